Context: an optimization exercise on an open-source flow, tuned for small area, a short achievable clock period and few clock cycles per item. The choices shown serve that exercise and are no tape-out recipe. Where RTL was checked, it was by simulation tests only, not by an equivalence proof against the original. Order is by start time. A run may have started before the one above it ended, and the first run may already hold edits. The series may have gaps, and a smaller design here may also do less where the tests do not look. Only the layout flow was run in runs 3 to 7, 9 and 11; the RTL was not checked for function there.

==> design/flow/design.v <==
module kz_pwl (
    input  wire        clk,
    input  wire        rst,
    input  wire        in_valid,
    output wire        in_ready,
    input  wire [31:0] q,
    input  wire [31:0] xa,
    input  wire [31:0] xb,
    input  wire [31:0] ya,
    input  wire [31:0] yb,
    output wire        out_valid,
    input  wire        out_ready,
    output wire [31:0] y,
    output wire        clip_lo,
    output wire        clip_hi
);
    localparam [1:0] S_IDLE = 2'd0,
                     S_MUL  = 2'd1,
                     S_DIV  = 2'd2,
                     S_DONE = 2'd3;
    reg [1:0] state;
    reg signed [31:0] q_r, xa_r, xb_r, ya_r, yb_r;
    wire signed [32:0] d  = {xb_r[31], xb_r} - {xa_r[31], xa_r};
    wire signed [32:0] dq = {q_r[31], q_r} - {xa_r[31], xa_r};
    wire signed [32:0] dy = {yb_r[31], yb_r} - {ya_r[31], ya_r};
    wire signed [66:0] n  = ya_r * d + dq * dy;
    wire        [66:0] n_abs = n[66] ? -n : n;
    wire        [68:0] num = {n_abs, 1'b0} + {36'd0, d};
    wire        [33:0] den = {d, 1'b0};
    reg  [35:0] rem;
    reg  [33:0] dvd;       
    reg  [33:0] quo;
    reg  [33:0] den_r;
    reg  [5:0]  cnt;
    reg         neg;
    reg  [31:0] y_r;
    reg         clo_r, chi_r;
    wire [35:0] rem_sh  = {rem[34:0], dvd[33]};
    wire        rem_ge  = rem_sh >= {2'b00, den_r};
    wire [33:0] quo_next = {quo[32:0], rem_ge};
    wire [33:0] res_mag  = quo_next;
    wire [33:0] res      = neg ? -res_mag : res_mag;
    always @(posedge clk) begin
        if (rst) begin
            state <= S_IDLE;
        end else begin
            case (state)
                S_IDLE: if (in_valid) begin
                    q_r  <= q;
                    xa_r <= xa;
                    xb_r <= xb;
                    ya_r <= ya;
                    yb_r <= yb;
                    state <= S_MUL;
                end
                S_MUL: begin
                    if (q_r < xa_r) begin
                        y_r   <= ya_r;
                        clo_r <= 1'b1;
                        chi_r <= 1'b0;
                        state <= S_DONE;
                    end else if (q_r > xb_r) begin
                        y_r   <= yb_r;
                        clo_r <= 1'b0;
                        chi_r <= 1'b1;
                        state <= S_DONE;
                    end else begin
                        clo_r <= 1'b0;
                        chi_r <= 1'b0;
                        neg   <= n[66];
                        rem   <= {1'b0, num[68:34]};
                        dvd   <= num[33:0];
                        den_r <= den;
                        quo   <= 34'd0;
                        cnt   <= 6'd0;
                        state <= S_DIV;
                    end
                end
                S_DIV: begin
                    rem <= rem_ge ? rem_sh - {2'b00, den_r} : rem_sh;
                    dvd <= {dvd[32:0], 1'b0};
                    quo <= quo_next;
                    cnt <= cnt + 6'd1;
                    if (cnt == 6'd33) begin
                        y_r   <= res[31:0];
                        state <= S_DONE;
                    end
                end
                S_DONE: if (out_ready) state <= S_IDLE;
                default: state <= S_IDLE;
            endcase
        end
    end
    assign in_ready  = (state == S_IDLE);
    assign out_valid = (state == S_DONE);
    assign y         = y_r;
    assign clip_lo   = clo_r;
    assign clip_hi   = chi_r;
endmodule
==> design/flow/run.sh <==
#!/bin/bash
# synth_recipe.tcl (not shown) runs the flow's synth.tcl, then flattens the netlist and writes it again
# the make line also repeats each setting of config.mk as NAME=value (left out here)
make -C /OpenROAD-flow-scripts/flow DESIGN_CONFIG=/design/flow/config.mk WORK_HOME=/design/flow/orfs CLKGATE_MAP_FILE= SYNTH_SCRIPT=/design/flow/synth_recipe.tcl finish
==> design/flow/config.mk <==
export PLATFORM = sky130hd
export DESIGN_NAME = kz_pwl
export DESIGN_NICKNAME = kz_pwl
export VERILOG_FILES = /design/flow/design.v
export SDC_FILE = /design/flow/constraint.sdc
export NUM_CORES = 4
export LEC_CHECK = 0
export CAP_MARGIN = 20
export CORE_MARGIN = 2
export CORE_UTILIZATION = 40
export SLEW_MARGIN = 20
==> design/flow/constraint.sdc <==
create_clock -name core_clock -period 22.0 [get_ports {clk}]
set_input_delay 4.4000 -clock core_clock [delete_from_list [all_inputs] [get_ports {clk}]]
set_output_delay 4.4000 -clock core_clock [all_outputs]
set_load 0.01 [all_outputs]
==> results of run 1 <==
## critical path, delay by kind of cell (launching register included)
| kind | cells | cell delay (ns) |
|---|---|---|
| muxes | 1 | 0.26 |
| DFF | 1 | 0.38 |
| buffers and inverters | 9 | 1.42 |
| xor gates and xnor gates | 1 | 0.11 |
| adders and majority gates | 14 | 7.06 |
| and+or+nand+nor | 13 | 3.67 |
| AOI/OAI and AO/OA | 25 | 6.89 |
## flip-flops by register name, summed over array words and instances, names as in the netlist
name   flops
rem       35
dvd       34
den_r     33
q_r       32
xa_r      32
xb_r      32
y_r       32
ya_r      32
yb_r      32
quo       31
cnt        6
state      2
chi_r      1
clo_r      1
neg        1
## metal layers
layer	wire [µm]	up-vias
li1	-	31881
met1	141000	38844
met3	36700	619
met4	16400	8
met2	147000	3767
met5	143	-
## path summary, 6_finish.rpt
check,end,cells past startpoint,start,slack (ns)
setup / recovery,rem[21],63,q_r[0],1.92
hold / removal,dvd[11],2,dvd[10],0.53
setup reg to reg,rem[21],63,q_r[0],1.92
hold reg to reg,dvd[11],2,dvd[10],0.53
## cell type report
type / count / area, µm² / share of cell area
antenna: 4 / 10.0 / 0.0000920
sequential: 336 / 10100 / 0.0926
clock buffer: 54 / 1120 / 0.0103
timing repair buffer: 400 / 3560 / 0.0327
tap: 3348 / 4190 / 0.0385
inverter: 2486 / 9330 / 0.0858
clock inverter: 26 / 333 / 0.00306
multi-input combinational: 7398 / 80200 / 0.737
## through the flow
stage / hold WS [ns] / worst slack, ns / utilization / cell area (µm²)
floorplan: 0.498 / 4.73 / - / 100000
global placement: 0.515 / 1.83 / 0.428 / 107000
detailed placement: 0.516 / 1.95 / 0.428 / 107000
CTS: 0.535 / 1.87 / 0.434 / 109000
global route: 0.542 / 0.470 / 0.434 / 109000
finish: 0.529 / 1.92 / 0.434 / 109000
## kinds of logic (layout without fill, tap and decap cells)
family / after synthesis / after routing / synth area share
flops: 336 / 336 / 0.100
compound gates: 931 / 931 / 0.0602
xor+xnor: 347 / 347 / 0.0303
other cells: 0 / 4 / 0
fa+ha+maj: 2954 / 2954 / 0.551
buf+inv: 2981 / 2966 / 0.112
simple gates: 3106 / 3106 / 0.141
mux: 60 / 60 / 0.00613
## cells in the mapped netlist, types with 12 or more instances
master and n:
a21oi_1 228, nor3_1 83, inv_1 2482, o41ai_1 13, or3_1 32, a31o_2 12, ha_1 503, o31ai_1 39
and2_1 438, fa_1 2451, mux2_2 12, mux2i_1 48, a31oi_1 37, a211oi_1 27, xnor2_1 246, edfxtp_1 334
nand3_1 73, o21bai_1 37, nor2_1 464, a21o_1 99, o21ai_0 224, clkbuf_1 460, or2_2 24, nand2b_1 97
or4_1 16, o21a_1 41, a21boi_0 16, xor2_1 100, buf_2 21, o211ai_1 33, nor2b_1 54, nor4_1 18
and3_1 45, nand4_1 47, nand2_1 1664
==> out/metrics.csv, run 1 <==
stage,metric,value,unit
floorplan,core box area,250000,µm²
sta,Slew Limit Fails,0,
final_layout,"most common cell after layout, fill and taps aside",inv_1,
sta,worst-margin pin slew,1.25,ns
logic_synthesis,"Distinct cells, synth",98,
clock_network,Sink Count,336,
sta,unrepaired setup endpoints after global routing,false,
sta,Slew HR,0.160,
logic_synthesis,Syn Nets,13833,
grt,largest net degree at the start of global routing,157,
final_layout,share of cells above drive strength 1,0.0431,
clock_network,post-CTS setup buffers,0,
grt,Top Usage Layer GRT,met2,
critical_path,"Top cell by count, worst path",fa_1,
sta,final setup violation count,0,
routing,First DRT Iteration DRCs,6892,
final_layout,Final #Nets,13783,
logic_synthesis,"area leader, netlist",fa_1,
routing,Post-DRT Antenna Nets,0,
clock_network,PostCTS Resize Cnt,0,
floorplan,die width,505,µm
min_path,hold crit path type,flop to flop,
grt,initial antenna violation count,14,
final_layout,"commonest cells after routing, fill and taps aside","inv_1, fa_1, nand2_1",
critical_path,Crit-path slowest cell,a21o_1,
routing,via count,75119,
logic_synthesis,Synth Cell Area,100000,µm²
critical_path,crit path max fanout,26,
clock_network,clk slew on worst S/H paths,0.06,ns
final_layout,Final Non-Filler Cells,14052,
logic_synthesis,Async SR Flop Fraction,0,
logic_synthesis,Mapped Avg Cell Area,9.38,µm²
clock_network,hold_buf cts,0,
sta,FMAX,0.0498,GHz
logic_synthesis,Post-synth EDFFs,334,
critical_path,max incr delay on CP,0.83,ns
floorplan,IO Pins,200,
sta,final worst path period need,20.08,ns
floorplan,row cnt,184,
sta,period utilization,0.913,
placed_design,port bufs,199,
floorplan,die height,505,µm
floorplan,Initial Utilization,0.401,
routing,DRC viols,0,
grt,met3 usage,0.0651,
final_layout,# fillers,24303,
job,maxcap violations,0,
logic_synthesis,Mapped Cells,10715,
logic_synthesis,Yosys top cell area share,0.488,
clock_network,Longest Clk Path Bufs,3,
logic_synthesis,Synth Warn #,1,
logic_synthesis,Yosys reg bits,336,
clock_network,worst skew pair latency,0.71,ns
placed_design,Placed Cells,13966,
critical_path,Critical Path End Type,flop,
floorplan,Die ar.,255000,µm²
placed_design,RD Place Congestion,0.958,
clock_network,CTS tree,built,
grt,GR Util met1,0.381,
grt,M2 GR Usage,0.408,
clock_network,H-tree depth,2,
grt,vias in the first global route,81088,
sta,setup_tns,0,ns
critical_path,WP data arrival,20.54,ns
critical_path,crit start category,flop,
critical_path,WS Path Type,flop to flop,
routing,via/cell ratio,5.35,
grt,total gr overflow,0,
logic_synthesis,top post-synthesis cells by area,"fa_1, edfxtp_1, inv_1",
clock_network,CTS Buf Count,43,
grt,global-route wire length before repair,520,mm
sta,Final Hold Vio Count,0,
grt,Total GRT Usage,0.273,
final_layout,Area Growth Syn to Fin,8.26,%
logic_synthesis,"Primary FF master, synth",edfxtp_1,
routing,Avg WL per Cell,24.3,µm
status,status,"complete, no violations",
critical_path,Worst EP required,22.46,ns
clock_network,root buf cell,clkbuf_16,
sta,clk_skew,0.0430,ns
routing,WL final,341,mm
placed_design,dpl hpwl,285,mm
routing,Initial DRT Pass Iterations,6,
logic_synthesis,sequential element share of the synthesized area,0.100,
Testbench counts, summed over its fixed seeds: cycles 69,044, items 2,048.
Power of run 1 is left out: the tool's default activity adds up to more than one toggle a clock period on the data nets, which glitch-free logic cannot reach.
==> run 2, diff against run 1 <==
==> design/flow/design.v (replaced) <==
module kz_pwl (
    input  wire        clk,
    input  wire        rst,
    input  wire        in_valid,
    output wire        in_ready,
    input  wire [31:0] q,
    input  wire [31:0] xa,
    input  wire [31:0] xb,
    input  wire [31:0] ya,
    input  wire [31:0] yb,
    output wire        out_valid,
    input  wire        out_ready,
    output wire [31:0] y,
    output wire        clip_lo,
    output wire        clip_hi
);
    reg        in_ready_r;
    reg        va;
    reg [31:0] aq, axa, axb, aya, ayb;
    wire [32:0] e33  = {aq[31], aq}   - {axa[31], axa};    
    wire [32:0] h33  = {aq[31], aq}   - {axb[31], axb};    
    wire [31:0] dseg = axb - axa;                           
    wire [32:0] dy33 = {ayb[31], ayb} - {aya[31], aya};    
    wire [32:0] ny33 = {aya[31], aya} - {ayb[31], ayb};    
    wire        sgn  = dy33[32];
    wire [31:0] amag = sgn ? ny33[31:0] : dy33[31:0];       
    wire        q_lt = e33[32];                  
    wire        q_le = q_lt | (aq == axa);       
    wire        q_gt = ~h33[32] & (aq != axb);   
    wire        q_ge = ~h33[32];                 
    wire        byp  = q_le | q_ge;
    reg  [4:0]  npair;
    integer     i;
    always @* begin
        npair = 5'd0;
        for (i = 0; i < 16; i = i + 1)
            if (amag[2*i +: 2] != 2'b00) npair = i + 1;
    end
    wire [31:0] anorm = amag << {5'd16 - npair, 1'b0};
    wire [4:0]  cnt_init = byp ? 5'd0 : npair;
    wire [31:0] x_init   = q_le ? 32'd0 : (q_ge ? amag : anorm);
    reg        busy;
    reg  [4:0] cnt;
    reg [31:0] R, D, E, X, YA;
    reg        sg, ecl, ech;
    reg        out_valid_r;
    reg [31:0] y_r;
    reg        clo_r, chi_r;
    wire done  = busy & (cnt == 5'd0);
    wire fin   = done & ~out_valid_r;
    wire eload = va & (~busy | fin);
    function [33:0] step;    
        input [31:0] r;
        input        b;
        input [31:0] ev;
        input [31:0] dv;
        reg   [33:0] t;
        reg   [34:0] t1, t2;
        begin
            t  = {1'b0, r, 1'b0} + (b ? {2'b00, ev} : 34'd0);
            t1 = {1'b0, t} - {3'b000, dv};
            t2 = {1'b0, t} - {2'b00, dv, 1'b0};
            if (!t2[34])      step = {2'd2, t2[31:0]};
            else if (!t1[34]) step = {2'd1, t1[31:0]};
            else              step = {2'd0, t[31:0]};
        end
    endfunction
    wire [33:0] s1 = step(R,         X[31], E, D);
    wire [33:0] s2 = step(s1[31:0],  X[30], E, D);
    wire [2:0]  v  = {s1[33:32], 1'b0} + {1'b0, s2[33:32]};    
    wire [31:0] xi = X + {31'd0, v[2]};
    wire [31:0] x_next = {xi[29:0], v[1:0]};
    wire [31:0] xo  = sg ? ~X : X;
    wire [31:0] m0  = YA + xo;             
    wire [31:0] m1  = YA + xo + 32'd1;     
    wire [33:0] c2  = {1'b0, R, 1'b0} - {2'b00, D};      
    wire        rtie = (c2 == 34'd0);
    wire        rgt  = ~c2[33] & ~rtie;
    wire        mle0 = m1[31] | m0[31];    
    wire [31:0] y_fin = sg ? ((rgt | (rtie & mle0))    ? m0 : m1)
                           : ((rgt | (rtie & ~m0[31])) ? m1 : m0);
    wire       va_n   = in_ready_r ? in_valid : (va & ~eload);
    wire       busy_n = eload | (busy & ~fin);
    wire [4:0] cnt_n  = eload ? cnt_init : ((busy & (cnt != 5'd0)) ? cnt - 5'd1 : cnt);
    wire       ov_n   = fin | (out_valid_r & ~out_ready);
    wire       fin_n  = busy_n & (cnt_n == 5'd0) & ~ov_n;
    wire       rdy_n  = ~va_n | ~busy_n | fin_n;
    always @(posedge clk) begin
        if (in_ready_r) begin
            aq  <= q;
            axa <= xa;
            axb <= xb;
            aya <= ya;
            ayb <= yb;
        end
        if (eload) begin
            R   <= 32'd0;
            D   <= dseg;
            E   <= e33[31:0];
            X   <= x_init;
            YA  <= aya;
            sg  <= sgn;
            ecl <= q_lt;
            ech <= q_gt;
        end else if (busy && cnt != 5'd0) begin
            R   <= s2[31:0];
            X   <= x_next;
        end
        cnt <= cnt_n;
        if (fin) begin
            y_r   <= y_fin;
            clo_r <= ecl;
            chi_r <= ech;
        end
        if (rst) begin
            in_ready_r  <= 1'b1;
            va          <= 1'b0;
            busy        <= 1'b0;
            out_valid_r <= 1'b0;
        end else begin
            in_ready_r  <= rdy_n;
            va          <= va_n;
            busy        <= busy_n;
            out_valid_r <= ov_n;
        end
    end
    assign in_ready  = in_ready_r;
    assign out_valid = out_valid_r;
    assign y         = y_r;
    assign clip_lo   = clo_r;
    assign clip_hi   = chi_r;
endmodule
==> run 2 against run 1 <==
Die area is 64% lower. Critical path depth did not move. Design area shrank 63%. Count of clock-buffer cells in the layout fell by 6. Critical path type unchanged. Largest cell class unchanged.
==> out/metrics.csv, run 2 <==
stage,metric,value,unit
job,maxcap violations,0,
grt,global-route wire length before repair,167,mm
floorplan,die height,304,µm
sta,WHS,0.431,ns
placed_design,pre-CTS setup slack,5.51,ns
logic_synthesis,"Primary FF master, synth",edfxtp_1,
logic_synthesis,Async SR Flop Fraction,0,
grt,initial antenna violation count,2,
grt,largest net degree at the start of global routing,79,
logic_synthesis,sequential element share of the synthesized area,0.293,
routing,via/cell ratio,5.77,
routing,First DRT Iteration DRCs,2962,
floorplan,core box area,89700,µm²
clock_network,hold_buf cts,0,
logic_synthesis,Syn Nets,4637,
critical_path,WS Path Type,flop to flop,
routing,Post-DRT Antenna Nets,0,
sta,Final Hold Vio Count,0,
logic_synthesis,top post-synthesis cells by area,"edfxtp_1, ha_1, xnor2_1",
final_layout,"commonest cells after routing, fill and taps aside","ha_1, a21oi_1, edfxtp_1",
final_layout,"most common cell after layout, fill and taps aside",ha_1,
sta,period utilization,0.754,
logic_synthesis,Yosys top cell area share,0.271,
routing,Avg WL per Cell,19.9,µm
clock_network,root buf cell,clkbuf_16,
clock_network,Longest Clk Path Bufs,3,
grt,vias in the first global route,29166,
critical_path,Critical Path End Type,flop,
floorplan,IO Pins,200,
logic_synthesis,most instantiated cells after synthesis,"ha_1, a21oi_1, edfxtp_1",
grt,total gr overflow,0,
logic_synthesis,Post-synth EDFFs,325,
routing,WL final,108,mm
sta,Slew HR,0.253,
final_layout,Area Growth Syn to Fin,12.8,%
floorplan,row cnt,110,
final_layout,post-layout util,0.454,
grt,Total GRT Usage,0.227,
sta,setup_tns,0,ns
routing,Initial DRT Pass Iterations,6,
sta,final setup violation count,0,
floorplan,Die ar.,92600,µm²
sta,worst-margin pin slew,1.11,ns
sta,FMAX,0.0602,GHz
critical_path,"Top cell by count, worst path",ha_1,
clock_network,worst skew pair latency,0.61,ns
sta,Slew Limit Fails,0,
logic_synthesis,"area leader, netlist",edfxtp_1,
critical_path,Worst R2R Setup Slack,5.40,ns
sta,fin worst setup slack,5.40,ns
min_path,Hold Path Cell Cnt,0,
critical_path,crit path max fanout,33,
floorplan,Initial Utilization,0.402,
sta,clk_skew,0.0276,ns
sta,unrepaired setup endpoints after global routing,false,
logic_synthesis,Mapped Avg Cell Area,8.92,µm²
logic_synthesis,"Distinct cells, synth",118,
sta,final worst path period need,16.60,ns
placed_design,port bufs,199,
logic_synthesis,Mapped Cells,4045,
critical_path,WP data arrival,16.95,ns
critical_path,crit start category,flop,
critical_path,FF-to-FF path depth,63,
critical_path,max incr delay on CP,0.90,ns
placed_design,dpl hpwl,87.0,mm
routing,via count,31217,
logic_synthesis,Synth Warn #,1,
status,status,"complete, no violations",
clock_network,H-tree depth,2,
min_path,hold crit path type,flop to flop,
clock_network,clk slew on worst S/H paths,0.06,ns
clock_network,PostCTS Resize Cnt,0,
clock_network,CTS tree,built,
clock_network,CTS Buf Count,42,
logic_synthesis,Yosys reg bits,366,
logic_synthesis,Synth Cell Area,36100,µm²
critical_path,Crit-path slowest cell,edfxtp_1,
clock_network,Sink Count,366,
final_layout,share of cells above drive strength 1,0.0482,
clock_network,post-CTS setup buffers,0,
floorplan,die width,304,µm
routing,DRC viols,0,
final_layout,Final #Nets,4795,
logic_synthesis,top-count cell post-synth,ha_1,
placed_design,RD Place Congestion,0.926,
critical_path,Worst EP required,22.35,ns
-- run 2: area by class of cell --
class                           count  area (µm²)
Inverter                          291        1100
Tap cell                         1176        1470
Fill cell                        8843       49000
Antenna cell                        1        2.50
Clock inverter                     29         407
Clock buffer                       48        1070
Multi-Input combinational cell   3277       23900
Timing Repair Buffer              225        2190
Sequential cell                   366       10600
-- run 2: final timing paths --
check | endpoint | startpoint
hold / removal | chi_r | ech
hold reg to reg | chi_r | ech
setup / recovery | X[28] | X[31]
setup reg to reg | X[28] | X[31]
-- run 2: worst max-delay path: cells and delay by family (launching register included) --
family                     cells  cell delay [ns]
AOI/OAI and AO/OA             25             6.52
and+or+nand+nor               23             5.24
adders and majority gates      7             2.07
DFF                            1             0.90
xor gates and xnor gates       4             0.73
buffers and inverters          3             0.66
muxes                          1             0.17
-- run 2: metrics by stage --
step	area [µm²]	cells
4_1_cts	40700	5412
2_1_floorplan	36100	4045
6_report	40700	5413
3_3_place_gp	39200	5335
3_5_place_dp	39200	5335
5_1_grt	40700	5412
-- run 2: cell families (layout without fill, tap and decap cells) --
| kind of cell | Yosys count | after routing | share of synthesized area |
|---|---|---|---|
| other | 0 | 1 | 0 |
| xor gates and xnor gates | 362 | 362 | 0.0893 |
| adders and majority gates | 428 | 428 | 0.151 |
| DFF | 366 | 366 | 0.293 |
| muxes | 82 | 82 | 0.0287 |
| and+or+nand+nor | 1157 | 1157 | 0.160 |
| buffers and inverters | 402 | 593 | 0.0457 |
| AOI/OAI and AO/OA | 1248 | 1248 | 0.232 |
-- run 2: metal layers --
layer  track usage  vias up  share of wire  routed length [µm]
met5             0        -        0.00011                  12
met4        0.0486        2          0.019                2080
met3        0.0256      119          0.068                7290
met2         0.326      973           0.40               43500
met1         0.359    14765           0.51               55000
li1              -    15358              -                   -
Testbench counts for the RTL of run 2, summed over its fixed seeds: cycles 15,148, items 2,048.
Power of run 2 is left out for the same reason.
==> run 3, diff against run 2 <==
--- a/design/flow/design.v
+++ b/design/flow/design.v
@@ -55,10 +55,18 @@
         input [31:0] ev;
         input [31:0] dv;
-        reg   [33:0] t;
-        reg   [34:0] t1, t2;
+        reg   [34:0] a, be, n1, n2, s1, c1, s2, c2;
+        reg   [34:0] t, t1, t2;
         begin
-            t  = {1'b0, r, 1'b0} + (b ? {2'b00, ev} : 34'd0);
-            t1 = {1'b0, t} - {3'b000, dv};
-            t2 = {1'b0, t} - {2'b00, dv, 1'b0};
+            a  = {2'b00, r, 1'b0};
+            be = b ? {3'b000, ev} : 35'd0;
+            n1 = ~{3'b000, dv};
+            n2 = ~{2'b00, dv, 1'b0};
+            s1 = a ^ be ^ n1;
+            c1 = ((a & be) | (a & n1) | (be & n1)) << 1;
+            s2 = a ^ be ^ n2;
+            c2 = ((a & be) | (a & n2) | (be & n2)) << 1;
+            t  = a + be;
+            t1 = s1 + c1 + 35'd1;
+            t2 = s2 + c2 + 35'd1;
             if (!t2[34])      step = {2'd2, t2[31:0]};
             else if (!t1[34]) step = {2'd1, t1[31:0]};
@@ -68,7 +76,13 @@
     wire [33:0] s1 = step(R,         X[31], E, D);
     wire [33:0] s2 = step(s1[31:0],  X[30], E, D);
-    wire [2:0]  v  = {s1[33:32], 1'b0} + {1'b0, s2[33:32]};    
-    wire [31:0] xi = X + {31'd0, v[2]};
-    wire [31:0] x_next = {xi[29:0], v[1:0]};
+    wire        j1one = s1[32];
+    wire        j1two = s1[33];
+    wire        j2one = s2[32];
+    wire        j2two = s2[33];
+    wire        qc    = j1two | (j1one & j2two);
+    wire [1:0]  qlo   = {j2two ^ j1one, j2one};
+    wire [31:0] xp    = X + 32'd1;
+    wire [31:0] xi    = qc ? xp : X;
+    wire [31:0] x_next = {xi[29:0], qlo};
     wire [31:0] xo  = sg ? ~X : X;
     wire [31:0] m0  = YA + xo;             
==> design/flow/flow/run.sh (new file) <==
#!/bin/bash
export SETUP_SLACK_MARGIN=15
cp standard.sh standard_sh_copy.log
bash standard.sh > standard.log 2>&1
==> design/flow/standard.sh (new file) <==
#!/bin/bash
# synth_recipe.tcl (not shown) runs the flow's synth.tcl, then flattens the netlist and writes it again
# the make line also repeats each setting of config.mk as NAME=value (left out here)
make -C /OpenROAD-flow-scripts/flow DESIGN_CONFIG=/design/flow/config.mk WORK_HOME=/design/flow/orfs CLKGATE_MAP_FILE= SYNTH_SCRIPT=/design/flow/synth_recipe.tcl "${@:-finish}"
removed: design/flow/run.sh
==> run 3 against run 2 <==
Clock skew grew 0.025 ns. Worst hold slack worse by 0.0011 ns. Largest cell class unchanged. Maximum frequency rose by 89%. Count of clock-buffer cells in the layout rose by 9. Die area grew 7.0%. Setup slack better by 7.8 ns.
==> out/metrics.csv, run 3 <==
stage,metric,value,unit
status,status,"complete, no violations",
logic_synthesis,Mapped Avg Cell Area,9.06,µm²
placed_design,port bufs,199,
sta,unrepaired setup endpoints after global routing,true,
logic_synthesis,"Primary FF master, synth",edfxtp_1,
logic_synthesis,Async SR Flop Fraction,0,
logic_synthesis,top post-synthesis cells by area,"edfxtp_1, ha_1, fa_1",
final_layout,Final #Nets,5276,
grt,vias in the first global route,32018,
critical_path,max incr delay on CP,0.50,ns
logic_synthesis,Synth Warn #,1,
final_layout,cell area after layout,46400,µm²
placed_design,dpl hpwl,99.5,mm
logic_synthesis,Post-synth EDFFs,325,
logic_synthesis,top-count cell post-synth,inv_1,
floorplan,row cnt,114,
sta,final setup violation count,0,
critical_path,"Top cell by count, worst path",buf_6,
clock_network,Longest Clk Path Bufs,3,
clock_network,H-tree depth,2,
sta,clk_skew,0.0530,ns
final_layout,"most common cell after layout, fill and taps aside",inv_1,
routing,WL final,129,mm
grt,largest net degree at the start of global routing,70,
floorplan,Die ar.,99100,µm²
logic_synthesis,"area leader, netlist",edfxtp_1,
critical_path,Critical Path End Type,flop,
critical_path,Worst EP required,22.33,ns
critical_path,crit path max fanout,6,
floorplan,die height,315,µm
routing,Post-DRT Antenna Nets,0,
routing,First DRT Iteration DRCs,3082,
clock_network,clk slew on worst S/H paths,0.06,ns
clock_network,Sink Count,366,
routing,via count,34064,
sta,Slew HR,0.290,
min_path,Hold Crit Start,ecl,
sta,final worst path period need,8.78,ns
placed_design,dpl cell area,42200,µm²
placed_design,RD Place Congestion,0.974,
logic_synthesis,most instantiated cells after synthesis,"inv_1, ha_1, edfxtp_1",
clock_network,CTS Buf Count,44,
logic_synthesis,Yosys top cell area share,0.252,
logic_synthesis,sequential element share of the synthesized area,0.274,
critical_path,FF-to-FF Start,X[31],
final_layout,share of cells above drive strength 1,0.122,
routing,via/cell ratio,5.80,
final_layout,Area Growth Syn to Fin,20.0,%
grt,Total GRT Usage,0.251,
final_layout,"commonest cells after routing, fill and taps aside","inv_1, ha_1, edfxtp_1",
routing,DRC viols,0,
clock_network,worst skew pair latency,0.64,ns
critical_path,WS Path Type,flop to flop,
critical_path,Crit-path slowest cell,fa_1,
sta,FMAX,0.114,GHz
logic_synthesis,Synth Cell Area,38700,µm²
critical_path,WP data arrival,9.11,ns
sta,setup_tns,0,ns
clock_network,CTS tree,built,
min_path,hold crit path type,flop to flop,
logic_synthesis,Yosys reg bits,366,
routing,Avg WL per Cell,21.9,µm
logic_synthesis,"Distinct cells, synth",106,
floorplan,core box area,96300,µm²
floorplan,Initial Utilization,0.401,
sta,worst-margin pin slew,1.06,ns
sta,period utilization,0.399,
logic_synthesis,Mapped Cells,4267,
grt,total gr overflow,0,
job,maxcap violations,0,
critical_path,crit path launch,X[31],
sta,Slew Limit Fails,0,
routing,Initial DRT Pass Iterations,6,
floorplan,die width,315,µm
grt,global-route wire length before repair,191,mm
logic_synthesis,Syn Nets,4984,
clock_network,root buf cell,clkbuf_16,
sta,Final Hold Vio Count,0,
grt,initial antenna violation count,4,
critical_path,crit start category,flop,
floorplan,IO Pins,200,
run 3: cell count changes after synthesis, moves of 13 or more:
cell	delta
nor2b_1	-18
xnor2_1	-19
inv_1	+134
nand2_1	+23
fa_1	+123
or2_2	+13
nand3_1	-28
and2_1	-20
o21ai_0	+44
a31oi_1	-14
o22ai_1	+13
run 3: per-layer routing:
layer | up-vias | global-route usage | share of wire
li1 | 16165 | - | -
met1 | 16364 | 0.356 | 0.45
met2 | 1320 | 0.380 | 0.43
met3 | 215 | 0.0560 | 0.089
met4 | 0 | 0.0785 | 0.033
met5 | - | 0 | 0
run 3: worst paths after layout:
| check | to | slack [ns] | depth (start not counted) |
|---|---|---|---|
| worst max register to register | X[14] | 13.22 | 45 |
| worst min-delay path | clo_r | 0.43 | 0 |
| worst min register to register | clo_r | 0.43 | 0 |
| worst max-delay path | X[14] | 13.22 | 45 |
run 3: logic make-up after synthesis:
logic type / share of synthesized area
multiplexers: 0.0259
buffers and inverters: 0.0543
AO/OA/AOI/OAI: 0.211
adder cells (fa/ha/maj): 0.205
flip-flops: 0.274
AND/OR/NAND/NOR: 0.151
XOR/XNOR: 0.0793
run 3: layout make-up:
type / instances / area, µm²
Antenna cell: 2 / 5.00
Clock buffer: 57 / 1190
Clock inverter: 24 / 273
Fill cell: 9013 / 49900
Inverter: 424 / 1600
Multi-Input combinational cell: 3370 / 27600
Sequential cell: 366 / 10600
Tap cell: 1276 / 1600
Timing Repair Buffer: 353 / 3580
run 3: what timing repair did:
| item | 4_1_cts | 5_1_grt |
|---|---|---|
| gates cloned | 10 | 1 |
| gates resized for setup | 223 | 122 |
| endpoints found under the hold margin | 0 | 0 |
| pin swaps | 78 | 85 |
| endpoints found under the setup margin | 64 | 85 |
| setup buffers | 85 | 39 |
| hold buffers | 0 | 0 |
run 3: worst max-delay path, delay by kind of cell (launching register included):
kind / cells / cell delay (ns)
fa+ha+maj: 5 / 1.54
compound gates: 23 / 4.61
buf+inv: 12 / 1.33
xor+xnor: 1 / 0.20
flops: 1 / 0.46
simple gates: 4 / 0.32
run 3: stage by stage:
step | hold slack, ns | setup WS [ns] | utilization | cells
finish | 0.430 | 13.22 | 0.482 | 5872
global route | 0.447 | 12.98 | 0.482 | 5872
CTS | 0.431 | 13.31 | 0.472 | 5830
detailed placement | 0.405 | 11.56 | 0.439 | 5654
global placement | 0.403 | 11.67 | 0.439 | 5654
floorplan | 0.400 | 13.65 | - | 4267
Power of run 3 is left out for the same reason.
==> run 4, diff against run 3 <==
==> design/flow/design.v (replaced) <==
module kz_pwl (
    input  wire        clk,
    input  wire        rst,
    input  wire        in_valid,
    output wire        in_ready,
    input  wire [31:0] q,
    input  wire [31:0] xa,
    input  wire [31:0] xb,
    input  wire [31:0] ya,
    input  wire [31:0] yb,
    output wire        out_valid,
    input  wire        out_ready,
    output wire [31:0] y,
    output wire        clip_lo,
    output wire        clip_hi
);
    reg        in_ready_r;
    reg        va;
    reg [31:0] aq, axa, axb, aya, ayb;
    wire [32:0] e33  = {aq[31], aq}   - {axa[31], axa};    
    wire [31:0] dseg = axb - axa;                           
    wire [32:0] dy33 = {ayb[31], ayb} - {aya[31], aya};    
    wire [32:0] ny33 = {aya[31], aya} - {ayb[31], ayb};    
    wire        sgn  = dy33[32];
    wire [31:0] amag = sgn ? ny33[31:0] : dy33[31:0];       
    wire        q_lt = e33[32];                          
    wire        q_le = q_lt | (aq == axa);               
    wire        q_ge = ~($signed(aq) < $signed(axb));    
    wire        q_gt = q_ge & (aq != axb);               
    wire        byp  = q_le | q_ge;
    reg  [4:0]  npair;
    reg  [4:0]  lz;
    integer     i;
    always @* begin
        npair = 5'd0;
        for (i = 0; i < 16; i = i + 1)
            if (amag[2*i +: 2] != 2'b00) npair = i + 1;
        lz = 5'd0;
        for (i = 0; i < 32; i = i + 1)
            if (dseg[i]) lz = 31 - i;
    end
    wire [31:0] anorm = amag << {5'd16 - npair, 1'b0};
    wire [31:0] dnorm = dseg << lz;
    wire [31:0] enorm = e33[31:0] << lz;
    wire [4:0]  cnt_init = byp ? 5'd0 : npair;
    wire [31:0] x_init   = q_le ? 32'd0 : (q_ge ? amag : anorm);
    reg        busy;
    reg  [4:0] cnt;
    reg [34:0] RS, RC;           
    reg [31:0] D, E, X, YA;
    reg        sg, ecl, ech;
    function [72:0] step;
        input [34:0] rs;
        input [34:0] rc;
        input        b;
        input [31:0] ev;
        input [31:0] dv;
        reg   [34:0] a0, a1, a2, s1, c1, z, s2, c2;
        reg   [6:0]  th;
        reg          jm1, j1, j2;
        begin
            a0 = {rs[33:0], 1'b0};
            a1 = {rc[33:0], 1'b0};
            a2 = b ? {3'b000, ev} : 35'd0;
            s1 = a0 ^ a1 ^ a2;
            c1 = {((a0[33:0] & a1[33:0]) | (a0[33:0] & a2[33:0]) | (a1[33:0] & a2[33:0])), 1'b0};
            th = s1[34:28] + c1[34:28];      
            j2  = ($signed(th) >= $signed(dv[30] ? 7'sd16 : 7'sd12));
            j1  = ~j2 & ($signed(th) >= 7'sd2);
            jm1 = ($signed(th) < -7'sd4);
            z   = j2 ? ~{2'b00, dv, 1'b0} : (j1 ? ~{3'b000, dv} : (jm1 ? {3'b000, dv} : 35'd0));
            s2  = s1 ^ c1 ^ z;
            c2  = {((s1[33:0] & c1[33:0]) | (s1[33:0] & z[33:0]) | (c1[33:0] & z[33:0])), j1 | j2};
            step = {jm1, j1, j2, s2, c2};
        end
    endfunction
    wire [72:0] st1 = step(RS, RC, X[31], E, D);
    wire [72:0] st2 = step(st1[69:35], st1[34:0], X[30], E, D);
    wire        am1 = st1[72], aone = st1[71], atwo = st1[70];
    wire        bm1 = st2[72], bone = st2[71], btwo = st2[70];
    wire        c_up = (atwo & ~bm1) | (aone & btwo);      
    reg  [1:0]  lo;
    reg         cdn;
    always @* begin
        case ({am1, aone, atwo, bm1, bone, btwo})
            6'b000_100: begin lo = 2'd3; cdn = 1'b1; end    
            6'b000_000: begin lo = 2'd0; cdn = 1'b0; end    
            6'b000_010: begin lo = 2'd1; cdn = 1'b0; end    
            6'b000_001: begin lo = 2'd2; cdn = 1'b0; end    
            6'b010_100: begin lo = 2'd1; cdn = 1'b0; end    
            6'b010_000: begin lo = 2'd2; cdn = 1'b0; end    
            6'b010_010: begin lo = 2'd3; cdn = 1'b0; end    
            6'b010_001: begin lo = 2'd0; cdn = 1'b0; end    
            6'b001_100: begin lo = 2'd3; cdn = 1'b0; end    
            6'b001_000: begin lo = 2'd0; cdn = 1'b0; end    
            6'b001_010: begin lo = 2'd1; cdn = 1'b0; end    
            6'b001_001: begin lo = 2'd2; cdn = 1'b0; end    
            6'b100_100: begin lo = 2'd1; cdn = 1'b1; end    
            6'b100_000: begin lo = 2'd2; cdn = 1'b1; end    
            6'b100_010: begin lo = 2'd3; cdn = 1'b1; end    
            default:    begin lo = 2'd0; cdn = 1'b0; end    
        endcase
    end
    wire [31:0] xp = X + 32'd1;
    wire [31:0] xm = X - 32'd1;
    wire [31:0] xi = c_up ? xp : (cdn ? xm : X);
    wire [31:0] x_next = {xi[29:0], lo};
    wire [34:0] u1 = {RS[33:0], 1'b0} + {RC[33:0], 1'b0} + {3'b000, D};
    wire [34:0] u2 = {RS[33:0], 1'b0} + {RC[33:0], 1'b0} - {3'b000, D};
    wire        dl_dn = u1[34];
    wire        dl_up = ~u2[34];
    wire        ftie  = (u1 == 35'd0) | (u2 == 35'd0);
    wire [31:0] xm2   = X - 32'd2;
    wire [31:0] qm    = dl_up ? X : (dl_dn ? xm2 : xm);    
    reg        vf;
    reg [31:0] FQ, FY;
    reg        fsg, ftie_r, fcl, fch;
    reg        out_valid_r;
    reg [31:0] y_r;
    reg        clo_r, chi_r;
    wire [31:0] fb  = fsg ? ~FQ : FQ;
    wire [31:0] s0  = FY + fb;             
    wire [31:0] s1p = FY + fb + 32'd1;     
    wire [31:0] y_fin = fsg ? ((ftie_r & ~s0[31]) ? s1p : s0)
                            : ((ftie_r &  s0[31]) ? s0 : s1p);
    wire done  = busy & (cnt == 5'd0);
    wire fmove = vf & ~out_valid_r;
    wire efin  = done & (~vf | fmove);
    wire eload = va & (~busy | efin);
    wire       va_n   = in_ready_r ? in_valid : (va & ~eload);
    wire       busy_n = eload | (busy & ~efin);
    wire [4:0] cnt_n  = eload ? cnt_init : ((busy & (cnt != 5'd0)) ? cnt - 5'd1 : cnt);
    wire       vf_n   = efin | (vf & ~fmove);
    wire       ov_n   = fmove | (out_valid_r & ~out_ready);
    wire       fmove_n = vf_n & ~ov_n;
    wire       efin_n = busy_n & (cnt_n == 5'd0) & (~vf_n | fmove_n);
    wire       rdy_n  = ~va_n | ~busy_n | efin_n;
    always @(posedge clk) begin
        if (in_ready_r) begin
            aq  <= q;
            axa <= xa;
            axb <= xb;
            aya <= ya;
            ayb <= yb;
        end
        if (eload) begin
            RS  <= 35'd0;
            RC  <= 35'd0;
            D   <= dnorm;
            E   <= enorm;
            X   <= x_init;
            YA  <= aya;
            sg  <= sgn;
            ecl <= q_lt;
            ech <= q_gt;
        end else if (busy && cnt != 5'd0) begin
            RS  <= st2[69:35];
            RC  <= st2[34:0];
            X   <= x_next;
        end
        cnt <= cnt_n;
        if (efin) begin
            FQ     <= qm;
            FY     <= YA;
            fsg    <= sg;
            ftie_r <= ftie;
            fcl    <= ecl;
            fch    <= ech;
        end
        if (fmove) begin
            y_r   <= y_fin;
            clo_r <= fcl;
            chi_r <= fch;
        end
        if (rst) begin
            in_ready_r  <= 1'b1;
            va          <= 1'b0;
            busy        <= 1'b0;
            vf          <= 1'b0;
            out_valid_r <= 1'b0;
        end else begin
            in_ready_r  <= rdy_n;
            va          <= va_n;
            busy        <= busy_n;
            vf          <= vf_n;
            out_valid_r <= ov_n;
        end
    end
    assign in_ready  = in_ready_r;
    assign out_valid = out_valid_r;
    assign y         = y_r;
    assign clip_lo   = clo_r;
    assign clip_hi   = chi_r;
endmodule
==> run 4 against run 3 <==
Largest cell class unchanged. Area after synthesis grew 9.7%. Wire length grew 7.6%. Highest routed layer is now met5. Setup slack gained 0.65 ns. Clock skew shrank 0.021 ns.
==> out/metrics.csv, run 4 <==
stage,metric,value,unit
routing,WL final,138,mm
grt,global-route wire length before repair,208,mm
placed_design,dpl hpwl,104,mm
placed_design,RD Place Congestion,0.946,
final_layout,post-layout util,0.471,
logic_synthesis,sequential element share of the synthesized area,0.315,
floorplan,die height,330,µm
min_path,hold endpoint,FY[3],
grt,initial antenna violation count,3,
sta,final setup violation count,0,
final_layout,Area Growth Syn to Fin,17.1,%
critical_path,crit path max fanout,5,
routing,via count,36490,
clock_network,clk slew on worst S/H paths,0.06,ns
critical_path,Crit-path slowest cell,fa_1,
status,status,"complete, no violations",
logic_synthesis,Syn Nets,5332,
sta,Slew HR,0.237,
clock_network,worst skew pair latency,0.68,ns
critical_path,FF-to-FF Start,X[31],
sta,worst-margin pin slew,1.13,ns
sta,unrepaired setup endpoints after global routing,true,
logic_synthesis,"area leader, netlist",edfxtp_1,
routing,Post-DRT Antenna Nets,0,
sta,setup_tns,0,ns
routing,Avg WL per Cell,21.9,µm
logic_synthesis,Post-synth EDFFs,393,
grt,vias in the first global route,34853,
clock_network,CTS tree,built,
floorplan,die width,330,µm
floorplan,core box area,105000,µm²
routing,via/cell ratio,5.78,
critical_path,WS Path Type,flop to flop,
job,maxcap violations,0,
final_layout,n_diodes,0,
grt,largest net degree at the start of global routing,141,
logic_synthesis,top post-synthesis cells by area,"edfxtp_1, ha_1, fa_1",
logic_synthesis,Async SR Flop Fraction,0,
critical_path,max incr delay on CP,0.58,ns
floorplan,IO Pins,200,
min_path,Hold Crit Start,YA[3],
logic_synthesis,Synth Warn #,1,
logic_synthesis,Yosys top cell area share,0.278,
final_layout,"most common cell after layout, fill and taps aside",nand2_1,
routing,Initial DRT Pass Iterations,6,
critical_path,Critical Path End Type,flop,
logic_synthesis,most instantiated cells after synthesis,"nand2_1, inv_1, edfxtp_1",
sta,Slew Limit Fails,0,
critical_path,WP data arrival,8.55,ns
grt,total gr overflow,0,
critical_path,crit start category,flop,
sta,FMAX,0.123,GHz
final_layout,"commonest cells after routing, fill and taps aside","nand2_1, inv_1, edfxtp_1",
min_path,Hold Path Cell Cnt,0,
floorplan,row cnt,119,
logic_synthesis,Synth Cell Area,42400,µm²
clock_network,CTS Buf Count,52,
floorplan,Initial Utilization,0.403,
logic_synthesis,"Distinct cells, synth",111,
sta,clk_skew,0.0323,ns
final_layout,Final #Nets,5512,
clock_network,root buf cell,clkbuf_16,
min_path,hold crit path type,flop to flop,
critical_path,Worst EP required,22.42,ns
logic_synthesis,"Primary FF master, synth",edfxtp_1,
final_layout,Largest regs,"RC x34, RS x34",
critical_path,R2R Path End,X[18],
sta,period utilization,0.370,
critical_path,Worst R2R Setup Slack,13.87,ns
routing,First DRT Iteration DRCs,3559,
logic_synthesis,Mapped Cells,4702,
placed_design,port bufs,199,
final_layout,share of cells above drive strength 1,0.101,
clock_network,Sink Count,471,
clock_network,H-tree depth,2,
logic_synthesis,top-count cell post-synth,nand2_1,
grt,Total GRT Usage,0.245,
clock_network,hold_buf cts,0,
sta,final worst path period need,8.13,ns
routing,DRC viols,0,
floorplan,Die ar.,109000,µm²
logic_synthesis,Mapped Avg Cell Area,9.02,µm²
clock_network,Longest Clk Path Bufs,3,
logic_synthesis,Yosys reg bits,471,
critical_path,FF-to-FF path depth,36,
sta,Final Hold Vio Count,0,
## run 4: cell count changes after synthesis, sizes merged, moves of 62 or more
cell and change:
nor2 +69, ha -87, clkbuf +62, nand2 +224, edfxtp +68, mux2i +122
## run 4: critical path, delay by kind of cell (launching register included)
family	cells	cell delay, ns
DFF	1	0.43
AOI/OAI and AO/OA	13	2.28
buffers and inverters	6	0.54
adders and majority gates	9	3.31
and+or+nand+nor	6	0.97
xor gates and xnor gates	2	0.35
## run 4: worst max-delay path by stage
stage	end	slack (ns)	cells after the start	start
floorplan	X[20]	14.06	38	X[31]
global placement	X[20]	13.00	34	X[31]
global route	X[18]	13.62	37	X[31]
finish	X[18]	13.87	36	X[31]
detailed placement	X[22]	12.85	34	X[31]
CTS	X[18]	14.02	36	X[31]
## run 4: timing repair
item / CTS / global route
cloned: 6 / 5
endpoints found under the setup margin: 134 / 132
pin swaps: 38 / 43
resized for setup: 92 / 181
setup buffers: 47 / 30
endpoints found under the hold margin: 0 / 0
## run 4: kinds of logic (layout without fill, tap and decap cells)
family,Yosys count,in the layout,synth area share
xor gates and xnor gates,290,290,0.0603
DFF,471,471,0.315
adders and majority gates,466,466,0.161
and+or+nand+nor,1405,1408,0.157
muxes,210,210,0.0520
buffers and inverters,608,826,0.0570
AOI/OAI and AO/OA,1252,1253,0.197
## run 4: layout make-up
cell class,count,area [µm²]
clock buffer,56,1320
clock inverter,40,392
fill,10007,55600
inverter,417,1580
multi-input combinational,3627,28000
sequential,471,13400
tap,1391,1740
timing repair buffer,313,3220
## run 4: metrics by stage
stage / worst slack [ns] / area [µm²] / std cells / hold slack [ns]
floorplan: 14.06 / 42600 / 4702 / 0.400
finish: 13.87 / 49600 / 6315 / 0.417
CTS: 14.02 / 48400 / 6280 / 0.419
detailed placement: 12.85 / 45800 / 6131 / 0.405
global placement: 13.00 / 45800 / 6131 / 0.402
global route: 13.62 / 49600 / 6315 / 0.424
## run 4: per-layer routing
metal,wire length [µm],global-route usage,vias to the layer above,part of all wire
met3,10500,0.0431,226,0.076
met4,4290,0.0696,2,0.031
li1,-,-,17338,-
met1,64900,0.364,17553,0.47
met2,58600,0.364,1371,0.42
met5,13,0,-,0.000094
Power of run 4 is left out for the same reason.
==> run 5, diff against run 4 <==
--- a/design/flow/design.v
+++ b/design/flow/design.v
@@ -49,5 +49,7 @@
     reg [34:0] RS, RC;           
     reg [31:0] D, E, X, YA;
-    reg        sg, ecl, ech;
+    reg        sg, ecl, ech, ebyp;
+    reg        pup, pdn;
+    reg  [1:0] plo;
     function [72:0] step;
         input [34:0] rs;
@@ -104,13 +106,31 @@
     wire [31:0] xp = X + 32'd1;
     wire [31:0] xm = X - 32'd1;
-    wire [31:0] xi = c_up ? xp : (cdn ? xm : X);
-    wire [31:0] x_next = {xi[29:0], lo};
-    wire [34:0] u1 = {RS[33:0], 1'b0} + {RC[33:0], 1'b0} + {3'b000, D};
-    wire [34:0] u2 = {RS[33:0], 1'b0} + {RC[33:0], 1'b0} - {3'b000, D};
+    wire [31:0] xi = pup ? xp : (pdn ? xm : X);
+    wire [31:0] x_next = {xi[29:0], plo};
+    wire [34:0] ra  = {RS[33:0], 1'b0};
+    wire [34:0] rb  = {RC[33:0], 1'b0};
+    wire [34:0] dp  = {3'b000, D};
+    wire [34:0] dn  = ~{3'b000, D};
+    wire [34:0] ps  = ra ^ rb ^ dp;
+    wire [34:0] pc  = {((ra[33:0] & rb[33:0]) | (ra[33:0] & dp[33:0]) | (rb[33:0] & dp[33:0])), 1'b0};
+    wire [34:0] ns  = ra ^ rb ^ dn;
+    wire [34:0] nc  = {((ra[33:0] & rb[33:0]) | (ra[33:0] & dn[33:0]) | (rb[33:0] & dn[33:0])), 1'b1};
+    wire [34:0] u1  = ps + pc;             
+    wire [34:0] u2  = ns + nc;             
     wire        dl_dn = u1[34];
     wire        dl_up = ~u2[34];
-    wire        ftie  = (u1 == 35'd0) | (u2 == 35'd0);
-    wire [31:0] xm2   = X - 32'd2;
-    wire [31:0] qm    = dl_up ? X : (dl_dn ? xm2 : xm);    
+    wire        z1  = ((ps ^ pc) == {(ps[33:0] | pc[33:0]), 1'b0});
+    wire        z2  = ((ns ^ nc) == {(ns[33:0] | nc[33:0]), 1'b0});
+    wire        ftie = z1 | z2;
+    wire [31:0] xm2 = X - 32'd2;
+    wire        kneg = dl_dn ? (plo[1] == 1'b0) : (~dl_up & (plo == 2'd0));
+    wire [1:0]  klo  = plo + {dl_up ? 2'b00 : (dl_dn ? 2'b10 : 2'b11)};
+    wire [1:0]  adj  = {pup, pdn, kneg} == 3'b100 ? 2'd1 :         
+                       {pup, pdn, kneg} == 3'b101 ? 2'd0 :         
+                       {pup, pdn, kneg} == 3'b000 ? 2'd0 :
+                       {pup, pdn, kneg} == 3'b001 ? 2'd3 :         
+                       {pup, pdn, kneg} == 3'b010 ? 2'd3 : 2'd2;   
+    wire [31:0] xa_ = (adj == 2'd1) ? xp : (adj == 2'd0) ? X : (adj == 2'd3) ? xm : xm2;
+    wire [31:0] qm  = ebyp ? xm : {xa_[29:0], klo};
     reg        vf;
     reg [31:0] FQ, FY;
@@ -150,4 +170,8 @@
             E   <= enorm;
             X   <= x_init;
+            pup <= 1'b0;
+            pdn <= 1'b0;
+            plo <= 2'd0;
+            ebyp <= (cnt_init == 5'd0);
             YA  <= aya;
             sg  <= sgn;
@@ -158,4 +182,7 @@
             RC  <= st2[34:0];
             X   <= x_next;
+            pup <= c_up;
+            pdn <= cdn;
+            plo <= lo;
         end
         cnt <= cnt_n;
==> run 5 against run 4 <==
Non-clock buffer count is 12 higher. Utilization is 0.68 points lower. Sequential share of layout area is 1.5 points lower.
==> out/metrics.csv, run 5 <==
stage,metric,value,unit
placed_design,port bufs,199,
logic_synthesis,"Distinct cells, synth",106,
logic_synthesis,top-count cell post-synth,inv_1,
placed_design,RD Place Congestion,1.01,
critical_path,"Top cell by count, worst path",nand2_1,
floorplan,Initial Utilization,0.401,
grt,Total GRT Usage,0.260,
routing,First DRT Iteration DRCs,4301,
logic_synthesis,Async SR Flop Fraction,0,
floorplan,Die ar.,117000,µm²
logic_synthesis,"area leader, netlist",edfxtp_1,
logic_synthesis,Syn Nets,5803,
critical_path,Worst EP required,22.53,ns
sta,WHS,0.407,ns
grt,total gr overflow,0,
placed_design,pre-CTS setup slack,13.10,ns
final_layout,share of cells above drive strength 1,0.0938,
grt,largest net degree at the start of global routing,103,
clock_network,Sink Count,476,
floorplan,die width,342,µm
logic_synthesis,top post-synthesis cells by area,"edfxtp_1, ha_1, fa_1",
grt,initial antenna violation count,4,
logic_synthesis,Mapped Cells,5093,
critical_path,Critical Path End Type,flop,
sta,FMAX,0.130,GHz
clock_network,H-tree depth,2,
routing,Post-DRT Antenna Nets,0,
clock_network,hold_buf cts,0,
sta,Slew HR,0.227,
final_layout,Final #Nets,5936,
final_layout,"commonest cells after routing, fill and taps aside","inv_1, nand2_1, edfxtp_1",
min_path,hold crit path type,flop to flop,
routing,Initial DRT Pass Iterations,7,
grt,GR Util met1,0.376,
logic_synthesis,most instantiated cells after synthesis,"inv_1, nand2_1, edfxtp_1",
logic_synthesis,"Primary FF master, synth",edfxtp_1,
clock_network,CTS Buf Count,53,
final_layout,Area Growth Syn to Fin,15.8,%
final_layout,multi-input logic area,30300,µm²
status,status,"complete, no violations",
critical_path,WS Path Type,flop to flop,
sta,worst-margin pin slew,1.15,ns
routing,Avg WL per Cell,23.0,µm
sta,fin worst setup slack,14.32,ns
final_layout,Largest regs,"RC x34, RS x34",
sta,Final Hold Vio Count,0,
clock_network,root buf cell,clkbuf_16,
grt,M2 GR Usage,0.397,
grt,met3 usage,0.0371,
clock_network,CTS tree,built,
routing,via count,39980,
routing,via/cell ratio,5.90,
routing,DRC viols,0,
sta,final setup violation count,0,
placed_design,dpl hpwl,117,mm
logic_synthesis,sequential element share of the synthesized area,0.295,
critical_path,Worst R2R Setup Slack,14.32,ns
logic_synthesis,Yosys reg bits,476,
clock_network,worst skew pair latency,0.70,ns
routing,WL final,156,mm
floorplan,row cnt,124,
grt,vias in the first global route,38622,
logic_synthesis,Synth Warn #,1,
critical_path,WP data arrival,8.21,ns
critical_path,crit path max fanout,8,
sta,final worst path period need,7.68,ns
sta,Slew Limit Fails,0,
final_layout,n_diodes,0,
final_layout,"most common cell after layout, fill and taps aside",inv_1,
job,maxcap violations,0,
grt,global-route wire length before repair,236,mm
clock_network,clk slew on worst S/H paths,0.07,ns
critical_path,max incr delay on CP,0.53,ns
placed_design,Placed Cells,6601,
final_layout,register area,13500,µm²
final_layout,Final Non-Filler Cells,6779,
logic_synthesis,Synth Cell Area,45700,µm²
critical_path,crit start category,flop,
logic_synthesis,Post-synth EDFFs,394,
sta,clk_skew,0.0415,ns
sta,unrepaired setup endpoints after global routing,true,
sta,period utilization,0.349,
grt,Top Usage Layer GRT,met2,
final_layout,# fillers,10933,
floorplan,die height,342,µm
clock_network,Longest Clk Path Bufs,3,
logic_synthesis,Mapped Avg Cell Area,8.97,µm²
floorplan,core box area,114000,µm²
critical_path,Crit-path slowest cell,fa_1,
sta,setup_tns,0,ns
floorplan,IO Pins,200,
logic_synthesis,Yosys top cell area share,0.259,
[run 5: changes by cell type after synthesis, moves of 28 or more]
cell and change:
nor4_1 +34, xnor2_1 +33, xor2_1 +28, nor3_1 +67
nand2_1 -28, fa_1 +59, inv_1 +127, clkbuf_1 +48
a21o_1 +30, nor2_1 -84, mux2i_1 -75, a211oi_1 +37
o31ai_1 +63, o21ai_0 -48
[run 5: repair_timing]
item | CTS | global route
gates resized for setup | 121 | 97
gates cloned | 15 | 4
setup buffers | 38 | 24
setup endpoints to repair | 106 | 115
pin swaps | 23 | 29
[run 5: layout make-up]
cell class / instances / area share
multi-input combinational: 3824 / 0.573
sequential: 476 / 0.255
timing repair buffer: 325 / 0.0633
inverter: 545 / 0.0391
tap: 1512 / 0.0358
clock buffer: 65 / 0.0261
clock inverter: 31 / 0.00816
timing repair inverter: 1 / 0.000142
[run 5: stage by stage]
step	utilization	area, µm²
2_1_floorplan	-	45900
3_3_place_gp	0.432	49100
3_5_place_dp	0.432	49100
4_1_cts	0.458	52200
5_1_grt	0.465	52900
6_report	0.465	52900
[run 5: final timing paths]
check | startpoint | endpoint | cells after the start
setup / recovery | X[31] | RS[23] | 38
hold / removal | fcl | clo_r | 0
hold reg to reg | fcl | clo_r | 0
setup reg to reg | X[31] | RS[23] | 38
[run 5: critical path: cells and delay by family, from the launching register on]
kind	cells	cell delay, ns
adder cells (fa/ha/maj)	10	3.69
AO/OA/AOI/OAI	8	1.24
buffers and inverters	10	1.11
AND/OR/NAND/NOR	8	0.74
flip-flops	1	0.43
XOR/XNOR	2	0.32
[run 5: kinds of logic after synthesis]
| kind of cell | synth area share |
|---|---|
| compound gates | 0.209 |
| simple gates | 0.147 |
| buf+inv | 0.0676 |
| fa+ha+maj | 0.181 |
| flops | 0.295 |
| xor+xnor | 0.0672 |
| mux | 0.0328 |
[run 5: per-layer routing]
metal	vias up	routed length (µm)
met1	19223	69900
met4	0	5680
li1	18688	-
met3	286	12500
met2	1783	68100
met5	-	0
Power of run 5 is left out for the same reason.
==> run 6, diff against run 5 <==
==> design/flow/design.v (replaced) <==
module kz_pwl_eng (
    input  wire        clk,
    input  wire        rst,
    input  wire        load,
    input  wire        take,
    input  wire [4:0]  ld_cnt,
    input  wire [31:0] ld_d,
    input  wire [31:0] ld_e,
    input  wire [31:0] ld_x,
    input  wire [31:0] ld_ya,
    input  wire        ld_sg,
    input  wire        ld_cl,
    input  wire        ld_ch,
    output wire        busy_o,
    output wire        done_o,
    output wire        done_n,
    output wire [34:0] rs_o,
    output wire [34:0] rc_o,
    output wire [31:0] d_o,
    output wire [31:0] x_o,
    output wire [31:0] ya_o,
    output wire [3:0]  p_o,
    output wire [3:0]  fl_o       
);
    reg        busy;
    reg  [4:0] cnt;
    reg [34:0] RS, RC;           
    reg [31:0] D, E, X, YA;
    reg        sg, ecl, ech, ebyp;
    reg        pup, pdn;
    reg  [1:0] plo;
    function [72:0] step;
        input [34:0] rs;
        input [34:0] rc;
        input        b;
        input [31:0] ev;
        input [31:0] dv;
        reg   [34:0] a0, a1, a2, s1, c1, z, s2, c2;
        reg   [6:0]  th;
        reg          jm1, j1, j2;
        begin
            a0 = {rs[33:0], 1'b0};
            a1 = {rc[33:0], 1'b0};
            a2 = b ? {3'b000, ev} : 35'd0;
            s1 = a0 ^ a1 ^ a2;
            c1 = {((a0[33:0] & a1[33:0]) | (a0[33:0] & a2[33:0]) | (a1[33:0] & a2[33:0])), 1'b0};
            th = s1[34:28] + c1[34:28];      
            j2  = ($signed(th) >= $signed(dv[30] ? 7'sd16 : 7'sd12));
            j1  = ~j2 & ($signed(th) >= 7'sd2);
            jm1 = ($signed(th) < -7'sd4);
            z   = j2 ? ~{2'b00, dv, 1'b0} : (j1 ? ~{3'b000, dv} : (jm1 ? {3'b000, dv} : 35'd0));
            s2  = s1 ^ c1 ^ z;
            c2  = {((s1[33:0] & c1[33:0]) | (s1[33:0] & z[33:0]) | (c1[33:0] & z[33:0])), j1 | j2};
            step = {jm1, j1, j2, s2, c2};
        end
    endfunction
    wire [72:0] st1 = step(RS, RC, X[31], E, D);
    wire [72:0] st2 = step(st1[69:35], st1[34:0], X[30], E, D);
    wire        am1 = st1[72], aone = st1[71], atwo = st1[70];
    wire        bm1 = st2[72], bone = st2[71], btwo = st2[70];
    wire        c_up = (atwo & ~bm1) | (aone & btwo);
    reg  [1:0]  lo;
    reg         cdn;
    always @* begin
        case ({am1, aone, atwo, bm1, bone, btwo})
            6'b000_100: begin lo = 2'd3; cdn = 1'b1; end    
            6'b000_000: begin lo = 2'd0; cdn = 1'b0; end    
            6'b000_010: begin lo = 2'd1; cdn = 1'b0; end    
            6'b000_001: begin lo = 2'd2; cdn = 1'b0; end    
            6'b010_100: begin lo = 2'd1; cdn = 1'b0; end    
            6'b010_000: begin lo = 2'd2; cdn = 1'b0; end    
            6'b010_010: begin lo = 2'd3; cdn = 1'b0; end    
            6'b010_001: begin lo = 2'd0; cdn = 1'b0; end    
            6'b001_100: begin lo = 2'd3; cdn = 1'b0; end    
            6'b001_000: begin lo = 2'd0; cdn = 1'b0; end    
            6'b001_010: begin lo = 2'd1; cdn = 1'b0; end    
            6'b001_001: begin lo = 2'd2; cdn = 1'b0; end    
            6'b100_100: begin lo = 2'd1; cdn = 1'b1; end    
            6'b100_000: begin lo = 2'd2; cdn = 1'b1; end    
            6'b100_010: begin lo = 2'd3; cdn = 1'b1; end    
            default:    begin lo = 2'd0; cdn = 1'b0; end    
        endcase
    end
    wire [31:0] xi = pup ? X + 32'd1 : (pdn ? X - 32'd1 : X);
    wire [31:0] x_next = {xi[29:0], plo};
    wire stepping = busy & (cnt != 5'd0);
    always @(posedge clk) begin
        if (load) begin
            RS   <= 35'd0;
            RC   <= 35'd0;
            D    <= ld_d;
            E    <= ld_e;
            X    <= ld_x;
            pup  <= 1'b0;
            pdn  <= 1'b0;
            plo  <= 2'd0;
            ebyp <= (ld_cnt == 5'd0);
            YA   <= ld_ya;
            sg   <= ld_sg;
            ecl  <= ld_cl;
            ech  <= ld_ch;
        end else if (stepping) begin
            RS   <= st2[69:35];
            RC   <= st2[34:0];
            X    <= x_next;
            pup  <= c_up;
            pdn  <= cdn;
            plo  <= lo;
        end
        cnt <= cnt_n;
        if (rst) busy <= 1'b0;
        else     busy <= busy_n;
    end
    wire [4:0] cnt_n  = load ? ld_cnt : (stepping ? cnt - 5'd1 : cnt);
    wire       busy_n = load | (busy & ~take);
    assign busy_o = busy;
    assign done_o = busy & (cnt == 5'd0);
    assign done_n = busy_n & (cnt_n == 5'd0);
    assign rs_o   = RS;
    assign rc_o   = RC;
    assign d_o    = D;
    assign x_o    = X;
    assign ya_o   = YA;
    assign p_o    = {pup, pdn, plo};
    assign fl_o   = {ebyp, ech, ecl, sg};
endmodule
module kz_pwl (
    input  wire        clk,
    input  wire        rst,
    input  wire        in_valid,
    output wire        in_ready,
    input  wire [31:0] q,
    input  wire [31:0] xa,
    input  wire [31:0] xb,
    input  wire [31:0] ya,
    input  wire [31:0] yb,
    output wire        out_valid,
    input  wire        out_ready,
    output wire [31:0] y,
    output wire        clip_lo,
    output wire        clip_hi
);
    localparam NENG = 3;
    reg        in_ready_r;
    reg        va;
    reg [31:0] aq, axa, axb, aya, ayb;
    wire [32:0] e33  = {aq[31], aq}   - {axa[31], axa};    
    wire [31:0] dseg = axb - axa;                           
    wire [32:0] dy33 = {ayb[31], ayb} - {aya[31], aya};    
    wire [32:0] ny33 = {aya[31], aya} - {ayb[31], ayb};    
    wire        sgn  = dy33[32];
    wire [31:0] amag = sgn ? ny33[31:0] : dy33[31:0];       
    wire        q_lt = e33[32];                          
    wire        q_le = q_lt | (aq == axa);               
    wire        q_ge = ~($signed(aq) < $signed(axb));    
    wire        q_gt = q_ge & (aq != axb);               
    wire        byp  = q_le | q_ge;
    reg  [4:0]  npair;
    reg  [4:0]  lz;
    integer     i;
    always @* begin
        npair = 5'd0;
        for (i = 0; i < 16; i = i + 1)
            if (amag[2*i +: 2] != 2'b00) npair = i + 1;
        lz = 5'd0;
        for (i = 0; i < 32; i = i + 1)
            if (dseg[i]) lz = 31 - i;
    end
    wire [31:0] anorm = amag << {5'd16 - npair, 1'b0};
    wire [31:0] dnorm = dseg << lz;
    wire [31:0] enorm = e33[31:0] << lz;
    wire [4:0]  cnt_init = byp ? 5'd0 : npair;
    wire [31:0] x_init   = q_le ? 32'd0 : (q_ge ? amag : anorm);
    reg  [1:0]  wp, rp;            
    wire [NENG-1:0] e_busy, e_done, e_done_n, e_load, e_take;
    wire [34:0] e_rs [0:NENG-1];
    wire [34:0] e_rc [0:NENG-1];
    wire [31:0] e_d  [0:NENG-1];
    wire [31:0] e_x  [0:NENG-1];
    wire [31:0] e_ya [0:NENG-1];
    wire [3:0]  e_p  [0:NENG-1];
    wire [3:0]  e_fl [0:NENG-1];
    genvar g;
    generate
        for (g = 0; g < NENG; g = g + 1) begin : eng
            kz_pwl_eng u (
                .clk(clk), .rst(rst), .load(e_load[g]), .take(e_take[g]),
                .ld_cnt(cnt_init), .ld_d(dnorm), .ld_e(enorm), .ld_x(x_init),
                .ld_ya(aya), .ld_sg(sgn), .ld_cl(q_lt), .ld_ch(q_gt),
                .busy_o(e_busy[g]), .done_o(e_done[g]), .done_n(e_done_n[g]),
                .rs_o(e_rs[g]), .rc_o(e_rc[g]), .d_o(e_d[g]), .x_o(e_x[g]),
                .ya_o(e_ya[g]), .p_o(e_p[g]), .fl_o(e_fl[g]));
        end
    endgenerate
    function [1:0] inc;
        input [1:0] v;
        inc = (v == NENG - 1) ? 2'd0 : v + 2'd1;
    endfunction
    wire [34:0] RS = e_rs[rp];
    wire [34:0] RC = e_rc[rp];
    wire [31:0] D  = e_d[rp];
    wire [31:0] X  = e_x[rp];
    wire        pup = e_p[rp][3];
    wire        pdn = e_p[rp][2];
    wire [1:0]  plo = e_p[rp][1:0];
    wire [3:0]  fl  = e_fl[rp];
    wire [34:0] ra  = {RS[33:0], 1'b0};
    wire [34:0] rb  = {RC[33:0], 1'b0};
    wire [34:0] dp  = {3'b000, D};
    wire [34:0] dn  = ~{3'b000, D};
    wire [34:0] ps  = ra ^ rb ^ dp;
    wire [34:0] pc  = {((ra[33:0] & rb[33:0]) | (ra[33:0] & dp[33:0]) | (rb[33:0] & dp[33:0])), 1'b0};
    wire [34:0] ns  = ra ^ rb ^ dn;
    wire [34:0] nc  = {((ra[33:0] & rb[33:0]) | (ra[33:0] & dn[33:0]) | (rb[33:0] & dn[33:0])), 1'b1};
    wire [34:0] u1  = ps + pc;             
    wire [34:0] u2  = ns + nc;             
    wire        dl_dn = u1[34];
    wire        dl_up = ~u2[34];
    wire        z1  = ((ps ^ pc) == {(ps[33:0] | pc[33:0]), 1'b0});
    wire        z2  = ((ns ^ nc) == {(ns[33:0] | nc[33:0]), 1'b0});
    wire        ftie = z1 | z2;
    wire [31:0] xp  = X + 32'd1;
    wire [31:0] xm  = X - 32'd1;
    wire [31:0] xm2 = X - 32'd2;
    wire        kneg = dl_dn ? (plo[1] == 1'b0) : (~dl_up & (plo == 2'd0));
    wire [1:0]  klo  = plo + {dl_up ? 2'b00 : (dl_dn ? 2'b10 : 2'b11)};
    wire [1:0]  adj  = {pup, pdn, kneg} == 3'b100 ? 2'd1 :         
                       {pup, pdn, kneg} == 3'b101 ? 2'd0 :         
                       {pup, pdn, kneg} == 3'b000 ? 2'd0 :
                       {pup, pdn, kneg} == 3'b001 ? 2'd3 :         
                       {pup, pdn, kneg} == 3'b010 ? 2'd3 : 2'd2;   
    wire [31:0] xa_ = (adj == 2'd1) ? xp : (adj == 2'd0) ? X : (adj == 2'd3) ? xm : xm2;
    wire [31:0] qm  = fl[3] ? xm : {xa_[29:0], klo};
    reg        vf;
    reg [31:0] FQ, FY;
    reg        fsg, ftie_r, fcl, fch;
    reg        out_valid_r;
    reg [31:0] y_r;
    reg        clo_r, chi_r;
    wire [31:0] fb  = fsg ? ~FQ : FQ;
    wire [31:0] s0  = FY + fb;             
    wire [31:0] s1p = FY + fb + 32'd1;     
    wire [31:0] y_fin = fsg ? ((ftie_r & ~s0[31]) ? s1p : s0)
                            : ((ftie_r &  s0[31]) ? s0 : s1p);
    wire fmove = vf & ~out_valid_r;
    wire efin  = e_done[rp] & (~vf | fmove);
    wire wfree = ~e_busy[wp] | (efin & (rp == wp));
    wire eload = va & wfree;
    generate
        for (g = 0; g < NENG; g = g + 1) begin : sel
            assign e_load[g] = eload & (wp == g);
            assign e_take[g] = efin  & (rp == g);
        end
    endgenerate
    wire       va_n    = in_ready_r ? in_valid : (va & ~eload);
    wire [1:0] wp_n    = eload ? inc(wp) : wp;
    wire [1:0] rp_n    = efin  ? inc(rp) : rp;
    wire       vf_n    = efin | (vf & ~fmove);
    wire       ov_n    = fmove | (out_valid_r & ~out_ready);
    wire       fmove_n = vf_n & ~ov_n;
    wire [NENG-1:0] busy_n = e_load | (e_busy & ~e_take);
    wire       efin_n  = e_done_n[rp_n] & (~vf_n | fmove_n);
    wire       wfree_n = ~busy_n[wp_n] | (efin_n & (rp_n == wp_n));
    wire       rdy_n   = ~va_n | wfree_n;
    always @(posedge clk) begin
        if (in_ready_r) begin
            aq  <= q;
            axa <= xa;
            axb <= xb;
            aya <= ya;
            ayb <= yb;
        end
        if (efin) begin
            FQ     <= qm;
            FY     <= e_ya[rp];
            fsg    <= fl[0];
            ftie_r <= ftie;
            fcl    <= fl[1];
            fch    <= fl[2];
        end
        if (fmove) begin
            y_r   <= y_fin;
            clo_r <= fcl;
            chi_r <= fch;
        end
        if (rst) begin
            in_ready_r  <= 1'b1;
            va          <= 1'b0;
            vf          <= 1'b0;
            out_valid_r <= 1'b0;
            wp          <= 2'd0;
            rp          <= 2'd0;
        end else begin
            in_ready_r  <= rdy_n;
            va          <= va_n;
            vf          <= vf_n;
            out_valid_r <= ov_n;
            wp          <= wp_n;
            rp          <= rp_n;
        end
    end
    assign in_ready  = in_ready_r;
    assign out_valid = out_valid_r;
    assign y         = y_r;
    assign clip_lo   = clo_r;
    assign clip_hi   = chi_r;
endmodule
==> run 6 against run 5 <==
Via count is 70% higher. Highest routed layer is now met5. Still clean on timing, DRC and antenna. Critical path depth is 2 higher. Count of clock-buffer cells in the layout is 57 higher. Area after synthesis is 65% higher.
==> out/metrics.csv, run 6 <==
stage,metric,value,unit
logic_synthesis,most instantiated cells after synthesis,"nand2_1, inv_1, nor2_1",
logic_synthesis,Post-synth EDFFs,658,
placed_design,RD Place Congestion,1.01,
routing,via count,67798,
logic_synthesis,Async SR Flop Fraction,0,
grt,M2 GR Usage,0.439,
logic_synthesis,Adder-Cell Fraction of Synth Area,0.188,
floorplan,Initial Utilization,0.401,
floorplan,die width,438,µm
critical_path,FF-to-FF path depth,40,
sta,final setup violation count,0,
critical_path,Buffers & Inverters on Critical Path,14,
sta,unrepaired setup endpoints after global routing,true,
grt,met3 usage,0.0754,
critical_path,max incr delay on CP,0.54,ns
logic_synthesis,fraction of synthesized area in multiplexers,0.0276,
final_layout,# fillers,17242,
routing,Initial DRT Pass Iterations,7,
logic_synthesis,simple-gate share of the synthesized area,0.157,
final_layout,Final Non-Filler Cells,11311,
clock_network,Sink Count,900,
placed_design,Placed Cells,10777,
routing,via/cell ratio,5.99,
logic_synthesis,"area leader, netlist",edfxtp_1,
logic_synthesis,post-synthesis xor/xnor area fraction,0.0504,
logic_synthesis,top post-synthesis cells by area,"edfxtp_1, fa_1, ha_1",
job,maxcap violations,0,
final_layout,share of cells above drive strength 1,0.159,
clock_network,CTS Buf Count,104,
sta,period utilization,0.354,
grt,total gr overflow,0,
grt,vias in the first global route,65095,
logic_synthesis,top-count cell post-synth,nand2_1,
critical_path,Crit-path slowest cell,fa_1,
floorplan,IO Pins,200,
grt,GR Util met1,0.419,
critical_path,crit path launch,eng[1].u.X[31],
final_layout,Largest regs,"eng.u.RC x102, eng.u.RS x102",
placed_design,dpl hpwl,206,mm
min_path,Hold Crit Start,fch,
floorplan,core box area,187000,µm²
logic_synthesis,Yosys top cell area share,0.263,
sta,FMAX,0.128,GHz
critical_path,Critical Path Stages,40,
sta,WHS,0.425,ns
logic_synthesis,Synth Cell Area,75200,µm²
final_layout,register area,24600,µm²
min_path,hold crit path type,flop to flop,
sta,worst-margin pin slew,1.31,ns
final_layout,Area Growth Syn to Fin,22.4,%
logic_synthesis,"Primary FF master, synth",edfxtp_1,
sta,Slew Limit Fails,0,
routing,Avg WL per Cell,26.2,µm
final_layout,post-layout util,0.492,
critical_path,WP data arrival,8.44,ns
final_layout,multi-input logic area,50600,µm²
floorplan,die height,438,µm
routing,DRC viols,0,
critical_path,WS Path Type,flop to flop,
logic_synthesis,sequential element share of the synthesized area,0.327,
status,status,"complete, no violations",
logic_synthesis,Syn Nets,9452,
grt,Total GRT Usage,0.299,
clock_network,H-tree depth,3,
critical_path,crit path max fanout,7,
grt,largest net degree at the start of global routing,85,
routing,WL final,297,mm
critical_path,Critical Path End Type,flop,
critical_path,FF-to-FF Start,eng[1].u.X[31],
sta,clk_skew,0.0710,ns
logic_synthesis,Yosys reg bits,900,
clock_network,root buf cell,clkbuf_16,
final_layout,Final #Nets,9753,
grt,Top Usage Layer GRT,met2,
clock_network,CTS tree,built,
critical_path,crit start category,flop,
floorplan,row cnt,159,
grt,initial antenna violation count,16,
final_layout,"most common cell after layout, fill and taps aside",nand2_1,
logic_synthesis,Mapped Avg Cell Area,8.93,µm²
critical_path,"Top cell by count, worst path",buf_4,
routing,First DRT Iteration DRCs,7675,
clock_network,Longest Clk Path Bufs,3,
floorplan,Die ar.,192000,µm²
placed_design,port bufs,199,
grt,global-route wire length before repair,431,mm
sta,Final Hold Vio Count,0,
clock_network,clk slew on worst S/H paths,0.07,ns
logic_synthesis,largest family of logic cells by synthesized area,compound AO/OA/AOI/OAI gates,
logic_synthesis,Synth Warn #,2,
routing,Post-DRT Antenna Nets,0,
min_path,Hold Path Cell Cnt,0,
sta,final worst path period need,7.80,ns
clock_network,worst skew pair latency,0.81,ns
logic_synthesis,compound-cell area share of the yosys netlist,0.188,
critical_path,Worst EP required,22.64,ns
critical_path,Crit path max-delay family,adder cells,
sta,setup_tns,0,ns
logic_synthesis,Mapped Cells,8423,
final_layout,"commonest cells after routing, fill and taps aside","nand2_1, inv_1, edfxtp_1",
sta,Slew HR,0.126,
logic_synthesis,"Distinct cells, synth",111,
run 6: cell types whose count changed after synthesis, moves of 68 or more:
| cell | previous run | this run |
|---|---|---|
| and2_1 | 61 | 151 |
| edfxtp_1 | 394 | 658 |
| dfxtp_1 | 82 | 242 |
| inv_1 | 540 | 756 |
| nor2_1 | 256 | 672 |
| ha_1 | 353 | 421 |
| a22oi_1 | 39 | 194 |
| a21oi_1 | 277 | 606 |
| fa_1 | 193 | 444 |
| nand2_1 | 465 | 1060 |
| clkbuf_1 | 183 | 366 |
| o21ai_0 | 236 | 558 |
run 6: final cells by class:
cell class              instances  share of cell area
inverters                     759              0.0316
multi-input cells            6329               0.550
repair buffers                630              0.0773
diodes                          7            0.000190
clock inverters                69              0.0101
well taps                    2495              0.0339
clock buffers                 122              0.0300
flip-flops and latches        900               0.267
run 6: timing repair:
item                                    4_1_cts  5_1_grt
endpoints found under the setup margin      525      389
hold buffers                                  0        0
gates resized for setup                     491      285
pin swaps                                   155      151
setup buffers                               210       75
gates cloned                                 44        7
run 6: cell families after synthesis:
group / after synthesis
mux: 192
compound gates: 2237
flops: 900
buf+inv: 1200
fa+ha+maj: 865
xor+xnor: 429
simple gates: 2600
run 6: worst paths after layout:
check,to,slack [ns]
worst min-delay path,chi_r,0.42
worst max-delay path,eng[1].u.RS[16],14.20
worst max register to register,eng[1].u.RS[16],14.20
worst min register to register,chi_r,0.42
run 6: stage by stage:
step | worst slack (ns) | area [µm²]
finish | 14.20 | 92100
global route | 13.93 | 92100
CTS | 14.32 | 90100
detailed placement | 12.37 | 81100
global placement | 12.50 | 81100
floorplan | 14.39 | 77300
run 6: metal layers:
metal / vias to the layer above / part of all wire
met5: - / 0.00056
met4: 10 / 0.048
met3: 697 / 0.11
met1: 33283 / 0.42
li1: 30220 / -
met2: 3588 / 0.42
Power of run 6 is left out for the same reason.
==> run 7, diff against run 6 <==
--- a/design/flow/design.v
+++ b/design/flow/design.v
@@ -30,31 +30,59 @@
     reg        pup, pdn;
     reg  [1:0] plo;
-    function [72:0] step;
-        input [34:0] rs;
-        input [34:0] rc;
-        input        b;
-        input [31:0] ev;
+    function [69:0] csa;
+        input [34:0] x;
+        input [34:0] y;
+        input [34:0] z;
+        csa = {x ^ y ^ z, (x[33:0] & y[33:0]) | (x[33:0] & z[33:0]) | (y[33:0] & z[33:0]), 1'b0};
+    endfunction
+    function [2:0] digit;
+        input [34:0] s;
+        input [34:0] c;
+        input        d30;
+        reg   [5:0]  th;
+        reg          j2, j1, jm1;
+        begin
+            th  = s[34:29] + c[34:29];
+            j2  = ($signed(th) >= $signed(d30 ? 6'sd8 : 6'sd6));
+            j1  = ~j2 & ~th[5];
+            jm1 = ($signed(th) < -6'sd2);
+            digit = {jm1, j1, j2};
+        end
+    endfunction
+    function [34:0] zsel;
+        input [2:0]  j;
         input [31:0] dv;
-        reg   [34:0] a0, a1, a2, s1, c1, z, s2, c2;
-        reg   [6:0]  th;
-        reg          jm1, j1, j2;
+        zsel = j[0] ? ~{2'b00, dv, 1'b0} : (j[1] ? ~{3'b000, dv} : (j[2] ? {3'b000, dv} : 35'd0));
+    endfunction
+    wire [34:0] a2a = X[31] ? {3'b000, E} : 35'd0;
+    wire [69:0] p1  = csa({RS[33:0], 1'b0}, {RC[33:0], 1'b0}, a2a);
+    wire [2:0]  ja  = digit(p1[69:35], p1[34:0], D[30]);
+    wire [69:0] r1  = csa(p1[69:35], p1[34:0], zsel(ja, D));
+    wire [34:0] rs1 = r1[69:35];
+    wire [34:0] rc1 = {r1[34:1], ja[1] | ja[0]};
+    wire [34:0] a2b = X[30] ? {3'b000, E} : 35'd0;
+    wire [2:0]  jb_z, jb_m1, jb_one, jb_two;
+    function [2:0] spec;
+        input [34:0] s;
+        input [34:0] c;
+        input [34:0] z;
+        input [34:0] bb;
+        input        d30;
+        reg   [69:0] r, t;
         begin
-            a0 = {rs[33:0], 1'b0};
-            a1 = {rc[33:0], 1'b0};
-            a2 = b ? {3'b000, ev} : 35'd0;
-            s1 = a0 ^ a1 ^ a2;
-            c1 = {((a0[33:0] & a1[33:0]) | (a0[33:0] & a2[33:0]) | (a1[33:0] & a2[33:0])), 1'b0};
-            th = s1[34:28] + c1[34:28];      
-            j2  = ($signed(th) >= $signed(dv[30] ? 7'sd16 : 7'sd12));
-            j1  = ~j2 & ($signed(th) >= 7'sd2);
-            jm1 = ($signed(th) < -7'sd4);
-            z   = j2 ? ~{2'b00, dv, 1'b0} : (j1 ? ~{3'b000, dv} : (jm1 ? {3'b000, dv} : 35'd0));
-            s2  = s1 ^ c1 ^ z;
-            c2  = {((s1[33:0] & c1[33:0]) | (s1[33:0] & z[33:0]) | (c1[33:0] & z[33:0])), j1 | j2};
-            step = {jm1, j1, j2, s2, c2};
+            r = csa(s, c, z);
+            t = csa({r[68:35], 1'b0}, {r[33:0], 1'b0}, bb);
+            spec = digit(t[69:35], t[34:0], d30);
         end
     endfunction
-    wire [72:0] st1 = step(RS, RC, X[31], E, D);
-    wire [72:0] st2 = step(st1[69:35], st1[34:0], X[30], E, D);
+    assign jb_z   = spec(p1[69:35], p1[34:0], 35'd0,                 a2b, D[30]);
+    assign jb_m1  = spec(p1[69:35], p1[34:0], {3'b000, D},           a2b, D[30]);
+    assign jb_one = spec(p1[69:35], p1[34:0], ~{3'b000, D},          a2b, D[30]);
+    assign jb_two = spec(p1[69:35], p1[34:0], ~{2'b00, D, 1'b0},     a2b, D[30]);
+    wire [2:0]  jb  = ja[0] ? jb_two : ja[1] ? jb_one : ja[2] ? jb_m1 : jb_z;
+    wire [69:0] p2  = csa({rs1[33:0], 1'b0}, {rc1[33:0], 1'b0}, a2b);
+    wire [69:0] r2  = csa(p2[69:35], p2[34:0], zsel(jb, D));
+    wire [72:0] st1 = {ja, 70'd0};
+    wire [72:0] st2 = {jb, r2[69:35], r2[34:1], jb[1] | jb[0]};
     wire        am1 = st1[72], aone = st1[71], atwo = st1[70];
     wire        bm1 = st2[72], bone = st2[71], btwo = st2[70];
==> run 7 against run 6 <==
Global-route usage down 0.94 points. Clock skew up 0.00068 ns. Final cell count grew 6.8%. Die area grew 8.9%. Design area fell by 0.18%. Largest cell class unchanged.
==> out/metrics.csv, run 7 <==
stage,metric,value,unit
grt,global-route wire length before repair,459,mm
sta,setup_tns,0,ns
grt,total gr overflow,0,
routing,First DRT Iteration DRCs,7852,
floorplan,Die ar.,209000,µm²
routing,via count,72005,
final_layout,Area Growth Syn to Fin,12.1,%
critical_path,Worst EP required,22.53,ns
sta,period utilization,0.310,
sta,clk_skew,0.0717,ns
min_path,Hold Path Cell Cnt,0,
grt,vias in the first global route,70203,
sta,unrepaired setup endpoints after global routing,true,
clock_network,Sink Count,900,
routing,Initial DRT Pass Iterations,9,
logic_synthesis,Syn Nets,10532,
sta,Slew Limit Fails,0,
final_layout,share of cells above drive strength 1,0.0716,
min_path,hold crit path type,flop to flop,
sta,FMAX,0.147,GHz
placed_design,port bufs,199,
floorplan,row cnt,166,
final_layout,"most common cell after layout, fill and taps aside",nand2_1,
critical_path,WP data arrival,7.35,ns
sta,final setup violation count,0,
sta,Final Hold Vio Count,0,
logic_synthesis,Yosys reg bits,900,
clock_network,Longest Clk Path Bufs,3,
logic_synthesis,Post-synth EDFFs,658,
logic_synthesis,Mapped Avg Cell Area,8.82,µm²
placed_design,dpl hpwl,235,mm
routing,via/cell ratio,5.96,
logic_synthesis,"Distinct cells, synth",114,
clock_network,CTS Buf Count,103,
logic_synthesis,Async SR Flop Fraction,0,
status,status,"complete, no violations",
clock_network,worst skew pair latency,0.80,ns
logic_synthesis,top post-synthesis cells by area,"edfxtp_1, fa_1, ha_1",
logic_synthesis,"area leader, netlist",edfxtp_1,
critical_path,WS Path Type,flop to flop,
logic_synthesis,top-count cell post-synth,nand2_1,
final_layout,Final #Nets,10522,
sta,Slew HR,0.224,
routing,Post-DRT Antenna Nets,0,
logic_synthesis,Synth Cell Area,82000,µm²
sta,final worst path period need,6.82,ns
clock_network,root buf cell,clkbuf_16,
logic_synthesis,"Primary FF master, synth",edfxtp_1,
grt,Total GRT Usage,0.290,
floorplan,core box area,204000,µm²
placed_design,RD Place Congestion,0.994,
routing,Avg WL per Cell,25.6,µm
clock_network,CTS tree,built,
routing,WL final,310,mm
logic_synthesis,Synth Warn #,2,
grt,largest net degree at the start of global routing,99,
critical_path,FF-to-FF path depth,27,
floorplan,die width,457,µm
logic_synthesis,most instantiated cells after synthesis,"nand2_1, inv_1, edfxtp_1",
clock_network,clk slew on worst S/H paths,0.06,ns
clock_network,hold_buf cts,0,
logic_synthesis,sequential element share of the synthesized area,0.300,
job,maxcap violations,0,
critical_path,Critical Path End Type,flop,
floorplan,die height,457,µm
final_layout,"commonest cells after routing, fill and taps aside","nand2_1, inv_1, edfxtp_1",
grt,initial antenna violation count,21,
routing,DRC viols,0,
sta,worst-margin pin slew,1.16,ns
logic_synthesis,Mapped Cells,9304,
critical_path,crit path max fanout,19,
clock_network,H-tree depth,3,
final_layout,Largest regs,"eng.u.RC x102, eng.u.RS x102",
logic_synthesis,Yosys top cell area share,0.241,
final_layout,# fillers,19663,
floorplan,IO Pins,200,
critical_path,crit start category,flop,
floorplan,Initial Utilization,0.402,
-- run 7: cell types whose count changed in the layout (fill, tap and decap cells not counted), sizes merged, moves of 30 or more --
cell	change
o221ai	-64
ha	+99
a21oi	-42
nand3	+78
nand2	+196
o21ai	+30
inv	+211
buf	-226
a32oi	+81
xor2	+38
nor2	-47
fa	+100
-- run 7: timing repair --
| action | CTS | global route |
|---|---|---|
| setup buffers | 32 | 21 |
| pin swaps | 18 | 19 |
| cloned | 0 | 1 |
| endpoints found under the setup margin | 310 | 405 |
| gates resized for setup | 125 | 129 |
-- run 7: stage by stage --
stage	hold WS [ns]	cell area [µm²]	utilization	std cells	worst slack, ns
floorplan	0.400	82100	-	9304	14.99
global placement	0.404	86700	0.425	11823	12.96
detailed placement	0.420	86700	0.425	11823	12.72
CTS	0.433	91200	0.446	12044	14.93
global route	0.433	91900	0.450	12068	14.95
finish	0.428	92000	0.450	12075	15.18
-- run 7: cell families (layout without fill, tap and decap cells) --
family,count (synthesis),after routing,share of synthesized area
AOI/OAI and AO/OA,2313,2313,0.182
other,0,9,0
and+or+nand+nor,2858,2858,0.158
adders and majority gates,1070,1070,0.213
xor gates and xnor gates,485,485,0.0518
muxes,209,209,0.0272
DFF,900,900,0.300
buffers and inverters,1469,1543,0.0682
-- run 7: layout make-up --
cell class,count,area (µm²),share of cell area
Antenna cell,9,22.5,0.000245
Clock buffer,121,2700,0.0293
Clock inverter,68,877,0.00954
Inverter,973,3690,0.0401
Multi-Input combinational cell,6935,53100,0.577
Sequential cell,900,24600,0.268
Tap cell,2688,3360,0.0366
Timing Repair Buffer,381,3650,0.0397
-- run 7: critical path, cell delays in order, from the launching register on --
cell and delay, ns:
edfxtp_1 0.42, ha_1 0.24, inv_1 0.09, fa_2 0.27, a211oi_2 0.09, o21a_2 0.26
a2111o_1 0.45, a211oi_4 0.27, buf_6 0.19, buf_4 0.13, o21ai_1 0.07, a311o_1 0.37
a2111o_1 0.47, a21boi_4 0.21, o21bai_4 0.13, or3_4 0.43, a21oi_4 0.18, nor2_4 0.09
inv_8 0.14, ha_2 0.24, clkinv_2 0.14, buf_12 0.20, nor4_4 0.21, o2111a_2 0.34
o31a_4 0.21, nor2_4 0.09, a22o_1 0.33, mux2_2 0.31
-- run 7: layer usage --
metal  GRT usage  share of wire  vias to the layer above
li1            -              -                    32473
met1       0.413           0.44                    35419
met4      0.0916          0.034                       16
met2       0.429           0.42                     3544
met5           0        0.00055                        -
met3      0.0733           0.10                      553
-- run 7: worst paths after layout --
check / from / to / slack [ns]
setup / recovery: aya[0] / eng[2].u.X[10] / 15.18
hold / removal: fch / chi_r / 0.43
setup reg to reg: aya[0] / eng[2].u.X[10] / 15.18
hold reg to reg: fch / chi_r / 0.43
Power of run 7 is left out for the same reason.
==> run 8, diff against run 7 <==
--- a/design/flow/design.v
+++ b/design/flow/design.v
@@ -40,11 +40,11 @@
         input [34:0] c;
         input        d30;
-        reg   [5:0]  th;
+        reg signed [5:0] th;
         reg          j2, j1, jm1;
         begin
             th  = s[34:29] + c[34:29];
-            j2  = ($signed(th) >= $signed(d30 ? 6'sd8 : 6'sd6));
+            j2  = (th >= (d30 ? 6'sd8 : 6'sd6));
             j1  = ~j2 & ~th[5];
-            jm1 = ($signed(th) < -6'sd2);
+            jm1 = (th < -6'sd2);
             digit = {jm1, j1, j2};
         end
@@ -181,5 +181,7 @@
     wire        q_lt = e33[32];                          
     wire        q_le = q_lt | (aq == axa);               
-    wire        q_ge = ~($signed(aq) < $signed(axb));    
+    wire signed [31:0] aqs = aq;
+    wire signed [31:0] axbs = axb;
+    wire        q_ge = ~(aqs < axbs);                 
     wire        q_gt = q_ge & (aq != axb);               
     wire        byp  = q_le | q_ge;
==> run 8 against run 7 <==
Via count unchanged. Clock skew unchanged. Area after synthesis is the same. Critical path type unchanged. Sequential share of layout area stayed put. Global-route usage did not move. Register-to-register slack hardly changed.
==> out/metrics.csv, run 8 <==
stage,metric,value,unit
critical_path,WP data arrival,7.35,ns
clock_network,clk slew on worst S/H paths,0.06,ns
sta,setup_tns,0,ns
min_path,hold crit path type,flop to flop,
placed_design,port bufs,199,
logic_synthesis,Mapped Avg Cell Area,8.82,µm²
routing,Avg WL per Cell,25.6,µm
sta,WHS,0.428,ns
clock_network,hold_buf cts,0,
grt,largest net degree at the start of global routing,99,
critical_path,crit path max fanout,19,
floorplan,die height,457,µm
sta,FMAX,0.147,GHz
critical_path,WS Path Type,flop to flop,
clock_network,Sink Count,900,
logic_synthesis,Yosys reg bits,900,
logic_synthesis,Yosys top cell area share,0.241,
floorplan,IO Pins,200,
floorplan,Die ar.,209000,µm²
routing,First DRT Iteration DRCs,7852,
logic_synthesis,sequential element share of the synthesized area,0.300,
grt,total gr overflow,0,
routing,Post-DRT Antenna Nets,0,
clock_network,H-tree depth,3,
clock_network,Longest Clk Path Bufs,3,
sta,Final Hold Vio Count,0,
final_layout,"commonest cells after routing, fill and taps aside","nand2_1, inv_1, edfxtp_1",
final_layout,register area,24600,µm²
critical_path,max incr delay on CP,0.47,ns
grt,Total GRT Usage,0.290,
routing,DRC viols,0,
logic_synthesis,Syn Nets,10532,
floorplan,Initial Utilization,0.402,
placed_design,RD Place Congestion,0.994,
sta,unrepaired setup endpoints after global routing,true,
logic_synthesis,Post-synth EDFFs,658,
grt,vias in the first global route,70203,
grt,initial antenna violation count,21,
clock_network,CTS Buf Count,103,
critical_path,Worst EP required,22.53,ns
logic_synthesis,Synth Warn #,2,
final_layout,share of cells above drive strength 1,0.0716,
sta,Slew HR,0.224,
clock_network,CTS tree,built,
routing,WL final,310,mm
final_layout,"most common cell after layout, fill and taps aside",nand2_1,
clock_network,root buf cell,clkbuf_16,
status,status,"complete, no violations",
final_layout,Largest regs,"eng.u.RC x102, eng.u.RS x102",
logic_synthesis,top-count cell post-synth,nand2_1,
sta,worst-margin pin slew,1.16,ns
critical_path,Crit-path slowest cell,a2111o_1,
final_layout,Area Growth Syn to Fin,12.1,%
logic_synthesis,top post-synthesis cells by area,"edfxtp_1, fa_1, ha_1",
placed_design,pre-CTS setup slack,12.72,ns
logic_synthesis,"Primary FF master, synth",edfxtp_1,
critical_path,crit start category,flop,
final_layout,# fillers,19663,
floorplan,row cnt,166,
sta,fin worst setup slack,15.18,ns
logic_synthesis,Async SR Flop Fraction,0,
logic_synthesis,"Distinct cells, synth",114,
sta,final worst path period need,6.82,ns
sta,period utilization,0.310,
logic_synthesis,Mapped Cells,9304,
logic_synthesis,most instantiated cells after synthesis,"nand2_1, inv_1, edfxtp_1",
sta,clk_skew,0.0717,ns
job,maxcap violations,0,
sta,final setup violation count,0,
grt,global-route wire length before repair,459,mm
floorplan,die width,457,µm
clock_network,worst skew pair latency,0.80,ns
logic_synthesis,Synth Cell Area,82000,µm²
critical_path,Critical Path End Type,flop,
routing,via count,72005,
floorplan,core box area,204000,µm²
final_layout,multi-input logic area,53100,µm²
final_layout,Final #Nets,10522,
placed_design,dpl hpwl,235,mm
sta,Slew Limit Fails,0,
routing,via/cell ratio,5.96,
logic_synthesis,"area leader, netlist",edfxtp_1,
routing,Initial DRT Pass Iterations,9,
[run 8: cell counts after synthesis]
Identical to the previous run, type by type.
[run 8: stage by stage]
step / area (µm²) / std cells / util
after floorplan: 82100 / 9304 / -
final: 92000 / 12075 / 0.450
after detailed placement: 86700 / 11823 / 0.425
after CTS: 91200 / 12044 / 0.446
after global placement: 86700 / 11823 / 0.425
after global routing: 91900 / 12068 / 0.450
[run 8: critical path: cells and delay by family, from the launching register on]
family	cells	cell delay, ns
AOI/OAI and AO/OA	13	3.38
adders and majority gates	3	0.75
buffers and inverters	6	0.89
DFF	1	0.42
muxes	1	0.31
and+or+nand+nor	4	0.82
[run 8: final timing paths]
| kind | start | to | slack [ns] | cells past startpoint |
|---|---|---|---|---|
| setup / recovery | aya[0] | eng[2].u.X[10] | 15.18 | 27 |
| hold / removal | fch | chi_r | 0.43 | 0 |
| setup reg to reg | aya[0] | eng[2].u.X[10] | 15.18 | 27 |
| hold reg to reg | fch | chi_r | 0.43 | 0 |
[run 8: layer usage]
| metal | vias to the layer above | global-route usage | part of all wire |
|---|---|---|---|
| li1 | 32473 | - | - |
| met1 | 35419 | 0.413 | 0.44 |
| met2 | 3544 | 0.429 | 0.42 |
| met3 | 553 | 0.0733 | 0.10 |
| met4 | 16 | 0.0916 | 0.034 |
| met5 | - | 0 | 0.00055 |
[run 8: cell type report]
class / count / area share
multi-input cells: 6935 / 0.577
repair buffers: 381 / 0.0397
diodes: 9 / 0.000245
flip-flops and latches: 900 / 0.268
clock buffers: 121 / 0.0293
well taps: 2688 / 0.0366
inverters: 973 / 0.0401
clock inverters: 68 / 0.00954
[run 8: kinds of logic (layout without fill, tap and decap cells)]
logic type      Yosys count  in the layout  synth area share
mux                     209            209            0.0272
other cells               0              9                 0
fa+ha+maj              1070           1070             0.213
flops                   900            900             0.300
simple gates           2858           2858             0.158
buf+inv                1469           1543            0.0682
xor+xnor                485            485            0.0518
compound gates         2313           2313             0.182
[run 8: timing repair]
action,4_1_cts,5_1_grt
endpoints found under the hold margin,0,0
gates resized for setup,125,129
cloned,0,1
setup endpoints to repair,310,405
setup buffers,32,21
pin swaps,18,19
Testbench counts for the RTL of run 8, summed over its fixed seeds: cycles 6,225, items 2,048.
Power of run 8 is left out for the same reason.
==> run 9, diff against run 8 <==
--- a/design/flow/design.v
+++ b/design/flow/design.v
@@ -26,6 +26,8 @@
     reg  [4:0] cnt;
     reg [34:0] RS, RC;           
-    reg [31:0] D, E, X, YA;
+    reg [31:0] D, E, YA;
+    reg [31:0] X;
     reg        sg, ecl, ech, ebyp;
+    reg  [2:0] J;                
     reg        pup, pdn;
     reg  [1:0] plo;
@@ -55,59 +57,52 @@
         zsel = j[0] ? ~{2'b00, dv, 1'b0} : (j[1] ? ~{3'b000, dv} : (j[2] ? {3'b000, dv} : 35'd0));
     endfunction
-    wire [34:0] a2a = X[31] ? {3'b000, E} : 35'd0;
-    wire [69:0] p1  = csa({RS[33:0], 1'b0}, {RC[33:0], 1'b0}, a2a);
-    wire [2:0]  ja  = digit(p1[69:35], p1[34:0], D[30]);
-    wire [69:0] r1  = csa(p1[69:35], p1[34:0], zsel(ja, D));
-    wire [34:0] rs1 = r1[69:35];
-    wire [34:0] rc1 = {r1[34:1], ja[1] | ja[0]};
-    wire [34:0] a2b = X[30] ? {3'b000, E} : 35'd0;
-    wire [2:0]  jb_z, jb_m1, jb_one, jb_two;
-    function [2:0] spec;
+    function [2:0] digit7;
+        input signed [6:0] th;
+        input       d30;
+        reg         j2, j1, jm1;
+        begin
+            j2  = (th >= (d30 ? 7'sd16 : 7'sd12));
+            j1  = ~j2 & ~th[6];
+            jm1 = (th < -7'sd4);
+            digit7 = {jm1, j1, j2};
+        end
+    endfunction
+    function [2:0] nextj;
         input [34:0] s;
         input [34:0] c;
-        input [34:0] z;
         input [34:0] bb;
-        input        d30;
-        reg   [69:0] r, t;
+        input [2:0]  j;
+        input [31:0] dv;
+        reg   [6:0]  base;
         begin
-            r = csa(s, c, z);
-            t = csa({r[68:35], 1'b0}, {r[33:0], 1'b0}, bb);
-            spec = digit(t[69:35], t[34:0], d30);
+            base  = s[33:27] + c[33:27] + bb[34:28];
+            nextj = j[0] ? digit7(base + ~{1'b0, dv[31:26]}, dv[30]) :
+                    j[1] ? digit7(base + ~{2'b00, dv[31:27]}, dv[30]) :
+                    j[2] ? digit7(base + {2'b00, dv[31:27]}, dv[30]) :
+                           digit7(base, dv[30]);
         end
     endfunction
-    assign jb_z   = spec(p1[69:35], p1[34:0], 35'd0,                 a2b, D[30]);
-    assign jb_m1  = spec(p1[69:35], p1[34:0], {3'b000, D},           a2b, D[30]);
-    assign jb_one = spec(p1[69:35], p1[34:0], ~{3'b000, D},          a2b, D[30]);
-    assign jb_two = spec(p1[69:35], p1[34:0], ~{2'b00, D, 1'b0},     a2b, D[30]);
-    wire [2:0]  jb  = ja[0] ? jb_two : ja[1] ? jb_one : ja[2] ? jb_m1 : jb_z;
-    wire [69:0] p2  = csa({rs1[33:0], 1'b0}, {rc1[33:0], 1'b0}, a2b);
-    wire [69:0] r2  = csa(p2[69:35], p2[34:0], zsel(jb, D));
-    wire [72:0] st1 = {ja, 70'd0};
-    wire [72:0] st2 = {jb, r2[69:35], r2[34:1], jb[1] | jb[0]};
-    wire        am1 = st1[72], aone = st1[71], atwo = st1[70];
-    wire        bm1 = st2[72], bone = st2[71], btwo = st2[70];
-    wire        c_up = (atwo & ~bm1) | (aone & btwo);
-    reg  [1:0]  lo;
-    reg         cdn;
-    always @* begin
-        case ({am1, aone, atwo, bm1, bone, btwo})
-            6'b000_100: begin lo = 2'd3; cdn = 1'b1; end    
-            6'b000_000: begin lo = 2'd0; cdn = 1'b0; end    
-            6'b000_010: begin lo = 2'd1; cdn = 1'b0; end    
-            6'b000_001: begin lo = 2'd2; cdn = 1'b0; end    
-            6'b010_100: begin lo = 2'd1; cdn = 1'b0; end    
-            6'b010_000: begin lo = 2'd2; cdn = 1'b0; end    
-            6'b010_010: begin lo = 2'd3; cdn = 1'b0; end    
-            6'b010_001: begin lo = 2'd0; cdn = 1'b0; end    
-            6'b001_100: begin lo = 2'd3; cdn = 1'b0; end    
-            6'b001_000: begin lo = 2'd0; cdn = 1'b0; end    
-            6'b001_010: begin lo = 2'd1; cdn = 1'b0; end    
-            6'b001_001: begin lo = 2'd2; cdn = 1'b0; end    
-            6'b100_100: begin lo = 2'd1; cdn = 1'b1; end    
-            6'b100_000: begin lo = 2'd2; cdn = 1'b1; end    
-            6'b100_010: begin lo = 2'd3; cdn = 1'b1; end    
-            default:    begin lo = 2'd0; cdn = 1'b0; end    
-        endcase
-    end
+    wire [34:0] ee  = {3'b000, E};
+    wire [34:0] b1e = X[31] ? ee : 35'd0;
+    wire [34:0] b2e = X[30] ? ee : 35'd0;
+    wire [34:0] b3e = X[29] ? ee : 35'd0;
+    wire [69:0] p1  = csa({RS[33:0], 1'b0}, {RC[33:0], 1'b0}, b1e);
+    wire [2:0]  j1  = J;
+    wire [69:0] r1  = csa(p1[69:35], p1[34:0], zsel(j1, D));
+    wire [34:0] rs1 = r1[69:35];
+    wire [34:0] rc1 = {r1[34:1], j1[1] | j1[0]};
+    wire [2:0]  j2  = nextj(p1[69:35], p1[34:0], b2e, j1, D);
+    wire [69:0] p2  = csa({rs1[33:0], 1'b0}, {rc1[33:0], 1'b0}, b2e);
+    wire [69:0] r2  = csa(p2[69:35], p2[34:0], zsel(j2, D));
+    wire [34:0] rs2 = r2[69:35];
+    wire [34:0] rc2 = {r2[34:1], j2[1] | j2[0]};
+    wire [2:0]  j3  = nextj(p2[69:35], p2[34:0], b3e, j2, D);
+    function signed [4:0] jv;
+        input [2:0] j;
+        jv = j[0] ? 5'sd2 : j[1] ? 5'sd1 : j[2] ? -5'sd1 : 5'sd0;
+    endfunction
+    wire signed [4:0] v = 2 * jv(j1) + jv(j2);
+    wire        c_up = (v >= 5'sd4);
+    wire        c_dn = v[4];
     wire [31:0] xi = pup ? X + 32'd1 : (pdn ? X - 32'd1 : X);
     wire [31:0] x_next = {xi[29:0], plo};
@@ -120,4 +115,5 @@
             E    <= ld_e;
             X    <= ld_x;
+            J    <= 3'b010;      
             pup  <= 1'b0;
             pdn  <= 1'b0;
@@ -129,10 +125,11 @@
             ech  <= ld_ch;
         end else if (stepping) begin
-            RS   <= st2[69:35];
-            RC   <= st2[34:0];
+            RS   <= rs2;
+            RC   <= rc2;
             X    <= x_next;
+            J    <= j3;
             pup  <= c_up;
-            pdn  <= cdn;
-            plo  <= lo;
+            pdn  <= c_dn;
+            plo  <= v[1:0];
         end
         cnt <= cnt_n;
@@ -144,5 +141,5 @@
     assign busy_o = busy;
     assign done_o = busy & (cnt == 5'd0);
-    assign done_n = busy_n & (cnt_n == 5'd0);
+    assign done_n = ~load & busy_n & (cnt_n == 5'd0);
     assign rs_o   = RS;
     assign rc_o   = RC;
@@ -169,5 +166,5 @@
     output wire        clip_hi
 );
-    localparam NENG = 3;
+    localparam NENG = 4;
     reg        in_ready_r;
     reg        va;
@@ -186,19 +183,28 @@
     wire        q_gt = q_ge & (aq != axb);               
     wire        byp  = q_le | q_ge;
-    reg  [4:0]  npair;
+    reg  [4:0]  ngp, ngn;
     reg  [4:0]  lz;
     integer     i;
     always @* begin
-        npair = 5'd0;
-        for (i = 0; i < 16; i = i + 1)
-            if (amag[2*i +: 2] != 2'b00) npair = i + 1;
+        ngp = 5'd0;
+        ngn = 5'd0;
+        for (i = 0; i < 16; i = i + 1) begin
+            if (dy33[31:0] >> (2*i) != 32'd0) ngp = i + 1;
+            if (ny33[31:0] >> (2*i) != 32'd0) ngn = i + 1;
+        end
         lz = 5'd0;
         for (i = 0; i < 32; i = i + 1)
             if (dseg[i]) lz = 31 - i;
     end
-    wire [31:0] anorm = amag << {5'd16 - npair, 1'b0};
+    wire [4:0]  ngrp = sgn ? ngn : ngp;
+    reg  [31:0] anorm;
+    always @* begin
+        anorm = 32'd0;
+        for (i = 1; i <= 16; i = i + 1)
+            if (ngrp == i) anorm = amag << (32 - 2*i);
+    end
     wire [31:0] dnorm = dseg << lz;
     wire [31:0] enorm = e33[31:0] << lz;
-    wire [4:0]  cnt_init = byp ? 5'd0 : npair;
+    wire [4:0]  cnt_init = byp ? 5'd0 : ngrp;
     wire [31:0] x_init   = q_le ? 32'd0 : (q_ge ? amag : anorm);
     reg  [1:0]  wp, rp;            
@@ -250,19 +256,20 @@
     wire        z2  = ((ns ^ nc) == {(ns[33:0] | nc[33:0]), 1'b0});
     wire        ftie = z1 | z2;
-    wire [31:0] xp  = X + 32'd1;
-    wire [31:0] xm  = X - 32'd1;
-    wire [31:0] xm2 = X - 32'd2;
-    wire        kneg = dl_dn ? (plo[1] == 1'b0) : (~dl_up & (plo == 2'd0));
-    wire [1:0]  klo  = plo + {dl_up ? 2'b00 : (dl_dn ? 2'b10 : 2'b11)};
-    wire [1:0]  adj  = {pup, pdn, kneg} == 3'b100 ? 2'd1 :         
-                       {pup, pdn, kneg} == 3'b101 ? 2'd0 :         
-                       {pup, pdn, kneg} == 3'b000 ? 2'd0 :
-                       {pup, pdn, kneg} == 3'b001 ? 2'd3 :         
-                       {pup, pdn, kneg} == 3'b010 ? 2'd3 : 2'd2;   
-    wire [31:0] xa_ = (adj == 2'd1) ? xp : (adj == 2'd0) ? X : (adj == 2'd3) ? xm : xm2;
-    wire [31:0] qm  = fl[3] ? xm : {xa_[29:0], klo};
     reg        vf;
-    reg [31:0] FQ, FY;
-    reg        fsg, ftie_r, fcl, fch;
+    reg [31:0] FX, FY;
+    reg        fpup, fpdn, fdn, fup, fbyp, fsg, ftie_r, fcl, fch;
+    reg  [1:0] fplo;
+    wire [31:0] xp  = FX + 32'd1;
+    wire [31:0] xm  = FX - 32'd1;
+    wire [31:0] xm2 = FX - 32'd2;
+    wire        kneg = fdn ? (fplo[1] == 1'b0) : (~fup & (fplo == 2'd0));
+    wire [1:0]  klo  = fplo + {fup ? 2'b00 : (fdn ? 2'b10 : 2'b11)};
+    wire [1:0]  adj  = {fpup, fpdn, kneg} == 3'b100 ? 2'd1 :         
+                       {fpup, fpdn, kneg} == 3'b101 ? 2'd0 :         
+                       {fpup, fpdn, kneg} == 3'b000 ? 2'd0 :
+                       {fpup, fpdn, kneg} == 3'b001 ? 2'd3 :         
+                       {fpup, fpdn, kneg} == 3'b010 ? 2'd3 : 2'd2;   
+    wire [31:0] xa_ = (adj == 2'd1) ? xp : (adj == 2'd0) ? FX : (adj == 2'd3) ? xm : xm2;
+    wire [31:0] FQ  = fbyp ? xm : {xa_[29:0], klo};
     reg        out_valid_r;
     reg [31:0] y_r;
@@ -283,4 +290,5 @@
         end
     endgenerate
+    wire       a_en    = ~va | wfree;
     wire       va_n    = in_ready_r ? in_valid : (va & ~eload);
     wire [1:0] wp_n    = eload ? inc(wp) : wp;
@@ -294,5 +302,5 @@
     wire       rdy_n   = ~va_n | wfree_n;
     always @(posedge clk) begin
-        if (in_ready_r) begin
+        if (a_en) begin
             aq  <= q;
             axa <= xa;
@@ -302,5 +310,11 @@
         end
         if (efin) begin
-            FQ     <= qm;
+            FX     <= X;
+            fplo   <= plo;
+            fpup   <= pup;
+            fpdn   <= pdn;
+            fdn    <= dl_dn;
+            fup    <= dl_up;
+            fbyp   <= fl[3];
             FY     <= e_ya[rp];
             fsg    <= fl[0];
==> design/flow/flow/run.sh (replaced) <==
#!/bin/bash
export SETUP_SLACK_MARGIN=16
cp standard.sh standard_sh_copy.log
bash standard.sh > standard.log 2>&1
==> run 9 against run 8 <==
Worst hold slack worse by 0.010 ns. Clock skew down 0.018 ns. Sequential share of layout area down 0.44 points. Design area up 26%. Area after synthesis up 21%. Largest cell class unchanged. Utilization up 2.2 points. Count of clock-buffer cells in the layout up 35. Global-route usage up 0.13 points. Maximum frequency up 13%. Final cell count up 23%. Highest routed layer unchanged. Non-clock buffer count up 251.
==> out/metrics.csv, run 9 <==
stage,metric,value,unit
placed_design,port bufs,199,
routing,First DRT Iteration DRCs,11420,
final_layout,"most common cell after layout, fill and taps aside",nand2_1,
clock_network,CTS Buf Count,133,
final_layout,Area Growth Syn to Fin,17.3,%
placed_design,dpl hpwl,277,mm
critical_path,WS Path Type,flop to flop,
min_path,Hold Crit Start,fcl,
floorplan,IO Pins,200,
clock_network,CTS tree,built,
logic_synthesis,Yosys top cell area share,0.242,
grt,global-route wire length before repair,553,mm
logic_synthesis,Synth Cell Area,99100,µm²
sta,clk_skew,0.0536,ns
critical_path,crit start category,flop,
critical_path,max incr delay on CP,0.56,ns
logic_synthesis,"area leader, netlist",edfxtp_1,
critical_path,Buffers & Inverters on Critical Path,5,
floorplan,core box area,246000,µm²
grt,largest net degree at the start of global routing,86,
routing,Met1 Wirelength,163,mm
logic_synthesis,top-count cell post-synth,nand2_1,
clock_network,clk slew on worst S/H paths,0.06,ns
sta,worst-margin pin slew,1.26,ns
job,maxcap violations,0,
critical_path,WP data arrival,6.77,ns
clock_network,H-tree depth,4,
logic_synthesis,most instantiated cells after synthesis,"nand2_1, inv_1, edfxtp_1, o21ai_0, a21oi_1",
min_path,Hold Path Cell Cnt,0,
critical_path,Critical Path Stages,24,
critical_path,Critical Path End Type,flop,
grt,total gr overflow,0,
floorplan,die width,502,µm
min_path,hold crit path type,flop to flop,
logic_synthesis,top post-synthesis cells by area,"edfxtp_1, fa_1, ha_1",
routing,Avg WL per Cell,26.3,µm
logic_synthesis,Synth Warn #,2,
sta,WHS,0.418,ns
logic_synthesis,Syn Nets,12569,
logic_synthesis,"Primary FF master, synth",edfxtp_1,
critical_path,Worst EP required,22.74,ns
floorplan,row cnt,182,
routing,Post-DRT Antenna Nets,0,
sta,Final Hold Vio Count,0,
critical_path,crit-path cells,buf_12 > and2_4 > fa_2 > buf_4 > fa_1 > ha_2 > fa_2 > xor2_4 > ha_1 > inv_1 > o21bai_1 > a21oi_1 > xnor2_1 > nand4b_1 > and2_1 > a32o_4 > clkinv_8 > bufbuf_16 > nand2_1 > o21ai_0 > o21ai_1 > fa_1 > nand2_1 > a21oi_1,
final_layout,Largest regs,"eng.u.RC x136, eng.u.RS x136",
sta,setup_tns,0,ns
sta,FMAX,0.166,GHz
logic_synthesis,Mapped Cells,11128,
floorplan,die height,502,µm
routing,via count,88571,
grt,Total GRT Usage,0.291,
routing,Initial DRT Pass Iterations,11,
critical_path,FF-to-FF path depth,24,
sta,final setup violation count,0,
sta,final worst path period need,6.03,ns
sta,Slew Limit Fails,0,
final_layout,post-layout util,0.472,
final_layout,share of cells above drive strength 1,0.133,
final_layout,"commonest cells after routing, fill and taps aside","nand2_1, inv_1, edfxtp_1",
grt,vias in the first global route,84861,
critical_path,FF-to-FF Start,eng[2].u.X[31],
sta,unrepaired setup endpoints after global routing,true,
critical_path,Crit-path slowest cell,fa_1,
routing,routed wl met2,164,mm
final_layout,# fillers,23274,
floorplan,Die ar.,252000,µm²
clock_network,worst skew pair latency,0.84,ns
routing,met3 WL,45.5,mm
routing,via/cell ratio,5.99,
logic_synthesis,"Distinct cells, synth",129,
logic_synthesis,Post-synth EDFFs,797,
critical_path,R2R Path End,eng[2].u.RS[21],
critical_path,Worst R2R Setup Slack,15.97,ns
clock_network,hold_buf cts,0,
status,status,"complete, no violations",
routing,DRC viols,0,
clock_network,Longest Clk Path Bufs,3,
critical_path,crit path max fanout,6,
critical_path,crit path launch,eng[2].u.X[31],
clock_network,Sink Count,1129,
placed_design,RD Place Congestion,0.976,
logic_synthesis,Mapped Avg Cell Area,8.90,µm²
logic_synthesis,Yosys reg bits,1129,
min_path,hold endpoint,clo_r,
sta,period utilization,0.274,
critical_path,Crit path max-delay family,adder cells,
routing,WL final,389,mm
sta,Slew HR,0.162,
final_layout,Final #Nets,12798,
logic_synthesis,sequential element share of the synthesized area,0.309,
floorplan,Initial Utilization,0.402,
clock_network,root buf cell,clkbuf_16,
grt,initial antenna violation count,34,
logic_synthesis,Async SR Flop Fraction,0,
routing,Max Used Layer,met5,
==> run 9: cell type report <==
type                    count  area [µm²]  area share
repair buffers            632        6470      0.0557
well taps                3312        4140      0.0357
clock inverters            91        1070     0.00919
inverters                1118        4330      0.0373
flip-flops and latches   1129       30600       0.263
repair inverters            4        63.8    0.000549
multi-input cells        8339       66000       0.568
diodes                     15        37.5    0.000323
clock buffers             156        3530      0.0304
==> run 9: repair_timing <==
action | in CTS | in global routing
setup buffers | 89 | 165
endpoints found under the setup margin | 849 | 712
cloned | 15 | 28
pin swaps | 69 | 292
gates resized for setup | 397 | 667
==> run 9: how the worst max path moves through the flow <==
stage / endpoint / slack, ns
2_1_floorplan: eng[2].u.pup / 16.03
3_3_place_gp: y_r[31] / 14.68
3_5_place_dp: y_r[12] / 14.75
4_1_cts: eng[0].u.pup / 15.97
5_1_grt: eng[2].u.RS[21] / 15.80
6_report: eng[2].u.RS[21] / 15.97
==> run 9: routing by layer <==
metal / up-vias / GRT usage
li1: 39324 / -
met1: 43627 / 0.420
met2: 4767 / 0.423
met3: 833 / 0.0738
met4: 20 / 0.0931
met5: - / 0
==> run 9: logic make-up after synthesis <==
kind of cell	Yosys count	synth area share
xor+xnor	643	0.0568
buf+inv	1663	0.0644
compound gates	2803	0.181
simple gates	3344	0.151
fa+ha+maj	1277	0.209
flops	1129	0.309
mux	269	0.0289
==> run 9: worst reg2reg max path, cell delays in order (launching register included) <==
cell and delay, ns:
edfxtp_1 0.51, buf_12 0.20, and2_4 0.14, fa_2 0.50
buf_4 0.16, fa_1 0.47, ha_2 0.21, fa_2 0.44
xor2_4 0.23, ha_1 0.36, inv_1 0.09, o21bai_1 0.16
a21oi_1 0.10, xnor2_1 0.25, nand4b_1 0.16, and2_1 0.20
a32o_4 0.30, clkinv_8 0.11, bufbuf_16 0.31, nand2_1 0.06
o21ai_0 0.09, o21ai_1 0.14, fa_1 0.56, nand2_1 0.06
a21oi_1 0.15
==> run 9: stage by stage <==
stage          std cells  area (µm²)  setup WS, ns
2_1_floorplan      11128       99100         16.03
3_3_place_gp       14226      104000         14.68
3_5_place_dp       14230      104000         14.75
4_1_cts            14581      112000         15.97
5_1_grt            14783      116000         15.80
6_report           14796      116000         15.97
Power of run 9 is left out for the same reason.
==> run 10, diff against run 9 <==
--- a/design/flow/design.v
+++ b/design/flow/design.v
@@ -166,5 +166,5 @@
     output wire        clip_hi
 );
-    localparam NENG = 4;
+    localparam NENG = 3;
     reg        in_ready_r;
     reg        va;
==> run 10 against run 9 <==
Critical path type is now flop to output port. Count of clock-buffer cells in the layout is 38 lower. Area after synthesis is 16% lower. Design area is 18% lower. Synthesized cell count fell by 15%. Register-to-register slack improved by 0.04 ns. Clock skew grew 0.029 ns. Highest routed layer unchanged. Critical path depth decreased by 23. Global-route usage decreased by 1.4 points.
==> out/metrics.csv, run 10 <==
stage,metric,value,unit
logic_synthesis,Synth Warn #,2,
logic_synthesis,Mapped Cells,9498,
clock_network,clk slew on worst S/H paths,0.06,ns
sta,clk_skew,0.0825,ns
logic_synthesis,"Distinct cells, synth",128,
sta,Final Hold Vio Count,0,
sta,final worst path period need,5.98,ns
sta,Slew Limit Fails,0,
routing,via count,73580,
critical_path,Crit-path slowest cell,edfxtp_1,
final_layout,cell area after layout,95700,µm²
critical_path,crit start category,flop,
floorplan,die width,459,µm
logic_synthesis,simple-gate share of the synthesized area,0.162,
final_layout,"most common cell after layout, fill and taps aside",nand2_1,
sta,Slew HR,0.230,
critical_path,crit-path cells,buf_2,
logic_synthesis,Yosys top cell area share,0.241,
floorplan,IO Pins,200,
floorplan,Die ar.,211000,µm²
routing,First DRT Iteration DRCs,8339,
clock_network,Longest Clk Path Bufs,3,
sta,FMAX,0.167,GHz
placed_design,RD Place Congestion,0.993,
logic_synthesis,Synth Cell Area,82900,µm²
clock_network,Sink Count,916,
critical_path,FF-to-FF path depth,27,
logic_synthesis,Mapped Avg Cell Area,8.73,µm²
floorplan,Initial Utilization,0.401,
sta,unrepaired setup endpoints after global routing,true,
clock_network,CTS tree,built,
grt,global-route wire length before repair,449,mm
sta,worst-margin pin slew,1.15,ns
logic_synthesis,sequential element share of the synthesized area,0.301,
routing,via/cell ratio,5.92,
logic_synthesis,fraction of synthesized area in multiplexers,0.0278,
final_layout,Area Growth Syn to Fin,15.5,%
clock_network,worst skew pair latency,0.79,ns
final_layout,share of cells above drive strength 1,0.104,
logic_synthesis,post-synthesis xor/xnor area fraction,0.0590,
critical_path,Critical Path Stages,1,
logic_synthesis,most instantiated cells after synthesis,"nand2_1, inv_1, o21ai_0",
placed_design,dpl hpwl,219,mm
final_layout,# fillers,19622,
logic_synthesis,Async SR Flop Fraction,0,
sta,final setup violation count,0,
routing,Post-DRT Antenna Nets,0,
routing,Initial DRT Pass Iterations,6,
grt,vias in the first global route,70500,
routing,Avg WL per Cell,24.8,µm
critical_path,Worst EP required,17.60,ns
logic_synthesis,Adder-Cell Fraction of Synth Area,0.203,
sta,period utilization,0.272,
grt,initial antenna violation count,20,
critical_path,Buffers & Inverters on Critical Path,1,
final_layout,"commonest cells after routing, fill and taps aside","nand2_1, inv_1, o21ai_0",
status,status,"complete, no violations",
final_layout,Largest regs,"eng.u.RC x102, eng.u.RS x102",
sta,setup_tns,0,ns
logic_synthesis,Syn Nets,10718,
logic_synthesis,Yosys reg bits,916,
logic_synthesis,compound-cell area share of the yosys netlist,0.182,
logic_synthesis,"area leader, netlist",edfxtp_1,
grt,Total GRT Usage,0.277,
routing,WL final,308,mm
clock_network,CTS Buf Count,103,
logic_synthesis,"Primary FF master, synth",edfxtp_1,
min_path,hold crit path type,flop to flop,
logic_synthesis,top-count cell post-synth,nand2_1,
job,maxcap violations,0,
critical_path,max incr delay on CP,0.60,ns
critical_path,WS Path Type,flop to output port,
floorplan,die height,459,µm
clock_network,H-tree depth,3,
critical_path,WP data arrival,1.58,ns
placed_design,port bufs,199,
critical_path,Crit path max-delay family,flip-flops,
grt,largest net degree at the start of global routing,135,
critical_path,crit path max fanout,1,
final_layout,Final #Nets,10849,
routing,DRC viols,0,
grt,total gr overflow,0,
placed_design,dpl cell area,87200,µm²
logic_synthesis,top post-synthesis cells by area,"edfxtp_1, fa_1, ha_1",
critical_path,Critical Path End Type,output port,
clock_network,root buf cell,clkbuf_16,
min_path,Hold Path Cell Cnt,0,
logic_synthesis,Post-synth EDFFs,665,
logic_synthesis,largest family of logic cells by synthesized area,adder cells,
floorplan,row cnt,167,
floorplan,core box area,207000,µm²
==> run 10: changes by cell type in the layout (fill, tap and decap cells not counted), moves of 122 or more <==
cell / change
nand2_1: -361
inv_1: -186
a21oi_1: -149
a222oi_1: -143
edfxtp_1: -132
fa_1: -130
a22oi_1: +122
==> run 10: path summary, 6_finish.rpt <==
kind | slack, ns | from | endpoint
worst max-delay path | 16.02 | chi_r | clip_hi
worst min-delay path | 0.43 | fch | chi_r
worst max register to register | 16.02 | fup | y_r[25]
worst min register to register | 0.43 | fch | chi_r
==> run 10: final cells by class <==
class                      instances  area [µm²]  share of cell area
clock inverter                    77         997              0.0104
timing repair buffer             513        5260              0.0550
multi-input combinational       7185       54900               0.573
clock buffer                     118        2700              0.0282
sequential                       916       25000               0.261
tap                             2704        3380              0.0353
antenna                            7        17.5            0.000183
inverter                         910        3480              0.0363
==> run 10: logic make-up (layout without fill, tap and decap cells) <==
group,after synthesis,after routing
compound gates,2423,2423
flops,916,916
simple gates,2929,2929
other cells,0,7
fa+ha+maj,1056,1056
mux,219,219
buf+inv,1397,1618
xor+xnor,558,558
==> run 10: routing by layer <==
layer	global-route usage	up-vias	wire, µm
met5	0	-	92
met4	0.0903	16	11500
met3	0.0585	630	32100
met2	0.415	3702	132000
met1	0.396	35881	132000
li1	-	33351	-
==> run 10: through the flow <==
stage | cells | hold WS, ns | setup slack, ns | utilization
after detailed placement | 12002 | 0.418 | 14.55 | 0.422
after global placement | 12002 | 0.416 | 14.63 | 0.422
final | 12430 | 0.431 | 16.02 | 0.463
after floorplan | 9498 | 0.400 | 16.00 | -
after CTS | 12303 | 0.433 | 15.92 | 0.450
after global routing | 12424 | 0.453 | 15.77 | 0.463
==> run 10: repair_timing <==
action / in CTS / in global routing
cloned: 8 / 16
endpoints found under the setup margin: 573 / 523
hold buffers: 0 / 0
pin swaps: 40 / 130
setup buffers: 98 / 104
resized for setup: 277 / 356
Testbench counts for the RTL of run 10, summed over its fixed seeds: cycles 6,225, items 2,048.
Power of run 10 is left out for the same reason.
==> run 11, diff against run 10 <==
--- a/design/flow/design.v
+++ b/design/flow/design.v
@@ -166,5 +166,5 @@
     output wire        clip_hi
 );
-    localparam NENG = 3;
+    localparam NENG = 4;
     reg        in_ready_r;
     reg        va;
@@ -280,5 +280,5 @@
     wire [31:0] y_fin = fsg ? ((ftie_r & ~s0[31]) ? s1p : s0)
                             : ((ftie_r &  s0[31]) ? s0 : s1p);
-    wire fmove = vf & ~out_valid_r;
+    wire fmove = vf & (~out_valid_r | out_ready);
     wire efin  = e_done[rp] & (~vf | fmove);
     wire wfree = ~e_busy[wp] | (efin & (rp == wp));
==> run 11 against run 10 <==
Setup slack worse by 0.32 ns. Wire length is 27% higher. Utilization is 1.3 points higher. Clock skew is 0.031 ns lower. Critical endpoint is now y_r[31]. Largest cell class unchanged. Highest routed layer unchanged.
==> out/metrics.csv, run 11 <==
stage,metric,value,unit
logic_synthesis,Mapped Cells,11156,
critical_path,WP data arrival,6.86,ns
logic_synthesis,Async SR Flop Fraction,0,
final_layout,post-layout util,0.476,
grt,Total GRT Usage,0.294,
logic_synthesis,Yosys reg bits,1129,
sta,worst-margin pin slew,1.30,ns
logic_synthesis,top post-synthesis cells by area,"edfxtp_1, fa_1, ha_1",
clock_network,hold_buf cts,0,
routing,First DRT Iteration DRCs,10945,
placed_design,RD Place Congestion,0.980,
logic_synthesis,Adder-Cell Fraction of Synth Area,0.209,
clock_network,Longest Clk Path Bufs,3,
logic_synthesis,Yosys top cell area share,0.242,
grt,initial antenna violation count,31,
critical_path,Critical Path End Type,flop,
logic_synthesis,post-synthesis xor/xnor area fraction,0.0571,
floorplan,die height,501,µm
floorplan,core box area,246000,µm²
routing,Avg WL per Cell,26.5,µm
logic_synthesis,Synth Warn #,2,
min_path,hold crit path type,flop to flop,
grt,total gr overflow,0,
min_path,Hold Path Cell Cnt,0,
logic_synthesis,compound-cell area share of the yosys netlist,0.176,
logic_synthesis,fraction of synthesized area in multiplexers,0.0309,
logic_synthesis,top-count cell post-synth,nand2_1,
logic_synthesis,"Primary FF master, synth",edfxtp_1,
routing,Post-DRT Antenna Nets,0,
logic_synthesis,simple-gate share of the synthesized area,0.152,
sta,final setup violation count,0,
final_layout,# fillers,23015,
sta,Final Hold Vio Count,0,
placed_design,port bufs,199,
final_layout,Final #Nets,12865,
sta,clk_skew,0.0511,ns
placed_design,dpl hpwl,274,mm
logic_synthesis,"Distinct cells, synth",104,
critical_path,crit path launch,fpdn,
critical_path,Worst EP required,22.56,ns
logic_synthesis,"area leader, netlist",edfxtp_1,
floorplan,Initial Utilization,0.402,
sta,unrepaired setup endpoints after global routing,true,
sta,FMAX,0.159,GHz
routing,via/cell ratio,6.04,
clock_network,H-tree depth,4,
final_layout,"most common cell after layout, fill and taps aside",nand2_1,
critical_path,FF-to-FF path depth,24,
grt,vias in the first global route,84978,
clock_network,CTS tree,built,
critical_path,crit path max fanout,17,
logic_synthesis,sequential element share of the synthesized area,0.309,
logic_synthesis,Post-synth EDFFs,797,
clock_network,Sink Count,1129,
floorplan,Die ar.,251000,µm²
logic_synthesis,Synth Cell Area,98900,µm²
floorplan,die width,501,µm
floorplan,IO Pins,200,
grt,global-route wire length before repair,555,mm
sta,final worst path period need,6.30,ns
sta,Slew HR,0.134,
final_layout,share of cells above drive strength 1,0.133,
clock_network,worst skew pair latency,0.85,ns
logic_synthesis,largest family of logic cells by synthesized area,adder cells,
final_layout,Largest regs,"eng.u.RC x136, eng.u.RS x136",
critical_path,Worst R2R Setup Slack,15.70,ns
routing,Initial DRT Pass Iterations,12,
routing,DRC viols,0,
sta,Slew Limit Fails,0,
critical_path,FF-to-FF Start,fpdn,
logic_synthesis,Syn Nets,12597,
floorplan,row cnt,182,
final_layout,"commonest cells after routing, fill and taps aside","nand2_1, inv_1, edfxtp_1",
job,maxcap violations,0,
grt,largest net degree at the start of global routing,141,
routing,via count,89302,
sta,setup_tns,0,ns
clock_network,root buf cell,clkbuf_16,
clock_network,CTS Buf Count,132,
sta,period utilization,0.286,
critical_path,R2R Path End,y_r[31],
logic_synthesis,most instantiated cells after synthesis,"nand2_1, inv_1, edfxtp_1",
routing,WL final,392,mm
final_layout,Area Growth Syn to Fin,18.5,%
placed_design,dpl cell area,104000,µm²
status,status,"complete, no violations",
logic_synthesis,Mapped Avg Cell Area,8.86,µm²
clock_network,clk slew on worst S/H paths,0.07,ns
critical_path,WS Path Type,flop to flop,
critical_path,CP Capture Point,y_r[31],
final_layout,cell area after layout,117000,µm²
critical_path,crit start category,flop,
-- run 11: cell types whose count changed after synthesis, moves of 81 or more --
cell,delta
inv_1,+211
edfxtp_1,+132
clkbuf_1,+93
fa_1,+140
a222oi_1,+144
a22oi_1,-133
nand2_1,+388
a21oi_1,+225
ha_1,+81
dfxtp_1,+81
-- run 11: worst min path at each step --
stage	startpoint	end
after CTS	fcl	clo_r
after detailed placement	fcl	clo_r
after global placement	eng[0].u.RS[30]	eng[0].u.RS[30]
final	fcl	clo_r
after floorplan	fch	chi_r
after global routing	fcl	clo_r
-- run 11: routing by layer --
layer	global-route usage	wire, µm
met5	0	81
met4	0.110	18000
met3	0.0782	46900
met2	0.436	167000
met1	0.407	159000
-- run 11: area by class of cell --
class,count,area (µm²),share of cell area
Multi-Input combinational cell,8337,66000,0.563
Sequential cell,1129,30600,0.261
Timing Repair Buffer,689,7480,0.0639
Inverter,1122,4370,0.0373
Tap cell,3220,4030,0.0344
Clock buffer,168,3600,0.0308
Clock inverter,74,851,0.00726
Timing Repair inverter,13,134,0.00114
Antenna cell,26,65.1,0.000555
-- run 11: logic make-up (layout without fill, tap and decap cells) --
logic type               count (synthesis)  in the layout
buffers and inverters                 1697           2066
AND/OR/NAND/NOR                       3338           3345
adder cells (fa/ha/maj)               1279           1279
multiplexers                           288            288
AO/OA/AOI/OAI                         2780           2780
XOR/XNOR                               645            645
other                                    0             26
flip-flops                            1129           1129
-- run 11: worst max-delay path, stage by stage, from the launching register on --
cell      delay, ns
edfxtp_1       0.77
xnor2_1        0.25
or3_4          0.41
a211o_1        0.32
nor2_4         0.19
buf_6          0.13
a21oi_4        0.05
xor2_1         0.17
o21ai_1        0.21
xor2_1         0.25
ha_1           0.30
a21o_1         0.21
a21oi_4        0.21
nand3_1        0.10
o211ai_1       0.24
buf_4          0.20
o311ai_4       0.15
a31oi_1        0.32
xnor2_2        0.19
nor4bb_4       0.36
nand4_1        0.17
or2_4          0.31
nor4_4         0.18
nor4b_2        0.27
nor2_1         0.10
-- run 11: through the flow --
step | setup slack, ns | instances | hold slack [ns]
after CTS | 15.81 | 14533 | 0.448
final | 15.70 | 14778 | 0.444
after global routing | 15.49 | 14755 | 0.463
after global placement | 12.85 | 14130 | 0.444
after floorplan | 14.27 | 11156 | 0.400
after detailed placement | 12.80 | 14131 | 0.434
-- run 11: repair_timing --
item | in CTS | in global routing
hold endpoints to repair | 0 | 0
cloned | 37 | 23
setup buffers | 123 | 188
endpoints found under the setup margin | 1377 | 622
gates resized for setup | 482 | 600
pin swaps | 92 | 289
Power of run 11 is left out for the same reason.
==> run 12, diff against run 11 <==
--- a/design/flow/design.v
+++ b/design/flow/design.v
@@ -166,5 +166,5 @@
     output wire        clip_hi
 );
-    localparam NENG = 4;
+    localparam NENG = 3;
     reg        in_ready_r;
     reg        va;
@@ -280,5 +280,5 @@
     wire [31:0] y_fin = fsg ? ((ftie_r & ~s0[31]) ? s1p : s0)
                             : ((ftie_r &  s0[31]) ? s0 : s1p);
-    wire fmove = vf & (~out_valid_r | out_ready);
+    wire fmove = vf & ~out_valid_r;
     wire efin  = e_done[rp] & (~vf | fmove);
     wire wfree = ~e_busy[wp] | (efin & (rp == wp));
--- a/design/flow/config.mk
+++ b/design/flow/config.mk
@@ -8,4 +8,5 @@
 export CAP_MARGIN = 20
 export CORE_MARGIN = 2
-export CORE_UTILIZATION = 40
+export CORE_UTILIZATION = 55
+export PLACE_DENSITY = 0.7
 export SLEW_MARGIN = 20
==> run 12 against run 11 <==
Still clean on timing, DRC and antenna. Wire length down 21%. Critical path depth unchanged. Maximum frequency up 4.5%. Via count down 16%. Setup slack better by 0.27 ns. Synthesized cell count down 15%. Clock skew down 0.0091 ns. Final cell count down 20%. Die area down 39%.
==> out/metrics.csv, run 12 <==
stage,metric,value,unit
status,status,"complete, no violations",
routing,WL final,311,mm
logic_synthesis,"Distinct cells, synth",128,
floorplan,Die ar.,154000,µm²
final_layout,Final #Nets,10909,
routing,Avg WL per Cell,26.3,µm
final_layout,"commonest cells after routing, fill and taps aside","nand2_1, inv_1, edfxtp_1",
logic_synthesis,"Primary FF master, synth",edfxtp_1,
placed_design,RD Place Congestion,0.998,
floorplan,IO Pins,200,
logic_synthesis,Mapped Avg Cell Area,8.73,µm²
critical_path,Crit path max-delay family,adder cells,
floorplan,die height,392,µm
logic_synthesis,most instantiated cells after synthesis,"nand2_1, inv_1, o21ai_0",
sta,final worst path period need,6.03,ns
critical_path,Critical Path End Type,flop,
logic_synthesis,Post-synth EDFFs,665,
logic_synthesis,Mapped Cells,9498,
grt,initial antenna violation count,18,
logic_synthesis,Syn Nets,10718,
clock_network,Sink Count,916,
logic_synthesis,Async SR Flop Fraction,0,
clock_network,clk slew on worst S/H paths,0.06,ns
sta,period utilization,0.274,
final_layout,Largest regs,"eng.u.RC x102, eng.u.RS x102",
sta,Slew Limit Fails,0,
final_layout,"most common cell after layout, fill and taps aside",nand2_1,
critical_path,WS Path Type,flop to flop,
critical_path,Crit-path slowest cell,fa_2,
sta,clk_skew,0.0420,ns
routing,Initial DRT Pass Iterations,9,
job,maxcap violations,0,
grt,largest net degree at the start of global routing,115,
clock_network,worst skew pair latency,0.76,ns
clock_network,CTS tree,built,
logic_synthesis,top-count cell post-synth,nand2_1,
floorplan,row cnt,142,
final_layout,# fillers,12510,
logic_synthesis,Yosys reg bits,916,
clock_network,Longest Clk Path Bufs,3,
critical_path,max incr delay on CP,0.64,ns
critical_path,"Top cell by count, worst path",buf_12,
routing,DRC viols,0,
sta,final setup violation count,0,
min_path,hold crit path type,flop to flop,
logic_synthesis,top post-synthesis cells by area,"edfxtp_1, fa_1, ha_1",
final_layout,Area Growth Syn to Fin,16.1,%
critical_path,crit path max fanout,7,
clock_network,CTS Buf Count,101,
grt,Total GRT Usage,0.385,
grt,vias in the first global route,71305,
logic_synthesis,Synth Warn #,2,
routing,Post-DRT Antenna Nets,0,
routing,via/cell ratio,6.36,
floorplan,Initial Utilization,0.554,
logic_synthesis,Yosys top cell area share,0.241,
clock_network,root buf cell,clkbuf_16,
logic_synthesis,"area leader, netlist",edfxtp_1,
sta,Slew HR,0.201,
sta,Final Hold Vio Count,0,
grt,total gr overflow,0,
placed_design,dpl hpwl,223,mm
critical_path,Buffers & Inverters on Critical Path,5,
critical_path,crit start category,flop,
sta,unrepaired setup endpoints after global routing,true,
floorplan,core box area,150000,µm²
logic_synthesis,sequential element share of the synthesized area,0.301,
critical_path,crit-path cells,buf_12 > buf_12 > and2_4 > fa_1 > fa_1 > ha_2 > fa_2 > ha_4 > xor2_2 > ha_1 > nand2_1 > o21ai_0 > a21o_1 > a211oi_2 > o21ai_1 > a31o_2 > a21oi_4 > buf_6 > buf_12 > buf_16 > o21ai_4 > fa_2 > nand2_1 > o21ai_1,
critical_path,Worst EP required,22.68,ns
logic_synthesis,Synth Cell Area,82900,µm²
sta,FMAX,0.166,GHz
placed_design,port bufs,199,
final_layout,share of cells above drive strength 1,0.124,
floorplan,die width,392,µm
critical_path,WP data arrival,6.71,ns
sta,setup_tns,0,ns
grt,global-route wire length before repair,447,mm
sta,worst-margin pin slew,1.19,ns
clock_network,H-tree depth,3,
routing,First DRT Iteration DRCs,8767,
routing,via count,75159,
## run 12: cell types whose count changed in the layout (fill, tap and decap cells not counted), moves of 132 or more
cell / previous run / this run
a222oi_1: 145 / 1
edfxtp_1: 797 / 665
fa_1: 592 / 448
a21oi_1: 703 / 502
inv_1: 1085 / 887
a22oi_1: 49 / 187
nand2_1: 1615 / 1238
## run 12: area by class of cell
type | instances | area (µm²) | share of cell area
Inverter | 910 | 3490 | 0.0362
Timing Repair Buffer | 574 | 5850 | 0.0608
Clock inverter | 62 | 827 | 0.00859
Clock buffer | 128 | 2700 | 0.0281
Sequential cell | 916 | 25000 | 0.260
Timing Repair inverter | 1 | 16.3 | 0.000169
Multi-Input combinational cell | 7185 | 55800 | 0.580
Antenna cell | 19 | 47.5 | 0.000494
Tap cell | 2016 | 2520 | 0.0262
## run 12: stage by stage
stage / cell area, µm² / setup slack, ns / cells / hold slack, ns / utilization
detailed placement: 86400 / 14.59 / 11324 / 0.420 / 0.577
finish: 96200 / 15.97 / 11811 / 0.435 / 0.643
global placement: 86400 / 14.78 / 11324 / 0.423 / 0.577
global route: 96200 / 15.79 / 11798 / 0.434 / 0.642
floorplan: 82900 / 16.00 / 9498 / 0.400 / -
CTS: 91900 / 15.89 / 11601 / 0.436 / 0.614
## run 12: layer usage
layer,track usage,up-vias,routed length [µm]
li1,-,33510,-
met1,0.535,36408,124000
met2,0.557,4452,130000
met3,0.125,781,42200
met4,0.145,8,14500
met5,0,-,368
## run 12: logic make-up (layout without fill, tap and decap cells)
| group | Yosys count | in the layout | synth area share |
|---|---|---|---|
| simple gates | 2929 | 2929 | 0.162 |
| compound gates | 2423 | 2423 | 0.182 |
| buf+inv | 1397 | 1675 | 0.0651 |
| fa+ha+maj | 1056 | 1056 | 0.203 |
| flops | 916 | 916 | 0.301 |
| xor+xnor | 558 | 558 | 0.0590 |
| mux | 219 | 219 | 0.0278 |
| other cells | 0 | 19 | 0 |
## run 12: what timing repair did
item / 4_1_cts / 5_1_grt
gates resized for setup: 274 / 694
setup buffers: 79 / 172
hold buffers: 0 / 0
setup endpoints to repair: 565 / 580
pin swaps: 53 / 217
cloned: 8 / 18
## run 12: worst paths after layout
check	endpoint	depth (start not counted)	slack, ns	from
max	eng[0].u.RS[23]	24	15.97	eng[0].u.X[31]
min	chi_r	0	0.43	fch
max reg2reg	eng[0].u.RS[23]	24	15.97	eng[0].u.X[31]
min reg2reg	chi_r	0	0.43	fch
Testbench counts for the RTL of run 12, summed over its fixed seeds: cycles 6,225, items 2,048.
Power of run 12 is left out for the same reason.
==> run 13, diff against run 12 <==
--- a/design/flow/design.v
+++ b/design/flow/design.v
@@ -8,4 +8,5 @@
     input  wire [31:0] ld_e,
     input  wire [31:0] ld_x,
+    input  wire [1:0]  ld_plo,
     input  wire [31:0] ld_ya,
     input  wire        ld_sg,
@@ -21,5 +22,5 @@
     output wire [31:0] ya_o,
     output wire [3:0]  p_o,
-    output wire [3:0]  fl_o       
+    output wire [2:0]  fl_o       
 );
     reg        busy;
@@ -28,5 +29,5 @@
     reg [31:0] D, E, YA;
     reg [31:0] X;
-    reg        sg, ecl, ech, ebyp;
+    reg        sg, ecl, ech;
     reg  [2:0] J;                
     reg        pup, pdn;
@@ -118,6 +119,5 @@
             pup  <= 1'b0;
             pdn  <= 1'b0;
-            plo  <= 2'd0;
-            ebyp <= (ld_cnt == 5'd0);
+            plo  <= ld_plo;
             YA   <= ld_ya;
             sg   <= ld_sg;
@@ -148,5 +148,5 @@
     assign ya_o   = YA;
     assign p_o    = {pup, pdn, plo};
-    assign fl_o   = {ebyp, ech, ecl, sg};
+    assign fl_o   = {ech, ecl, sg};
 endmodule
 module kz_pwl (
@@ -166,5 +166,5 @@
     output wire        clip_hi
 );
-    localparam NENG = 3;
+    localparam NENG = 4;
     reg        in_ready_r;
     reg        va;
@@ -207,5 +207,6 @@
     wire [31:0] enorm = e33[31:0] << lz;
     wire [4:0]  cnt_init = byp ? 5'd0 : ngrp;
-    wire [31:0] x_init   = q_le ? 32'd0 : (q_ge ? amag : anorm);
+    wire [31:0] x_init   = q_le ? 32'd0 : (q_ge ? {2'b00, amag[31:2]} : anorm);
+    wire [1:0]  plo_init = (q_ge & ~q_le) ? amag[1:0] : 2'd0;
     reg  [1:0]  wp, rp;            
     wire [NENG-1:0] e_busy, e_done, e_done_n, e_load, e_take;
@@ -216,5 +217,5 @@
     wire [31:0] e_ya [0:NENG-1];
     wire [3:0]  e_p  [0:NENG-1];
-    wire [3:0]  e_fl [0:NENG-1];
+    wire [2:0]  e_fl [0:NENG-1];
     genvar g;
     generate
@@ -222,5 +223,5 @@
             kz_pwl_eng u (
                 .clk(clk), .rst(rst), .load(e_load[g]), .take(e_take[g]),
-                .ld_cnt(cnt_init), .ld_d(dnorm), .ld_e(enorm), .ld_x(x_init),
+                .ld_cnt(cnt_init), .ld_d(dnorm), .ld_e(enorm), .ld_x(x_init), .ld_plo(plo_init),
                 .ld_ya(aya), .ld_sg(sgn), .ld_cl(q_lt), .ld_ch(q_gt),
                 .busy_o(e_busy[g]), .done_o(e_done[g]), .done_n(e_done_n[g]),
@@ -240,5 +241,5 @@
     wire        pdn = e_p[rp][2];
     wire [1:0]  plo = e_p[rp][1:0];
-    wire [3:0]  fl  = e_fl[rp];
+    wire [2:0]  fl  = e_fl[rp];
     wire [34:0] ra  = {RS[33:0], 1'b0};
     wire [34:0] rb  = {RC[33:0], 1'b0};
@@ -258,5 +259,5 @@
     reg        vf;
     reg [31:0] FX, FY;
-    reg        fpup, fpdn, fdn, fup, fbyp, fsg, ftie_r, fcl, fch;
+    reg        fpup, fpdn, fdn, fup, fsg, ftie_r, fcl, fch;
     reg  [1:0] fplo;
     wire [31:0] xp  = FX + 32'd1;
@@ -271,5 +272,5 @@
                        {fpup, fpdn, kneg} == 3'b010 ? 2'd3 : 2'd2;   
     wire [31:0] xa_ = (adj == 2'd1) ? xp : (adj == 2'd0) ? FX : (adj == 2'd3) ? xm : xm2;
-    wire [31:0] FQ  = fbyp ? xm : {xa_[29:0], klo};
+    wire [31:0] FQ  = {xa_[29:0], klo};
     reg        out_valid_r;
     reg [31:0] y_r;
@@ -316,5 +317,4 @@
             fdn    <= dl_dn;
             fup    <= dl_up;
-            fbyp   <= fl[3];
             FY     <= e_ya[rp];
             fsg    <= fl[0];
==> run 13 against run 12 <==
Still clean on timing, DRC and antenna. Utilization increased by 0.13 points. Sequential share of layout area increased by 0.48 points. Wire length increased by 24%. Highest routed layer unchanged.
==> out/metrics.csv, run 13 <==
stage,metric,value,unit
status,status,"complete, no violations",
critical_path,crit start category,flop,
sta,final worst path period need,6.14,ns
clock_network,H-tree depth,4,
floorplan,Die ar.,184000,µm²
min_path,hold crit path type,flop to flop,
clock_network,worst skew pair latency,0.85,ns
grt,largest net degree at the start of global routing,102,
final_layout,"commonest cells after routing, fill and taps aside","nand2_1, inv_1, edfxtp_1",
critical_path,Critical Path End Type,flop,
critical_path,Buffers & Inverters on Critical Path,5,
sta,unrepaired setup endpoints after global routing,true,
grt,global-route wire length before repair,548,mm
routing,via/cell ratio,6.56,
floorplan,die height,428,µm
floorplan,die width,428,µm
job,maxcap violations,0,
routing,DRC viols,0,
logic_synthesis,"area leader, netlist",edfxtp_1,
clock_network,hold_buf cts,0,
sta,worst-margin pin slew,1.24,ns
routing,Avg WL per Cell,28.0,µm
sta,Final Hold Vio Count,0,
floorplan,row cnt,155,
final_layout,# fillers,14520,
critical_path,Crit path max-delay family,adder cells,
logic_synthesis,Syn Nets,12482,
clock_network,CTS Buf Count,132,
grt,initial antenna violation count,35,
critical_path,Crit-path slowest cell,fa_2,
logic_synthesis,Synth Cell Area,99100,µm²
placed_design,RD Place Congestion,0.984,
sta,clk_skew,0.0457,ns
routing,via count,90128,
routing,Post-DRT Antenna Nets,0,
floorplan,core box area,179000,µm²
routing,Initial DRT Pass Iterations,11,
logic_synthesis,Post-synth EDFFs,798,
clock_network,CTS tree,built,
final_layout,Largest regs,"eng.u.RC x136, eng.u.RS x136",
floorplan,IO Pins,200,
sta,setup_tns,0,ns
critical_path,WS Path Type,flop to flop,
logic_synthesis,Async SR Flop Fraction,0,
logic_synthesis,Yosys top cell area share,0.242,
clock_network,Sink Count,1122,
critical_path,crit path max fanout,6,
logic_synthesis,"Distinct cells, synth",107,
logic_synthesis,top-count cell post-synth,nand2_1,
logic_synthesis,Mapped Cells,11037,
grt,vias in the first global route,85853,
sta,Slew Limit Fails,0,
logic_synthesis,sequential element share of the synthesized area,0.307,
sta,period utilization,0.279,
logic_synthesis,most instantiated cells after synthesis,"nand2_1, inv_1, a21oi_1",
clock_network,Longest Clk Path Bufs,3,
critical_path,max incr delay on CP,0.63,ns
clock_network,clk slew on worst S/H paths,0.06,ns
sta,Slew HR,0.174,
floorplan,Initial Utilization,0.554,
clock_network,root buf cell,clkbuf_16,
logic_synthesis,Synth Warn #,2,
grt,Total GRT Usage,0.396,
final_layout,"most common cell after layout, fill and taps aside",nand2_1,
routing,WL final,385,mm
final_layout,share of cells above drive strength 1,0.135,
logic_synthesis,"Primary FF master, synth",edfxtp_1,
placed_design,dpl hpwl,276,mm
grt,total gr overflow,0,
placed_design,port bufs,199,
critical_path,Worst EP required,22.74,ns
logic_synthesis,Mapped Avg Cell Area,8.98,µm²
routing,First DRT Iteration DRCs,12704,
final_layout,Area Growth Syn to Fin,16.2,%
logic_synthesis,Yosys reg bits,1122,
critical_path,WP data arrival,6.87,ns
final_layout,Final #Nets,12693,
logic_synthesis,top post-synthesis cells by area,"edfxtp_1, fa_1, ha_1",
sta,FMAX,0.163,GHz
sta,final setup violation count,0,
## run 13: per-stage QoR
step	instances	worst slack (ns)	instance area [µm²]	utilization	hold slack (ns)
floorplan	11037	16.01	99100	-	0.400
global placement	13183	14.97	103000	0.579	0.406
detailed placement	13183	14.81	103000	0.579	0.405
CTS	13525	15.93	111000	0.619	0.419
global route	13715	15.68	115000	0.644	0.444
finish	13732	15.86	115000	0.644	0.419
## run 13: path summary, 6_finish.rpt
path	startpoint	end	slack, ns	cells after the start
setup / recovery	eng[1].u.X[31]	eng[1].u.RS[32]	15.86	25
hold / removal	fcl	clo_r	0.42	0
hold reg to reg	fcl	clo_r	0.42	0
setup reg to reg	eng[1].u.X[31]	eng[1].u.RS[32]	15.86	25
## run 13: cells by family (layout without fill, tap and decap cells)
family	count (synthesis)	count (layout)	share of synthesized area
simple gates	3198	3200	0.146
compound gates	2725	2725	0.175
buf+inv	1690	2009	0.0645
fa+ha+maj	1282	1282	0.209
flops	1122	1122	0.307
xor+xnor	617	617	0.0550
mux	403	403	0.0428
other cells	0	19	0
## run 13: area by class of cell
| type | count | area, µm² | area share |
|---|---|---|---|
| Sequential cell | 1122 | 30500 | 0.265 |
| Antenna cell | 19 | 47.5 | 0.000413 |
| Tap cell | 2355 | 2950 | 0.0256 |
| Clock inverter | 75 | 800 | 0.00694 |
| Multi-Input combinational cell | 8227 | 66300 | 0.576 |
| Timing Repair Buffer | 634 | 6690 | 0.0581 |
| Clock buffer | 169 | 3550 | 0.0309 |
| Inverter | 1131 | 4320 | 0.0375 |
## run 13: layer usage
layer	wire length, µm	up-vias	part of all wire	track usage
li1	-	39117	-	-
met3	56400	1070	0.15	0.143
met1	150000	44012	0.39	0.546
met4	19300	20	0.050	0.155
met2	159000	5909	0.41	0.565
met5	271	-	0.00070	0.00651
## run 13: what timing repair did
action,in CTS,in global routing
setup buffers,83,159
cloned,15,15
endpoints found under the setup margin,806,730
gates resized for setup,418,702
pin swaps,88,326
Testbench counts for the RTL of run 13, summed over its fixed seeds: cycles 5,003, items 2,048.
Power of run 13 is left out for the same reason.
==> run 14, diff against run 13 <==
--- a/design/flow/design.v
+++ b/design/flow/design.v
@@ -166,5 +166,5 @@
     output wire        clip_hi
 );
-    localparam NENG = 4;
+    localparam NENG = 3;
     reg        in_ready_r;
     reg        va;
--- a/design/flow/config.mk
+++ b/design/flow/config.mk
@@ -8,5 +8,4 @@
 export CAP_MARGIN = 20
 export CORE_MARGIN = 2
-export CORE_UTILIZATION = 55
-export PLACE_DENSITY = 0.7
+export CORE_UTILIZATION = 40
 export SLEW_MARGIN = 20
==> run 14 against run 13 <==
Flip-flop and latch count decreased by 212. Critical endpoint is now eng[0].u.E[4]. First-iteration DRC count fell by 38%. Highest routed layer unchanged. Clock skew is 0.0049 ns higher.
==> out/metrics.csv, run 14 <==
stage,metric,value,unit
critical_path,R2R Path End,eng[0].u.E[4],
logic_synthesis,most instantiated cells after synthesis,"nand2_1, inv_1, edfxtp_1",
final_layout,# fillers,19333,
routing,Avg WL per Cell,25.2,µm
logic_synthesis,Mapped Avg Cell Area,8.95,µm²
final_layout,Area Growth Syn to Fin,14.9,%
sta,final worst path period need,6.01,ns
critical_path,FF-to-FF path depth,15,
logic_synthesis,"Distinct cells, synth",130,
routing,met3 WL,32.9,mm
clock_network,CTS tree,built,
routing,DRC viols,0,
logic_synthesis,Post-synth EDFFs,665,
placed_design,port bufs,199,
logic_synthesis,Synth Cell Area,82300,µm²
floorplan,IO Pins,200,
sta,Slew HR,0.215,
floorplan,die height,458,µm
critical_path,Critical Path End Type,flop,
clock_network,Sink Count,910,
final_layout,share of cells above drive strength 1,0.108,
sta,period utilization,0.273,
sta,Final Hold Vio Count,0,
job,maxcap violations,0,
floorplan,core box area,205000,µm²
min_path,hold endpoint,chi_r,
logic_synthesis,"Primary FF master, synth",edfxtp_1,
logic_synthesis,"area leader, netlist",edfxtp_1,
clock_network,worst skew pair latency,0.80,ns
floorplan,Die ar.,209000,µm²
sta,final setup violation count,0,
grt,largest net degree at the start of global routing,131,
final_layout,"commonest cells after routing, fill and taps aside","nand2_1, inv_1, edfxtp_1",
routing,Met1 Wirelength,129,mm
placed_design,dpl hpwl,219,mm
floorplan,row cnt,166,
logic_synthesis,sequential element share of the synthesized area,0.302,
clock_network,CTS Buf Count,105,
floorplan,Initial Utilization,0.402,
routing,WL final,305,mm
routing,via count,72056,
sta,setup_tns,0,ns
critical_path,crit start category,flop,
sta,FMAX,0.166,GHz
routing,First DRT Iteration DRCs,7931,
min_path,Hold Crit Start,fch,
clock_network,root buf cell,clkbuf_16,
critical_path,Worst R2R Setup Slack,15.99,ns
placed_design,RD Place Congestion,0.975,
grt,initial antenna violation count,19,
critical_path,crit path max fanout,43,
grt,total gr overflow,0,
logic_synthesis,Yosys reg bits,910,
logic_synthesis,Yosys top cell area share,0.243,
logic_synthesis,Mapped Cells,9193,
routing,routed wl met2,130,mm
sta,worst-margin pin slew,1.18,ns
sta,clk_skew,0.0507,ns
clock_network,clk slew on worst S/H paths,0.06,ns
logic_synthesis,Async SR Flop Fraction,0,
final_layout,"most common cell after layout, fill and taps aside",nand2_1,
clock_network,Longest Clk Path Bufs,3,
grt,vias in the first global route,68782,
routing,Initial DRT Pass Iterations,10,
grt,Total GRT Usage,0.277,
logic_synthesis,Synth Warn #,2,
min_path,Hold Path Cell Cnt,0,
sta,WHS,0.436,ns
sta,Slew Limit Fails,0,
logic_synthesis,top post-synthesis cells by area,"edfxtp_1, fa_1, ha_1",
logic_synthesis,Syn Nets,10413,
final_layout,Final #Nets,10508,
min_path,hold crit path type,flop to flop,
status,status,"complete, no violations",
sta,unrepaired setup endpoints after global routing,true,
critical_path,FF-to-FF Start,axa[1],
clock_network,hold_buf cts,0,
clock_network,H-tree depth,3,
routing,Max Used Layer,met5,
critical_path,WS Path Type,flop to flop,
logic_synthesis,top-count cell post-synth,nand2_1,
critical_path,Worst EP required,22.42,ns
routing,via/cell ratio,5.96,
final_layout,Largest regs,"eng.u.RC x102, eng.u.RS x102",
routing,Post-DRT Antenna Nets,0,
critical_path,WP data arrival,6.43,ns
grt,global-route wire length before repair,442,mm
floorplan,die width,458,µm
run 14: cell types whose count changed after synthesis, moves of 60 or more:
cell / previous run / this run
a21oi_1: 802 / 542
a222oi_1: 143 / 5
a22oi_1: 53 / 191
clkbuf_1: 475 / 354
dfxtp_1: 324 / 245
edfxtp_1: 798 / 665
fa_1: 627 / 487
ha_1: 654 / 569
inv_1: 1124 / 895
mux2i_1: 287 / 212
nand2_1: 1477 / 1133
o21ai_0: 724 / 659
xnor2_1: 428 / 368
run 14: timing repair:
item,CTS,global route
pin swaps,22,123
setup buffers,35,95
resized for setup,234,366
cloned,11,13
endpoints found under the setup margin,567,448
run 14: cell families after synthesis:
logic type / share of synthesized area
buf+inv: 0.0649
xor+xnor: 0.0566
simple gates: 0.153
mux: 0.0376
fa+ha+maj: 0.205
flops: 0.302
compound gates: 0.181
run 14: cell type report:
cell class                      instances  area (µm²)  area share
Timing Repair Buffer                  452        4810      0.0509
Multi-Input combinational cell       6921       54400       0.576
Inverter                              898        3420      0.0362
Clock inverter                         68         762     0.00806
Sequential cell                       910       24900       0.263
Clock buffer                          129        2810      0.0297
Antenna cell                           14        35.0    0.000371
Tap cell                             2688        3360      0.0356
run 14: metrics by stage:
stage / utilization / instance area, µm² / std cells / worst slack (ns)
floorplan: - / 82300 / 9193 / 16.03
global placement: 0.424 / 86700 / 11713 / 15.08
detailed placement: 0.424 / 86700 / 11714 / 15.00
CTS: 0.449 / 91800 / 11957 / 15.97
global route: 0.462 / 94500 / 12073 / 15.84
finish: 0.462 / 94500 / 12080 / 15.99
run 14: routing by layer:
layer,track usage,up-vias
met5,0.00138,-
met4,0.101,10
met3,0.0631,666
met2,0.413,3629
met1,0.389,35320
li1,-,32431
run 14: how the worst max path moves through the flow:
| stage | startpoint | to | slack, ns | depth (start not counted) |
|---|---|---|---|---|
| 2_1_floorplan | eng[2].u.X[31] | eng[2].u.pup | 16.03 | 27 |
| 3_3_place_gp | eng[1].u.X[31] | eng[1].u.RS[32] | 15.08 | 22 |
| 3_5_place_dp | eng[1].u.X[31] | eng[1].u.RS[32] | 15.00 | 22 |
| 4_1_cts | aq[0] | eng[1].u.X[19] | 15.97 | 20 |
| 5_1_grt | axa[1] | eng[1].u.D[29] | 15.84 | 18 |
| 6_report | axa[1] | eng[0].u.E[4] | 15.99 | 15 |
run 14: critical path, cell delays in order, from the launching register on:
cell and delay (ns):
edfxtp_1 0.42, inv_1 0.16, ha_1 0.26, nor2b_4 0.14, o2111ai_4 0.23, a31oi_1 0.19, o311a_4 0.44, a311oi_4 0.38
o21ai_1 0.17, a21oi_1 0.24, mux2_2 0.38, o211ai_1 0.49, or2_4 0.65, and2_1 0.45, a311oi_2 0.20, nor2_1 0.83
Testbench counts for the RTL of run 14, summed over its fixed seeds: cycles 6,225, items 2,048.
Power of run 14 is left out for the same reason.
==> run 15, diff against run 14 <==
--- a/design/flow/config.mk
+++ b/design/flow/config.mk
@@ -9,3 +9,5 @@
 export CORE_MARGIN = 2
 export CORE_UTILIZATION = 40
+export CTS_CLUSTER_DIAMETER = 120
+export CTS_CLUSTER_SIZE = 24
 export SLEW_MARGIN = 20
==> run 15 against run 14 <==
Still clean on timing, DRC and antenna. Global-route usage down 0.28 points. Count of clock-buffer cells in the layout shrank 55. Clock skew up 0.034 ns.
==> out/metrics.csv, run 15 <==
stage,metric,value,unit
sta,Slew Limit Fails,0,
grt,largest net degree at the start of global routing,131,
clock_network,hold_buf cts,0,
routing,WL final,302,mm
critical_path,crit path max fanout,5,
sta,unrepaired setup endpoints after global routing,true,
logic_synthesis,most instantiated cells after synthesis,"nand2_1, inv_1, edfxtp_1",
grt,total gr overflow,0,
logic_synthesis,Synth Cell Area,82300,µm²
clock_network,CTS tree,built,
final_layout,"most common cell after layout, fill and taps aside",nand2_1,
critical_path,WP data arrival,6.59,ns
grt,initial antenna violation count,16,
final_layout,Largest regs,"eng.u.RC x102, eng.u.RS x102",
critical_path,crit start category,flop,
placed_design,port bufs,199,
logic_synthesis,Async SR Flop Fraction,0,
critical_path,Critical Path End Type,flop,
sta,period utilization,0.273,
clock_network,clk slew on worst S/H paths,0.11,ns
placed_design,dpl hpwl,219,mm
routing,DRC viols,0,
min_path,Hold Path Cell Cnt,0,
logic_synthesis,Yosys reg bits,910,
critical_path,Worst EP required,22.59,ns
routing,First DRT Iteration DRCs,7543,
critical_path,WS Path Type,flop to flop,
clock_network,Longest Clk Path Bufs,3,
final_layout,Final #Nets,10464,
logic_synthesis,Mapped Avg Cell Area,8.95,µm²
floorplan,IO Pins,200,
placed_design,RD Place Congestion,0.975,
sta,worst-margin pin slew,1.18,ns
routing,Initial DRT Pass Iterations,8,
min_path,hold crit path type,flop to flop,
clock_network,H-tree depth,2,
logic_synthesis,Post-synth EDFFs,665,
sta,clk_skew,0.0851,ns
logic_synthesis,Yosys top cell area share,0.243,
final_layout,"commonest cells after routing, fill and taps aside","nand2_1, inv_1, edfxtp_1",
sta,setup_tns,0,ns
clock_network,worst skew pair latency,0.75,ns
grt,global-route wire length before repair,440,mm
logic_synthesis,Mapped Cells,9193,
grt,Total GRT Usage,0.274,
clock_network,root buf cell,clkbuf_16,
floorplan,die width,458,µm
logic_synthesis,top-count cell post-synth,nand2_1,
routing,Avg WL per Cell,25.2,µm
floorplan,Initial Utilization,0.402,
logic_synthesis,"Primary FF master, synth",edfxtp_1,
grt,vias in the first global route,68338,
sta,Final Hold Vio Count,0,
floorplan,die height,458,µm
logic_synthesis,"Distinct cells, synth",130,
logic_synthesis,sequential element share of the synthesized area,0.302,
sta,final setup violation count,0,
floorplan,core box area,205000,µm²
sta,FMAX,0.167,GHz
clock_network,CTS Buf Count,48,
routing,Post-DRT Antenna Nets,0,
logic_synthesis,"area leader, netlist",edfxtp_1,
routing,via count,71480,
floorplan,Die ar.,209000,µm²
critical_path,FF-to-FF path depth,24,
routing,via/cell ratio,5.97,
final_layout,share of cells above drive strength 1,0.0994,
sta,final worst path period need,6.00,ns
clock_network,Sink Count,910,
logic_synthesis,Syn Nets,10413,
floorplan,row cnt,166,
logic_synthesis,Synth Warn #,2,
sta,Slew HR,0.211,
status,status,"complete, no violations",
job,maxcap violations,0,
final_layout,Area Growth Syn to Fin,12.6,%
logic_synthesis,top post-synthesis cells by area,"edfxtp_1, fa_1, ha_1",
-- run 15: cell counts after synthesis --
No cell type changed its count.
-- run 15: area by class of cell --
| type | count | area (µm²) |
|---|---|---|
| Timing Repair Buffer | 465 | 5000 |
| Tap cell | 2688 | 3360 |
| Clock buffer | 74 | 1370 |
| Antenna cell | 9 | 22.5 |
| Sequential cell | 910 | 24900 |
| Multi-Input combinational cell | 6921 | 54400 |
| Clock inverter | 15 | 181 |
| Fill cell | 19549 | 112000 |
| Inverter | 898 | 3420 |
-- run 15: path summary, 6_finish.rpt --
| check | from | endpoint | slack, ns |
|---|---|---|---|
| max | eng[0].u.X[31] | eng[0].u.J[1] | 16.00 |
| min | fcl | clo_r | 0.44 |
| max reg2reg | eng[0].u.X[31] | eng[0].u.J[1] | 16.00 |
| min reg2reg | fcl | clo_r | 0.44 |
-- run 15: per-stage QoR --
| stage | area (µm²) | hold WS [ns] | instances | setup slack, ns | util |
|---|---|---|---|---|---|
| after global routing | 92700 | 0.456 | 11974 | 15.85 | 0.453 |
| after CTS | 89700 | 0.442 | 11844 | 15.96 | 0.438 |
| after detailed placement | 86700 | 0.420 | 11714 | 15.00 | 0.424 |
| final | 92700 | 0.435 | 11980 | 16.00 | 0.453 |
| after global placement | 86700 | 0.409 | 11713 | 15.08 | 0.424 |
| after floorplan | 82300 | 0.400 | 9193 | 16.03 | - |
-- run 15: routing by layer --
metal	vias to the layer above	GRT usage	wire [µm]
met3	580	0.0600	31300
met4	12	0.0979	12700
met1	35137	0.387	129000
li1	32289	-	-
met5	-	0	289
met2	3462	0.410	129000
-- run 15: critical path, cell delays in order, from the launching register on --
cell	delay (ns)
edfxtp_1	0.45
buf_12	0.17
buf_4	0.14
buf_4	0.15
and2_1	0.15
fa_1	0.44
fa_1	0.45
inv_1	0.12
fa_2	0.49
fa_1	0.56
inv_1	0.05
ha_2	0.18
fa_2	0.59
buf_4	0.16
ha_1	0.29
xnor2_2	0.18
inv_1	0.06
ha_1	0.28
nand2_1	0.05
o21ai_1	0.16
a21o_1	0.16
a211oi_2	0.07
a21oi_1	0.18
nor3_2	0.07
a211o_1	0.26
-- run 15: kinds of logic (layout without fill, tap and decap cells) --
kind of cell / Yosys count / in the layout / share of synthesized area
flops: 910 / 910 / 0.302
buf+inv: 1364 / 1452 / 0.0649
fa+ha+maj: 1057 / 1057 / 0.205
simple gates: 2727 / 2728 / 0.153
mux: 292 / 292 / 0.0376
other cells: 0 / 9 / 0
xor+xnor: 532 / 532 / 0.0566
compound gates: 2311 / 2312 / 0.181
-- run 15: what timing repair did --
action	in CTS	in global routing
gates resized for setup	235	434
gates cloned	10	16
setup buffers	31	110
pin swaps	25	170
endpoints found under the setup margin	566	458
Power of run 15 is left out for the same reason.
==> run 16, diff against run 15 <==
--- a/design/flow/design.v
+++ b/design/flow/design.v
@@ -166,5 +166,5 @@
     output wire        clip_hi
 );
-    localparam NENG = 3;
+    localparam NENG = 4;
     reg        in_ready_r;
     reg        va;
==> run 16 against run 15 <==
Still clean on timing, DRC and antenna. Utilization is 0.70 points higher. Register-to-register slack lost 0.08 ns. First-iteration DRC count is 36% higher. Critical path depth increased by 2. Area after synthesis grew 20%. Critical path type unchanged.
==> out/metrics.csv, run 16 <==
stage,metric,value,unit
sta,Slew HR,0.130,
routing,Initial DRT Pass Iterations,14,
grt,global-route wire length before repair,562,mm
logic_synthesis,Yosys top cell area share,0.242,
clock_network,Sink Count,1122,
placed_design,dpl hpwl,288,mm
status,status,"complete, no violations",
floorplan,IO Pins,200,
critical_path,Crit-path slowest cell,fa_2,
sta,worst-margin pin slew,1.30,ns
critical_path,Worst EP required,22.73,ns
logic_synthesis,"Distinct cells, synth",107,
final_layout,cell area after layout,113000,µm²
job,maxcap violations,0,
logic_synthesis,Post-synth EDFFs,798,
clock_network,H-tree depth,2,
logic_synthesis,top-count cell post-synth,nand2_1,
logic_synthesis,"Primary FF master, synth",edfxtp_1,
clock_network,CTS Buf Count,56,
final_layout,Area Growth Syn to Fin,14.3,%
placed_design,port bufs,199,
routing,First DRT Iteration DRCs,10271,
logic_synthesis,Mapped Cells,11037,
grt,total gr overflow,0,
sta,FMAX,0.164,GHz
critical_path,Critical Path End Type,flop,
final_layout,Final #Nets,12588,
critical_path,WS Path Type,flop to flop,
placed_design,pre-CTS setup slack,14.46,ns
logic_synthesis,Yosys reg bits,1122,
floorplan,Die ar.,252000,µm²
grt,Total GRT Usage,0.298,
clock_network,root buf cell,clkbuf_16,
placed_design,RD Place Congestion,0.965,
logic_synthesis,"area leader, netlist",edfxtp_1,
logic_synthesis,Async SR Flop Fraction,0,
floorplan,Initial Utilization,0.403,
floorplan,die height,502,µm
sta,WHS,0.431,ns
min_path,hold crit path type,flop to flop,
final_layout,"most common cell after layout, fill and taps aside",nand2_1,
floorplan,core box area,246000,µm²
logic_synthesis,Syn Nets,12482,
sta,fin worst setup slack,15.92,ns
placed_design,dpl cell area,105000,µm²
clock_network,CTS tree,built,
routing,Post-DRT Antenna Nets,0,
final_layout,share of cells above drive strength 1,0.116,
routing,via count,87469,
sta,period utilization,0.276,
logic_synthesis,Synth Cell Area,99100,µm²
final_layout,"commonest cells after routing, fill and taps aside","nand2_1, inv_1, edfxtp_1",
routing,DRC viols,0,
grt,vias in the first global route,84136,
grt,initial antenna violation count,37,
routing,WL final,392,mm
sta,final worst path period need,6.08,ns
sta,Slew Limit Fails,0,
clock_network,worst skew pair latency,0.81,ns
floorplan,row cnt,182,
critical_path,WP data arrival,6.81,ns
final_layout,Largest regs,"eng.u.RC x136, eng.u.RS x136",
grt,largest net degree at the start of global routing,107,
logic_synthesis,Synth Warn #,2,
critical_path,crit path max fanout,6,
sta,unrepaired setup endpoints after global routing,true,
sta,setup_tns,0,ns
clock_network,Longest Clk Path Bufs,3,
routing,via/cell ratio,6.02,
logic_synthesis,Mapped Avg Cell Area,8.98,µm²
floorplan,die width,502,µm
logic_synthesis,top post-synthesis cells by area,"edfxtp_1, fa_1, ha_1",
critical_path,max incr delay on CP,0.67,ns
clock_network,clk slew on worst S/H paths,0.11,ns
sta,Final Hold Vio Count,0,
logic_synthesis,sequential element share of the synthesized area,0.307,
logic_synthesis,most instantiated cells after synthesis,"nand2_1, inv_1, a21oi_1",
critical_path,crit start category,flop,
sta,clk_skew,0.0601,ns
routing,Avg WL per Cell,27.0,µm
clock_network,hold_buf cts,0,
sta,final setup violation count,0,
-- run 16: cell count changes after synthesis, sizes merged, moves of 79 or more --
cell and change:
nand2 +343, a21oi +255, inv +230, fa +140, a222oi +138, a22oi -137
edfxtp +133, clkbuf +120, ha +85, dfxtp +79
-- run 16: metal layers --
layer  global-route usage  part of all wire  up-vias
met3               0.0813              0.11      714
li1                     -                 -    38817
met2                0.451              0.43     4472
met4                0.102             0.042       12
met1                0.409              0.42    43454
met5                    0           0.00023        -
-- run 16: worst paths after layout --
| check | end | from | cells past startpoint | slack [ns] |
|---|---|---|---|---|
| max | eng[2].u.RS[21] | eng[2].u.X[31] | 26 | 15.92 |
| max reg2reg | eng[2].u.RS[21] | eng[2].u.X[31] | 26 | 15.92 |
| min reg2reg | clo_r | fcl | 0 | 0.43 |
| min | clo_r | fcl | 0 | 0.43 |
-- run 16: repair_timing --
item,4_1_cts,5_1_grt
pin swaps,98,292
gates cloned,20,12
resized for setup,435,575
setup buffers,89,111
setup endpoints to repair,738,672
-- run 16: kinds of logic after synthesis --
logic type                 after synthesis  share of synthesized area
AOI/OAI and AO/OA                     2725                      0.175
adders and majority gates             1282                      0.209
buffers and inverters                 1690                     0.0645
xor gates and xnor gates               617                     0.0550
and+or+nand+nor                       3198                      0.146
muxes                                  403                     0.0428
DFF                                   1122                      0.307
-- run 16: final cells by class --
| class | instances | area, µm² |
|---|---|---|
| fillers | 23230 | 133000 |
| multi-input cells | 8226 | 66100 |
| flip-flops and latches | 1122 | 30500 |
| repair buffers | 605 | 6390 |
| inverters | 1131 | 4330 |
| well taps | 3312 | 4140 |
| clock buffers | 93 | 1570 |
| clock inverters | 13 | 171 |
| diodes | 17 | 42.5 |
| repair inverters | 1 | 8.76 |
-- run 16: worst max-delay path: cells and delay by family (launching register included) --
family | cells | cell delay, ns
buf+inv | 5 | 0.77
xor+xnor | 1 | 0.15
mux | 1 | 0.13
flops | 1 | 0.51
compound gates | 7 | 0.93
fa+ha+maj | 7 | 2.96
simple gates | 5 | 0.55
-- run 16: stage by stage --
stage                     instances   util
after floorplan               11037      -
after global placement        14135  0.425
after detailed placement      14142  0.425
after CTS                     14357  0.445
after global routing          14510  0.460
final                         14520  0.460
Testbench counts for the RTL of run 16, summed over its fixed seeds: cycles 5,003, items 2,048.
Power of run 16 is left out for the same reason.

## afterwards: timing with drivers on the ports
No port has a modelled driver above. Below, the same layouts with a new extraction and two added sets of constraints. Step 1, drivers: a clkbuf_16 drives clk and a buf_2 each remaining input, both assumed. Step 2 also shifts input and output timing later by t, the mid clock arrival at the registers, as if the neighbouring blocks saw the same clock. Three values: ideal ports, drivers, drivers and shift; two values: the first two.
run | t (ns) | setup slack, ns | worst register clock-pin slew, ns | worst slew at a driven data input, ns | cell pins on the clock port's net
run 1 | 0.778 | 1.917 / 1.917 / 1.917 | 0.07 / 0.07 | 0.12 | 1
run 2 | 0.663 | 5.401 / 5.401 / 5.401 | 0.07 / 0.07 | 0.12 | 1
run 3 | 0.681 | 13.221 / 13.221 / 13.221 | 0.07 / 0.07 | 0.15 | 1
run 4 | 0.722 | 13.871 / 13.871 / 13.871 | 0.09 / 0.09 | 0.09 | 1
run 5 | 0.756 | 14.322 / 14.322 / 14.322 | 0.07 / 0.07 | 0.06 | 1
run 6 | 0.861 | 14.202 / 14.202 / 14.202 | 0.07 / 0.07 | 0.22 | 1
run 7 | 0.849 | 15.177 / 15.177 / 14.902 | 0.07 / 0.07 | 0.23 | 1
run 8 | 0.849 | 15.177 / 15.177 / 14.902 | 0.07 / 0.07 | 0.23 | 1
run 9 | 0.895 | 15.971 / 15.971 / 15.836 | 0.08 / 0.08 | 0.16 | 1
run 10 | 0.836 | 16.015 / 15.932 / 15.695 | 0.07 / 0.07 | 0.11 | 1
run 11 | 0.911 | 15.700 / 15.700 / 15.153 | 0.07 / 0.07 | 0.12 | 1
run 12 | 0.824 | 15.970 / 15.965 / 15.970 | 0.07 / 0.07 | 0.11 | 1
run 13 | 0.913 | 15.865 / 15.865 / 15.865 | 0.06 / 0.06 | 0.25 | 1
run 14 | 0.874 | 15.991 / 15.971 / 15.991 | 0.07 / 0.07 | 0.09 | 1
run 15 | 0.806 | 16.002 / 16.002 / 16.002 | 0.12 / 0.12 | 0.09 | 1
run 16 | 0.873 | 15.919 / 15.919 / 15.364 | 0.12 / 0.12 | 0.22 | 1
After both steps setup and hold are still met in every run listed. For run 16, which loses most, drivers alone change the setup slack by 0.000 ns; drivers and shift together by -0.555 ns.
